What follows belongs to an exercise in optimizing a design on an open flow for small area, a short achievable clock period and few clock cycles; a production flow would make more cautious choices. RTL that was checked went through simulation tests only; none was proved equivalent to the original. Order is by start time. A run may have started before the one above it ended, and the first run may already hold edits. Some runs may be left out. An edit can pass the tests and still lose a function that they never use. For runs 1, 3, 4 and 7, only the layout was checked, not whether the RTL still works.

### run.sh
#!/bin/bash
# synth_recipe.tcl (not shown) runs the flow's synth.tcl, then flattens the netlist and writes it again
# the make line also repeats each setting of config.mk as NAME=value (left out here)
make -C /OpenROAD-flow-scripts/flow DESIGN_CONFIG=/design/flow/config.mk WORK_HOME=/design/flow/orfs CLKGATE_MAP_FILE= SYNTH_SCRIPT=/design/flow/synth_recipe.tcl finish
### config.mk
export PLATFORM = sky130hd
export DESIGN_NAME = dg_lane
export DESIGN_NICKNAME = dg_lane
export VERILOG_FILES = /design/flow/design.v
export SDC_FILE = /design/flow/constraint.sdc
export NUM_CORES = 4
export LEC_CHECK = 0
export CAP_MARGIN = 20
export CORE_MARGIN = 2
export CORE_UTILIZATION = 30
export PLACE_DENSITY = 0.45
export SLEW_MARGIN = 20
### constraint.sdc
create_clock -name core_clock -period 10.0 [get_ports {clk}]
set_input_delay 2.0000 -clock core_clock [delete_from_list [all_inputs] [get_ports {clk}]]
set_output_delay 2.0000 -clock core_clock [all_outputs]
set_load 0.01 [all_outputs]
### design.v
module dg_lane (
    input  wire         clk,
    input  wire         rst,
    input  wire         in_valid,
    output wire         in_ready,
    input  wire [31:0]  in_data,
    input  wire         in_last,
    input  wire [2:0]   in_nbytes,
    input  wire [1:0]   in_mode,
    output wire         out_valid,
    output wire [255:0] out_digest
);
    localparam MODE_SHA  = 2'd0;
    localparam MODE_HMAC = 2'd1;
    localparam MODE_KEY  = 2'd2;
    localparam S_IDLE = 3'd0;   
    localparam S_LOAD = 3'd1;   
    localparam S_PAD  = 3'd2;   
    localparam S_COMP = 3'd3;   
    localparam S_FIN  = 3'd4;   
    localparam S_DONE = 3'd5;   
    localparam [255:0] IV = {32'h6a09e667, 32'hbb67ae85, 32'h3c6ef372, 32'ha54ff53a,
                             32'h510e527f, 32'h9b05688c, 32'h1f83d9ab, 32'h5be0cd19};
    function [31:0] rotr(input [31:0] x, input integer n);
        rotr = (x >> n) | (x << (32 - n));
    endfunction
    function [31:0] keep_bytes(input [31:0] d, input [2:0] n);
        case (n)
            3'd0:    keep_bytes = 32'h0;
            3'd1:    keep_bytes = {d[31:24], 24'h0};
            3'd2:    keep_bytes = {d[31:16], 16'h0};
            3'd3:    keep_bytes = {d[31:8], 8'h0};
            default: keep_bytes = d;
        endcase
    endfunction
    function [31:0] pad_byte(input [2:0] n);
        case (n)
            3'd0:    pad_byte = 32'h80000000;
            3'd1:    pad_byte = 32'h00800000;
            3'd2:    pad_byte = 32'h00008000;
            3'd3:    pad_byte = 32'h00000080;
            default: pad_byte = 32'h0;
        endcase
    endfunction
    reg [2:0]   state;
    reg [1:0]   mode;         
    reg [4:0]   wptr;         
    reg         ended;        
    reg         pad80;        
    reg         final_blk;    
    reg         second;       
    reg [21:0]  bcnt;         
    reg [5:0]   round;
    reg [31:0]  wbuf [0:15];   
    reg [31:0]  kbuf [0:15];   
    reg [255:0] hreg;          
    reg [255:0] istate;        
    reg [255:0] ostate;        
    reg [31:0]  a, b, c, d, e, f, g, h;
    wire fire = in_valid && in_ready;
    assign in_ready   = (state == S_IDLE) || (state == S_LOAD);
    assign out_valid  = (state == S_DONE);
    assign out_digest = hreg;
    reg [31:0] kt;
    always @(*) begin
        case (round)
            6'd0:  kt = 32'h428a2f98; 6'd1:  kt = 32'h71374491;
            6'd2:  kt = 32'hb5c0fbcf; 6'd3:  kt = 32'he9b5dba5;
            6'd4:  kt = 32'h3956c25b; 6'd5:  kt = 32'h59f111f1;
            6'd6:  kt = 32'h923f82a4; 6'd7:  kt = 32'hab1c5ed5;
            6'd8:  kt = 32'hd807aa98; 6'd9:  kt = 32'h12835b01;
            6'd10: kt = 32'h243185be; 6'd11: kt = 32'h550c7dc3;
            6'd12: kt = 32'h72be5d74; 6'd13: kt = 32'h80deb1fe;
            6'd14: kt = 32'h9bdc06a7; 6'd15: kt = 32'hc19bf174;
            6'd16: kt = 32'he49b69c1; 6'd17: kt = 32'hefbe4786;
            6'd18: kt = 32'h0fc19dc6; 6'd19: kt = 32'h240ca1cc;
            6'd20: kt = 32'h2de92c6f; 6'd21: kt = 32'h4a7484aa;
            6'd22: kt = 32'h5cb0a9dc; 6'd23: kt = 32'h76f988da;
            6'd24: kt = 32'h983e5152; 6'd25: kt = 32'ha831c66d;
            6'd26: kt = 32'hb00327c8; 6'd27: kt = 32'hbf597fc7;
            6'd28: kt = 32'hc6e00bf3; 6'd29: kt = 32'hd5a79147;
            6'd30: kt = 32'h06ca6351; 6'd31: kt = 32'h14292967;
            6'd32: kt = 32'h27b70a85; 6'd33: kt = 32'h2e1b2138;
            6'd34: kt = 32'h4d2c6dfc; 6'd35: kt = 32'h53380d13;
            6'd36: kt = 32'h650a7354; 6'd37: kt = 32'h766a0abb;
            6'd38: kt = 32'h81c2c92e; 6'd39: kt = 32'h92722c85;
            6'd40: kt = 32'ha2bfe8a1; 6'd41: kt = 32'ha81a664b;
            6'd42: kt = 32'hc24b8b70; 6'd43: kt = 32'hc76c51a3;
            6'd44: kt = 32'hd192e819; 6'd45: kt = 32'hd6990624;
            6'd46: kt = 32'hf40e3585; 6'd47: kt = 32'h106aa070;
            6'd48: kt = 32'h19a4c116; 6'd49: kt = 32'h1e376c08;
            6'd50: kt = 32'h2748774c; 6'd51: kt = 32'h34b0bcb5;
            6'd52: kt = 32'h391c0cb3; 6'd53: kt = 32'h4ed8aa4a;
            6'd54: kt = 32'h5b9cca4f; 6'd55: kt = 32'h682e6ff3;
            6'd56: kt = 32'h748f82ee; 6'd57: kt = 32'h78a5636f;
            6'd58: kt = 32'h84c87814; 6'd59: kt = 32'h8cc70208;
            6'd60: kt = 32'h90befffa; 6'd61: kt = 32'ha4506ceb;
            6'd62: kt = 32'hbef9a3f7; default: kt = 32'hc67178f2;
        endcase
    end
    wire [31:0] wt     = wbuf[0];
    wire [31:0] bsig1  = rotr(e, 6) ^ rotr(e, 11) ^ rotr(e, 25);
    wire [31:0] bsig0  = rotr(a, 2) ^ rotr(a, 13) ^ rotr(a, 22);
    wire [31:0] ch     = (e & f) ^ (~e & g);
    wire [31:0] maj    = (a & b) ^ (a & c) ^ (b & c);
    wire [31:0] t1     = h + bsig1 + ch + kt + wt;
    wire [31:0] t2     = bsig0 + maj;
    wire [31:0] ssig0  = rotr(wbuf[1], 7) ^ rotr(wbuf[1], 18) ^ (wbuf[1] >> 3);
    wire [31:0] ssig1  = rotr(wbuf[14], 17) ^ rotr(wbuf[14], 19) ^ (wbuf[14] >> 10);
    wire [31:0] wnext  = ssig1 + wbuf[9] + ssig0 + wbuf[0];
    wire [255:0] hsum = {hreg[255:224] + a, hreg[223:192] + b,
                         hreg[191:160] + c, hreg[159:128] + d,
                         hreg[127:96]  + e, hreg[95:64]    + f,
                         hreg[63:32]   + g, hreg[31:0]     + h};
    wire [2:0]  nb       = in_last ? in_nbytes : 3'd4;
    wire [1:0]  cur_mode = (state == S_IDLE) ? in_mode : mode;
    wire [31:0] kept     = keep_bytes(in_data, nb);
    wire [31:0] msg_word = kept | pad_byte(nb);
    wire [31:0] ld_word  = (cur_mode == MODE_KEY) ? (kept ^ 32'h36363636) : msg_word;
    wire [24:0] bitlen   = {bcnt, 3'b000};
    integer i;
    always @(posedge clk) begin
        if (rst) begin
            state     <= S_IDLE;
            mode      <= MODE_SHA;
            wptr      <= 5'd0;
            ended     <= 1'b0;
            pad80     <= 1'b0;
            final_blk <= 1'b0;
            second    <= 1'b0;
            bcnt      <= 22'd0;
            round     <= 6'd0;
        end else begin
            case (state)
                S_IDLE, S_LOAD: begin
                    if (fire) begin
                        if (state == S_IDLE) begin
                            mode      <= in_mode;
                            final_blk <= 1'b0;
                            second    <= 1'b0;
                            hreg      <= (in_mode == MODE_HMAC) ? istate : IV;
                            bcnt      <= ((in_mode == MODE_HMAC) ? 22'd64 : 22'd0) + {19'd0, nb};
                        end else begin
                            bcnt <= bcnt + {19'd0, nb};
                        end
                        if (!wptr[4]) begin
                            wbuf[wptr[3:0]] <= ld_word;
                            kbuf[wptr[3:0]] <= kept;
                            wptr <= wptr + 5'd1;
                        end
                        if (in_last) begin
                            ended <= 1'b1;
                            pad80 <= (nb != 3'd4);
                            state <= S_PAD;
                        end else begin
                            ended <= 1'b0;
                            pad80 <= 1'b0;
                            if (wptr == 5'd15 && cur_mode != MODE_KEY) begin
                                state <= S_COMP;
                                round <= 6'd0;
                                {a, b, c, d, e, f, g, h} <= hreg;
                            end else begin
                                state <= S_LOAD;
                            end
                        end
                    end
                end
                S_PAD: begin
                    if (wptr == 5'd16) begin
                        if (mode == MODE_KEY)
                            final_blk <= 1'b1;
                        state <= S_COMP;
                        round <= 6'd0;
                        {a, b, c, d, e, f, g, h} <= hreg;
                    end else if (mode == MODE_KEY) begin
                        wbuf[wptr[3:0]] <= 32'h36363636;
                        kbuf[wptr[3:0]] <= 32'h0;
                        wptr <= wptr + 5'd1;
                    end else if (!pad80) begin
                        wbuf[wptr[3:0]] <= 32'h80000000;
                        pad80 <= 1'b1;
                        wptr  <= wptr + 5'd1;
                    end else if (wptr == 5'd14) begin
                        wbuf[14]  <= 32'h0;
                        wbuf[15]  <= {7'd0, bitlen};
                        wptr      <= 5'd16;
                        final_blk <= 1'b1;
                    end else begin
                        wbuf[wptr[3:0]] <= 32'h0;
                        wptr <= wptr + 5'd1;
                    end
                end
                S_COMP: begin
                    h <= g;
                    g <= f;
                    f <= e;
                    e <= d + t1;
                    d <= c;
                    c <= b;
                    b <= a;
                    a <= t1 + t2;
                    for (i = 0; i < 15; i = i + 1)
                        wbuf[i] <= wbuf[i + 1];
                    wbuf[15] <= wnext;
                    round <= round + 6'd1;
                    if (round == 6'd63)
                        state <= S_FIN;
                end
                S_FIN: begin
                    hreg <= hsum;
                    wptr <= 5'd0;
                    if (!final_blk) begin
                        state <= ended ? S_PAD : S_LOAD;
                    end else if (mode == MODE_KEY) begin
                        if (!second) begin
                            istate <= hsum;
                            hreg   <= IV;
                            for (i = 0; i < 16; i = i + 1)
                                wbuf[i] <= kbuf[i] ^ 32'h5c5c5c5c;
                            second <= 1'b1;
                            round  <= 6'd0;
                            {a, b, c, d, e, f, g, h} <= IV;
                            state  <= S_COMP;
                        end else begin
                            ostate <= hsum;
                            state  <= S_IDLE;
                        end
                    end else if (mode == MODE_HMAC && !second) begin
                        hreg <= ostate;
                        for (i = 0; i < 8; i = i + 1)
                            wbuf[i] <= hsum[255 - 32*i -: 32];
                        wbuf[8] <= 32'h80000000;
                        for (i = 9; i < 15; i = i + 1)
                            wbuf[i] <= 32'h0;
                        wbuf[15] <= 32'd768;
                        second <= 1'b1;
                        round  <= 6'd0;
                        {a, b, c, d, e, f, g, h} <= ostate;
                        state  <= S_COMP;
                    end else begin
                        state <= S_DONE;
                    end
                end
                S_DONE: begin
                    state <= S_IDLE;
                end
                default: state <= S_IDLE;
            endcase
        end
    end
endmodule
==> results of run 1 <==
state kept, by name, indices dropped and copies added, names as in the netlist, 256 cells and up:
name and count:
hreg 256, istate 256, kbuf 512, ostate 256, wbuf 512
through the flow:
stage          area [um^2]   util  cells  setup slack [ns]
2_1_floorplan       114000      -  10500             0.148
3_3_place_gp        124000  0.327  15500              1.56
3_5_place_dp        124000  0.327  15500              1.64
4_1_cts             132000  0.349  15900              1.58
5_1_grt             132000  0.350  16000             0.961
6_report            132000  0.350  16000              1.52
synth_stat cells, types with 18 or more instances:
cell type / number / area [um^2]
a21oi_1: 714 / 3570
xor2_1: 178 / 1560
o21ai_0: 739 / 3700
a211o_1: 20 / 175
mux2_2: 30 / 338
o21a_1: 75 / 563
a22oi_1: 211 / 1580
ha_1: 398 / 4980
nand3_1: 268 / 1340
a21o_1: 224 / 1680
o31a_1: 18 / 158
o31ai_1: 27 / 203
o2111ai_1: 26 / 228
clkbuf_1: 527 / 1980
o21ai_1: 33 / 165
o22ai_1: 57 / 357
o21bai_1: 54 / 405
nor3_1: 146 / 731
and2_1: 29 / 181
a222oi_1: 48 / 480
maj3_1: 21 / 210
nand2_1: 1087 / 4080
or3_1: 34 / 213
a221o_1: 83 / 831
nor2_1: 910 / 3420
a211oi_1: 221 / 1660
xnor2_1: 434 / 3800
nand4_1: 33 / 206
fa_1: 196 / 3920
mux2i_1: 18 / 180
buf_1: 73 / 274
and3_1: 53 / 332
a221oi_1: 127 / 1110
inv_1: 461 / 1730
nand2b_1: 50 / 313
edfxtp_1: 1888 / 56700
o211ai_1: 122 / 916
buf_2: 60 / 300
o221ai_1: 72 / 631
a31oi_1: 178 / 1110
dfxtp_1: 234 / 4680
nor2b_1: 48 / 300
kinds of logic (layout without fill, tap and decap cells):
| family | Yosys count | count (layout) | share of synthesized area |
|---|---|---|---|
| xor gates and xnor gates | 612 | 612 | 0.0471 |
| and+or+nand+nor | 2743 | 2743 | 0.103 |
| AOI/OAI and AO/OA | 3232 | 3232 | 0.187 |
| other | 0 | 52 | 0 |
| muxes | 48 | 48 | 0.00455 |
| DFF | 2122 | 2122 | 0.539 |
| adders and majority gates | 615 | 615 | 0.0800 |
| buffers and inverters | 1145 | 1552 | 0.0390 |
area by class of cell:
class	count	area share
multi-input cells	7250	0.369
well taps	5016	0.0474
clock inverters	139	0.00975
flip-flops and latches	2122	0.464
diodes	52	0.000983
inverters	470	0.0134
clock buffers	327	0.0536
repair buffers	616	0.0422
worst max path at each step:
stage                      from       to  slack, ns  depth (start not counted)
after floorplan             rst  hreg[0]       0.15                          4
final                     e[12]    a[29]       1.52                         30
after CTS                 e[12]    a[29]       1.58                         29
after detailed placement  e[12]    e[29]       1.64                         29
after global routing      e[12]    e[29]       0.96                         29
after global placement    e[12]    a[29]       1.56                         30
metal layers:
layer / routed length, um / vias to the layer above / GRT usage
met3: 53800 / 905 / 0.0525
li1: - / 39600 / -
met1: 261000 / 48900 / 0.433
met4: 32800 / 22 / 0.145
met2: 264000 / 5326 / 0.463
met5: 140 / - / 0
worst min-delay path: cells and delay by family, from the launching register on:
| family | cells | cell delay (ns) |
|---|---|---|
| AND/OR/NAND/NOR | 1 | 0.06 |
| AO/OA/AOI/OAI | 1 | 0.06 |
| flip-flops | 1 | 0.32 |
==> flow_metrics.tcl, run 1 <==
set metrics [dict create \
    status "finished clean" \
    fillCellCount 37800 \
    min_period_over_period 0.848 \
    nets 11400 \
    grt_pass1_vias 88400 \
    yosysWarnings 1 \
    htreeDepth 5 \
    ios 299 \
    grt_pass1_wl_um 810000 \
    drive_gt1_frac 0.0847 \
    path_class "register to register" \
    post_cts_resize_count 0 \
    start_kind "register" \
    synth_ff_type "edfxtp_1" \
    finClkSkew_ns 0.0877 \
    num_vias 94800 \
    path_buf_inv 5 \
    finalWeightedCongestion 0.961 \
    ys_seq_area_frac 0.539 \
    whs_path_depth 2 \
    cts_tree "built" \
    cts_hold_buffers 0 \
    period_needed_ns 8.48 \
    register_area_um2 61400 \
    fmax_mhz 118 \
    cts_max_path_buffers 4 \
    final_antenna_net_count 0 \
    final_common_cell "edfxtp_1" \
    path_delay_family "adder cells" \
    worst_setup_path_end_kind "register" \
    core-area_um2 378000 \
    first_iter_violations 13600 \
    antenna_found_initial 96 \
    r2r_slack_ns 1.52 \
    setup_viol_count_final 0 \
    timing.rr.start "e[12]" \
    grt_overflow 0 \
    clock-sinks 2122 \
    gr-usage-all-layers 0.309 \
    syn-instance-count 10500 \
    syn_nets 11200 \
    clk_latency_ns 0.93 \
    whs_endpoint "ended" \
    clk_pin_slew_ns 0.06 \
    die_y_um 620 \
    area_delta_synth_final_pct 16.2 \
    finalMaxSlewViolations 0 \
    hp-start "ended" \
    grt_max_degree 158 \
    routed_wl_um 612000 \
    crit_path_frequent_cell "fa_1" \
    ys_types 111 \
    cts_buffers 264 \
    max_stage_delay_ns 0.55 \
    syn_area_per_cell_um2 10.8 \
    port_buffers 298 \
    setup-tns-final_ns 0 \
    cts_root_buf "clkbuf_16" \
    critPathRequiredTime_ns 10.58 \
    rsz0062_at_grt "no" \
    min-delay-path-class "register to register" \
    async_flop_share 0 \
    worst_slew_pin_slew_ns 1.35 \
    final_cell_mix "1888 x edfxtp_1, 1079 x nand2_1, 863 x nor2_1" \
    maxCapViolations 0 \
    dp_hpwl_um 447000 \
    cp_data_arrival_time_ns 9.07 \
    holdWs_ns 0.484 \
    cp_max_fo 6 \
    synth-seq-cells 2122 \
    reg2regPathDepth 30 \
    synth_edf_count 1888 \
    rr_endpoint "a[29]" \
    row_count 226 \
    wl_per_cell_um 38.3 \
    crit_slowest_cell "fa_1" \
    synth_area_um2 114000 \
    dr.pass1.iters 9 \
    hold_viol_final 0 \
    multi_input_area_um2 48800 \
    die_w_um 620 \
    post_cts_buffers 0 \
    start_util 0.301 \
    avgViaCountPerCell 5.93 \
    max_slew_margin 0.0962 \
    die_area_um2 385000 \
    drc 0 \
]
Power of run 1 is not shown: the default activity estimate is doubtful for this run.
==> inputs of run 2 (changes only) <==
==> design.v (replaced) <==
module dg_lane (
    input  wire         clk,
    input  wire         rst,
    input  wire         in_valid,
    output wire         in_ready,
    input  wire [31:0]  in_data,
    input  wire         in_last,
    input  wire [2:0]   in_nbytes,
    input  wire [1:0]   in_mode,
    output wire         out_valid,
    output wire [255:0] out_digest
);
    localparam [1:0] MODE_SHA  = 2'd0;
    localparam [1:0] MODE_HMAC = 2'd1;
    localparam [1:0] MODE_KEY  = 2'd2;
    localparam [2:0] E_NONE = 3'd0;   
    localparam [2:0] E_OUT  = 3'd1;   
    localparam [2:0] E_OUTR = 3'd2;   
    localparam [2:0] E_KEYI = 3'd3;   
    localparam [2:0] E_KEYO = 3'd4;   
    localparam [1:0] I_CONT = 2'd0;
    localparam [1:0] I_IV   = 2'd1;
    localparam [1:0] I_IS   = 2'd2;
    localparam [1:0] I_OS   = 2'd3;
    localparam [1:0] H_FREE  = 2'd0;   
    localparam [1:0] H_CHAIN = 2'd1;   
    localparam [1:0] H_DIG   = 2'd2;   
    localparam [1:0] H_READY = 2'd3;   
    localparam [2:0] L_IDLE = 3'd0;   
    localparam [2:0] L_MSG  = 3'd1;   
    localparam [2:0] L_PAD  = 3'd2;   
    localparam [2:0] L_K17  = 3'd3;   
    localparam [2:0] L_OPAD = 3'd4;   
    localparam [2:0] L_OUTA = 3'd5;   
    localparam [2:0] L_OUTB = 3'd6;   
    function [31:0] rotr(input [31:0] x, input integer n);
        rotr = (x >> n) | (x << (32 - n));
    endfunction
    function [31:0] keep_bytes(input [31:0] d, input [2:0] n);
        case (n)
            3'd0:    keep_bytes = 32'h0;
            3'd1:    keep_bytes = {d[31:24], 24'h0};
            3'd2:    keep_bytes = {d[31:16], 16'h0};
            3'd3:    keep_bytes = {d[31:8], 8'h0};
            default: keep_bytes = d;
        endcase
    endfunction
    function [31:0] pad_byte(input [2:0] n);
        case (n)
            3'd0:    pad_byte = 32'h80000000;
            3'd1:    pad_byte = 32'h00800000;
            3'd2:    pad_byte = 32'h00008000;
            3'd3:    pad_byte = 32'h00000080;
            default: pad_byte = 32'h0;
        endcase
    endfunction
    reg [3:0]   ph;
    reg         busy;         
    reg [1:0]   q;
    reg [2:0]   cur_end;      
    reg [1:0]   hstat;
    reg         hl;           
    reg [1:0]   hsrc;
    reg         endd;         
    reg         op1, ov;
    reg         xis, xos;     
    reg         os_pend;      
    reg [2:0]   lst;
    reg [1:0]   lmode;
    reg [3:0]   wslot;        
    reg         wfull;        
    reg         pv;           
    reg [1:0]   pinit;        
    reg [2:0]   pend_end;     
    reg [21:0]  bcnt;
    reg         pad80, fin;
    reg [31:0]  w  [0:15];
    reg [31:0]  kr [0:15];
    reg [31:0]  hr [0:7];
    reg [31:0]  a, b, c, e, f, g, X, Y;
    wire [5:0] t     = {q, ph};
    wire       s15   = (ph == 4'd15);
    wire       t62   = busy && (t == 6'd62);
    wire       t63   = busy && (t == 6'd63);
    wire       ffw   = busy && (t == 6'd61 || t == 6'd62 || t == 6'd63);
    wire       ph18  = (ph != 4'd0) && (ph <= 4'd8);
    wire start = s15 && wfull &&
                 ((pinit == I_CONT) ? ((busy && q == 2'd3 && cur_end == E_NONE) ||
                                       (!busy && hstat == H_CHAIN))
                                    : (!busy && hstat == H_READY));
    wire rstart  = start && !busy;           
    wire sched   = (busy && t <= 6'd46) || start;
    wire wfree   = !sched && !wfull;
    wire [3:0] cslot = ph + 4'd1;
    wire slot_ok = wfree && (cslot == wslot);
    assign in_ready = (lst == L_IDLE) ? (wfree && s15 && !(in_mode == MODE_KEY && os_pend)) :
                      (lst == L_MSG)  ? slot_ok :
                      (lst == L_K17);
    wire fire = in_valid && in_ready;
    wire [2:0]  nb       = in_last ? in_nbytes : 3'd4;
    wire [1:0]  cur_mode = (lst == L_IDLE) ? in_mode : lmode;
    wire [31:0] kept     = keep_bytes(in_data, nb);
    wire [31:0] msg_word = kept | pad_byte(nb);
    reg        ins;
    reg [31:0] ins_w;
    reg        k1w;           
    reg [31:0] k1v;
    always @(*) begin
        ins   = 1'b0;
        ins_w = 32'h0;
        k1w   = 1'b0;
        k1v   = 32'h0;
        case (lst)
            L_IDLE, L_MSG: begin
                ins = fire;
                if (cur_mode == MODE_KEY) begin
                    ins_w = kept ^ 32'h36363636;
                    k1w   = fire;
                    k1v   = kept;
                end else begin
                    ins_w = msg_word;
                end
            end
            L_PAD: begin
                ins = slot_ok;
                if (lmode == MODE_KEY) begin
                    ins_w = 32'h36363636;
                    k1w   = slot_ok;
                end else if (!pad80)
                    ins_w = 32'h80000000;
                else if (wslot == 4'd15 && fin)
                    ins_w = {7'd0, bcnt, 3'd0};
            end
            L_OPAD: begin
                ins   = slot_ok;
                ins_w = kr[0] ^ 32'h5c5c5c5c;
            end
            L_OUTA: begin
                ins   = slot_ok;
                ins_w = (wslot == 4'd8) ? 32'h80000000 : (wslot == 4'd15) ? 32'd768 : 32'h0;
            end
            L_OUTB: begin
                ins   = slot_ok && (hstat == H_DIG);
                ins_w = hr[{ph[1:0], 1'b0}];
            end
            default: ;
        endcase
    end
    wire [5:0] kidx = t + 6'd1;
    reg [31:0] kt;
    always @(*) begin
        case (kidx)
            6'd0:  kt = 32'h428a2f98; 6'd1:  kt = 32'h71374491;
            6'd2:  kt = 32'hb5c0fbcf; 6'd3:  kt = 32'he9b5dba5;
            6'd4:  kt = 32'h3956c25b; 6'd5:  kt = 32'h59f111f1;
            6'd6:  kt = 32'h923f82a4; 6'd7:  kt = 32'hab1c5ed5;
            6'd8:  kt = 32'hd807aa98; 6'd9:  kt = 32'h12835b01;
            6'd10: kt = 32'h243185be; 6'd11: kt = 32'h550c7dc3;
            6'd12: kt = 32'h72be5d74; 6'd13: kt = 32'h80deb1fe;
            6'd14: kt = 32'h9bdc06a7; 6'd15: kt = 32'hc19bf174;
            6'd16: kt = 32'he49b69c1; 6'd17: kt = 32'hefbe4786;
            6'd18: kt = 32'h0fc19dc6; 6'd19: kt = 32'h240ca1cc;
            6'd20: kt = 32'h2de92c6f; 6'd21: kt = 32'h4a7484aa;
            6'd22: kt = 32'h5cb0a9dc; 6'd23: kt = 32'h76f988da;
            6'd24: kt = 32'h983e5152; 6'd25: kt = 32'ha831c66d;
            6'd26: kt = 32'hb00327c8; 6'd27: kt = 32'hbf597fc7;
            6'd28: kt = 32'hc6e00bf3; 6'd29: kt = 32'hd5a79147;
            6'd30: kt = 32'h06ca6351; 6'd31: kt = 32'h14292967;
            6'd32: kt = 32'h27b70a85; 6'd33: kt = 32'h2e1b2138;
            6'd34: kt = 32'h4d2c6dfc; 6'd35: kt = 32'h53380d13;
            6'd36: kt = 32'h650a7354; 6'd37: kt = 32'h766a0abb;
            6'd38: kt = 32'h81c2c92e; 6'd39: kt = 32'h92722c85;
            6'd40: kt = 32'ha2bfe8a1; 6'd41: kt = 32'ha81a664b;
            6'd42: kt = 32'hc24b8b70; 6'd43: kt = 32'hc76c51a3;
            6'd44: kt = 32'hd192e819; 6'd45: kt = 32'hd6990624;
            6'd46: kt = 32'hf40e3585; 6'd47: kt = 32'h106aa070;
            6'd48: kt = 32'h19a4c116; 6'd49: kt = 32'h1e376c08;
            6'd50: kt = 32'h2748774c; 6'd51: kt = 32'h34b0bcb5;
            6'd52: kt = 32'h391c0cb3; 6'd53: kt = 32'h4ed8aa4a;
            6'd54: kt = 32'h5b9cca4f; 6'd55: kt = 32'h682e6ff3;
            6'd56: kt = 32'h748f82ee; 6'd57: kt = 32'h78a5636f;
            6'd58: kt = 32'h84c87814; 6'd59: kt = 32'h8cc70208;
            6'd60: kt = 32'h90befffa; 6'd61: kt = 32'ha4506ceb;
            6'd62: kt = 32'hbef9a3f7; default: kt = 32'hc67178f2;
        endcase
    end
    reg [31:0] ivw;
    always @(*) begin
        case (ph[2:0])
            3'd1:    ivw = 32'h5be0cd19;
            3'd2:    ivw = 32'h1f83d9ab;
            3'd3:    ivw = 32'h9b05688c;
            3'd4:    ivw = 32'h510e527f;
            3'd5:    ivw = 32'ha54ff53a;
            3'd6:    ivw = 32'h3c6ef372;
            3'd7:    ivw = 32'hbb67ae85;
            default: ivw = 32'h6a09e667;
        endcase
    end
    wire [31:0] s1 = rotr(e, 6) ^ rotr(e, 11) ^ rotr(e, 25);
    wire [31:0] s0 = rotr(a, 2) ^ rotr(a, 13) ^ rotr(a, 22);
    wire [31:0] ch = (e & f) ^ (~e & g);
    wire [31:0] mj = (a & b) ^ (a & c) ^ (b & c);
    wire [31:0] e_new = s1 + ch + X;
    wire [31:0] a_new = s1 + ch + Y + s0 + mj;
    wire [31:0] ss0   = rotr(w[1], 7) ^ rotr(w[1], 18) ^ (w[1] >> 3);
    wire [31:0] ss1   = rotr(w[14], 17) ^ rotr(w[14], 19) ^ (w[14] >> 10);
    wire [31:0] wnext = ss1 + w[9] + ss0 + w[0];
    wire [31:0] xa = start ? hr[1] : c;
    wire [31:0] yb = start ? hr[5] : g;
    wire [31:0] xr = t62 ? hr[1] : 32'h0;
    wire [31:0] yr = t62 ? hr[5] : 32'h0;
    wire [31:0] Xn = xa + yb + kt + w[0] + xr;
    wire [31:0] Yn = yb + kt + w[0] + yr;
    wire [31:0] hsrc_w = (hsrc == I_IS) ? kr[0] : (hsrc == I_OS) ? kr[8] : ivw;
    wire [31:0] ha = (endd || hl) ? 32'h0 : hr[7];
    wire [31:0] aa = (ffw || endd) ? a : hl ? hsrc_w : 32'h0;
    wire [31:0] add_a = ha + aa;
    wire [31:0] he = endd ? 32'h0 : hr[3];
    wire [31:0] ee = (ffw || endd) ? e : 32'h0;
    wire [31:0] add_e = he + ee;
    integer i;
    always @(posedge clk) begin
        a <= rstart ? hr[6] : a_new;
        b <= start ? add_a : a;
        c <= start ? hr[0] : b;
        e <= rstart ? hr[2] : e_new;
        f <= start ? add_e : e;
        g <= start ? hr[4] : f;
        X <= Xn;
        Y <= Yn;
        for (i = 0; i < 15; i = i + 1)
            w[i] <= w[i + 1];
        w[15] <= sched ? wnext : ins ? ins_w : w[0];
        for (i = 1; i < 8; i = i + 1)
            if (i != 4) hr[i] <= hr[i - 1];
        hr[0] <= add_a;
        hr[4] <= add_e;
        for (i = 0; i < 15; i = i + 1)
            if (i != 7) kr[i] <= kr[i + 1];
        kr[7]  <= (xos && ph18) ? hr[7] : kr[8];
        kr[15] <= (xis && ph18) ? hr[7] : k1w ? k1v : kr[0];
    end
    assign out_valid = ov;
    assign out_digest = {hr[0], hr[1], hr[2], hr[3], hr[4], hr[5], hr[6], hr[7]};
    always @(posedge clk) begin
        if (rst) begin
            ph       <= 4'd0;
            busy     <= 1'b0;
            q        <= 2'd3;
            cur_end  <= E_NONE;
            hstat    <= H_FREE;
            hl       <= 1'b0;
            hsrc     <= I_IV;
            endd     <= 1'b0;
            op1      <= 1'b0;
            ov       <= 1'b0;
            xis      <= 1'b0;
            xos      <= 1'b0;
            os_pend  <= 1'b0;
            lst      <= L_IDLE;
            lmode    <= MODE_SHA;
            wslot    <= 4'd0;
            wfull    <= 1'b0;
            pv       <= 1'b0;
            pinit    <= I_CONT;
            pend_end <= E_NONE;
            bcnt     <= 22'd0;
            pad80    <= 1'b0;
            fin      <= 1'b0;
        end else begin
            ph   <= ph + 4'd1;
            endd <= t63;
            op1  <= t63 && (cur_end == E_OUT);
            ov   <= op1;
            case (lst)
                L_IDLE: if (fire) begin
                    lmode <= in_mode;
                    pv    <= 1'b1;
                    pinit <= (in_mode == MODE_HMAC) ? I_IS : I_IV;
                    bcnt  <= ((in_mode == MODE_HMAC) ? 22'd64 : 22'd0) + {19'd0, nb};
                    fin   <= 1'b0;
                    wslot <= 4'd1;
                    if (in_mode == MODE_KEY) os_pend <= 1'b1;
                    if (in_last) begin
                        pad80 <= (nb != 3'd4);
                        lst   <= L_PAD;
                    end else begin
                        pad80 <= 1'b0;
                        lst   <= L_MSG;
                    end
                end
                L_MSG: if (fire) begin
                    bcnt  <= bcnt + {19'd0, nb};
                    wslot <= wslot + 4'd1;
                    if (wslot == 4'd0) begin
                        pv    <= 1'b1;
                        pinit <= I_CONT;
                    end
                    if (wslot == 4'd15) begin
                        wfull    <= 1'b1;
                        pend_end <= (lmode == MODE_KEY) ? E_KEYI : E_NONE;
                    end
                    if (in_last) begin
                        pad80 <= (nb != 3'd4);
                        lst   <= (lmode == MODE_KEY && wslot == 4'd15) ? L_OPAD : L_PAD;
                    end else if (lmode == MODE_KEY && wslot == 4'd15) begin
                        lst <= L_K17;
                    end
                end
                L_PAD: if (ins) begin
                    wslot <= wslot + 4'd1;
                    if (wslot == 4'd0) begin
                        pv    <= 1'b1;
                        pinit <= I_CONT;
                    end
                    if (lmode == MODE_KEY) begin
                        if (wslot == 4'd15) begin
                            wfull    <= 1'b1;
                            pend_end <= E_KEYI;
                            lst      <= L_OPAD;
                        end
                    end else begin
                        pad80 <= 1'b1;
                        if (wslot == 4'd14) fin <= pad80;
                        if (wslot == 4'd15) begin
                            wfull <= 1'b1;
                            if (fin) begin
                                if (lmode == MODE_HMAC) begin
                                    pend_end <= E_OUTR;
                                    lst      <= L_OUTA;
                                    wslot    <= 4'd8;
                                end else begin
                                    pend_end <= E_OUT;
                                    lst      <= L_IDLE;
                                end
                            end else begin
                                pend_end <= E_NONE;
                            end
                        end
                    end
                end
                L_K17: if (fire) lst <= L_OPAD;
                L_OPAD: if (ins) begin
                    wslot <= wslot + 4'd1;
                    if (wslot == 4'd0) begin
                        pv    <= 1'b1;
                        pinit <= I_IV;
                    end
                    if (wslot == 4'd15) begin
                        wfull    <= 1'b1;
                        pend_end <= E_KEYO;
                        lst      <= L_IDLE;
                    end
                end
                L_OUTA: if (ins) begin
                    wslot <= wslot + 4'd1;
                    if (wslot == 4'd8) begin
                        pv    <= 1'b1;
                        pinit <= I_OS;
                    end
                    if (wslot == 4'd15) begin
                        wslot <= 4'd1;
                        lst   <= L_OUTB;
                    end
                end
                L_OUTB: if (ins) begin
                    wslot <= wslot + 4'd1;
                    if (wslot == 4'd7) wslot <= 4'd0;
                    if (wslot == 4'd0) begin
                        wfull    <= 1'b1;
                        pend_end <= E_OUT;
                        hstat    <= H_FREE;
                        lst      <= L_IDLE;
                    end
                end
                default: lst <= L_IDLE;
            endcase
            if (s15) begin
                if (start) begin
                    busy    <= 1'b1;
                    q       <= 2'd0;
                    cur_end <= pend_end;
                    wfull   <= 1'b0;
                    pv      <= 1'b0;
                end else if (busy && q != 2'd3) begin
                    q <= q + 2'd1;
                end else begin
                    busy <= 1'b0;
                end
            end
            if (t63) begin
                case (cur_end)
                    E_OUT:  hstat <= H_FREE;
                    E_OUTR: hstat <= H_DIG;
                    E_KEYI: begin hstat <= H_FREE; xis <= 1'b1; end
                    E_KEYO: begin hstat <= H_FREE; xos <= 1'b1; end
                    default: ;
                endcase
            end
            if (start) hstat <= H_CHAIN;
            if (ph == 4'd0 && !busy && hstat == H_FREE && pv && pinit != I_CONT) begin
                hl   <= 1'b1;
                hsrc <= pinit;
            end
            if (ph == 4'd8) begin
                hl  <= 1'b0;
                if (hl) hstat <= H_READY;
                xis <= 1'b0;
                xos <= 1'b0;
                if (xos) os_pend <= 1'b0;
            end
        end
    end
endmodule
==> run 2 against run 1 <==
Worst hold slack worse by 0.20 ns. Fmax fell by 1.7%. Critical path depth decreased by 5. Sequential share of layout area shrank 6.7 points. Non-clock buffer count is 193 lower. Still clean on timing, DRC and antenna. Core utilization increased by 0.85 points. Synthesized cell count decreased by 36%. Die area is 40% lower. Critical path type unchanged. Global-route usage decreased by 6.6 points. First-iteration DRC count is 65% lower.
==> flow_metrics.tcl, run 2 <==
set metrics [dict create \
    status "finished clean" \
    cts_root_buf "clkbuf_16" \
    min_period_over_period 0.863 \
    r2r_slack_ns 1.37 \
    synth_top_area_cell "dfxtp_1" \
    multi_input_area_um2 33200 \
    routed_wl_um 284000 \
    worst_setup_path_end_kind "register" \
    gr-usage-all-layers 0.243 \
    cts_buffers 177 \
    hp-start "w[15][6]" \
    num_vias 51200 \
    ios 299 \
    syn-instance-count 6757 \
    post_cts_resize_count 0 \
    worst_slew_pin_slew_ns 1.29 \
    grt_pass1_wl_um 393000 \
    fmax_mhz 116 \
    first_iter_violations 4744 \
    crit_start "ph[2]" \
    start_util 0.301 \
    holdWs_ns 0.283 \
    synth-seq-cells 1597 \
    cts_tree "built" \
    whs_endpoint "w[14][6]" \
    cts_max_path_buffers 3 \
    syn_area_per_cell_um2 10.0 \
    area_delta_synth_final_pct 18.9 \
    dr.pass1.iters 9 \
    path_class "register to register" \
    drive_gt1_frac 0.0846 \
    cp_max_fo 31 \
    dp_hpwl_um 225000 \
    rsz0062_at_grt "no" \
    ys_seq_area_frac 0.472 \
    hold_viol_final 0 \
    die_area_um2 230000 \
    dpl_cell_area_um2 74300 \
    grt_pass1_vias 50300 \
    start_kind "register" \
    cp_data_arrival_time_ns 9.37 \
    finalWeightedCongestion 0.979 \
    finalMaxSlewViolations 0 \
    finClkSkew_ns 0.0759 \
    maxCapViolations 0 \
    synth_edf_count 0 \
    synth_top_area_share 0.472 \
    antenna_found_initial 22 \
    yosysMostFrequentCell "dfxtp_1" \
    yosys-top-cells-count "1597 x dfxtp_1, 777 x nand2_1, 407 x xnor2_1" \
    setup-tns-final_ns 0 \
    port_buffers 298 \
    final_antenna_net_count 0 \
    die_w_um 479 \
    avgViaCountPerCell 5.03 \
    final_cell_mix "1593 x dfxtp_1, 775 x nand2_1, 406 x xnor2_1" \
    max_slew_margin 0.142 \
    synth_ff_type "dfxtp_1" \
    yosysWarnings 4 \
    grt_overflow 0 \
    dp_worst_setup_slack_ns 1.48 \
    postLayoutCellArea_um2 80500 \
    reg2regPathDepth 25 \
    min-delay-path-class "register to register" \
    timing.rr.start "ph[2]" \
    cts_hold_buffers 0 \
    clk_latency_ns 0.88 \
    core-area_um2 225000 \
    whs_path_depth 0 \
    drc 0 \
    row_count 174 \
    critPathRequiredTime_ns 10.74 \
    synth_area_leaders "dfxtp_1 47%, fa_1 7.8%, ha_1 5.7%, xnor2_1 5.3%, nand2_1 4.3%" \
    rr_endpoint "X[30]" \
    clk_pin_slew_ns 0.07 \
    register_area_um2 32000 \
    post_cts_buffers 0 \
    final_common_cell "dfxtp_1" \
    synth_area_um2 67700 \
    htreeDepth 4 \
    async_flop_share 0 \
    clock-sinks 1597 \
    setup_viol_count_final 0 \
    syn_nets 7371 \
    period_needed_ns 8.63 \
    setup_ws_ns 1.37 \
    nets 7646 \
    die_y_um 479 \
    fillCellCount 22700 \
    grt_max_degree 99 \
    ys_types 90 \
    wl_per_cell_um 27.9 \
]
run 2: cell types whose count changed in the layout (fill, tap and decap cells not counted), moves of 114 or more:
cell	before	now
buf_4	299	122
a22oi_1	211	15
edfxtp_1	1888	0
nand3_1	267	100
dfxtp_1	234	1593
nand2_1	1079	775
nor2_1	863	353
a21oi_1	711	398
a31oi_1	178	46
a211oi_1	220	51
and2_1	24	138
o21ai_0	735	312
run 2: layer usage:
metal	part of all wire	wire [um]	track usage	vias up
li1	-	-	-	23500
met4	0.061	17300	0.131	12
met1	0.42	121000	0.310	25400
met3	0.059	16900	0.0421	469
met5	0.00027	77	0	-
met2	0.46	130000	0.390	1822
run 2: logic make-up (layout without fill, tap and decap cells):
family          count (synthesis)  in the layout  share of synthesized area
compound gates               1391           1391                      0.133
xor+xnor                      531            531                     0.0699
fa+ha+maj                     604            604                      0.140
buf+inv                       733           1149                     0.0410
flops                        1597           1597                      0.472
mux                           183            183                     0.0302
other cells                     0             12                          0
simple gates                 1718           1718                      0.115
run 2: cell type report:
class / instances / area share
clock inverter: 85 / 0.0162
multi-input combinational: 4427 / 0.412
antenna: 12 / 0.000373
clock buffer: 235 / 0.0603
inverter: 406 / 0.0189
tap: 2992 / 0.0465
sequential: 1597 / 0.397
timing repair buffer: 423 / 0.0487
run 2: stage by stage:
step / cells / util
2_1_floorplan: 6757 / -
3_3_place_gp: 9842 / 0.331
3_5_place_dp: 9845 / 0.331
4_1_cts: 10200 / 0.358
5_1_grt: 10200 / 0.358
6_report: 10200 / 0.358
run 2: how the worst max path moves through the flow:
stage | cells past startpoint | slack (ns) | to
after global placement | 25 | 1.59 | X[30]
after floorplan | 30 | 3.07 | X[31]
after global routing | 25 | 0.83 | X[30]
after detailed placement | 25 | 1.48 | X[30]
after CTS | 25 | 1.49 | X[30]
final | 25 | 1.37 | X[30]
run 2: worst max-delay path, stage by stage, from the launching register on:
cell,delay (ns)
dfxtp_1,0.31
buf_4,0.33
clkinv_1,0.46
ha_2,1.06
nand2_1,0.38
a31oi_1,0.30
o21ai_0,0.09
o21ai_0,0.79
xor2_1,0.16
ha_1,0.23
o21bai_1,0.17
fa_1,0.54
inv_1,0.05
fa_1,0.47
inv_1,0.04
ha_1,0.33
o21ai_0,0.11
o31ai_1,0.52
a211oi_1,0.29
a211oi_1,0.45
o21ai_0,0.29
a211oi_1,0.38
nor3_1,0.13
o41ai_1,0.39
a21oi_1,0.13
xnor2_1,0.13
Testbench counts for the RTL of run 2, summed over its fixed seeds: cycles 160,840.
Power of run 2 is not shown: default switching activity piles up to over one toggle a cycle in this logic, so the estimate is an artifact.
==> inputs of run 3 (changes only) <==
--- a/design.v
+++ b/design.v
@@ -56,2 +56,23 @@
     endfunction
+    function [31:0] bk_add(input [31:0] x, input [31:0] y);
+        reg [31:0] gg, pp, G, P;
+        integer lv, k;
+        begin
+            gg = x & y;
+            pp = x ^ y;
+            G = gg;
+            P = pp;
+            for (lv = 1; lv < 32; lv = lv * 2)
+                for (k = 2 * lv - 1; k < 32; k = k + 2 * lv) begin
+                    G[k] = G[k] | (P[k] & G[k - lv]);
+                    P[k] = P[k] & P[k - lv];
+                end
+            for (lv = 8; lv >= 1; lv = lv / 2)
+                for (k = 3 * lv - 1; k < 32; k = k + 2 * lv) begin
+                    G[k] = G[k] | (P[k] & G[k - lv]);
+                    P[k] = P[k] & P[k - lv];
+                end
+            bk_add = pp ^ {G[30:0], 1'b0};
+        end
+    endfunction
     reg [3:0]   ph;
@@ -67,2 +88,3 @@
     reg         os_pend;      
+    reg         mode_ok;
     reg [2:0]   lst;
@@ -79,13 +101,12 @@
     reg [31:0]  hr [0:7];
-    reg [31:0]  a, b, c, e, f, g, X, Y;
+    reg [31:0]  a, b, c, e, f, g;
+    reg [31:0]  Xs, Xc, Ys, Yc;   
+    reg         start_r;
     wire [5:0] t     = {q, ph};
     wire       s15   = (ph == 4'd15);
-    wire       t62   = busy && (t == 6'd62);
     wire       t63   = busy && (t == 6'd63);
-    wire       ffw   = busy && (t == 6'd61 || t == 6'd62 || t == 6'd63);
+    reg        t62;           
+    reg        ffw;           
     wire       ph18  = (ph != 4'd0) && (ph <= 4'd8);
-    wire start = s15 && wfull &&
-                 ((pinit == I_CONT) ? ((busy && q == 2'd3 && cur_end == E_NONE) ||
-                                       (!busy && hstat == H_CHAIN))
-                                    : (!busy && hstat == H_READY));
+    wire start = start_r;
     wire rstart  = start && !busy;           
@@ -95,3 +116,3 @@
     wire slot_ok = wfree && (cslot == wslot);
-    assign in_ready = (lst == L_IDLE) ? (wfree && s15 && !(in_mode == MODE_KEY && os_pend)) :
+    assign in_ready = (lst == L_IDLE) ? (wfree && s15 && (!os_pend || mode_ok)) :
                       (lst == L_MSG)  ? slot_ok :
@@ -148,38 +169,43 @@
     end
-    wire [5:0] kidx = t + 6'd1;
+    wire wfull_set = ins && (((lst == L_MSG || lst == L_PAD || lst == L_OPAD) && wslot == 4'd15) ||
+                             (lst == L_OUTB && wslot == 4'd0));
+    wire start_n = (ph == 4'd14) && (wfull || wfull_set) &&
+                   ((pinit == I_CONT) ? ((busy && q == 2'd3 && cur_end == E_NONE) ||
+                                         (!busy && hstat == H_CHAIN))
+                                      : (!busy && hstat == H_READY));
     reg [31:0] kt;
     always @(*) begin
-        case (kidx)
-            6'd0:  kt = 32'h428a2f98; 6'd1:  kt = 32'h71374491;
-            6'd2:  kt = 32'hb5c0fbcf; 6'd3:  kt = 32'he9b5dba5;
-            6'd4:  kt = 32'h3956c25b; 6'd5:  kt = 32'h59f111f1;
-            6'd6:  kt = 32'h923f82a4; 6'd7:  kt = 32'hab1c5ed5;
-            6'd8:  kt = 32'hd807aa98; 6'd9:  kt = 32'h12835b01;
-            6'd10: kt = 32'h243185be; 6'd11: kt = 32'h550c7dc3;
-            6'd12: kt = 32'h72be5d74; 6'd13: kt = 32'h80deb1fe;
-            6'd14: kt = 32'h9bdc06a7; 6'd15: kt = 32'hc19bf174;
-            6'd16: kt = 32'he49b69c1; 6'd17: kt = 32'hefbe4786;
-            6'd18: kt = 32'h0fc19dc6; 6'd19: kt = 32'h240ca1cc;
-            6'd20: kt = 32'h2de92c6f; 6'd21: kt = 32'h4a7484aa;
-            6'd22: kt = 32'h5cb0a9dc; 6'd23: kt = 32'h76f988da;
-            6'd24: kt = 32'h983e5152; 6'd25: kt = 32'ha831c66d;
-            6'd26: kt = 32'hb00327c8; 6'd27: kt = 32'hbf597fc7;
-            6'd28: kt = 32'hc6e00bf3; 6'd29: kt = 32'hd5a79147;
-            6'd30: kt = 32'h06ca6351; 6'd31: kt = 32'h14292967;
-            6'd32: kt = 32'h27b70a85; 6'd33: kt = 32'h2e1b2138;
-            6'd34: kt = 32'h4d2c6dfc; 6'd35: kt = 32'h53380d13;
-            6'd36: kt = 32'h650a7354; 6'd37: kt = 32'h766a0abb;
-            6'd38: kt = 32'h81c2c92e; 6'd39: kt = 32'h92722c85;
-            6'd40: kt = 32'ha2bfe8a1; 6'd41: kt = 32'ha81a664b;
-            6'd42: kt = 32'hc24b8b70; 6'd43: kt = 32'hc76c51a3;
-            6'd44: kt = 32'hd192e819; 6'd45: kt = 32'hd6990624;
-            6'd46: kt = 32'hf40e3585; 6'd47: kt = 32'h106aa070;
-            6'd48: kt = 32'h19a4c116; 6'd49: kt = 32'h1e376c08;
-            6'd50: kt = 32'h2748774c; 6'd51: kt = 32'h34b0bcb5;
-            6'd52: kt = 32'h391c0cb3; 6'd53: kt = 32'h4ed8aa4a;
-            6'd54: kt = 32'h5b9cca4f; 6'd55: kt = 32'h682e6ff3;
-            6'd56: kt = 32'h748f82ee; 6'd57: kt = 32'h78a5636f;
-            6'd58: kt = 32'h84c87814; 6'd59: kt = 32'h8cc70208;
-            6'd60: kt = 32'h90befffa; 6'd61: kt = 32'ha4506ceb;
-            6'd62: kt = 32'hbef9a3f7; default: kt = 32'hc67178f2;
+        case (t)
+            6'd0: kt = 32'h71374491; 6'd1: kt = 32'hb5c0fbcf;
+            6'd2: kt = 32'he9b5dba5; 6'd3: kt = 32'h3956c25b;
+            6'd4: kt = 32'h59f111f1; 6'd5: kt = 32'h923f82a4;
+            6'd6: kt = 32'hab1c5ed5; 6'd7: kt = 32'hd807aa98;
+            6'd8: kt = 32'h12835b01; 6'd9: kt = 32'h243185be;
+            6'd10: kt = 32'h550c7dc3; 6'd11: kt = 32'h72be5d74;
+            6'd12: kt = 32'h80deb1fe; 6'd13: kt = 32'h9bdc06a7;
+            6'd14: kt = 32'hc19bf174; 6'd15: kt = 32'he49b69c1;
+            6'd16: kt = 32'hefbe4786; 6'd17: kt = 32'h0fc19dc6;
+            6'd18: kt = 32'h240ca1cc; 6'd19: kt = 32'h2de92c6f;
+            6'd20: kt = 32'h4a7484aa; 6'd21: kt = 32'h5cb0a9dc;
+            6'd22: kt = 32'h76f988da; 6'd23: kt = 32'h983e5152;
+            6'd24: kt = 32'ha831c66d; 6'd25: kt = 32'hb00327c8;
+            6'd26: kt = 32'hbf597fc7; 6'd27: kt = 32'hc6e00bf3;
+            6'd28: kt = 32'hd5a79147; 6'd29: kt = 32'h06ca6351;
+            6'd30: kt = 32'h14292967; 6'd31: kt = 32'h27b70a85;
+            6'd32: kt = 32'h2e1b2138; 6'd33: kt = 32'h4d2c6dfc;
+            6'd34: kt = 32'h53380d13; 6'd35: kt = 32'h650a7354;
+            6'd36: kt = 32'h766a0abb; 6'd37: kt = 32'h81c2c92e;
+            6'd38: kt = 32'h92722c85; 6'd39: kt = 32'ha2bfe8a1;
+            6'd40: kt = 32'ha81a664b; 6'd41: kt = 32'hc24b8b70;
+            6'd42: kt = 32'hc76c51a3; 6'd43: kt = 32'hd192e819;
+            6'd44: kt = 32'hd6990624; 6'd45: kt = 32'hf40e3585;
+            6'd46: kt = 32'h106aa070; 6'd47: kt = 32'h19a4c116;
+            6'd48: kt = 32'h1e376c08; 6'd49: kt = 32'h2748774c;
+            6'd50: kt = 32'h34b0bcb5; 6'd51: kt = 32'h391c0cb3;
+            6'd52: kt = 32'h4ed8aa4a; 6'd53: kt = 32'h5b9cca4f;
+            6'd54: kt = 32'h682e6ff3; 6'd55: kt = 32'h748f82ee;
+            6'd56: kt = 32'h78a5636f; 6'd57: kt = 32'h84c87814;
+            6'd58: kt = 32'h8cc70208; 6'd59: kt = 32'h90befffa;
+            6'd60: kt = 32'ha4506ceb; 6'd61: kt = 32'hbef9a3f7;
+            6'd62: kt = 32'hc67178f2; default: kt = 32'h428a2f98;
         endcase
@@ -203,7 +229,23 @@
     wire [31:0] mj = (a & b) ^ (a & c) ^ (b & c);
-    wire [31:0] e_new = s1 + ch + X;
-    wire [31:0] a_new = s1 + ch + Y + s0 + mj;
+    wire [31:0] a1s = Ys ^ Yc ^ ch;
+    wire [31:0] a1c = {((Ys & Yc) | (Ys & ch) | (Yc & ch)), 1'b0};
+    wire [31:0] a2s = s0 ^ s1 ^ mj;
+    wire [31:0] a2c = {((s0 & s1) | (s0 & mj) | (s1 & mj)), 1'b0};
+    wire [31:0] a3s = a1s ^ a1c ^ a2s;
+    wire [31:0] a3c = {((a1s & a1c) | (a1s & a2s) | (a1c & a2s)), 1'b0};
+    wire [31:0] a4s = a3s ^ a3c ^ a2c;
+    wire [31:0] a4c = {((a3s & a3c) | (a3s & a2c) | (a3c & a2c)), 1'b0};
+    wire [31:0] a_new = a4s + a4c;
+    wire [31:0] e1s = Xs ^ Xc ^ ch;
+    wire [31:0] e1c = {((Xs & Xc) | (Xs & ch) | (Xc & ch)), 1'b0};
+    wire [31:0] e2s = e1s ^ e1c ^ s1;
+    wire [31:0] e2c = {((e1s & e1c) | (e1s & s1) | (e1c & s1)), 1'b0};
+    wire [31:0] e_new = e2s + e2c;
     wire [31:0] ss0   = rotr(w[1], 7) ^ rotr(w[1], 18) ^ (w[1] >> 3);
     wire [31:0] ss1   = rotr(w[14], 17) ^ rotr(w[14], 19) ^ (w[14] >> 10);
-    wire [31:0] wnext = ss1 + w[9] + ss0 + w[0];
+    wire [31:0] sc1s  = ss1 ^ w[9] ^ w[0];
+    wire [31:0] sc1c  = {((ss1 & w[9]) | (ss1 & w[0]) | (w[9] & w[0])), 1'b0};
+    wire [31:0] sc2s  = sc1s ^ sc1c ^ ss0;
+    wire [31:0] sc2c  = {((sc1s & sc1c) | (sc1s & ss0) | (sc1c & ss0)), 1'b0};
+    wire [31:0] wnext = bk_add(sc2s, sc2c);
     wire [31:0] xa = start ? hr[1] : c;
@@ -212,11 +254,17 @@
     wire [31:0] yr = t62 ? hr[5] : 32'h0;
-    wire [31:0] Xn = xa + yb + kt + w[0] + xr;
-    wire [31:0] Yn = yb + kt + w[0] + yr;
+    wire [31:0] p1s = yb ^ kt ^ w[0];
+    wire [31:0] p1c = {((yb & kt) | (yb & w[0]) | (kt & w[0])), 1'b0};
+    wire [31:0] Ysn = p1s ^ p1c ^ yr;
+    wire [31:0] Ycn = {((p1s & p1c) | (p1s & yr) | (p1c & yr)), 1'b0};
+    wire [31:0] p2s = p1s ^ p1c ^ xa;
+    wire [31:0] p2c = {((p1s & p1c) | (p1s & xa) | (p1c & xa)), 1'b0};
+    wire [31:0] Xsn = p2s ^ p2c ^ xr;
+    wire [31:0] Xcn = {((p2s & p2c) | (p2s & xr) | (p2c & xr)), 1'b0};
     wire [31:0] hsrc_w = (hsrc == I_IS) ? kr[0] : (hsrc == I_OS) ? kr[8] : ivw;
-    wire [31:0] ha = (endd || hl) ? 32'h0 : hr[7];
-    wire [31:0] aa = (ffw || endd) ? a : hl ? hsrc_w : 32'h0;
-    wire [31:0] add_a = ha + aa;
+    wire [31:0] ha = endd ? 32'h0 : hr[7];
+    wire [31:0] aa = (ffw || endd) ? a : 32'h0;
+    wire [31:0] add_a = bk_add(ha, aa);
     wire [31:0] he = endd ? 32'h0 : hr[3];
     wire [31:0] ee = (ffw || endd) ? e : 32'h0;
-    wire [31:0] add_e = he + ee;
+    wire [31:0] add_e = bk_add(he, ee);
     integer i;
@@ -229,4 +277,6 @@
         g <= start ? hr[4] : f;
-        X <= Xn;
-        Y <= Yn;
+        Xs <= Xsn;
+        Xc <= Xcn;
+        Ys <= Ysn;
+        Yc <= Ycn;
         for (i = 0; i < 15; i = i + 1)
@@ -236,3 +286,3 @@
             if (i != 4) hr[i] <= hr[i - 1];
-        hr[0] <= add_a;
+        hr[0] <= hl ? hsrc_w : add_a;
         hr[4] <= add_e;
@@ -248,2 +298,6 @@
             ph       <= 4'd0;
+            start_r  <= 1'b0;
+            mode_ok  <= 1'b0;
+            t62      <= 1'b0;
+            ffw      <= 1'b0;
             busy     <= 1'b0;
@@ -272,2 +326,6 @@
             ph   <= ph + 4'd1;
+            start_r <= start_n;
+            mode_ok <= in_valid && !fire && (in_mode != MODE_KEY);
+            t62     <= busy && q == 2'd3 && ph == 4'd13;
+            ffw     <= busy && q == 2'd3 && (ph == 4'd12 || ph == 4'd13 || ph == 4'd14);
             endd <= t63;
==> run 3 against run 2 <==
Clock-buffer cell count grew 8. Fmax grew 31%. Highest routed layer unchanged. Still clean on timing, DRC and antenna. Critical path type is now register to output pin. Non-clock buffer count shrank 29.
==> flow_metrics.tcl, run 3 <==
set metrics [dict create \
    yosys-top-cells-count "1663 x dfxtp_1, 487 x inv_1, 415 x fa_1" \
    final_cell_mix "1653 x dfxtp_1, 486 x inv_1, 415 x fa_1" \
    yosysMostFrequentCell "dfxtp_1" \
    die_y_um 473 \
    cp_data_arrival_time_ns 4.60 \
    cts_hold_buffers 0 \
    r2r_slack_ns 4.16 \
    die_area_um2 224000 \
    cts_root_buf "clkbuf_16" \
    worst_slew_pin_slew_ns 1.26 \
    yosysWarnings 4 \
    core-area_um2 219000 \
    multi_input_area_um2 29900 \
    syn_area_per_cell_um2 11.0 \
    clk_pin_slew_ns 0.08 \
    hold_viol_final 0 \
    row_count 172 \
    syn-instance-count 6000 \
    async_flop_share 0 \
    status "finished clean" \
    ios 299 \
    syn_nets 6657 \
    finClkSkew_ns 0.101 \
    min-delay-path-class "register to register" \
    min_period_over_period 0.660 \
    drive_gt1_frac 0.105 \
    path_class "register to output pin" \
    synth_top_area_share 0.504 \
    register_area_um2 33300 \
    avgViaCountPerCell 4.84 \
    maxCapViolations 0 \
    clk_latency_ns 0.90 \
    num_vias 45100 \
    cp_max_fo 16 \
    nets 6935 \
    synth_area_leaders "dfxtp_1 50%, fa_1 13%, ha_1 3.8%, mux2_2 3.5%, inv_1 2.8%" \
    port_buffers 298 \
    rr_endpoint "Xs[16]" \
    post_cts_buffers 0 \
    final_common_cell "dfxtp_1" \
    dp_hpwl_um 205000 \
    drc 0 \
    first_iter_violations 3999 \
    start_kind "register" \
    grt_max_degree 68 \
    cts_buffers 181 \
    ys_types 91 \
    ys_seq_area_frac 0.504 \
    synth_area_um2 66100 \
    critPathRequiredTime_ns 8.00 \
    wl_per_cell_um 28.1 \
    grt_overflow 0 \
    synth-seq-cells 1663 \
    cts_tree "built" \
    antenna_found_initial 21 \
    period_needed_ns 6.60 \
    hp-start "w[8][7]" \
    clock-sinks 1663 \
    final_antenna_net_count 0 \
    setup-tns-final_ns 0 \
    synth_ff_type "dfxtp_1" \
    rsz0062_at_grt "no" \
    finalWeightedCongestion 0.953 \
    finalMaxSlewViolations 0 \
    die_w_um 473 \
    dr.pass1.iters 8 \
    grt_pass1_wl_um 362000 \
    max_slew_margin 0.152 \
    area_delta_synth_final_pct 19.3 \
    timing.rr.start "ph[0]" \
    synth_top_area_cell "dfxtp_1" \
    grt_pass1_vias 45100 \
    whs_path_depth 0 \
    final_cells 9309 \
    setup_viol_count_final 0 \
    synth_edf_count 0 \
    post_cts_resize_count 0 \
    fmax_mhz 152 \
    gr-usage-all-layers 0.231 \
    worst_setup_path_end_kind "output pin" \
    whs_endpoint "w[7][7]" \
    routed_wl_um 262000 \
    htreeDepth 4 \
    reg2regPathDepth 14 \
    cts_max_path_buffers 3 \
    start_util 0.301 \
    place_inst 8966 \
    fillCellCount 21600 \
]
-- run 3: cell count changes in the layout (fill, tap and decap cells not counted), moves of 46 or more --
| cell | delta |
|---|---|
| a21oi_1 | -84 |
| and2_1 | -64 |
| dfxtp_1 | +60 |
| fa_1 | +152 |
| ha_1 | -108 |
| inv_1 | +83 |
| mux2_2 | +92 |
| nand2_1 | -431 |
| nand3_1 | -46 |
| nor2b_1 | +78 |
| o211ai_1 | -54 |
| o21ai_0 | -47 |
| xnor2_1 | -220 |
| xor2_1 | +70 |
-- run 3: area by class of cell --
cell class,count,share of cell area
multi-input combinational,3547,0.379
inverter,491,0.0234
antenna,8,0.000254
timing repair buffer,394,0.0471
clock buffer,243,0.0646
tap,2871,0.0456
sequential,1663,0.423
clock inverter,92,0.0173
-- run 3: worst max path at each step --
stage	from	endpoint	slack (ns)
finish	ph[0]	in_ready	3.40
global route	ph[0]	in_ready	3.25
floorplan	w[14][12]	w[15][31]	5.20
CTS	ph[0]	in_ready	3.37
detailed placement	in_mode[0]	w[15][13]	4.19
global placement	endd	f[31]	3.77
-- run 3: cell families after synthesis --
| kind of cell | share of synthesized area |
|---|---|
| adders and majority gates | 0.164 |
| AOI/OAI and AO/OA | 0.102 |
| muxes | 0.0486 |
| and+or+nand+nor | 0.0866 |
| xor gates and xnor gates | 0.0497 |
| DFF | 0.504 |
| buffers and inverters | 0.0454 |
-- run 3: metal layers --
metal / GRT usage / part of all wire
met5: 0 / 0.00019
met3: 0.0371 / 0.058
met4: 0.0828 / 0.038
met1: 0.324 / 0.46
met2: 0.358 / 0.44
-- run 3: worst max-delay path: stages (launching register included) --
cell and delay (ns):
dfxtp_1 0.34, clkinv_1 0.62, ha_1 0.59, buf_4 0.25, xnor2_1 0.15, nand4_1 0.27
nor2_1 0.38, o2111a_1 0.43, clkdlybuf4s50_1 0.71
-- run 3: per-stage QoR --
stage	hold WS, ns	setup WS (ns)	utilization	area (um^2)
6_report	0.269	3.40	0.359	78800
5_1_grt	0.278	3.25	0.359	78800
4_1_cts	0.251	3.37	0.359	78800
3_5_place_dp	0.312	4.19	0.330	72300
3_3_place_gp	0.309	3.77	0.330	72300
2_1_floorplan	0.310	5.20	-	66100
Power of run 3 is left out for the same reason.
==> inputs of run 4 (changes only) <==
--- a/config.mk
+++ b/config.mk
@@ -9,4 +9,5 @@
 export CORE_MARGIN = 2
-export CORE_UTILIZATION = 30
-export PLACE_DENSITY = 0.45
+export CORE_UTILIZATION = 50
+export PLACE_DENSITY = 0.6
+export SETUP_SLACK_MARGIN = 4.5
 export SLEW_MARGIN = 20
==> run 4 against run 3 <==
Highest routed layer unchanged. Worst setup slack improved by 1.1 ns. Fmax increased by 20%. Non-clock buffer count decreased by 15. Synthesized cell count unchanged. Die area decreased by 40%. Wire length decreased by 8.8%. First-iteration DRC count increased by 16%. Clock-buffer cell count decreased by 17.
==> flow_metrics.tcl, run 4 <==
set metrics [dict create \
    status "finished clean" \
    start_util 0.503 \
    core-area_um2 131000 \
    grt_pass1_vias 44700 \
    cts_buffers 165 \
    critPathRequiredTime_ns 10.69 \
    min_period_over_period 0.549 \
    nets 6904 \
    row_count 133 \
    grt_max_degree 118 \
    hold_viol_final 0 \
    syn-instance-count 6000 \
    synth_top_area_share 0.504 \
    grt_pass1_wl_um 335000 \
    synth-seq-cells 1663 \
    final_antenna_net_count 0 \
    finalWeightedCongestion 0.973 \
    clock-sinks 1663 \
    yosysMostFrequentCell "dfxtp_1" \
    crit_path_frequent_cell "fa_1" \
    final_common_cell "dfxtp_1" \
    dr.pass1.iters 7 \
    worst_slew_pin_slew_ns 1.34 \
    r2r_slack_ns 4.51 \
    yosys-top-cells-count "1663 x dfxtp_1, 487 x inv_1, 415 x fa_1" \
    area_delta_synth_final_pct 16.6 \
    ios 299 \
    synth_edf_count 0 \
    syn_area_per_cell_um2 11.0 \
    die_y_um 367 \
    rsz0062_at_grt "yes" \
    yosysWarnings 4 \
    ys_types 91 \
    setup_viol_count_final 0 \
    crit_start "ph[1]" \
    rr_endpoint "Xs[25]" \
    num_vias 45500 \
    htreeDepth 4 \
    fmax_mhz 182 \
    crit_slowest_cell "o21ai_0" \
    clk_latency_ns 0.83 \
    start_kind "register" \
    maxCapViolations 0 \
    antenna_found_initial 25 \
    max_slew_margin 0.0997 \
    min-delay-path-class "register to register" \
    drc 0 \
    cts_tree "built" \
    period_needed_ns 5.49 \
    first_iter_violations 4625 \
    grt_overflow 0 \
    final_cell_mix "1633 x dfxtp_1, 486 x inv_1, 415 x fa_1" \
    cts_max_path_buffers 3 \
    dp_hpwl_um 184000 \
    die_w_um 367 \
    avgViaCountPerCell 5.60 \
    port_buffers 298 \
    synth_ff_type "dfxtp_1" \
    reg2regPathDepth 14 \
    synth_area_leaders "dfxtp_1 50%, fa_1 13%, ha_1 3.8%, mux2_2 3.5%, inv_1 2.8%" \
    cp_cell_sequence "buf_8 -> clkinvlp_4 -> buf_4 -> ha_2 -> buf_4 -> nor2_1 -> a2111oi_0 -> a21oi_1 -> o21ai_0 -> fa_1 -> inv_1 -> fa_1 -> inv_1 -> fa_1" \
    synth_top_area_cell "dfxtp_1" \
    worst_setup_path_end_kind "register" \
    ys_seq_area_frac 0.504 \
    crit_end "Xs[25]" \
    routed_wl_um 238000 \
    die_area_um2 135000 \
    timing.rr.start "ph[1]" \
    gr-usage-all-layers 0.351 \
    cts_root_buf "clkbuf_16" \
    max_stage_delay_ns 0.70 \
    cp_data_arrival_time_ns 6.18 \
    finClkSkew_ns 0.0744 \
    cp_max_fo 24 \
    clk_pin_slew_ns 0.06 \
    setup-tns-final_ns 0 \
    wl_per_cell_um 29.3 \
    synth_area_um2 66100 \
    finalMaxSlewViolations 0 \
    drive_gt1_frac 0.105 \
    path_class "register to register" \
    syn_nets 6657 \
    async_flop_share 0 \
]
[run 4: cell types whose count changed in the layout (fill, tap and decap cells not counted), moves of 6 or more]
| cell | previous run | this run |
|---|---|---|
| buf_4 | 94 | 71 |
| dfxtp_1 | 1653 | 1633 |
| dfxtp_2 | 6 | 25 |
| clkbuf_16 | 181 | 165 |
| clkinv_2 | 32 | 24 |
| xor2_1 | 185 | 178 |
| xor2_2 | 0 | 7 |
| clkinvlp_4 | 13 | 7 |
| o21ai_0 | 265 | 271 |
[run 4: how the worst min path moves through the flow]
stage	slack, ns	from	cells past startpoint	endpoint
after floorplan	0.31	kr[1][0]	0	kr[0][0]
after global placement	0.31	kr[3][22]	0	kr[2][22]
after detailed placement	0.31	kr[9][29]	0	kr[8][29]
after CTS	0.28	kr[5][15]	0	kr[4][15]
after global routing	0.27	kr[5][15]	0	kr[4][15]
final	0.28	kr[12][12]	0	kr[11][12]
[run 4: layer usage]
layer	share of wire	vias to the layer above	track usage
met2	0.44	2035	0.537
met5	0.00024	-	0
met1	0.43	22700	0.482
met4	0.054	10	0.168
li1	-	20400	-
met3	0.076	427	0.0613
[run 4: timing repair]
action | CTS | global route
hold buffers | 0 | 0
gates resized for setup | 36 | 31
setup buffers | 5 | 1
endpoints found under the setup margin | 23 | 19
pin swaps | 3 | 2
gates cloned | 1 | 0
[run 4: worst max-delay path: cells and delay by family, from the launching register on]
| family | cells | cell delay [ns] |
|---|---|---|
| and+or+nand+nor | 1 | 0.30 |
| DFF | 1 | 0.32 |
| AOI/OAI and AO/OA | 3 | 1.39 |
| buffers and inverters | 6 | 1.28 |
| adders and majority gates | 4 | 2.01 |
[run 4: logic make-up after synthesis]
logic type | share of synthesized area
buf+inv | 0.0454
simple gates | 0.0866
fa+ha+maj | 0.164
compound gates | 0.102
xor+xnor | 0.0497
flops | 0.504
mux | 0.0486
[run 4: layout make-up]
cell class,instances,area (um^2)
diodes,3,7.51
clock inverters,73,1220
inverters,491,1850
repair buffers,379,3700
well taps,1755,2200
multi-input cells,3547,30000
fillers,11000,54300
clock buffers,226,4690
flip-flops and latches,1663,33300
[run 4: stage by stage]
stage	instance area, um^2	std cells	util	hold slack [ns]	setup WS [ns]
after detailed placement	70800	7828	0.539	0.312	4.00
after CTS	76900	8133	0.586	0.276	4.48
after floorplan	66100	6000	-	0.310	5.20
after global placement	70700	7826	0.539	0.310	4.02
final	77000	8137	0.587	0.279	4.51
after global routing	77000	8134	0.586	0.270	4.34
Power of run 4 is left out for the same reason.
==> inputs of run 5 (changes only) <==
--- a/design.v
+++ b/design.v
@@ -116,5 +116,4 @@
     wire slot_ok = wfree && (cslot == wslot);
-    assign in_ready = (lst == L_IDLE) ? (wfree && s15 && (!os_pend || mode_ok)) :
-                      (lst == L_MSG)  ? slot_ok :
-                      (lst == L_K17);
+    reg rdy;
+    assign in_ready = rdy;
     wire fire = in_valid && in_ready;
@@ -175,39 +174,22 @@
                                       : (!busy && hstat == H_READY));
-    reg [31:0] kt;
-    always @(*) begin
-        case (t)
-            6'd0: kt = 32'h71374491; 6'd1: kt = 32'hb5c0fbcf;
-            6'd2: kt = 32'he9b5dba5; 6'd3: kt = 32'h3956c25b;
-            6'd4: kt = 32'h59f111f1; 6'd5: kt = 32'h923f82a4;
-            6'd6: kt = 32'hab1c5ed5; 6'd7: kt = 32'hd807aa98;
-            6'd8: kt = 32'h12835b01; 6'd9: kt = 32'h243185be;
-            6'd10: kt = 32'h550c7dc3; 6'd11: kt = 32'h72be5d74;
-            6'd12: kt = 32'h80deb1fe; 6'd13: kt = 32'h9bdc06a7;
-            6'd14: kt = 32'hc19bf174; 6'd15: kt = 32'he49b69c1;
-            6'd16: kt = 32'hefbe4786; 6'd17: kt = 32'h0fc19dc6;
-            6'd18: kt = 32'h240ca1cc; 6'd19: kt = 32'h2de92c6f;
-            6'd20: kt = 32'h4a7484aa; 6'd21: kt = 32'h5cb0a9dc;
-            6'd22: kt = 32'h76f988da; 6'd23: kt = 32'h983e5152;
-            6'd24: kt = 32'ha831c66d; 6'd25: kt = 32'hb00327c8;
-            6'd26: kt = 32'hbf597fc7; 6'd27: kt = 32'hc6e00bf3;
-            6'd28: kt = 32'hd5a79147; 6'd29: kt = 32'h06ca6351;
-            6'd30: kt = 32'h14292967; 6'd31: kt = 32'h27b70a85;
-            6'd32: kt = 32'h2e1b2138; 6'd33: kt = 32'h4d2c6dfc;
-            6'd34: kt = 32'h53380d13; 6'd35: kt = 32'h650a7354;
-            6'd36: kt = 32'h766a0abb; 6'd37: kt = 32'h81c2c92e;
-            6'd38: kt = 32'h92722c85; 6'd39: kt = 32'ha2bfe8a1;
-            6'd40: kt = 32'ha81a664b; 6'd41: kt = 32'hc24b8b70;
-            6'd42: kt = 32'hc76c51a3; 6'd43: kt = 32'hd192e819;
-            6'd44: kt = 32'hd6990624; 6'd45: kt = 32'hf40e3585;
-            6'd46: kt = 32'h106aa070; 6'd47: kt = 32'h19a4c116;
-            6'd48: kt = 32'h1e376c08; 6'd49: kt = 32'h2748774c;
-            6'd50: kt = 32'h34b0bcb5; 6'd51: kt = 32'h391c0cb3;
-            6'd52: kt = 32'h4ed8aa4a; 6'd53: kt = 32'h5b9cca4f;
-            6'd54: kt = 32'h682e6ff3; 6'd55: kt = 32'h748f82ee;
-            6'd56: kt = 32'h78a5636f; 6'd57: kt = 32'h84c87814;
-            6'd58: kt = 32'h8cc70208; 6'd59: kt = 32'h90befffa;
-            6'd60: kt = 32'ha4506ceb; 6'd61: kt = 32'hbef9a3f7;
-            6'd62: kt = 32'hc67178f2; default: kt = 32'h428a2f98;
-        endcase
-    end
+    reg [5:0] kix;
+    localparam [2047:0] KTAB = {
+        32'hc67178f2, 32'hbef9a3f7, 32'ha4506ceb, 32'h90befffa,
+        32'h8cc70208, 32'h84c87814, 32'h78a5636f, 32'h748f82ee,
+        32'h682e6ff3, 32'h5b9cca4f, 32'h4ed8aa4a, 32'h391c0cb3,
+        32'h34b0bcb5, 32'h2748774c, 32'h1e376c08, 32'h19a4c116,
+        32'h106aa070, 32'hf40e3585, 32'hd6990624, 32'hd192e819,
+        32'hc76c51a3, 32'hc24b8b70, 32'ha81a664b, 32'ha2bfe8a1,
+        32'h92722c85, 32'h81c2c92e, 32'h766a0abb, 32'h650a7354,
+        32'h53380d13, 32'h4d2c6dfc, 32'h2e1b2138, 32'h27b70a85,
+        32'h14292967, 32'h06ca6351, 32'hd5a79147, 32'hc6e00bf3,
+        32'hbf597fc7, 32'hb00327c8, 32'ha831c66d, 32'h983e5152,
+        32'h76f988da, 32'h5cb0a9dc, 32'h4a7484aa, 32'h2de92c6f,
+        32'h240ca1cc, 32'h0fc19dc6, 32'hefbe4786, 32'he49b69c1,
+        32'hc19bf174, 32'h9bdc06a7, 32'h80deb1fe, 32'h72be5d74,
+        32'h550c7dc3, 32'h243185be, 32'h12835b01, 32'hd807aa98,
+        32'hab1c5ed5, 32'h923f82a4, 32'h59f111f1, 32'h3956c25b,
+        32'he9b5dba5, 32'hb5c0fbcf, 32'h71374491, 32'h428a2f98
+    };
+    wire [31:0] kt = KTAB[{kix, 5'd0} +: 32];
     reg [31:0] ivw;
@@ -295,104 +277,128 @@
     assign out_digest = {hr[0], hr[1], hr[2], hr[3], hr[4], hr[5], hr[6], hr[7]};
-    always @(posedge clk) begin
-        if (rst) begin
-            ph       <= 4'd0;
-            start_r  <= 1'b0;
-            mode_ok  <= 1'b0;
-            t62      <= 1'b0;
-            ffw      <= 1'b0;
-            busy     <= 1'b0;
-            q        <= 2'd3;
-            cur_end  <= E_NONE;
-            hstat    <= H_FREE;
-            hl       <= 1'b0;
-            hsrc     <= I_IV;
-            endd     <= 1'b0;
-            op1      <= 1'b0;
-            ov       <= 1'b0;
-            xis      <= 1'b0;
-            xos      <= 1'b0;
-            os_pend  <= 1'b0;
-            lst      <= L_IDLE;
-            lmode    <= MODE_SHA;
-            wslot    <= 4'd0;
-            wfull    <= 1'b0;
-            pv       <= 1'b0;
-            pinit    <= I_CONT;
-            pend_end <= E_NONE;
-            bcnt     <= 22'd0;
-            pad80    <= 1'b0;
-            fin      <= 1'b0;
-        end else begin
-            ph   <= ph + 4'd1;
-            start_r <= start_n;
-            mode_ok <= in_valid && !fire && (in_mode != MODE_KEY);
-            t62     <= busy && q == 2'd3 && ph == 4'd13;
-            ffw     <= busy && q == 2'd3 && (ph == 4'd12 || ph == 4'd13 || ph == 4'd14);
-            endd <= t63;
-            op1  <= t63 && (cur_end == E_OUT);
-            ov   <= op1;
-            case (lst)
-                L_IDLE: if (fire) begin
-                    lmode <= in_mode;
-                    pv    <= 1'b1;
-                    pinit <= (in_mode == MODE_HMAC) ? I_IS : I_IV;
-                    bcnt  <= ((in_mode == MODE_HMAC) ? 22'd64 : 22'd0) + {19'd0, nb};
-                    fin   <= 1'b0;
-                    wslot <= 4'd1;
-                    if (in_mode == MODE_KEY) os_pend <= 1'b1;
-                    if (in_last) begin
-                        pad80 <= (nb != 3'd4);
-                        lst   <= L_PAD;
-                    end else begin
-                        pad80 <= 1'b0;
-                        lst   <= L_MSG;
-                    end
+    reg [3:0] ph_n;
+    reg  start_r_n;
+    reg  mode_ok_n;
+    reg  t62_n;
+    reg  ffw_n;
+    reg  busy_n;
+    reg [1:0] q_n;
+    reg [2:0] cur_end_n;
+    reg [1:0] hstat_n;
+    reg  hl_n;
+    reg [1:0] hsrc_n;
+    reg  endd_n;
+    reg  op1_n;
+    reg  ov_n;
+    reg  xis_n;
+    reg  xos_n;
+    reg  os_pend_n;
+    reg [2:0] lst_n;
+    reg [1:0] lmode_n;
+    reg [3:0] wslot_n;
+    reg  wfull_n;
+    reg  pv_n;
+    reg [1:0] pinit_n;
+    reg [2:0] pend_end_n;
+    reg [21:0] bcnt_n;
+    reg  pad80_n;
+    reg  fin_n;
+    always @(*) begin
+        ph_n = ph;
+        start_r_n = start_r;
+        mode_ok_n = mode_ok;
+        t62_n = t62;
+        ffw_n = ffw;
+        busy_n = busy;
+        q_n = q;
+        cur_end_n = cur_end;
+        hstat_n = hstat;
+        hl_n = hl;
+        hsrc_n = hsrc;
+        endd_n = endd;
+        op1_n = op1;
+        ov_n = ov;
+        xis_n = xis;
+        xos_n = xos;
+        os_pend_n = os_pend;
+        lst_n = lst;
+        lmode_n = lmode;
+        wslot_n = wslot;
+        wfull_n = wfull;
+        pv_n = pv;
+        pinit_n = pinit;
+        pend_end_n = pend_end;
+        bcnt_n = bcnt;
+        pad80_n = pad80;
+        fin_n = fin;
+        ph_n   = ph + 4'd1;
+        start_r_n = start_n;
+        mode_ok_n = in_valid && !fire && (in_mode != MODE_KEY);
+        t62_n     = busy && q == 2'd3 && ph == 4'd13;
+        ffw_n     = busy && q == 2'd3 && (ph == 4'd12 || ph == 4'd13 || ph == 4'd14);
+        endd_n = t63;
+        op1_n  = t63 && (cur_end == E_OUT);
+        ov_n   = op1;
+        case (lst)
+            L_IDLE: if (fire) begin
+                lmode_n = in_mode;
+                pv_n    = 1'b1;
+                pinit_n = (in_mode == MODE_HMAC) ? I_IS : I_IV;
+                bcnt_n  = ((in_mode == MODE_HMAC) ? 22'd64 : 22'd0) + {19'd0, nb};
+                fin_n   = 1'b0;
+                wslot_n = 4'd1;
+                if (in_mode == MODE_KEY) os_pend_n = 1'b1;
+                if (in_last) begin
+                    pad80_n = (nb != 3'd4);
+                    lst_n   = L_PAD;
+                end else begin
+                    pad80_n = 1'b0;
+                    lst_n   = L_MSG;
                 end
-                L_MSG: if (fire) begin
-                    bcnt  <= bcnt + {19'd0, nb};
-                    wslot <= wslot + 4'd1;
-                    if (wslot == 4'd0) begin
-                        pv    <= 1'b1;
-                        pinit <= I_CONT;
-                    end
-                    if (wslot == 4'd15) begin
-                        wfull    <= 1'b1;
-                        pend_end <= (lmode == MODE_KEY) ? E_KEYI : E_NONE;
-                    end
-                    if (in_last) begin
-                        pad80 <= (nb != 3'd4);
-                        lst   <= (lmode == MODE_KEY && wslot == 4'd15) ? L_OPAD : L_PAD;
-                    end else if (lmode == MODE_KEY && wslot == 4'd15) begin
-                        lst <= L_K17;
-                    end
+            end
+            L_MSG: if (fire) begin
+                bcnt_n  = bcnt + {19'd0, nb};
+                wslot_n = wslot + 4'd1;
+                if (wslot == 4'd0) begin
+                    pv_n    = 1'b1;
+                    pinit_n = I_CONT;
+                end
+                if (wslot == 4'd15) begin
+                    wfull_n    = 1'b1;
+                    pend_end_n = (lmode == MODE_KEY) ? E_KEYI : E_NONE;
+                end
+                if (in_last) begin
+                    pad80_n = (nb != 3'd4);
+                    lst_n   = (lmode == MODE_KEY && wslot == 4'd15) ? L_OPAD : L_PAD;
+                end else if (lmode == MODE_KEY && wslot == 4'd15) begin
+                    lst_n = L_K17;
+                end
+            end
+            L_PAD: if (ins) begin
+                wslot_n = wslot + 4'd1;
+                if (wslot == 4'd0) begin
+                    pv_n    = 1'b1;
+                    pinit_n = I_CONT;
                 end
-                L_PAD: if (ins) begin
-                    wslot <= wslot + 4'd1;
-                    if (wslot == 4'd0) begin
-                        pv    <= 1'b1;
-                        pinit <= I_CONT;
+                if (lmode == MODE_KEY) begin
+                    if (wslot == 4'd15) begin
+                        wfull_n    = 1'b1;
+                        pend_end_n = E_KEYI;
+                        lst_n      = L_OPAD;
                     end
-                    if (lmode == MODE_KEY) begin
-                        if (wslot == 4'd15) begin
-                            wfull    <= 1'b1;
-                            pend_end <= E_KEYI;
-                            lst      <= L_OPAD;
-                        end
-                    end else begin
-                        pad80 <= 1'b1;
-                        if (wslot == 4'd14) fin <= pad80;
-                        if (wslot == 4'd15) begin
-                            wfull <= 1'b1;
-                            if (fin) begin
-                                if (lmode == MODE_HMAC) begin
-                                    pend_end <= E_OUTR;
-                                    lst      <= L_OUTA;
-                                    wslot    <= 4'd8;
-                                end else begin
-                                    pend_end <= E_OUT;
-                                    lst      <= L_IDLE;
-                                end
+                end else begin
+                    pad80_n = 1'b1;
+                    if (wslot == 4'd14) fin_n = pad80;
+                    if (wslot == 4'd15) begin
+                        wfull_n = 1'b1;
+                        if (fin) begin
+                            if (lmode == MODE_HMAC) begin
+                                pend_end_n = E_OUTR;
+                                lst_n      = L_OUTA;
+                                wslot_n    = 4'd8;
                             end else begin
-                                pend_end <= E_NONE;
+                                pend_end_n = E_OUT;
+                                lst_n      = L_IDLE;
                             end
+                        end else begin
+                            pend_end_n = E_NONE;
                         end
@@ -400,73 +406,142 @@
                 end
-                L_K17: if (fire) lst <= L_OPAD;
-                L_OPAD: if (ins) begin
-                    wslot <= wslot + 4'd1;
-                    if (wslot == 4'd0) begin
-                        pv    <= 1'b1;
-                        pinit <= I_IV;
-                    end
-                    if (wslot == 4'd15) begin
-                        wfull    <= 1'b1;
-                        pend_end <= E_KEYO;
-                        lst      <= L_IDLE;
-                    end
+            end
+            L_K17: if (fire) lst_n = L_OPAD;
+            L_OPAD: if (ins) begin
+                wslot_n = wslot + 4'd1;
+                if (wslot == 4'd0) begin
+                    pv_n    = 1'b1;
+                    pinit_n = I_IV;
                 end
-                L_OUTA: if (ins) begin
-                    wslot <= wslot + 4'd1;
-                    if (wslot == 4'd8) begin
-                        pv    <= 1'b1;
-                        pinit <= I_OS;
-                    end
-                    if (wslot == 4'd15) begin
-                        wslot <= 4'd1;
-                        lst   <= L_OUTB;
-                    end
+                if (wslot == 4'd15) begin
+                    wfull_n    = 1'b1;
+                    pend_end_n = E_KEYO;
+                    lst_n      = L_IDLE;
                 end
-                L_OUTB: if (ins) begin
-                    wslot <= wslot + 4'd1;
-                    if (wslot == 4'd7) wslot <= 4'd0;
-                    if (wslot == 4'd0) begin
-                        wfull    <= 1'b1;
-                        pend_end <= E_OUT;
-                        hstat    <= H_FREE;
-                        lst      <= L_IDLE;
-                    end
+            end
+            L_OUTA: if (ins) begin
+                wslot_n = wslot + 4'd1;
+                if (wslot == 4'd8) begin
+                    pv_n    = 1'b1;
+                    pinit_n = I_OS;
                 end
-                default: lst <= L_IDLE;
-            endcase
-            if (s15) begin
-                if (start) begin
-                    busy    <= 1'b1;
-                    q       <= 2'd0;
-                    cur_end <= pend_end;
-                    wfull   <= 1'b0;
-                    pv      <= 1'b0;
-                end else if (busy && q != 2'd3) begin
-                    q <= q + 2'd1;
-                end else begin
-                    busy <= 1'b0;
+                if (wslot == 4'd15) begin
+                    wslot_n = 4'd1;
+                    lst_n   = L_OUTB;
+                end
+            end
+            L_OUTB: if (ins) begin
+                wslot_n = wslot + 4'd1;
+                if (wslot == 4'd7) wslot_n = 4'd0;
+                if (wslot == 4'd0) begin
+                    wfull_n    = 1'b1;
+                    pend_end_n = E_OUT;
+                    hstat_n    = H_FREE;
+                    lst_n      = L_IDLE;
                 end
             end
-            if (t63) begin
-                case (cur_end)
-                    E_OUT:  hstat <= H_FREE;
-                    E_OUTR: hstat <= H_DIG;
-                    E_KEYI: begin hstat <= H_FREE; xis <= 1'b1; end
-                    E_KEYO: begin hstat <= H_FREE; xos <= 1'b1; end
-                    default: ;
-                endcase
-            end
-            if (start) hstat <= H_CHAIN;
-            if (ph == 4'd0 && !busy && hstat == H_FREE && pv && pinit != I_CONT) begin
-                hl   <= 1'b1;
-                hsrc <= pinit;
-            end
-            if (ph == 4'd8) begin
-                hl  <= 1'b0;
-                if (hl) hstat <= H_READY;
-                xis <= 1'b0;
-                xos <= 1'b0;
-                if (xos) os_pend <= 1'b0;
+            default: lst_n = L_IDLE;
+        endcase
+        if (s15) begin
+            if (start) begin
+                busy_n    = 1'b1;
+                q_n       = 2'd0;
+                cur_end_n = pend_end;
+                wfull_n   = 1'b0;
+                pv_n      = 1'b0;
+            end else if (busy && q != 2'd3) begin
+                q_n = q + 2'd1;
+            end else begin
+                busy_n = 1'b0;
             end
         end
+        if (t63) begin
+            case (cur_end)
+                E_OUT:  hstat_n = H_FREE;
+                E_OUTR: hstat_n = H_DIG;
+                E_KEYI: begin hstat_n = H_FREE; xis_n = 1'b1; end
+                E_KEYO: begin hstat_n = H_FREE; xos_n = 1'b1; end
+                default: ;
+            endcase
+        end
+        if (start) hstat_n = H_CHAIN;
+        if (ph == 4'd0 && !busy && hstat == H_FREE && pv && pinit != I_CONT) begin
+            hl_n   = 1'b1;
+            hsrc_n = pinit;
+        end
+        if (ph == 4'd8) begin
+            hl_n  = 1'b0;
+            if (hl) hstat_n = H_READY;
+            xis_n = 1'b0;
+            xos_n = 1'b0;
+            if (xos) os_pend_n = 1'b0;
+        end
+    end
+    wire sched_n = (busy_n && {q_n, ph_n} <= 6'd46) || start_r_n;
+    wire wfree_n = !sched_n && !wfull_n;
+    wire [3:0] cslot_n = ph_n + 4'd1;
+    wire rdy_n = (lst_n == L_IDLE) ? (wfree_n && ph_n == 4'd15 && (!os_pend_n || mode_ok_n)) :
+                 (lst_n == L_MSG)  ? (wfree_n && cslot_n == wslot_n) :
+                 (lst_n == L_K17);
+    always @(posedge clk) begin
+        if (rst) begin
+            ph <= 4'd0;
+            start_r <= 1'b0;
+            mode_ok <= 1'b0;
+            t62 <= 1'b0;
+            ffw <= 1'b0;
+            busy <= 1'b0;
+            q <= 2'd3;
+            cur_end <= E_NONE;
+            hstat <= H_FREE;
+            hl <= 1'b0;
+            hsrc <= I_IV;
+            endd <= 1'b0;
+            op1 <= 1'b0;
+            ov <= 1'b0;
+            xis <= 1'b0;
+            xos <= 1'b0;
+            os_pend <= 1'b0;
+            lst <= L_IDLE;
+            lmode <= MODE_SHA;
+            wslot <= 4'd0;
+            wfull <= 1'b0;
+            pv <= 1'b0;
+            pinit <= I_CONT;
+            pend_end <= E_NONE;
+            bcnt <= 22'd0;
+            pad80 <= 1'b0;
+            fin <= 1'b0;
+            rdy      <= 1'b0;
+            kix      <= 6'd49;
+        end else begin
+            ph <= ph_n;
+            start_r <= start_r_n;
+            mode_ok <= mode_ok_n;
+            t62 <= t62_n;
+            ffw <= ffw_n;
+            busy <= busy_n;
+            q <= q_n;
+            cur_end <= cur_end_n;
+            hstat <= hstat_n;
+            hl <= hl_n;
+            hsrc <= hsrc_n;
+            endd <= endd_n;
+            op1 <= op1_n;
+            ov <= ov_n;
+            xis <= xis_n;
+            xos <= xos_n;
+            os_pend <= os_pend_n;
+            lst <= lst_n;
+            lmode <= lmode_n;
+            wslot <= wslot_n;
+            wfull <= wfull_n;
+            pv <= pv_n;
+            pinit <= pinit_n;
+            pend_end <= pend_end_n;
+            bcnt <= bcnt_n;
+            pad80 <= pad80_n;
+            fin <= fin_n;
+            rdy      <= rdy_n;
+            kix      <= {q_n, ph_n} + 6'd1;
+        end
     end
--- a/config.mk
+++ b/config.mk
@@ -7,7 +7,8 @@
 export LEC_CHECK = 0
+export ABC_AREA = 1
 export CAP_MARGIN = 20
 export CORE_MARGIN = 2
-export CORE_UTILIZATION = 50
-export PLACE_DENSITY = 0.6
-export SETUP_SLACK_MARGIN = 4.5
+export CORE_UTILIZATION = 60
+export PLACE_DENSITY = 0.7
+export SETUP_SLACK_MARGIN = 5
 export SLEW_MARGIN = 20
==> run 5 against run 4 <==
Still clean. Worst hold slack worse by 0.0048 ns. Die area down 17%. Fmax up 9.7%. Worst setup slack better by 0.48 ns. Cell count up 6.3%. Global-route usage up 9.7 points. Via count up 13%. Synthesized cell count up 13%. Final area down 0.41%. Critical path depth up 1. Critical path type unchanged.
==> flow_metrics.tcl, run 5 <==
set metrics [dict create \
    status "finished clean" \
    cts_tree "built" \
    clock-sinks 1669 \
    finalWeightedCongestion 1.08 \
    synth_ff_type "dfxtp_1" \
    nets 7760 \
    whs_path_depth 0 \
    fmax_mhz 200 \
    die_y_um 336 \
    grt_overflow 0 \
    port_buffers 298 \
    reg2regPathDepth 15 \
    routed_wl_um 255000 \
    setup-tns-final_ns 0 \
    setup_viol_count_final 0 \
    finalMaxSlewViolations 0 \
    hp-start "kr[1][18]" \
    gr-usage-all-layers 0.447 \
    start_util 0.606 \
    rr_endpoint "Xs[23]" \
    synth_area_um2 66000 \
    rsz0062_at_grt "yes" \
    cts_hold_buffers 0 \
    cp_data_arrival_time_ns 5.70 \
    drc 0 \
    cts_buffers 158 \
    r2r_slack_ns 4.99 \
    yosysWarnings 4 \
    min-delay-path-class "register to register" \
    cts_max_path_buffers 3 \
    grt_max_degree 85 \
    avgViaCountPerCell 5.96 \
    crit_slowest_cell "nor2_1" \
    yosysMostFrequentCell "dfxtp_1" \
    postLayoutCellArea_um2 76700 \
    critPathRequiredTime_ns 10.69 \
    finClkSkew_ns 0.0760 \
    async_flop_share 0 \
    grt_pass1_vias 50400 \
    die_area_um2 113000 \
    final_cells 8650 \
    area_delta_synth_final_pct 16.2 \
    synth_top_area_share 0.506 \
    final_common_cell "dfxtp_1" \
    whs_endpoint "kr[0][18]" \
    die_w_um 336 \
    ys_types 65 \
    place_inst 8332 \
    antenna_found_initial 16 \
    yosys-top-cells-count "1669 x dfxtp_1, 1128 x nand2_1, 972 x inv_1" \
    holdWs_ns 0.274 \
    num_vias 51500 \
    period_needed_ns 5.01 \
    synth_area_leaders "dfxtp_1 51%, fa_1 13%, nand2_1 6.4%, inv_1 5.5%, ha_1 3.9%" \
    cp_max_fo 14 \
    clk_pin_slew_ns 0.06 \
    wl_per_cell_um 29.5 \
    maxCapViolations 0 \
    timing.rr.start "kix[1]" \
    hold_viol_final 0 \
    syn_nets 7464 \
    synth-seq-cells 1669 \
    clk_latency_ns 0.81 \
    worst_slew_pin_slew_ns 1.21 \
    first_iter_violations 6799 \
    dp_hpwl_um 193000 \
    grt_pass1_wl_um 355000 \
    worst_setup_path_end_kind "register" \
    drive_gt1_frac 0.0708 \
    syn-instance-count 6800 \
    syn_area_per_cell_um2 9.71 \
    synth_edf_count 0 \
    dpl_cell_area_um2 70300 \
    max_stage_delay_ns 0.55 \
    row_count 121 \
    dr.pass1.iters 8 \
    htreeDepth 4 \
    max_slew_margin 0.192 \
    ios 299 \
    final_antenna_net_count 0 \
    start_kind "register" \
    min_period_over_period 0.501 \
    synth_top_area_cell "dfxtp_1" \
    final_cell_mix "1611 x dfxtp_1, 1120 x nand2_1, 971 x inv_1" \
    core-area_um2 109000 \
    cts_root_buf "clkbuf_16" \
    path_class "register to register" \
    ys_seq_area_frac 0.506 \
    cp_cell_sequence "buf_4 -> inv_1 -> ha_1 -> inv_1 -> nor2_1 -> o21ai_0 -> o21ai_0 -> o221ai_1 -> nand2_1 -> inv_1 -> fa_1 -> inv_1 -> fa_1 -> fa_1 -> inv_1" \
    crit_path_frequent_cell "inv_1" \
]
## run 5: cell types whose count changed after synthesis, sizes merged, moves of 37 or more
cell / change
nor2b: -151
nor3: -37
mux2: -204
a31oi: +38
nand3: +92
nor2: +43
o211ai: +39
o21ai: +243
a21oi: -86
nand2: +786
mux2i: -43
inv: +489
a21o: -76
and2: -75
## run 5: area by class of cell
cell class | count | area (um^2)
Inverter | 982 | 3690
Fill cell | 7901 | 32300
Antenna cell | 8 | 20.0
Tap cell | 1414 | 1770
Multi-Input combinational cell | 3909 | 28400
Sequential cell | 1669 | 33500
Clock buffer | 208 | 4420
Timing Repair Buffer | 376 | 3600
Clock inverter | 84 | 1290
## run 5: worst max-delay path by stage
stage	start	to	slack [ns]
after floorplan	e[8]	a[26]	5.41
after global placement	in_nbytes[2]	w[15][10]	4.40
after detailed placement	in_last	w[15][10]	4.41
after CTS	w[14][22]	w[15][31]	4.89
after global routing	w[14][23]	w[15][31]	4.93
final	kix[1]	Xs[23]	4.99
## run 5: what timing repair did
item,4_1_cts,5_1_grt
hold endpoints to repair,0,0
setup buffers,2,16
pin swaps,1,18
setup endpoints to repair,25,46
gates resized for setup,49,90
## run 5: cells by family (layout without fill, tap and decap cells)
kind of cell    Yosys count  count (layout)  synth area share
fa+ha+maj               623             623             0.165
flops                  1669            1669             0.506
compound gates         1084            1084            0.0952
xor+xnor                353             353            0.0468
other cells               0               8                 0
simple gates           1819            1819             0.112
mux                      30              30           0.00455
buf+inv                1222            1650            0.0702
## run 5: metal layers
metal,track usage,vias up,share of wire
li1,-,22100,-
met1,0.587,25000,0.38
met2,0.655,3625,0.42
met3,0.131,843,0.13
met4,0.269,10,0.073
met5,0,-,0.00020
## run 5: per-stage QoR
| step | setup slack [ns] | util |
|---|---|---|
| finish | 4.99 | 0.704 |
| global route | 4.93 | 0.703 |
| CTS | 4.89 | 0.699 |
| detailed placement | 4.41 | 0.645 |
| global placement | 4.40 | 0.645 |
| floorplan | 5.41 | - |
## run 5: worst max-delay path: cells and delay by family (launching register included)
kind            cells  cell delay, ns
flops               1            0.32
compound gates      3            0.91
fa+ha+maj           4            1.94
simple gates        2            0.81
buf+inv             6            0.90
Testbench counts for the RTL of run 5, summed over its fixed seeds: cycles 160,840.
Power of run 5 is left out for the same reason.
==> inputs of run 6 (changes only) <==
--- a/config.mk
+++ b/config.mk
@@ -10,5 +10,5 @@
 export CORE_MARGIN = 2
-export CORE_UTILIZATION = 60
-export PLACE_DENSITY = 0.7
-export SETUP_SLACK_MARGIN = 5
+export CORE_UTILIZATION = 50
+export PLACE_DENSITY = 0.6
+export SETUP_SLACK_MARGIN = 4.5
 export SLEW_MARGIN = 20
==> run 6 against run 5 <==
Still clean on timing, DRC and antenna. Clock skew shrank 0.0040 ns. Wire length is 0.80% lower. Sequential share of layout area fell by 0.28 points. Cell count increased by 4.0%. Critical path depth rose by 8. Final area is 0.40% higher. Core utilization fell by 12 points. Flip-flop and latch count stayed put. Critical path type unchanged.
==> flow_metrics.tcl, run 6 <==
set metrics [dict create \
    path_class "register to register" \
    synth_top_area_share 0.506 \
    ios 299 \
    ys_types 65 \
    dr.pass1.iters 6 \
    drc 0 \
    period_needed_ns 5.29 \
    fillCellCount 11400 \
    path_delay_family "adder cells" \
    die_y_um 367 \
    synth-compound-area-share 0.0952 \
    row_count 133 \
    synth_ff_type "dfxtp_1" \
    max_slew_margin 0.185 \
    ys_seq_area_frac 0.506 \
    clk_pin_slew_ns 0.06 \
    multi_input_area_um2 28100 \
    synth_top_area_cell "dfxtp_1" \
    routed_wl_um 253000 \
    clock-sinks 1669 \
    yosysWarnings 4 \
    grt_overflow 0 \
    gr-usage-all-layers 0.372 \
    clk_latency_ns 0.83 \
    path_depth 23 \
    critPathRequiredTime_ns 10.66 \
    htreeDepth 4 \
    hold_viol_final 0 \
    cp_data_arrival_time_ns 5.95 \
    rsz0062_at_grt "yes" \
    wl_per_cell_um 28.1 \
    synth_edf_count 0 \
    num_vias 49400 \
    start_kind "register" \
    drive_gt1_frac 0.0598 \
    syn_nets 7464 \
    fmax_mhz 189 \
    finalWeightedCongestion 1.05 \
    path_buf_inv 3 \
    nets 7756 \
    worst_setup_path_end_kind "register" \
    synth-adder-area-share 0.165 \
    cts_buffers 167 \
    grt_max_degree 64 \
    maxCapViolations 0 \
    final_common_cell "dfxtp_1" \
    grt_pass1_vias 47800 \
    cts_tree "built" \
    dp_hpwl_um 201000 \
    finalMaxSlewViolations 0 \
    crit_path_frequent_cell "nand2_1" \
    min_period_over_period 0.529 \
    cts_max_path_buffers 3 \
    cp_max_fo 6 \
    min-delay-path-class "register to register" \
    port_buffers 298 \
    cts_hold_buffers 0 \
    antenna_found_initial 21 \
    worst_slew_pin_slew_ns 1.22 \
    cp_cell_sequence "xnor2_1 -> xor2_1 -> fa_1 -> inv_1 -> fa_1 -> inv_1 -> fa_1 -> inv_1 -> ha_1 -> nand3_1 -> nand2_1 -> nand3_1 -> nand3b_1 -> nand2_1 -> nand2_1 -> a21boi_1 -> o21ai_1 -> a21boi_0 -> o21ai_1 -> nand2_1 -> nand3_1 -> nand3_1 -> nand2_1" \
    avgViaCountPerCell 5.49 \
    die_area_um2 135000 \
    muxShareOfSynthArea 0.00455 \
    yosysMostFrequentCell "dfxtp_1" \
    synth_comb_area_leader "adder cells" \
    core-area_um2 131000 \
    syn-instance-count 6800 \
    synth_area_um2 66000 \
    synth_area_leaders "dfxtp_1 51%, fa_1 13%, nand2_1 6.4%, inv_1 5.5%, ha_1 3.9%" \
    setup-tns-final_ns 0 \
    area_delta_synth_final_pct 16.7 \
    first_iter_violations 5419 \
    cts_root_buf "clkbuf_16" \
    final_antenna_net_count 0 \
    register_area_um2 33400 \
    setup_viol_count_final 0 \
    synth_xor_area_frac 0.0468 \
    grt_pass1_wl_um 353000 \
    start_util 0.503 \
    yosys.area_share.simple 0.112 \
    syn_area_per_cell_um2 9.71 \
    finClkSkew_ns 0.0720 \
    die_w_um 367 \
    async_flop_share 0 \
    yosys-top-cells-count "1669 x dfxtp_1, 1128 x nand2_1, 972 x inv_1" \
    final_cell_mix "1654 x dfxtp_1, 1127 x nand2_1, 970 x inv_1" \
    status "finished clean" \
    synth-seq-cells 1669 \
    max_stage_delay_ns 0.54 \
    whs_path_depth 0 \
    crit_slowest_cell "fa_1" \
    reg2regPathDepth 23 \
]
run 6: cell counts after synthesis:
Identical to the previous run, type by type.
run 6: path summary, 6_finish.rpt:
check / from / to / slack [ns]
worst max-delay path: e[14] / a[27] / 4.71
worst min-delay path: kr[4][30] / kr[3][30] / 0.28
worst max register to register: e[14] / a[27] / 4.71
worst min register to register: kr[4][30] / kr[3][30] / 0.28
run 6: through the flow:
| step | utilization | setup WS [ns] | hold WS (ns) | cell area (um^2) | instances |
|---|---|---|---|---|---|
| floorplan | - | 5.41 | 0.310 | 66000 | 6800 |
| global placement | 0.539 | 4.19 | 0.310 | 70800 | 8674 |
| detailed placement | 0.539 | 4.21 | 0.312 | 70800 | 8674 |
| CTS | 0.586 | 4.51 | 0.276 | 76900 | 8981 |
| global route | 0.586 | 4.46 | 0.279 | 77000 | 8985 |
| finish | 0.586 | 4.71 | 0.277 | 77000 | 8994 |
run 6: kinds of logic (layout without fill, tap and decap cells):
logic type | count (synthesis) | after routing
multiplexers | 30 | 30
other | 0 | 9
AND/OR/NAND/NOR | 1819 | 1819
flip-flops | 1669 | 1669
AO/OA/AOI/OAI | 1084 | 1084
buffers and inverters | 1222 | 1652
adder cells (fa/ha/maj) | 623 | 623
XOR/XNOR | 353 | 353
run 6: cell type report:
type,instances,share of cell area
flip-flops and latches,1669,0.434
multi-input cells,3909,0.364
clock buffers,224,0.0615
inverters,982,0.0479
repair buffers,363,0.0454
well taps,1755,0.0285
clock inverters,83,0.0177
diodes,9,0.000292
run 6: what timing repair did:
item                                    in CTS  in global routing
endpoints found under the setup margin       6                 16
gates cloned                                 0                  1
setup buffers                                0                  3
pin swaps                                    0                  1
resized for setup                            3                 21
run 6: per-layer routing:
layer	share of wire	vias up	global-route usage	wire length, um
li1	-	22100	-	-
met1	0.42	24300	0.516	106000
met2	0.44	2490	0.567	111000
met3	0.091	488	0.0660	23000
met4	0.052	10	0.169	13200
met5	0.00025	-	0	64
Power of run 6 is left out for the same reason.
==> inputs of run 7 (changes only) <==
--- a/design.v
+++ b/design.v
@@ -113,5 +113,4 @@
     wire sched   = (busy && t <= 6'd46) || start;
-    wire wfree   = !sched && !wfull;
-    wire [3:0] cslot = ph + 4'd1;
-    wire slot_ok = wfree && (cslot == wslot);
+    reg  slot_r;
+    wire slot_ok = slot_r;
     reg rdy;
@@ -174,3 +173,3 @@
                                       : (!busy && hstat == H_READY));
-    reg [5:0] kix;
+    reg [31:0] Kr;
     localparam [2047:0] KTAB = {
@@ -193,3 +192,3 @@
     };
-    wire [31:0] kt = KTAB[{kix, 5'd0} +: 32];
+    wire [31:0] kt = Kr;
     reg [31:0] ivw;
@@ -484,2 +483,5 @@
                  (lst_n == L_K17);
+    wire [5:0] kix_n = {q_n, ph_n} + 6'd1;
+    always @(posedge clk)
+        Kr <= KTAB[{kix_n, 5'd0} +: 32];
     always @(posedge clk) begin
@@ -514,3 +516,3 @@
             rdy      <= 1'b0;
-            kix      <= 6'd49;
+            slot_r   <= 1'b0;
         end else begin
@@ -544,3 +546,3 @@
             rdy      <= rdy_n;
-            kix      <= {q_n, ph_n} + 6'd1;
+            slot_r   <= wfree_n && (cslot_n == wslot_n);
         end
==> flow/run.sh (new file) <==
#!/bin/bash
# The standard layout (standard.sh, standard synthesis included), except
# that the input and output port buffers are sky130_fd_sc_hd__buf_1 cells
# instead of the resizer's default choice.
set -euo pipefail
export BUFFER_PORTS_ARGS="-buffer_cell sky130_fd_sc_hd__buf_1"
bash standard.sh synth > synth.log 2>&1
bash standard.sh finish > finish.log 2>&1
==> standard.sh (new file) <==
#!/bin/bash
# synth_recipe.tcl (not shown) runs the flow's synth.tcl, then flattens the netlist and writes it again
# the make line also repeats each setting of config.mk as NAME=value (left out here)
make -C /OpenROAD-flow-scripts/flow DESIGN_CONFIG=/design/flow/config.mk WORK_HOME=/design/flow/orfs CLKGATE_MAP_FILE= SYNTH_SCRIPT=/design/flow/synth_recipe.tcl "${@:-finish}"
--- a/config.mk
+++ b/config.mk
@@ -10,5 +10,5 @@
 export CORE_MARGIN = 2
-export CORE_UTILIZATION = 50
-export PLACE_DENSITY = 0.6
-export SETUP_SLACK_MARGIN = 4.5
+export CORE_UTILIZATION = 60
+export PLACE_DENSITY = 0.7
+export SETUP_SLACK_MARGIN = 5
 export SLEW_MARGIN = 20
removed: run.sh
==> run 7 against run 6 <==
Critical path depth decreased by 8. First-iteration DRC count increased by 25%. Synthesized area increased by 1.1%. Critical endpoint is now a[19]. Largest cell class unchanged. Wire length increased by 1.1%.
==> flow_metrics.tcl, run 7 <==
set metrics [dict create \
    htreeDepth 4 \
    place_inst 8471 \
    gr-usage-all-layers 0.447 \
    die_area_um2 114000 \
    port_buffers 298 \
    final_cells 8778 \
    start_kind "register" \
    dp_hpwl_um 198000 \
    yosysMostFrequentCell "dfxtp_1" \
    final_antenna_net_count 0 \
    synth_top_area_share 0.509 \
    num_vias 51400 \
    fillCellCount 8509 \
    grt_overflow 0 \
    syn_nets 7530 \
    finalMaxSlewViolations 0 \
    area_delta_synth_final_pct 12.5 \
    finClkSkew_ns 0.0614 \
    yosysWarnings 4 \
    synth-seq-cells 1696 \
    maxCapViolations 0 \
    start_util 0.604 \
    async_flop_share 0 \
    cts_buffers 161 \
    final_cell_mix "1676 x dfxtp_1, 1195 x nand2_1, 940 x inv_1" \
    ys_seq_area_frac 0.509 \
    dr.pass1.iters 7 \
    worst_setup_path_end_kind "register" \
    die_w_um 337 \
    cts_max_path_buffers 3 \
    syn_area_per_cell_um2 9.70 \
    clk_latency_ns 0.82 \
    die_y_um 337 \
    clock-sinks 1696 \
    drive_gt1_frac 0.0578 \
    antenna_found_initial 20 \
    register_area_um2 34000 \
    path_class "register to register" \
    wl_per_cell_um 29.1 \
    avgViaCountPerCell 5.86 \
    grt_pass1_wl_um 357000 \
    synth_comb_area_leader "adder cells" \
    synth_edf_count 0 \
    synth_area_um2 66700 \
    clk_pin_slew_ns 0.07 \
    ios 299 \
    nets 7804 \
    yosys-top-cells-count "1696 x dfxtp_1, 1201 x nand2_1, 940 x inv_1" \
    grt_pass1_vias 50400 \
    finalWeightedCongestion 1.05 \
    setup_viol_count_final 0 \
    routed_wl_um 255000 \
    worst_slew_pin_slew_ns 1.18 \
    critPathRequiredTime_ns 10.61 \
    synth_ff_type "dfxtp_1" \
    cp_data_arrival_time_ns 5.50 \
    core-area_um2 111000 \
    min-delay-path-class "register to register" \
    cts_root_buf "clkbuf_16" \
    syn-instance-count 6876 \
    drc 0 \
    min_period_over_period 0.489 \
    grt_max_degree 78 \
    synth_top_area_cell "dfxtp_1" \
    rsz0062_at_grt "yes" \
    muxShareOfSynthArea 0.00902 \
    cp_max_fo 5 \
    status "finished clean" \
    row_count 122 \
    setup-tns-final_ns 0 \
    synth-compound-area-share 0.0886 \
    period_needed_ns 4.89 \
    cts_hold_buffers 0 \
    synth-adder-area-share 0.162 \
    multi_input_area_um2 28500 \
    first_iter_violations 6766 \
    max_slew_margin 0.208 \
    fmax_mhz 204 \
    synth_xor_area_frac 0.0466 \
    ys_types 68 \
    final_common_cell "dfxtp_1" \
    synth_area_leaders "dfxtp_1 51%, fa_1 12%, nand2_1 6.8%, inv_1 5.3%, ha_1 3.7%" \
    hold_viol_final 0 \
    cts_tree "built" \
    whs_path_depth 0 \
    yosys.area_share.simple 0.117 \
    reg2regPathDepth 15 \
]
[run 7: changes by cell type after synthesis, moves of 18 or more]
cell	delta
a22oi_1	-21
dfxtp_1	+27
inv_1	-32
mux2i_1	+29
nand2_1	+73
nand3_1	+46
o211ai_1	+18
o21ai_0	-60
[run 7: cell type report]
| type | instances | share of cell area |
|---|---|---|
| flip-flops and latches | 1696 | 0.453 |
| clock buffers | 225 | 0.0604 |
| well taps | 1488 | 0.0248 |
| diodes | 9 | 0.000300 |
| repair buffers | 352 | 0.0204 |
| inverters | 951 | 0.0476 |
| clock inverters | 69 | 0.0138 |
| multi-input cells | 3988 | 0.380 |
[run 7: metal layers]
layer / wire length [um] / GRT usage
met3: 28400 / 0.120
met1: 92600 / 0.547
met2: 111000 / 0.681
met4: 23200 / 0.330
met5: 129 / 0
[run 7: worst max-delay path: stages (launching register included)]
cell and delay [ns]:
dfxtp_1 0.65, xnor2_1 0.21, xor2_1 0.59, fa_1 0.53, inv_1 0.09, fa_1 0.41
fa_1 0.46, ha_1 0.40, nand2_1 0.18, o21ai_0 0.11, a21oi_1 0.12, o21ai_0 0.10
buf_4 0.18, a21oi_1 0.22, xor2_1 0.31, o21ai_0 0.15
[run 7: cell families (layout without fill, tap and decap cells)]
group           Yosys count  count (layout)
mux                      60              60
other cells               0               9
buf+inv                1192            1597
flops                  1696            1696
compound gates         1023            1023
xor+xnor                353             353
fa+ha+maj               613             613
simple gates           1939            1939
[run 7: what timing repair did]
action | CTS | global route
setup buffers | 0 | 4
resized for setup | 19 | 33
pin swaps | 3 | 5
setup endpoints to repair | 9 | 16
[run 7: worst paths after layout]
kind / startpoint / end / slack, ns
setup / recovery: e[2] / a[19] / 5.11
hold / removal: w[7][12] / w[6][12] / 0.29
setup reg to reg: e[2] / a[19] / 5.11
hold reg to reg: w[7][12] / w[6][12] / 0.29
[run 7: stage by stage]
step / util / hold slack, ns / area, um^2 / worst slack, ns
after floorplan: - / 0.310 / 66700 / 5.60
final: 0.679 / 0.293 / 75000 / 5.11
after global routing: 0.679 / 0.300 / 75000 / 4.86
after detailed placement: 0.626 / 0.312 / 69200 / 4.79
after global placement: 0.626 / 0.310 / 69200 / 4.74
after CTS: 0.677 / 0.286 / 74900 / 5.00
Power of run 7 is left out for the same reason.
==> inputs of run 8 (changes only) <==
--- a/design.v
+++ b/design.v
@@ -96,3 +96,4 @@
     reg [2:0]   pend_end;     
-    reg [21:0]  bcnt;
+    reg [19:0]  wc;           
+    reg [1:0]   lnb;          
     reg         pad80, fin;
@@ -150,3 +151,3 @@
                 else if (wslot == 4'd15 && fin)
-                    ins_w = {7'd0, bcnt, 3'd0};
+                    ins_w = {7'd0, wc, lnb, 3'd0};
             end
@@ -223,3 +224,3 @@
     wire [31:0] e2c = {((e1s & e1c) | (e1s & s1) | (e1c & s1)), 1'b0};
-    wire [31:0] e_new = e2s + e2c;
+    wire [31:0] e_new = bk_add(e2s, e2c);
     wire [31:0] ss0   = rotr(w[1], 7) ^ rotr(w[1], 18) ^ (w[1] >> 3);
@@ -300,3 +301,4 @@
     reg [2:0] pend_end_n;
-    reg [21:0] bcnt_n;
+    reg [19:0] wc_n;
+    reg [1:0] lnb_n;
     reg  pad80_n;
@@ -328,3 +330,4 @@
         pend_end_n = pend_end;
-        bcnt_n = bcnt;
+        wc_n = wc;
+        lnb_n = lnb;
         pad80_n = pad80;
@@ -344,3 +347,4 @@
                 pinit_n = (in_mode == MODE_HMAC) ? I_IS : I_IV;
-                bcnt_n  = ((in_mode == MODE_HMAC) ? 22'd64 : 22'd0) + {19'd0, nb};
+                wc_n    = ((in_mode == MODE_HMAC) ? 20'd16 : 20'd0) + {19'd0, nb[2]};
+                lnb_n   = nb[1:0];
                 fin_n   = 1'b0;
@@ -357,3 +361,4 @@
             L_MSG: if (fire) begin
-                bcnt_n  = bcnt + {19'd0, nb};
+                wc_n    = wc + {19'd0, nb[2]};
+                lnb_n   = nb[1:0];
                 wslot_n = wslot + 4'd1;
@@ -512,3 +517,4 @@
             pend_end <= E_NONE;
-            bcnt <= 22'd0;
+            wc <= 20'd0;
+            lnb <= 2'd0;
             pad80 <= 1'b0;
@@ -542,3 +548,4 @@
             pend_end <= pend_end_n;
-            bcnt <= bcnt_n;
+            wc <= wc_n;
+            lnb <= lnb_n;
             pad80 <= pad80_n;
==> run.sh (new file) <==
#!/bin/bash
# synth_recipe.tcl (not shown) runs the flow's synth.tcl, then flattens the netlist and writes it again
# the make line also repeats each setting of config.mk as NAME=value (left out here)
make -C /OpenROAD-flow-scripts/flow DESIGN_CONFIG=/design/flow/config.mk WORK_HOME=/design/flow/orfs CLKGATE_MAP_FILE= SYNTH_SCRIPT=/design/flow/synth_recipe.tcl finish
removed: flow/run.sh
removed: standard.sh
==> run 8 against run 7 <==
Clock skew rose by 0.0075 ns. Fmax is 3.7% lower. Die area down 0.31%. Flip-flop and latch count unchanged. Sequential share of layout area is 1.1 points lower. Critical endpoint is now a[25]. Critical path type unchanged. Highest routed layer unchanged.
==> flow_metrics.tcl, run 8 <==
set metrics [dict create \
    nets 7701 \
    rsz0062_at_grt "yes" \
    synth_area_leaders "dfxtp_1 51%, fa_1 13%, nand2_1 6.5%, inv_1 5.2%, ha_1 3.7%" \
    cp_max_fo 5 \
    yosysWarnings 4 \
    cts_tree "built" \
    clk_pin_slew_ns 0.07 \
    worst_setup_path_end_kind "register" \
    period_needed_ns 5.08 \
    path_class "register to register" \
    synth_top_area_cell "dfxtp_1" \
    synth_area_um2 66500 \
    cts_max_path_buffers 3 \
    grt_pass1_vias 50500 \
    register_area_um2 34000 \
    grt_max_degree 148 \
    dr.pass1.iters 8 \
    final_antenna_net_count 0 \
    syn-instance-count 6754 \
    status "finished clean" \
    maxCapViolations 0 \
    core-area_um2 110000 \
    busiest_layer "met2" \
    cp_data_arrival_time_ns 5.67 \
    wl_per_cell_um 29.9 \
    gr-usage-all-layers 0.458 \
    clock-sinks 1696 \
    start_kind "register" \
    finalWeightedCongestion 1.11 \
    die_area_um2 114000 \
    area_delta_synth_final_pct 15.9 \
    routed_wl_um 260000 \
    fmax_mhz 197 \
    first_iter_violations 6559 \
    min_period_over_period 0.508 \
    yosys-top-cells-count "1696 x dfxtp_1, 1146 x nand2_1, 914 x inv_1" \
    dp_hpwl_um 198000 \
    final_cells 8672 \
    setup_viol_count_final 0 \
    grt_pass1_wl_um 361000 \
    ios 299 \
    syn_nets 7419 \
    multi_input_area_um2 28400 \
    antenna_found_initial 27 \
    muxShareOfSynthArea 0.00905 \
    synth_top_area_share 0.511 \
    worst_slew_pin_slew_ns 1.30 \
    fillCellCount 8107 \
    setup-tns-final_ns 0 \
    synth_ff_type "dfxtp_1" \
    finClkSkew_ns 0.0688 \
    drive_gt1_frac 0.0714 \
    synth-seq-cells 1696 \
    synth-adder-area-share 0.166 \
    die_y_um 337 \
    avgViaCountPerCell 5.90 \
    cts_buffers 160 \
    final_cell_mix "1654 x dfxtp_1, 1141 x nand2_1, 910 x inv_1" \
    critPathRequiredTime_ns 10.59 \
    start_util 0.603 \
    clk_latency_ns 0.82 \
    grt_util_met3 0.138 \
    yosysMostFrequentCell "dfxtp_1" \
    finalMaxSlewViolations 0 \
    place_inst 8345 \
    die_w_um 337 \
    drc 0 \
    utilization 0.698 \
    yosys.area_share.simple 0.115 \
    synth_xor_area_frac 0.0462 \
    grt_overflow 0 \
    row_count 122 \
    ys_seq_area_frac 0.511 \
    synth_edf_count 0 \
    synth-compound-area-share 0.0842 \
    port_buffers 298 \
    num_vias 51200 \
    final_common_cell "dfxtp_1" \
    cts_hold_buffers 0 \
    met2_usage 0.679 \
    cts_root_buf "clkbuf_16" \
    synth_comb_area_leader "adder cells" \
    hold_viol_final 0 \
    htreeDepth 4 \
    async_flop_share 0 \
    min-delay-path-class "register to register" \
    max_slew_margin 0.133 \
    ys_types 69 \
    syn_area_per_cell_um2 9.85 \
    grt_use_met1 0.571 \
]
## run 8: final cells by class
type,instances,area share
Antenna cell,17,0.000552
Clock buffer,207,0.0571
Clock inverter,86,0.0173
Inverter,938,0.0460
Multi-Input combinational cell,3878,0.368
Sequential cell,1696,0.442
Tap cell,1488,0.0242
Timing Repair Buffer,362,0.0452
## run 8: cells by family after synthesis
group                      count (synthesis)
AOI/OAI and AO/OA                        976
xor gates and xnor gates                 349
adders and majority gates                624
buffers and inverters                   1180
DFF                                     1696
muxes                                     60
and+or+nand+nor                         1869
## run 8: repair_timing
action,in CTS,in global routing
resized for setup,56,59
setup buffers,4,13
setup endpoints to repair,41,26
pin swaps,1,8
## run 8: layer usage
layer / part of all wire / vias up
met5: 0.00054 / -
met4: 0.087 / 16
met3: 0.12 / 929
met2: 0.43 / 3489
met1: 0.37 / 24900
li1: - / 21800
## run 8: worst paths after layout
| path | start | to | slack, ns | cells after the start |
|---|---|---|---|---|
| min | kr[12][14] | kr[11][14] | 0.29 | 0 |
| max reg2reg | e[28] | a[25] | 4.92 | 14 |
| max | e[28] | a[25] | 4.92 | 14 |
| min reg2reg | kr[12][14] | kr[11][14] | 0.29 | 0 |
## run 8: worst max-delay path, stage by stage, from the launching register on
cell     delay, ns
dfxtp_1       0.75
xor2_2        0.31
fa_1          0.55
inv_1         0.05
fa_1          0.64
fa_1          0.45
ha_1          0.40
nand2_1       0.14
nor2_1        0.17
inv_1         0.11
nor2_1        0.32
nand3_1       0.17
nand3_1       0.22
nor2_1        0.08
o31ai_2       0.50
## run 8: stage by stage
step	area (um^2)	hold slack (ns)	setup slack, ns
finish	77100	0.287	4.92
floorplan	66500	0.310	5.67
detailed placement	70700	0.312	4.19
global route	77000	0.306	4.79
CTS	76700	0.290	4.92
global placement	70700	0.309	4.04
Testbench counts for the RTL of run 8, summed over its fixed seeds: cycles 160,840.
Power of run 8 is left out for the same reason.
==> inputs of run 9 (changes only) <==
--- a/config.mk
+++ b/config.mk
@@ -11,2 +11,4 @@
 export CORE_UTILIZATION = 60
+export CTS_CLUSTER_DIAMETER = 100
+export CTS_CLUSTER_SIZE = 25
 export PLACE_DENSITY = 0.7
==> run 9 against run 8 <==
Final area shrank 4.6%. Largest cell class unchanged. Synthesized area is the same. Flip-flop and latch count is the same. Cell count shrank 2.4%. Still clean. Global-route usage shrank 1.4 points. Non-clock buffer count shrank 3.
==> flow_metrics.tcl, run 9 <==
set metrics [dict create \
    whs_path_depth 0 \
    max_slew_margin 0.135 \
    period_needed_ns 5.06 \
    drc 0 \
    antenna_found_initial 29 \
    min_period_over_period 0.506 \
    cp_data_arrival_time_ns 5.68 \
    synth_area_um2 66500 \
    clk_pin_slew_ns 0.11 \
    rsz0062_at_grt "yes" \
    path_class "register to register" \
    cts_hold_buffers 0 \
    finalWeightedCongestion 1.11 \
    gr-usage-all-layers 0.444 \
    die_w_um 337 \
    grt_util_met3 0.131 \
    timing.rr.start "ph[0]" \
    synth_area_leaders "dfxtp_1 51%, fa_1 13%, nand2_1 6.5%, inv_1 5.2%, ha_1 3.7%" \
    met2_usage 0.656 \
    start_util 0.603 \
    setup-tns-final_ns 0 \
    clk_latency_ns 0.73 \
    cts_root_buf "clkbuf_16" \
    final_cell_mix "1660 x dfxtp_1, 1140 x nand2_1, 913 x inv_1" \
    synth-seq-cells 1696 \
    hp-start "kr[1][21]" \
    critPathRequiredTime_ns 10.62 \
    fmax_mhz 198 \
    routed_wl_um 253000 \
    wl_per_cell_um 29.9 \
    port_buffers 298 \
    dr.pass1.iters 6 \
    yosysMostFrequentCell "dfxtp_1" \
    avgViaCountPerCell 5.87 \
    syn-instance-count 6754 \
    yosysWarnings 4 \
    busiest_layer "met2" \
    rr_endpoint "w[15][7]" \
    setup_ws_ns 4.94 \
    synth_top_area_share 0.511 \
    synth_edf_count 0 \
    final_antenna_net_count 0 \
    setup_viol_count_final 0 \
    grt_max_degree 148 \
    yosys-top-cells-count "1696 x dfxtp_1, 1146 x nand2_1, 914 x inv_1" \
    grt_overflow 0 \
    dp_worst_setup_slack_ns 4.19 \
    finClkSkew_ns 0.0319 \
    drive_gt1_frac 0.0468 \
    area_delta_synth_final_pct 10.6 \
    cts_max_path_buffers 3 \
    min-delay-path-class "register to register" \
    synth_top_area_cell "dfxtp_1" \
    synth_ff_type "dfxtp_1" \
    grt_pass1_vias 48700 \
    first_iter_violations 6270 \
    syn_nets 7419 \
    finalMaxSlewViolations 0 \
    reg2regPathDepth 12 \
    r2r_slack_ns 4.94 \
    dp_hpwl_um 198000 \
    row_count 122 \
    die_area_um2 114000 \
    worst_setup_path_end_kind "register" \
    final_common_cell "dfxtp_1" \
    maxCapViolations 0 \
    cts_buffers 79 \
    syn_area_per_cell_um2 9.85 \
    clock-sinks 1696 \
    nets 7617 \
    grt_pass1_wl_um 351000 \
    worst_slew_pin_slew_ns 1.30 \
    num_vias 49700 \
    grt_use_met1 0.562 \
    whs_endpoint "kr[0][21]" \
    start_kind "register" \
    cts_tree "built" \
    ios 299 \
    ys_types 69 \
    cp_max_fo 32 \
    ys_seq_area_frac 0.511 \
    htreeDepth 3 \
    async_flop_share 0 \
    die_y_um 337 \
    status "finished clean" \
    core-area_um2 110000 \
    hold_viol_final 0 \
]
run 9: cell counts after synthesis:
No cell type changed its count.
run 9: how the worst max path moves through the flow:
stage | end | cells after the start | slack, ns | startpoint
2_1_floorplan | a[28] | 22 | 5.67 | e[8]
3_3_place_gp | w[15][11] | 8 | 4.04 | in_last
3_5_place_dp | a[28] | 22 | 4.19 | e[13]
4_1_cts | a[28] | 23 | 4.92 | a[2]
5_1_grt | w[15][31] | 22 | 4.80 | w[14][28]
6_report | w[15][7] | 12 | 4.94 | ph[0]
run 9: cells by family after synthesis:
logic type                 count (synthesis)  share of synthesized area
and+or+nand+nor                         1869                      0.115
DFF                                     1696                      0.511
buffers and inverters                   1180                     0.0691
AOI/OAI and AO/OA                        976                     0.0842
adders and majority gates                624                      0.166
xor gates and xnor gates                 349                     0.0462
muxes                                     60                    0.00905
run 9: repair_timing:
item / in CTS / in global routing
endpoints found under the hold margin: 0 / 0
setup endpoints to repair: 34 / 24
pin swaps: 2 / 6
resized for setup: 60 / 52
setup buffers: 6 / 8
run 9: through the flow:
| step | hold slack, ns | utilization | cells | cell area, um^2 |
|---|---|---|---|---|
| after floorplan | 0.310 | - | 6754 | 66500 |
| after global placement | 0.309 | 0.641 | 8344 | 70700 |
| after detailed placement | 0.312 | 0.641 | 8345 | 70700 |
| after CTS | 0.305 | 0.664 | 8446 | 73200 |
| after global routing | 0.318 | 0.666 | 8455 | 73500 |
| final | 0.311 | 0.666 | 8465 | 73600 |
run 9: worst max-delay path, cell delays in order, from the launching register on:
cell and delay [ns]:
dfxtp_1 0.32, buf_4 0.32, inv_2 0.30, ha_2 0.32
inv_1 0.56, buf_4 0.71, nand4_1 0.38, o211ai_1 0.31
o21ai_0 0.28, a221oi_1 1.06, nand2_1 0.10, o211ai_1 0.14
nand2_1 0.07
run 9: layer usage:
| metal | part of all wire | routed length [um] |
|---|---|---|
| met1 | 0.37 | 93700 |
| met5 | 0.00026 | 66 |
| met2 | 0.42 | 107000 |
| met4 | 0.084 | 21200 |
| met3 | 0.12 | 30700 |
run 9: area by class of cell:
class | count | area (um^2)
fill | 8614 | 36800
sequential | 1696 | 34000
multi-input combinational | 3878 | 28400
inverter | 938 | 3530
timing repair buffer | 359 | 3470
clock buffer | 83 | 2020
tap | 1488 | 1860
clock inverter | 12 | 223
antenna | 11 | 27.5
Power of run 9 is left out for the same reason.
==> inputs of run 10 (changes only) <==
==> flow/run.sh (new file) <==
#!/bin/bash
# The standard layout (standard.sh, standard synthesis included) with two
# changes: the input and output port buffers are sky130_fd_sc_hd__buf_1 cells
# instead of the resizer's default choice, and timing repair aims for 6 ns of
# setup slack (a 4 ns period) at the design's 10 ns clock.
set -euo pipefail
export BUFFER_PORTS_ARGS="-buffer_cell sky130_fd_sc_hd__buf_1"
bash standard.sh SETUP_SLACK_MARGIN=6 synth > synth.log 2>&1
bash standard.sh SETUP_SLACK_MARGIN=6 finish > finish.log 2>&1
==> standard.sh (new file) <==
#!/bin/bash
# synth_recipe.tcl (not shown) runs the flow's synth.tcl, then flattens the netlist and writes it again
# the make line also repeats each setting of config.mk as NAME=value (left out here)
make -C /OpenROAD-flow-scripts/flow DESIGN_CONFIG=/design/flow/config.mk WORK_HOME=/design/flow/orfs CLKGATE_MAP_FILE= SYNTH_SCRIPT=/design/flow/synth_recipe.tcl "${@:-finish}"
--- a/config.mk
+++ b/config.mk
@@ -14,3 +14,2 @@
 export PLACE_DENSITY = 0.7
-export SETUP_SLACK_MARGIN = 5
 export SLEW_MARGIN = 20
removed: run.sh
==> run 10 against run 9 <==
Synthesized cell count stayed put. Synthesized area did not move. Sequential share of layout area is 1.8 points lower. Register-to-register slack improved by 0.49 ns. Cell count increased by 2.4%. Non-clock buffer count rose by 204. Highest routed layer unchanged.
==> flow_metrics.tcl, run 10 <==
set metrics [dict create \
    drc 0 \
    rsz0062_at_grt "yes" \
    max_stage_delay_ns 0.58 \
    status "finished clean" \
    die_y_um 337 \
    row_count 122 \
    wl_per_cell_um 30.4 \
    fmax_mhz 219 \
    final_common_cell "dfxtp_1" \
    yosys-top-cells-count "1696 x dfxtp_1, 1146 x nand2_1, 914 x inv_1" \
    start_util 0.603 \
    avgViaCountPerCell 5.96 \
    hold_viol_final 0 \
    worst_slew_pin_slew_ns 1.32 \
    clock-sinks 1696 \
    timing.rr.start "e[6]" \
    path_buf_inv 3 \
    synth-seq-cells 1696 \
    cts_hold_buffers 0 \
    die_w_um 337 \
    ys_types 69 \
    synth_top_area_share 0.511 \
    synth_edf_count 0 \
    synth_ff_type "dfxtp_1" \
    grt_pass1_wl_um 356000 \
    crit_path_frequent_cell "fa_1" \
    syn-instance-count 6754 \
    num_vias 51600 \
    yosysWarnings 4 \
    grt_pass1_vias 49500 \
    max_slew_margin 0.115 \
    clk_pin_slew_ns 0.11 \
    finClkSkew_ns 0.0398 \
    clk_latency_ns 0.73 \
    syn_nets 7419 \
    core-area_um2 110000 \
    maxCapViolations 0 \
    ios 299 \
    gr-usage-all-layers 0.451 \
    final_cell_mix "1606 x dfxtp_1, 1068 x nand2_1, 873 x inv_1" \
    worst_setup_path_end_kind "register" \
    reg2regPathDepth 18 \
    area_delta_synth_final_pct 15.6 \
    finalMaxSlewViolations 0 \
    cts_root_buf "clkbuf_16" \
    r2r_slack_ns 5.43 \
    yosysMostFrequentCell "dfxtp_1" \
    critPathRequiredTime_ns 10.67 \
    start_kind "register" \
    cts_buffers 79 \
    period_needed_ns 4.57 \
    final_antenna_net_count 0 \
    cp_max_fo 5 \
    dp_hpwl_um 198000 \
    syn_area_per_cell_um2 9.85 \
    crit_slowest_cell "fa_1" \
    crit_start "e[6]" \
    path_class "register to register" \
    whs_endpoint "w[9][1]" \
    setup-tns-final_ns 0 \
    min_period_over_period 0.457 \
    finalWeightedCongestion 1.07 \
    synth_top_area_cell "dfxtp_1" \
    hp-start "w[10][1]" \
    synth_area_um2 66500 \
    async_flop_share 0 \
    routed_wl_um 263000 \
    ys_seq_area_frac 0.511 \
    antenna_found_initial 28 \
    rr_endpoint "a[31]" \
    cts_tree "built" \
    htreeDepth 3 \
    grt_overflow 0 \
    whs_path_depth 0 \
    setup_viol_count_final 0 \
    drive_gt1_frac 0.138 \
    cts_max_path_buffers 3 \
    path_delay_family "adder cells" \
    nets 7824 \
    cp_cell_sequence "xnor2_4 -> xor2_2 -> fa_1 -> inv_1 -> fa_1 -> fa_1 -> ha_4 -> nand2_2 -> inv_1 -> nand2_1 -> nand2_2 -> a21oi_2 -> o21ai_4 -> a211oi_2 -> buf_4 -> nand3b_1 -> nand3_1 -> nand2_1" \
    first_iter_violations 6367 \
    min-delay-path-class "register to register" \
    dr.pass1.iters 6 \
    cp_data_arrival_time_ns 5.24 \
    synth_area_leaders "dfxtp_1 51%, fa_1 13%, nand2_1 6.5%, inv_1 5.2%, ha_1 3.7%" \
    die_area_um2 114000 \
    grt_max_degree 130 \
    port_buffers 298 \
]
[run 10: logic make-up (layout without fill, tap and decap cells)]
kind of cell    Yosys count  in the layout  share of synthesized area
buf+inv                1180           1596                     0.0691
other cells               0              9                          0
simple gates           1869           1871                      0.115
mux                      60             60                    0.00905
flops                  1696           1696                      0.511
compound gates          976            977                     0.0842
fa+ha+maj               624            624                      0.166
xor+xnor                349            349                     0.0462
[run 10: per-layer routing]
metal,up-vias,part of all wire,global-route usage
li1,21900,-,-
met2,3531,0.42,0.663
met4,16,0.093,0.322
met3,1033,0.12,0.131
met1,25100,0.36,0.571
met5,-,0.00043,0
[run 10: through the flow]
step	cell area [um^2]	setup WS (ns)	util	std cells	hold WS (ns)
floorplan	66700	5.85	-	6754	0.310
global placement	68900	3.83	0.624	8339	0.310
detailed placement	68900	4.12	0.625	8342	0.312
CTS	74800	5.52	0.678	8566	0.307
global route	76800	5.32	0.696	8661	0.323
finish	76900	5.43	0.696	8670	0.310
[run 10: how the worst max path moves through the flow]
stage | end | depth (start not counted)
finish | a[31] | 18
global route | w[15][27] | 23
CTS | w[15][31] | 24
detailed placement | w[15][20] | 13
global placement | w[15][11] | 8
floorplan | w[15][31] | 24
[run 10: final cells by class]
| cell class | count | area, um^2 |
|---|---|---|
| Sequential cell | 1696 | 34200 |
| Fill cell | 8183 | 33500 |
| Multi-Input combinational cell | 3881 | 31300 |
| Inverter | 938 | 3610 |
| Timing Repair Buffer | 563 | 3590 |
| Clock buffer | 82 | 2010 |
| Tap cell | 1488 | 1860 |
| Clock inverter | 13 | 226 |
| Antenna cell | 9 | 22.5 |
[run 10: timing repair]
action / 4_1_cts / 5_1_grt
pin swaps: 148 / 203
gates cloned: 4 / 1
endpoints found under the setup margin: 197 / 134
setup buffers: 125 / 93
resized for setup: 580 / 281
Power of run 10 is left out for the same reason.
==> inputs of run 11 (changes only) <==
==> flow/run.sh (replaced) <==
#!/bin/bash
# The standard layout (standard.sh, standard synthesis included) with two
# changes: the input and output port buffers are sky130_fd_sc_hd__buf_1 cells
# instead of the resizer's default choice, and timing repair aims for 5.5 ns of
# setup slack (a 4.5 ns period) at the design's 10 ns clock.
set -euo pipefail
export BUFFER_PORTS_ARGS="-buffer_cell sky130_fd_sc_hd__buf_1"
bash standard.sh SETUP_SLACK_MARGIN=5.5 synth > synth.log 2>&1
bash standard.sh SETUP_SLACK_MARGIN=5.5 finish > finish.log 2>&1
--- a/config.mk
+++ b/config.mk
@@ -11,4 +11,5 @@
 export CORE_UTILIZATION = 60
-export CTS_CLUSTER_DIAMETER = 100
-export CTS_CLUSTER_SIZE = 25
+export CTS_BUF_LIST = sky130_fd_sc_hd__clkbuf_8
+export CTS_CLUSTER_DIAMETER = 60
+export CTS_CLUSTER_SIZE = 16
 export PLACE_DENSITY = 0.7
==> run 11 against run 10 <==
Still clean. First-iteration DRC count is 0.22% higher. Global-route usage is 0.52 points lower. Critical path depth is 3 lower. Worst hold slack worse by 0.029 ns. Sequential share of layout area is 1.6 points higher. Core utilization is 2.5 points lower. Worst setup slack worse by 0.032 ns. Clock-buffer cell count is 66 higher. Critical endpoint is now a[29]. Largest cell class unchanged.
==> flow_metrics.tcl, run 11 <==
set metrics [dict create \
    status "finished clean" \
    hold_viol_final 0 \
    worst_setup_path_end_kind "register" \
    syn_nets 7419 \
    synth_ff_type "dfxtp_1" \
    async_flop_share 0 \
    setup-tns-final_ns 0 \
    routed_wl_um 257000 \
    final_antenna_net_count 0 \
    start_kind "register" \
    rr_endpoint "a[29]" \
    dp_hpwl_um 200000 \
    grt_max_degree 76 \
    final_cell_mix "1613 x dfxtp_1, 1125 x nand2_1, 910 x inv_1" \
    dr.pass1.iters 8 \
    min_period_over_period 0.460 \
    antenna_found_initial 27 \
    finalMaxSlewViolations 0 \
    finalWeightedCongestion 1.13 \
    synth_top_area_share 0.511 \
    path_class "register to register" \
    crit_start "e[4]" \
    crit_end "a[29]" \
    synth_top_area_cell "dfxtp_1" \
    yosysMostFrequentCell "dfxtp_1" \
    grt_pass1_vias 48700 \
    first_iter_violations 6381 \
    fmax_mhz 217 \
    cts_max_path_buffers 3 \
    gr-usage-all-layers 0.446 \
    final_common_cell "dfxtp_1" \
    avgViaCountPerCell 5.87 \
    postLayoutCellArea_um2 74100 \
    critPathRequiredTime_ns 10.80 \
    period_needed_ns 4.60 \
    die_y_um 337 \
    ys_types 69 \
    cts_tree "built" \
    area_delta_synth_final_pct 11.4 \
    die_w_um 337 \
    syn-instance-count 6754 \
    rsz0062_at_grt "yes" \
    final_cells 8661 \
    synth-seq-cells 1696 \
    cp_data_arrival_time_ns 5.40 \
    cts_root_buf "clkbuf_8" \
    setup_ws_ns 5.40 \
    grt_overflow 0 \
    nets 7752 \
    setup_viol_count_final 0 \
    synth_area_leaders "dfxtp_1 51%, fa_1 13%, nand2_1 6.5%, inv_1 5.2%, ha_1 3.7%" \
    synth_area_um2 66500 \
    dpl_cell_area_um2 68900 \
    clk_latency_ns 0.94 \
    max_slew_margin 0.125 \
    clock-sinks 1696 \
    fillCellCount 8601 \
    drc 0 \
    finClkSkew_ns 0.0677 \
    timing.rr.start "e[4]" \
    min-delay-path-class "register to register" \
    r2r_slack_ns 5.40 \
    syn_area_per_cell_um2 9.85 \
    wl_per_cell_um 29.7 \
    yosys-top-cells-count "1696 x dfxtp_1, 1146 x nand2_1, 914 x inv_1" \
    row_count 122 \
    port_buffers 298 \
    clk_pin_slew_ns 0.10 \
    htreeDepth 4 \
    cts_buffers 144 \
    place_inst 8354 \
    grt_pass1_wl_um 351000 \
    ys_seq_area_frac 0.511 \
    reg2regPathDepth 15 \
    start_util 0.603 \
    core-area_um2 110000 \
    maxCapViolations 0 \
    synth_edf_count 0 \
    yosysWarnings 4 \
    num_vias 50800 \
    cp_max_fo 5 \
    worst_slew_pin_slew_ns 1.31 \
    dp_worst_setup_slack_ns 4.34 \
    ios 299 \
    drive_gt1_frac 0.0981 \
    whs_path_depth 0 \
    die_area_um2 114000 \
]
[run 11: cell counts after synthesis]
Identical to the previous run, type by type.
[run 11: how the worst min path moves through the flow]
stage / from / endpoint / slack (ns)
6_report: w[10][17] / w[9][17] / 0.28
3_5_place_dp: kr[6][29] / kr[5][29] / 0.31
3_3_place_gp: kr[5][9] / kr[4][9] / 0.31
5_1_grt: w[10][17] / w[9][17] / 0.29
2_1_floorplan: kr[1][0] / kr[0][0] / 0.31
4_1_cts: w[10][17] / w[9][17] / 0.28
[run 11: layout make-up]
| class | count | area [um^2] | share of cell area |
|---|---|---|---|
| tap | 1488 | 1860 | 0.0251 |
| timing repair buffer | 427 | 2150 | 0.0291 |
| inverter | 938 | 3570 | 0.0482 |
| clock inverter | 64 | 706 | 0.00953 |
| antenna | 20 | 50.0 | 0.000676 |
| sequential | 1696 | 34100 | 0.461 |
| multi-input combinational | 3880 | 29600 | 0.399 |
| clock buffer | 148 | 2040 | 0.0275 |
[run 11: timing repair]
action                     CTS  global route
setup endpoints to repair  155            53
hold buffers                 0             0
cloned                       1             1
setup buffers               37            36
pin swaps                   30            53
resized for setup          198           190
[run 11: per-stage QoR]
stage	hold WS, ns	utilization
floorplan	0.310	-
global placement	0.309	0.624
detailed placement	0.312	0.625
CTS	0.280	0.660
global route	0.294	0.671
finish	0.281	0.671
[run 11: per-layer routing]
layer / global-route usage / part of all wire / wire length [um] / vias to the layer above
met5: 0 / 0.00056 / 143 / -
met1: 0.564 / 0.37 / 95700 / 24600
met4: 0.297 / 0.085 / 21800 / 22
li1: - / - / - / 21800
met2: 0.661 / 0.42 / 109000 / 3442
met3: 0.135 / 0.12 / 30800 / 909
[run 11: kinds of logic after synthesis]
| family | after synthesis | synth area share |
|---|---|---|
| flops | 1696 | 0.511 |
| fa+ha+maj | 624 | 0.166 |
| xor+xnor | 349 | 0.0462 |
| simple gates | 1869 | 0.115 |
| mux | 60 | 0.00905 |
| compound gates | 976 | 0.0842 |
| buf+inv | 1180 | 0.0691 |
[run 11: worst max-delay path: stages (launching register included)]
cell and delay, ns:
dfxtp_4 0.41, buf_4 0.16, xnor2_2 0.14, xor2_2 0.22, fa_1 0.50, inv_1 0.06, fa_1 0.46, fa_1 0.55
ha_2 0.32, a21o_1 0.22, a31oi_2 0.27, nand2_1 0.11, a31oi_2 0.50, nand3b_1 0.22, nand3_1 0.09, a31oi_1 0.24
Power of run 11 is left out for the same reason.
==> inputs of run 12 (changes only) <==
--- a/config.mk
+++ b/config.mk
@@ -11,5 +11,4 @@
 export CORE_UTILIZATION = 60
-export CTS_BUF_LIST = sky130_fd_sc_hd__clkbuf_8
-export CTS_CLUSTER_DIAMETER = 60
-export CTS_CLUSTER_SIZE = 16
+export CTS_CLUSTER_DIAMETER = 100
+export CTS_CLUSTER_SIZE = 25
 export PLACE_DENSITY = 0.7
==> run 12 against run 11 <==
Worst hold slack improved by 0.030 ns. Sequential share of layout area is 0.24 points higher. Synthesized area is the same. Non-clock buffer count rose by 17. Global-route usage about the same. Wire length is 0.40% higher. Critical endpoint is now a[25].
==> flow_metrics.tcl, run 12 <==
set metrics [dict create \
    cts_buffers 79 \
    die_w_um 337 \
    gr-usage-all-layers 0.446 \
    synth_area_leaders "dfxtp_1 51%, fa_1 13%, nand2_1 6.5%, inv_1 5.2%, ha_1 3.7%" \
    start_kind "register" \
    grt_pass1_wl_um 352000 \
    yosys-top-cells-count "1696 x dfxtp_1, 1146 x nand2_1, 914 x inv_1" \
    wl_per_cell_um 30.1 \
    period_needed_ns 4.58 \
    final_cell_mix "1617 x dfxtp_1, 1127 x nand2_1, 901 x inv_1" \
    yosysMostFrequentCell "dfxtp_1" \
    ys_types 69 \
    finalMaxSlewViolations 0 \
    dr.pass1.iters 9 \
    fillCellCount 8611 \
    muxShareOfSynthArea 0.00905 \
    syn_area_per_cell_um2 9.85 \
    grt_pass1_vias 48400 \
    synth_top_area_cell "dfxtp_1" \
    die_y_um 337 \
    port_buffers 298 \
    synth_top_area_share 0.511 \
    dp_hpwl_um 200000 \
    ios 299 \
    htreeDepth 3 \
    cts_tree "built" \
    core-area_um2 110000 \
    async_flop_share 0 \
    start_util 0.603 \
    drc 0 \
    avgViaCountPerCell 5.89 \
    setup_viol_count_final 0 \
    cp_data_arrival_time_ns 5.19 \
    synth-seq-cells 1696 \
    register_area_um2 34200 \
    ys_seq_area_frac 0.511 \
    critPathRequiredTime_ns 10.61 \
    utilization 0.668 \
    antenna_found_initial 28 \
    path_class "register to register" \
    area_delta_synth_final_pct 10.8 \
    setup-tns-final_ns 0 \
    cp_max_fo 5 \
    nets 7704 \
    synth_area_um2 66500 \
    finClkSkew_ns 0.0446 \
    maxCapViolations 0 \
    cts_max_path_buffers 3 \
    dpl_cell_area_um2 68900 \
    cts_root_buf "clkbuf_16" \
    final_antenna_net_count 0 \
    clk_pin_slew_ns 0.12 \
    fmax_mhz 218 \
    row_count 122 \
    syn_nets 7419 \
    yosysWarnings 4 \
    num_vias 50500 \
    grt_overflow 0 \
    syn-instance-count 6754 \
    multi_input_area_um2 29500 \
    final_common_cell "dfxtp_1" \
    first_iter_violations 6291 \
    drive_gt1_frac 0.0847 \
    worst_setup_path_end_kind "register" \
    hold_viol_final 0 \
    yosys.area_share.simple 0.115 \
    routed_wl_um 258000 \
    min-delay-path-class "register to register" \
    rsz0062_at_grt "yes" \
    grt_max_degree 76 \
    synth-adder-area-share 0.166 \
    max_slew_margin 0.0811 \
    clk_latency_ns 0.75 \
    status "finished clean" \
    synth-compound-area-share 0.0842 \
    clock-sinks 1696 \
    synth_ff_type "dfxtp_1" \
    synth_edf_count 0 \
    dp_worst_setup_slack_ns 4.34 \
    synth_xor_area_frac 0.0462 \
    cts_hold_buffers 0 \
    worst_slew_pin_slew_ns 1.38 \
    finalWeightedCongestion 1.13 \
    setup_ws_ns 5.42 \
    die_area_um2 114000 \
    synth_comb_area_leader "adder cells" \
    postLayoutCellArea_um2 73700 \
    min_period_over_period 0.458 \
]
## run 12: cell counts after synthesis
Identical to the previous run, type by type.
## run 12: layout make-up
class,instances,share of cell area
Clock inverter,12,0.00355
Tap cell,1488,0.0253
Timing Repair Buffer,444,0.0314
Antenna cell,29,0.000984
Clock buffer,80,0.0269
Inverter,938,0.0484
Sequential cell,1696,0.463
Multi-Input combinational cell,3880,0.400
## run 12: metrics by stage
stage | cells | hold slack (ns)
finish | 8567 | 0.311
global route | 8542 | 0.314
CTS | 8481 | 0.307
detailed placement | 8354 | 0.312
global placement | 8353 | 0.309
floorplan | 6754 | 0.310
## run 12: repair_timing
| item | in CTS | in global routing |
|---|---|---|
| resized for setup | 186 | 195 |
| setup buffers | 34 | 56 |
| gates cloned | 1 | 1 |
| endpoints found under the setup margin | 160 | 60 |
| pin swaps | 32 | 64 |
## run 12: path summary, 6_finish.rpt
check | to | depth (start not counted) | slack (ns) | start
worst max-delay path | a[25] | 16 | 5.42 | e[3]
worst min-delay path | kr[9][21] | 0 | 0.31 | kr[10][21]
worst max register to register | a[25] | 16 | 5.42 | e[3]
worst min register to register | kr[9][21] | 0 | 0.31 | kr[10][21]
## run 12: critical path, stage by stage, from the launching register on
cell and delay [ns]:
dfxtp_4 0.37, buf_12 0.14, xnor2_2 0.36, xor2_2 0.21, fa_1 0.53, inv_1 0.06, fa_1 0.57, fa_1 0.44
ha_1 0.41, nand2_1 0.14, nor2_1 0.16, inv_1 0.09, nor2_1 0.26, nand3_1 0.17, nand3_1 0.14, nor2_1 0.07
o31ai_2 0.35
## run 12: per-layer routing
| metal | routed length (um) | up-vias | global-route usage |
|---|---|---|---|
| li1 | - | 21700 | - |
| met1 | 94400 | 24500 | 0.566 |
| met2 | 110000 | 3366 | 0.664 |
| met3 | 31400 | 892 | 0.126 |
| met4 | 22500 | 8 | 0.306 |
| met5 | 50 | - | 0 |
## run 12: cell families after synthesis
kind of cell | Yosys count
AND/OR/NAND/NOR | 1869
flip-flops | 1696
buffers and inverters | 1180
AO/OA/AOI/OAI | 976
adder cells (fa/ha/maj) | 624
XOR/XNOR | 349
multiplexers | 60
Power of run 12 is left out for the same reason.
==> inputs of run 13 (changes only) <==
--- a/config.mk
+++ b/config.mk
@@ -10,6 +10,6 @@
 export CORE_MARGIN = 2
-export CORE_UTILIZATION = 60
+export CORE_UTILIZATION = 66
 export CTS_CLUSTER_DIAMETER = 100
 export CTS_CLUSTER_SIZE = 25
-export PLACE_DENSITY = 0.7
+export PLACE_DENSITY = 0.76
 export SLEW_MARGIN = 20
==> run 13 against run 12 <==
Still clean. Critical path depth down 7. Wire length down 3.0%. Global-route usage up 2.9 points. Final area down 1.5%. Critical endpoint is now w[15][29].
==> flow_metrics.tcl, run 13 <==
set metrics [dict create \
    fmax_mhz 211 \
    crit_slowest_cell "clkinv_1" \
    finClkSkew_ns 0.0421 \
    status "finished clean" \
    yosys.area_share.simple 0.115 \
    drc 0 \
    cp_max_fo 47 \
    cts_buffers 80 \
    clk_latency_ns 0.74 \
    path_buf_inv 4 \
    port_buffers 298 \
    rr_endpoint "w[15][29]" \
    path_class "register to register" \
    syn-instance-count 6754 \
    final_cell_mix "1614 x dfxtp_1, 1129 x nand2_1, 902 x inv_1" \
    htreeDepth 3 \
    rsz0062_at_grt "yes" \
    synth_edf_count 0 \
    die_w_um 321 \
    synth-compound-area-share 0.0842 \
    min_period_over_period 0.474 \
    async_flop_share 0 \
    ys_seq_area_frac 0.511 \
    syn_area_per_cell_um2 9.85 \
    synth_xor_area_frac 0.0462 \
    synth_top_area_share 0.511 \
    antenna_found_initial 28 \
    num_vias 51200 \
    die_area_um2 103000 \
    r2r_slack_ns 5.26 \
    grt_max_degree 67 \
    setup-tns-final_ns 0 \
    cts_root_buf "clkbuf_16" \
    grt_overflow 0 \
    final_common_cell "dfxtp_1" \
    dp_hpwl_um 191000 \
    synth-seq-cells 1696 \
    hp-start "w[6][25]" \
    muxShareOfSynthArea 0.00905 \
    timing.rr.start "start_r" \
    grt_pass1_vias 49700 \
    start_kind "register" \
    dr.pass1.iters 7 \
    finalWeightedCongestion 1.09 \
    synth_area_um2 66500 \
    row_count 116 \
    synth_top_area_cell "dfxtp_1" \
    die_y_um 321 \
    wl_per_cell_um 30.1 \
    clk_pin_slew_ns 0.11 \
    max_slew_margin 0.242 \
    core-area_um2 100000 \
    cts_max_path_buffers 3 \
    ios 299 \
    hold_viol_final 0 \
    cp_cell_sequence "inv_4 -> buf_4 -> nand2_1 -> a31oi_4 -> buf_4 -> clkinv_1 -> a31oi_1 -> o21ai_0 -> o21ai_0" \
    first_iter_violations 7275 \
    whs_endpoint "w[5][25]" \
    syn_nets 7419 \
    path_delay_family "buffers and inverters" \
    ys_types 69 \
    finalMaxSlewViolations 0 \
    cp_data_arrival_time_ns 5.40 \
    drive_gt1_frac 0.0732 \
    clock-sinks 1696 \
    setup_viol_count_final 0 \
    reg2regPathDepth 9 \
    nets 7661 \
    yosys-top-cells-count "1696 x dfxtp_1, 1146 x nand2_1, 914 x inv_1" \
    grt_pass1_wl_um 345000 \
    synth_comb_area_leader "adder cells" \
    yosysMostFrequentCell "dfxtp_1" \
    synth_area_leaders "dfxtp_1 51%, fa_1 13%, nand2_1 6.5%, inv_1 5.2%, ha_1 3.7%" \
    period_needed_ns 4.74 \
    min-delay-path-class "register to register" \
    critPathRequiredTime_ns 10.66 \
    area_delta_synth_final_pct 9.16 \
    whs_path_depth 0 \
    synth-adder-area-share 0.166 \
    cts_tree "built" \
    start_util 0.665 \
    yosysWarnings 4 \
    final_antenna_net_count 0 \
    gr-usage-all-layers 0.475 \
    max_stage_delay_ns 0.91 \
    synth_ff_type "dfxtp_1" \
    worst_slew_pin_slew_ns 1.14 \
    maxCapViolations 0 \
    routed_wl_um 250000 \
    cts_hold_buffers 0 \
    avgViaCountPerCell 6.15 \
    worst_setup_path_end_kind "register" \
]
==> run 13: layout make-up <==
class	count	area, um^2
diodes	20	50.0
fillers	7086	27400
clock buffers	82	2020
flip-flops and latches	1696	34100
multi-input cells	3880	29000
well taps	1298	1620
inverters	938	3570
clock inverters	13	229
repair buffers	400	1960
==> run 13: kinds of logic (layout without fill, tap and decap cells) <==
logic type,count (synthesis),after routing
AO/OA/AOI/OAI,976,976
flip-flops,1696,1696
buffers and inverters,1180,1433
AND/OR/NAND/NOR,1869,1871
adder cells (fa/ha/maj),624,624
other,0,20
multiplexers,60,60
XOR/XNOR,349,349
==> run 13: layer usage <==
metal / track usage / part of all wire
met1: 0.588 / 0.35
met2: 0.698 / 0.42
met3: 0.150 / 0.13
met4: 0.357 / 0.095
met5: 0 / 0.00057
==> run 13: how the worst max path moves through the flow <==
| stage | startpoint | to | slack, ns | cells past startpoint |
|---|---|---|---|---|
| final | start_r | w[15][29] | 5.26 | 9 |
| after global placement | in_last | w[15][20] | 3.98 | 13 |
| after CTS | in_last | w[15][17] | 5.42 | 13 |
| after floorplan | e[8] | a[28] | 5.67 | 22 |
| after detailed placement | in_last | w[15][20] | 3.97 | 13 |
| after global routing | w[14][18] | w[15][31] | 5.28 | 24 |
==> run 13: stage by stage <==
step / cell area, um^2 / utilization / worst slack, ns / hold WS, ns / std cells
after floorplan: 66500 / - / 5.67 / 0.310 / 6754
after global placement: 68600 / 0.686 / 3.98 / 0.309 / 8150
after detailed placement: 68600 / 0.686 / 3.97 / 0.312 / 8150
after CTS: 71600 / 0.716 / 5.42 / 0.320 / 8268
after global routing: 72600 / 0.726 / 5.28 / 0.318 / 8310
final: 72600 / 0.726 / 5.26 / 0.313 / 8327
==> run 13: worst reg2reg max path, cell delays in order (launching register included) <==
cell	delay, ns
dfxtp_4	0.55
inv_4	0.51
buf_4	0.73
nand2_1	0.29
a31oi_4	0.19
buf_4	0.51
clkinv_1	0.95
a31oi_1	0.64
o21ai_0	0.21
o21ai_0	0.11
==> run 13: timing repair <==
item,in CTS,in global routing
setup buffers,23,37
gates resized for setup,166,149
setup endpoints to repair,114,55
pin swaps,19,34
gates cloned,0,2
Power of run 13 is left out for the same reason.
==> inputs of run 14 (changes only) <==
==> flow/run.sh (replaced) <==
#!/bin/bash
# The standard layout (standard.sh, standard synthesis included) with two
# changes: the input and output port buffers are sky130_fd_sc_hd__buf_1 cells
# instead of the resizer's default choice, and timing repair aims for 5.75 ns of
# setup slack (a 4.25 ns period) at the design's 10 ns clock.
set -euo pipefail
export BUFFER_PORTS_ARGS="-buffer_cell sky130_fd_sc_hd__buf_1"
bash standard.sh SETUP_SLACK_MARGIN=5.75 synth > synth.log 2>&1
bash standard.sh SETUP_SLACK_MARGIN=5.75 finish > finish.log 2>&1
--- a/config.mk
+++ b/config.mk
@@ -10,6 +10,6 @@
 export CORE_MARGIN = 2
-export CORE_UTILIZATION = 66
+export CORE_UTILIZATION = 60
 export CTS_CLUSTER_DIAMETER = 100
 export CTS_CLUSTER_SIZE = 25
-export PLACE_DENSITY = 0.76
+export PLACE_DENSITY = 0.7
 export SLEW_MARGIN = 20
==> run 14 against run 13 <==
Sequential share of layout area decreased by 1.8 points. Final area increased by 4.1%. Synthesized area unchanged. Register-to-register slack improved by 0.25 ns. Cell count increased by 3.4%. Global-route usage decreased by 2.5 points. Wire length increased by 4.0%. Via count decreased by 0.27%. Synthesized cell count unchanged. Critical path type unchanged.
==> flow_metrics.tcl, run 14 <==
set metrics [dict create \
    utilization 0.685 \
    synth-seq-cells 1696 \
    antenna_found_initial 28 \
    setup-tns-final_ns 0 \
    grt_pass1_vias 49500 \
    synth_ff_type "dfxtp_1" \
    worst_slew_pin_slew_ns 1.22 \
    clk_latency_ns 0.74 \
    status "finished clean" \
    dp_hpwl_um 200000 \
    cp_data_arrival_time_ns 5.11 \
    path_class "register to register" \
    drc 0 \
    yosysWarnings 4 \
    cts_root_buf "clkbuf_16" \
    synth_area_um2 66500 \
    grt_overflow 0 \
    finalWeightedCongestion 1.07 \
    syn-instance-count 6754 \
    num_vias 51100 \
    min_period_over_period 0.449 \
    synth_comb_area_leader "adder cells" \
    cts_tree "built" \
    start_util 0.603 \
    ys_seq_area_frac 0.511 \
    path_delay_family "adder cells" \
    gr-usage-all-layers 0.451 \
    final_common_cell "dfxtp_1" \
    postLayoutCellArea_um2 75500 \
    htreeDepth 3 \
    syn_area_per_cell_um2 9.85 \
    critPathRequiredTime_ns 10.62 \
    setup_viol_count_final 0 \
    row_count 122 \
    min-delay-path-class "register to register" \
    crit_slowest_cell "fa_1" \
    cts_max_path_buffers 3 \
    wl_per_cell_um 30.2 \
    drive_gt1_frac 0.119 \
    hold_viol_final 0 \
    nets 7767 \
    die_area_um2 114000 \
    synth-adder-area-share 0.166 \
    yosys-top-cells-count "1696 x dfxtp_1, 1146 x nand2_1, 914 x inv_1" \
    synth_top_area_share 0.511 \
    fmax_mhz 223 \
    path_buf_inv 1 \
    synth_edf_count 0 \
    yosysMostFrequentCell "dfxtp_1" \
    ios 299 \
    max_slew_margin 0.180 \
    max_stage_delay_ns 0.52 \
    area_delta_synth_final_pct 13.6 \
    start_kind "register" \
    core-area_um2 110000 \
    finClkSkew_ns 0.0380 \
    die_y_um 337 \
    dpl_cell_area_um2 68900 \
    grt_max_degree 72 \
    routed_wl_um 260000 \
    final_cell_mix "1599 x dfxtp_1, 1090 x nand2_1, 871 x inv_1" \
    crit_path_frequent_cell "nand2_2" \
    final_cells 8611 \
    period_needed_ns 4.49 \
    clock-sinks 1696 \
    ys_types 69 \
    cts_buffers 80 \
    cp_cell_sequence "xnor2_4 -> xor2_4 -> fa_2 -> fa_1 -> inv_1 -> ha_4 -> a21oi_4 -> o21bai_4 -> a31oi_4 -> o21ai_4 -> nand2_2 -> nand2_4 -> nand2_4 -> nand2_4 -> nand2_2 -> nand2_2 -> nand2_2 -> nand2_2 -> fa_2 -> xor2_2 -> xnor2_2 -> nand2_1 -> nand2_1 -> o21ai_2" \
    synth_area_leaders "dfxtp_1 51%, fa_1 13%, nand2_1 6.5%, inv_1 5.2%, ha_1 3.7%" \
    worst_setup_path_end_kind "register" \
    dr.pass1.iters 8 \
    die_w_um 337 \
    synth_top_area_cell "dfxtp_1" \
    first_iter_violations 6374 \
    syn_nets 7419 \
    cts_hold_buffers 0 \
    final_antenna_net_count 0 \
    synth_xor_area_frac 0.0462 \
    cp_max_fo 4 \
    port_buffers 298 \
    avgViaCountPerCell 5.93 \
    clk_pin_slew_ns 0.10 \
    place_inst 8350 \
    synth-compound-area-share 0.0842 \
    finalMaxSlewViolations 0 \
    async_flop_share 0 \
    rsz0062_at_grt "yes" \
    maxCapViolations 0 \
    muxShareOfSynthArea 0.00905 \
    grt_pass1_wl_um 356000 \
    yosys.area_share.simple 0.115 \
]
==> run 14: logic make-up (layout without fill, tap and decap cells) <==
family / count (synthesis) / after routing
DFF: 1696 / 1696
xor gates and xnor gates: 349 / 349
other: 0 / 6
AOI/OAI and AO/OA: 976 / 976
and+or+nand+nor: 1869 / 1869
adders and majority gates: 624 / 624
buffers and inverters: 1180 / 1543
muxes: 60 / 60
==> run 14: per-layer routing <==
metal / share of wire / global-route usage / vias to the layer above
li1: - / - / 21800
met1: 0.37 / 0.570 / 24800
met2: 0.42 / 0.668 / 3430
met3: 0.12 / 0.129 / 976
met4: 0.089 / 0.312 / 22
met5: 0.00055 / 0 / -
==> run 14: final timing paths <==
path             start         to  slack, ns  depth (start not counted)
max          w[14][19]  w[15][31]       5.51                         24
min            w[2][6]    w[1][6]       0.32                          0
max reg2reg  w[14][19]  w[15][31]       5.51                         24
min reg2reg    w[2][6]    w[1][6]       0.32                          0
==> run 14: area by class of cell <==
type	instances	area, um^2
multi-input cells	3878	30700
well taps	1488	1860
clock inverters	15	270
flip-flops and latches	1696	34200
clock buffers	82	2020
inverters	938	3590
fillers	8269	34800
repair buffers	508	2950
diodes	6	15.0
==> run 14: timing repair <==
action                                  4_1_cts  5_1_grt
setup buffers                                78       80
hold endpoints to repair                      0        0
endpoints found under the setup margin      186       95
gates resized for setup                     393      283
cloned                                        0        0
pin swaps                                    74      158
==> run 14: worst reg2reg max path, stage by stage, from the launching register on <==
cell and delay, ns:
dfxtp_4 0.40, xnor2_4 0.22, xor2_4 0.23, fa_2 0.51, fa_1 0.52, inv_1 0.07
ha_4 0.22, a21oi_4 0.14, o21bai_4 0.08, a31oi_4 0.25, o21ai_4 0.11, nand2_2 0.10
nand2_4 0.08, nand2_4 0.08, nand2_4 0.07, nand2_2 0.08, nand2_2 0.07, nand2_2 0.08
nand2_2 0.05, fa_2 0.39, xor2_2 0.17, xnor2_2 0.21, nand2_1 0.08, nand2_1 0.08
o21ai_2 0.07
==> run 14: through the flow <==
stage	hold slack [ns]	worst slack, ns
2_1_floorplan	0.310	5.77
3_3_place_gp	0.309	3.61
3_5_place_dp	0.312	4.35
4_1_cts	0.319	5.44
5_1_grt	0.321	5.37
6_report	0.320	5.51
Power of run 14 is left out for the same reason.

what the ideal ports hide:
How much do the figures lean on ideal ports? The routed layouts below were timed once more, with nothing changed but the port constraints.
Step 1 sets driving cells, clkbuf_16 on the clock port and buf_2 on the other inputs (assumed; they add their load-dependent delay and slew).
Step 2, shift: input delay + t, output delay - t, t = (earliest + latest rising clock arrival at the registers) / 2. This alone moves slack from input paths to output paths.
Slacks: no drivers / after step 1 / after step 2; pairs: no drivers / after step 1.
run	shift t [ns]	slack for setup (ns)	hold WS [ns]	worst setup path at the end
run 1	0.994	1.517 / 1.517 / 1.517	0.484 / 0.484 / 0.484	register to register
run 2	0.925	1.369 / 1.369 / 1.369	0.283 / 0.283 / 0.283	register to register
run 3	0.947	3.401 / 3.302 / 4.157	0.269 / 0.269 / 0.269	register to register
run 4	0.879	4.511 / 4.511 / 3.981	0.279 / 0.279 / 0.279	input to register
run 5	0.854	4.994 / 4.994 / 4.339	0.274 / 0.274 / 0.274	input to register
run 6	0.879	4.713 / 4.713 / 4.407	0.277 / 0.277 / 0.277	input to register
run 7	0.873	5.108 / 5.108 / 4.695	0.293 / 0.293 / 0.293	input to register
run 8	0.864	4.922 / 4.922 / 4.470	0.287 / 0.287 / 0.287	input to register
run 9	0.795	4.942 / 4.942 / 4.465	0.311 / 0.311 / 0.311	input to register
run 10	0.798	5.429 / 5.429 / 5.149	0.310 / 0.310 / 0.310	input to register
run 11	0.972	5.397 / 5.397 / 4.562	0.281 / 0.281 / 0.281	input to register
run 12	0.810	5.422 / 5.422 / 4.784	0.311 / 0.311 / 0.311	input to register
run 13	0.796	5.257 / 5.257 / 4.775	0.313 / 0.313 / 0.313	input to register
run 14	0.800	5.508 / 5.508 / 4.850	0.320 / 0.320 / 0.320	input to register
After both steps setup and hold are still met in every run listed. The setup slack of run 11, which loses most, moves by 0.000 ns with the drivers and by -0.835 ns with both steps.
